This design comes from an exercise in tuning for small area, a short achievable clock period and few clock cycles per item on the open sky130 flow, not from production work.
The RTL was checked by simulation tests, not by an equivalence proof against the original design.
The runs stand in the order in which they began. Some may have run side by side, so a run need not build on the results above it, and the first need not be the original design.
Not every run is shown, and edits may drop behaviour that the tests do not exercise.
Power is estimated from default activity; no workload was simulated.

[flow/config.mk]
export PLATFORM = sky130hd
export DESIGN_NAME = sigbox
export DESIGN_NICKNAME = sigbox
export VERILOG_FILES = /design/flow/design.v
export SDC_FILE = /design/flow/constraint.sdc
export NUM_CORES = 4
export LEC_CHECK = 0
export CAP_MARGIN = 20
export CORE_MARGIN = 2
export CORE_UTILIZATION = 40
export SLEW_MARGIN = 20
[flow/constraint.sdc]
create_clock -name core_clock -period 13.0 [get_ports {clk}]
set_input_delay 2.6000 -clock core_clock [delete_from_list [all_inputs] [get_ports {clk}]]
set_output_delay 2.6000 -clock core_clock [all_outputs]
set_load 0.01 [all_outputs]
[flow/design.v]
module sigbox (
    input  wire        clk,
    input  wire        rst,
    input  wire        acc_valid,
    output wire        acc_ready,
    input  wire [39:0] acc_addr,
    input  wire [15:0] acc_len,
    input  wire [1:0]  acc_kind,     
    input  wire [3:0]  acc_init,
    input  wire [1:0]  acc_pl,
    input  wire [31:0] acc_wdata,
    output reg         resp_valid,
    output reg         resp_allowed,
    output reg         resp_err,
    output reg  [7:0]  resp_slot,
    output reg  [15:0] resp_part_len,
    output reg         resp_split,
    output reg  [31:0] resp_rdata,
    output reg  [3:0]  resp_evt
);
    localparam NSLOT   = 39;         
    localparam LOGN    = 8;          
    localparam [7:0] NO_SLOT = 8'hFF;
    localparam [15:0] REG_SLOT = 16'd12;
    function automatic is_reserved(input integer s);
        is_reserved = (s == 15) || (s == 31) || (s >= 39);
    endfunction
    function automatic [39:0] slot_base(input integer s);
        if (s <= 14)       slot_base = 40'h00_0000_0000 + 40'h1_0000 * s;
        else if (s == 16)  slot_base = 40'h00_000F_0000;
        else if (s == 17)  slot_base = 40'h01_0000_0000;
        else if (s == 18)  slot_base = 40'h01_0004_0000;
        else if (s == 19)  slot_base = 40'h01_0008_0000;
        else if (s == 20)  slot_base = 40'h01_0010_0000;
        else if (s == 21)  slot_base = 40'h01_0100_0000;
        else if (s == 22)  slot_base = 40'h01_0200_0000;
        else if (s == 23)  slot_base = 40'h01_0400_0000;
        else if (s == 24)  slot_base = 40'h01_0500_0000;
        else if (s == 25)  slot_base = 40'h01_0510_0000;
        else if (s == 26)  slot_base = 40'h02_0000_0000;
        else if (s == 27)  slot_base = 40'h10_0000_0000;
        else if (s == 28)  slot_base = 40'h04_0000_0000;
        else if (s == 29)  slot_base = 40'h04_0001_0000;
        else if (s == 30)  slot_base = 40'h04_0002_0000;
        else if (s >= 32 && s <= 38)
                           slot_base = 40'h03_0000_0000 + 40'h1_0000 * (s - 32);
        else               slot_base = 40'h0;
    endfunction
    function automatic [31:0] slot_size(input integer s);
        if (s <= 14 || s == 16) slot_size = 32'h0001_0000;
        else if (s == 17)  slot_size = 32'h0004_0000;
        else if (s == 18)  slot_size = 32'h0000_4000;
        else if (s == 19)  slot_size = 32'h0000_4000;
        else if (s == 20)  slot_size = 32'h0008_0000;
        else if (s == 21)  slot_size = 32'h0080_0000;
        else if (s == 22)  slot_size = 32'h0040_0000;
        else if (s == 23)  slot_size = 32'h0100_0000;
        else if (s == 24)  slot_size = 32'h0010_0000;
        else if (s == 25)  slot_size = 32'h0004_0000;
        else if (s == 26)  slot_size = 32'h1000_0000;
        else if (s == 27)  slot_size = 32'h1000_0000;
        else if (s == 28)  slot_size = 32'h0000_1000;
        else if (s == 29)  slot_size = 32'h0001_0000;
        else if (s == 30)  slot_size = 32'h0000_1000;
        else if (s >= 32 && s <= 38) slot_size = 32'h0001_0000;
        else               slot_size = 32'h0;
    endfunction
    localparam [2:0] NONE = 3'b000, R = 3'b001, RW = 3'b011, RX = 3'b101;
    function automatic [11:0] slot_ceil(input integer s);
        if (s <= 14)       slot_ceil = {RW,   NONE, RW,   RW};
        else if (s == 16)  slot_ceil = {RW,   NONE, RW,   NONE};
        else if (s == 17)  slot_ceil = {NONE, NONE, NONE, RX};
        else if (s == 18)  slot_ceil = {NONE, NONE, R,    RW};
        else if (s == 19)  slot_ceil = {NONE, NONE, NONE, R};
        else if (s == 20)  slot_ceil = {NONE, NONE, NONE, RW};
        else if (s == 21)  slot_ceil = {NONE, NONE, RX,   RW};
        else if (s == 22)  slot_ceil = {NONE, NONE, RW,   RW};
        else if (s == 23)  slot_ceil = {NONE, NONE, RW,   NONE};
        else if (s == 24)  slot_ceil = {NONE, NONE, R,    NONE};
        else if (s == 25)  slot_ceil = {NONE, NONE, RW,   RW};
        else if (s == 26)  slot_ceil = {NONE, NONE, RW,   RW};
        else if (s == 27)  slot_ceil = {NONE, NONE, RW,   NONE};
        else if (s == 28)  slot_ceil = {NONE, NONE, RW,   RW};
        else if (s == 29)  slot_ceil = {NONE, NONE, R,    RW};
        else if (s == 30)  slot_ceil = {NONE, NONE, RW,   NONE};
        else if (s >= 32 && s <= 38) slot_ceil = {NONE, RW, RW, NONE};
        else               slot_ceil = 12'h000;
    endfunction
    reg [11:0] rule_q [0:NSLOT-1];   
    reg [63:0] lock_q;
    reg [5:0]  sel_q;
    reg [31:0] gen_q;
    reg [3:0]  err_q;
    reg [31:0] seq_q;                
    reg [39:0] log_addr   [0:LOGN-1];
    reg [31:0] log_seq    [0:LOGN-1];
    reg [15:0] log_len    [0:LOGN-1];
    reg [7:0]  log_slot   [0:LOGN-1];
    reg [3:0]  log_init   [0:LOGN-1];
    reg [1:0]  log_pl     [0:LOGN-1];
    reg [4:0]  log_kind   [0:LOGN-1];
    reg [15:0] log_repeat [0:LOGN-1];
    reg [31:0] log_gen    [0:LOGN-1];
    assign acc_ready = 1'b1;
    wire acc_fire = acc_valid && acc_ready;
    reg        hit;
    reg [7:0]  slot;
    reg [40:0] part_end;     
    reg [11:0] cur_rule;
    integer    i;
    always @(*) begin
        hit      = 1'b0;
        slot     = NO_SLOT;
        part_end = 41'h100_0000_0000;
        cur_rule = 12'h000;
        for (i = 0; i < NSLOT; i = i + 1) begin
            if (!is_reserved(i)) begin
                if ({1'b0, acc_addr} >= {1'b0, slot_base(i)} &&
                    {1'b0, acc_addr} <  {1'b0, slot_base(i)} + {9'b0, slot_size(i)}) begin
                    hit      = 1'b1;
                    slot     = i[7:0];
                    cur_rule = rule_q[i];
                end
            end
        end
        if (hit) begin
            part_end = {1'b0, slot_base(slot)} + {9'b0, slot_size(slot)};
        end else begin
            for (i = 0; i < NSLOT; i = i + 1) begin
                if (!is_reserved(i) && {1'b0, slot_base(i)} > {1'b0, acc_addr} &&
                    {1'b0, slot_base(i)} < part_end)
                    part_end = {1'b0, slot_base(i)};
            end
        end
    end
    wire [40:0] avail    = part_end - {1'b0, acc_addr};
    wire [15:0] part_len = (avail < {25'b0, acc_len}) ? avail[15:0] : acc_len;
    wire        split    = (part_len != acc_len);
    reg allowed;
    always @(*) begin
        case (acc_kind)
            2'd0:    allowed = hit && cur_rule[3*acc_pl + 0];
            2'd1:    allowed = hit && cur_rule[3*acc_pl + 1];
            2'd2:    allowed = hit && cur_rule[3*acc_pl + 2];
            default: allowed = 1'b0;
        endcase
    end
    wire posted_write = (acc_kind == 2'd1) && (acc_init != 4'd4);
    wire host_read    = (acc_kind == 2'd0) && (acc_init == 4'd5);
    wire err          = !allowed && !posted_write && !host_read;
    wire        reg_hit = allowed && (slot == REG_SLOT[7:0]);
    wire        reg_rd  = acc_fire && reg_hit && (acc_kind == 2'd0);
    wire        reg_wr  = acc_fire && reg_hit && (acc_kind == 2'd1);
    wire [15:0] reg_off = {acc_addr[15:2], 2'b00};
    wire        sel_rsv  = is_reserved(sel_q);
    wire [11:0] sel_ceil = slot_ceil(sel_q);
    wire [11:0] sel_rule = sel_rsv ? 12'h000 : rule_q[sel_q];
    wire [39:0] sel_base = slot_base(sel_q);
    wire [31:0] sel_size = slot_size(sel_q);
    wire [11:0] new_rule = acc_wdata[11:0];
    reg  [3:0]  rule_err;
    always @(*) begin
        if (lock_q[sel_q])
            rule_err = 4'h1;
        else if ((new_rule & ~sel_ceil) != 12'h000 || new_rule[2:0] != sel_ceil[2:0])
            rule_err = 4'h2;
        else if (acc_pl == 2'd3 &&
                 (new_rule[8:0] != sel_rule[8:0] || (new_rule[11:9] & ~sel_rule[11:9]) != 3'b000))
            rule_err = 4'h3;
        else if (sel_rsv)
            rule_err = 4'h4;
        else
            rule_err = 4'h0;
    end
    wire rule_wr     = reg_wr && (reg_off == 16'h0004);
    wire rule_accept = rule_wr && (rule_err == 4'h0);
    wire rule_refuse = rule_wr && (rule_err != 4'h0);
    wire lock0_wr    = reg_wr && (reg_off == 16'h0020);
    wire lock1_wr    = reg_wr && (reg_off == 16'h0024);
    wire new_lock    = (lock0_wr && (acc_wdata & ~lock_q[31:0])  != 32'h0) ||
                       (lock1_wr && (acc_wdata & ~lock_q[63:32]) != 32'h0);
    wire [2:0] newest = seq_q[2:0] - 3'd1;
    wire [2:0] rd_ent = reg_off[7:5];
    reg [31:0] rdata;
    always @(*) begin
        rdata = 32'h0;
        if (reg_off[15:8] == 8'h10) begin
            case (reg_off[4:2])
                3'd2: rdata = log_addr[rd_ent][31:0];
                3'd3: rdata = {24'h0, log_addr[rd_ent][39:32]};
                3'd4: rdata = log_seq[rd_ent];
                3'd5: rdata = {4'h0, log_init[rd_ent], log_slot[rd_ent], log_len[rd_ent]};
                3'd6: rdata = {log_repeat[rd_ent], 3'b000, log_kind[rd_ent], 6'h00, log_pl[rd_ent]};
                3'd7: rdata = log_gen[rd_ent];
                default: rdata = 32'h0;    
            endcase
        end else begin
            case (reg_off)
                16'h0000: rdata = {26'h0, sel_q};
                16'h0004: rdata = sel_rsv ? 32'h0 : {lock_q[sel_q], 19'h0, sel_rule[11:3], sel_ceil[2:0]};
                16'h0008: rdata = sel_rsv ? 32'h0 : {20'h0, sel_ceil};
                16'h0010: rdata = sel_rsv ? 32'h0 : sel_base[31:0];
                16'h0014: rdata = sel_rsv ? 32'h0 : {24'h0, sel_base[39:32]};
                16'h0018: rdata = sel_rsv ? 32'h0 : sel_size;
                16'h0020: rdata = lock_q[31:0];
                16'h0024: rdata = lock_q[63:32];
                16'h0028: rdata = gen_q;
                16'h0030: rdata = gen_q;
                16'h0034: rdata = {28'h0, err_q};
                16'h0038: rdata = seq_q;
                default:  rdata = 32'h0;
            endcase
        end
    end
    wire       violation  = acc_fire && !allowed;
    wire [4:0] kind_field = {1'b0, split, posted_write, acc_kind};
    wire       repeat_hit = (seq_q != 32'h0) &&
                            log_init[newest] == acc_init &&
                            log_slot[newest] == slot &&
                            log_kind[newest] == kind_field &&
                            log_addr[newest] == acc_addr;
    wire       new_entry  = violation && !repeat_hit;
    integer k;
    always @(posedge clk) begin
        if (rst) begin
            for (k = 0; k < NSLOT; k = k + 1)
                rule_q[k] <= slot_ceil(k);
            lock_q <= 64'h0;
            sel_q  <= 6'h0;
            gen_q  <= 32'h0;
            err_q  <= 4'h0;
            seq_q  <= 32'h0;
            for (k = 0; k < LOGN; k = k + 1) begin
                log_addr[k]   <= 40'h0;
                log_seq[k]    <= 32'h0;
                log_len[k]    <= 16'h0;
                log_slot[k]   <= 8'h0;
                log_init[k]   <= 4'h0;
                log_pl[k]     <= 2'h0;
                log_kind[k]   <= 5'h0;
                log_repeat[k] <= 16'h0;
                log_gen[k]    <= 32'h0;
            end
        end else begin
            if (reg_wr && reg_off == 16'h0000)
                sel_q <= acc_wdata[5:0];
            if (rule_accept) begin
                rule_q[sel_q] <= {new_rule[11:3], sel_ceil[2:0]};
                gen_q         <= gen_q + 32'd1;
            end
            if (rule_refuse)
                err_q <= rule_err;
            else if (reg_rd && reg_off == 16'h0034)
                err_q <= 4'h0;
            if (lock0_wr)
                lock_q[31:0]  <= lock_q[31:0]  | acc_wdata;
            if (lock1_wr)
                lock_q[63:32] <= lock_q[63:32] | acc_wdata;
            if (violation) begin
                if (repeat_hit) begin
                    if (log_repeat[newest] != 16'hFFFF)
                        log_repeat[newest] <= log_repeat[newest] + 16'd1;
                end else begin
                    seq_q                  <= seq_q + 32'd1;
                    log_addr[seq_q[2:0]]   <= acc_addr;
                    log_seq[seq_q[2:0]]    <= seq_q + 32'd1;
                    log_len[seq_q[2:0]]    <= part_len;
                    log_slot[seq_q[2:0]]   <= slot;
                    log_init[seq_q[2:0]]   <= acc_init;
                    log_pl[seq_q[2:0]]     <= acc_pl;
                    log_kind[seq_q[2:0]]   <= kind_field;
                    log_repeat[seq_q[2:0]] <= 16'h0;
                    log_gen[seq_q[2:0]]    <= gen_q;
                end
            end
        end
    end
    always @(posedge clk) begin
        if (rst) begin
            resp_valid    <= 1'b0;
            resp_allowed  <= 1'b0;
            resp_err      <= 1'b0;
            resp_slot     <= 8'h0;
            resp_part_len <= 16'h0;
            resp_split    <= 1'b0;
            resp_rdata    <= 32'h0;
            resp_evt      <= 4'h0;
        end else begin
            resp_valid    <= acc_fire;
            resp_allowed  <= allowed;
            resp_err      <= err;
            resp_slot     <= slot;
            resp_part_len <= part_len;
            resp_split    <= split;
            resp_rdata    <= reg_rd ? rdata : 32'h0;
            resp_evt      <= {new_lock, rule_refuse, rule_accept, new_entry};
        end
    end
endmodule
[flow/run.sh]
#!/bin/bash
# synth_recipe.tcl (not shown) runs the flow's synth.tcl, then flattens the netlist and writes it again
# the make line also repeats each setting of config.mk as NAME=value (left out here)
make -C /OpenROAD-flow-scripts/flow DESIGN_CONFIG=/design/flow/config.mk WORK_HOME=/design/flow/orfs CLKGATE_MAP_FILE= SYNTH_SCRIPT=/design/flow/synth_recipe.tcl finish
==> results.py, run 1 <==
metrics = {
    "drt": {
        "viasPerCell": 6.25,
        "via_count": 81600,
        "dr.pass1.iters": 8,
        "drc": 0,
        "routed_wl_mm": 444,
        "ant_nets": 0,
        "wl_per_cell_um": 34.0,
        "drt_first_iter_violations": 12800,
    },
    "global_route": {
        "grt_pass1_wl_mm": 617,
        "met3_usage_pct": 9.12,
        "grt_util_met2_pct": 45.8,
        "grt.total_usage_pct": 31.3,
        "grt_use_met1_pct": 43.5,
        "grt_max_degree": 111,
        "busiest_layer": "met2",
        "antenna_found_initial": 33,
        "grt_overflow": 0,
        "grt_pass1_vias": 78700,
    },
    "logic_synthesis": {
        "netlist_instances": 8255,
        "synth_area_leaders": "edfxtp_1, mux4_2, nor2_1",
        "synth_ff_type": "edfxtp_1",
        "synth_top_cell_by_area": "edfxtp_1",
        "synthArstFlopShare_pct": 0,
        "syn_area_mm2": 0.110,
        "synth-seq-area-share_pct": 58.2,
        "synth_top_area_share_pct": 54.4,
        "avgSynthCellArea_um2": 13.3,
        "synth_compound_area_share_pct": 7.05,
        "synthMuxAreaShare_pct": 16.7,
        "synth_fa_ha_area_share_pct": 0.749,
        "synth_xor_area_share_pct": 1.38,
        "yosysMostFrequentCell": "edfxtp_1",
        "synth-simple-area-share_pct": 12.8,
        "ys_ff_latch": 2198,
        "yosysWarnings": 1,
        "synth_cell_type_count": 112,
        "synth_edf_count": 1992,
        "ys_top_cells_by_count": "edfxtp_1, nor2_1, mux4_2",
        "synth_comb_area_leader": "multiplexers",
    },
    "setup_path": {
        "path_delay_family": "simple AND/OR/NAND/NOR gates",
        "criticalPathCategory": "in2reg",
        "slowest_delay_ps": 730,
        "crit_fanout": 19,
        "crit_required_ps": 13540,
        "cp-start-kind": "primary input",
        "end_kind": "register",
        "crit_top_cell": "a21o_1",
        "cp_num_cells": 39,
        "cp.arrival_ps": 13190,
        "reg2regPathDepth": 20,
        "cp_slowest_cell": "or4b_1",
        "cp.buffers_inverters": 7,
    },
    "pwr": {
        "switchingPower_mw": 4.27,
        "peakVddDrop_mv": 0.136,
        "powerDensity_mw_per_mm2": 130,
        "power_frac_comb_pct": 10.9,
        "intPower_mw": 12.6,
        "p_total_mw": 16.8,
        "pwr-share-seq_pct": 49.1,
        "netSwitchingFraction_pct": 25.4,
        "p_leak_nw": 46.3,
        "clkPwrFrac_pct": 40.0,
    },
    "placed_design": {
        "hpwl_mm": 318,
        "port_buffers": 162,
        "gp_congestion": 1.02,
        "placed_cell_area_mm2": 0.122,
    },
    "flow_run": {
        "max_cap_violations": 0,
    },
    "min_path": {
        "hold_depth": 2,
        "hold_path_class": "reg2reg",
    },
    "layout": {
        "fin_area_mm2": 0.130,
        "layout-drive-gt1-share_pct": 19.2,
        "final_util_pct": 47.5,
        "synthToLayoutAreaGrowth_pct": 18.1,
        "nFillCells": 24200,
        "finish.net_count": 9414,
    },
    "floorplanning": {
        "die_w_um": 528,
        "start_util_pct": 40.2,
        "ios": 164,
        "core.rowCount": 192,
        "die_h_um": 528,
        "die_area_mm2": 0.279,
        "core_mm2": 0.273,
    },
    "cts": {
        "ctsHoldBuffers": 0,
        "post_cts_resized": 0,
        "htree_levels": 4,
        "cts-buffers-inserted": 240,
        "cts_setup_buffers": 0,
        "clk_latency_ps": 940,
        "root_buffer": "clkbuf_16",
        "cts_max_path_buffers": 4,
        "cts_num_sinks": 2198,
        "clk_pin_slew_ps": 60,
        "cts_tree": "done",
    },
    "sta": {
        "slew_viol_final": 0,
        "skew_ps": 97.6,
        "hold-worst-slack_ps": 468,
        "fin_crit_ps": 12650,
        "fmax_ghz": 0.0791,
        "slew_headroom_pct": 9.18,
        "tightest_slew_ps": 1350,
        "setup_viol_count_final": 0,
        "finalCritPeriodShare_pct": 97.3,
        "rsz0062_at_grt": "no",
        "hold_viol_final": 0,
    },
    "run_status": {
        "status": "no timing/DRC/antenna violations",
    },
}
[power by group through the flow]
stage	clock network, mW	registers [mW]	logic, mW
floorplan	0	8.30	1.05
global placement	0	8.37	1.79
detailed placement	0	8.40	1.80
CTS	6.78	8.25	1.81
global route	7.05	8.28	1.91
finish	6.73	8.26	1.84
[per-layer routing]
metal  vias up  routed length (um)
met5         -                 178
met1     41700              174000
li1      33300                   -
met3       940               57000
met2      5654              192000
met4        26               20800
[sequential cells by signal, summed over array words and instances (netlist names), 3 cells and up, named ones only]
| name | cells |
|---|---|
| log_kind | 32 |
| log_init | 32 |
| log_gen | 256 |
| log_pl | 16 |
| rule_q | 768 |
| log_slot | 56 |
| lock_q | 64 |
| gen_q | 32 |
| resp_evt | 4 |
| sel_q | 6 |
| log_len | 128 |
| log_addr | 320 |
| resp_part_len | 16 |
| log_repeat | 128 |
| seq_q | 32 |
| err_q | 3 |
| log_seq | 256 |
| resp_rdata | 32 |
| resp_slot | 7 |
[cell families (layout without fill, tap and decap cells)]
family,count (synthesis),count (layout)
multiplexers,1019,1019
flip-flops,2198,2198
XOR/XNOR,171,171
AND/OR/NAND/NOR,2862,2862
other,2,678
AO/OA/AOI/OAI,1116,1116
adder cells (fa/ha/maj),66,66
buffers and inverters,821,1360
[worst register-to-register path, stage by stage (launching register included)]
cell,delay (ps)
dfxtp_4,810
clkinv_1,750
ha_4,990
buf_4,820
mux4_2,430
mux2i_1,610
o22ai_1,280
nor4_1,400
nand4_1,190
nor4_1,690
nand3_1,290
a21oi_1,340
nand4_1,410
or2_1,400
nand3_2,100
inv_4,130
buf_4,170
nand2_4,80
buf_4,220
buf_12,230
nor2_1,110
[layout by cell type (no fill, tap or decap), drive strengths merged, types with 37 or more instances in the layout]
cell type      synthesis  routed
mux4                 649     649
and3                  92      92
ha                    65      65
clkbuf               403     322
and2                 369     369
nor4                 108     108
nand2                421     421
dfxtp                206     206
inv                  137     143
clkinv                15     115
clkdlybuf4s50          0     155
mux2i                348     348
a31oi                 48      48
conb                   2     663
a21oi                221     221
xor2                  48      48
edfxtp              1992    1992
or3                   44      44
o21ai                154     154
o22ai                143     143
o31ai                 40      40
buf                  266     605
xnor2                122     122
nor2                1202    1202
nor3                 128     128
nand4                 94      94
a221oi                46      46
a22oi                 86      86
a21o                  37      37
nand3                178     178
[metrics by stage]
step,setup WS [ps],TNS (ps),cells
floorplan,49.5,0,8916
global placement,-316,-405870,12600
detailed placement,-176,-121270,12600
CTS,678,0,13000
global route,32.9,0,13100
finish,355,0,13100
[final timing paths]
kind                                       startpoint  slack [ps]                             to
worst min register to register  err_q[2]$_SDFFE_PP0P_         470          err_q[2]$_SDFFE_PP0P_
worst max-delay path                     acc_addr[37]         350  log_addr[3][27]$_SDFFCE_PN0P_
worst min-delay path            err_q[2]$_SDFFE_PP0P_         470          err_q[2]$_SDFFE_PP0P_
worst max register to register  seq_q[0]$_SDFFE_PP0N_        4230  log_addr[7][15]$_SDFFCE_PN0P_
[final cells by class]
class | count | area [um2] | area share (%)
diodes | 15 | 37.5 | 0.0289
clock buffers | 321 | 6600 | 5.09
clock inverters | 126 | 1050 | 0.807
inverters | 152 | 574 | 0.442
multi-input cells | 5897 | 45600 | 35.1
flip-flops and latches | 2198 | 64000 | 49.3
well taps | 3589 | 4490 | 3.46
repair buffers | 761 | 7480 | 5.76
Testbench counts, summed over its fixed seeds: cycles 32,008, items 32,000.
==> run 2, diff against run 1 <==
==> flow/design.v (replaced) <==
module sigbox (
    input  wire        clk,
    input  wire        rst,
    input  wire        acc_valid,
    output wire        acc_ready,
    input  wire [39:0] acc_addr,
    input  wire [15:0] acc_len,
    input  wire [1:0]  acc_kind,     
    input  wire [3:0]  acc_init,
    input  wire [1:0]  acc_pl,
    input  wire [31:0] acc_wdata,
    output reg         resp_valid,
    output reg         resp_allowed,
    output reg         resp_err,
    output wire [7:0]  resp_slot,
    output reg  [15:0] resp_part_len,
    output reg         resp_split,
    output reg  [31:0] resp_rdata,
    output reg  [3:0]  resp_evt
);
    localparam NSLOT = 39;           
    localparam LOGN  = 8;            
    function automatic is_reserved(input integer s);
        is_reserved = (s == 15) || (s == 31) || (s >= 39);
    endfunction
    function automatic [39:0] slot_base(input integer s);
        if (s <= 14)       slot_base = 40'h00_0000_0000 + 40'h1_0000 * s;
        else if (s == 16)  slot_base = 40'h00_000F_0000;
        else if (s == 17)  slot_base = 40'h01_0000_0000;
        else if (s == 18)  slot_base = 40'h01_0004_0000;
        else if (s == 19)  slot_base = 40'h01_0008_0000;
        else if (s == 20)  slot_base = 40'h01_0010_0000;
        else if (s == 21)  slot_base = 40'h01_0100_0000;
        else if (s == 22)  slot_base = 40'h01_0200_0000;
        else if (s == 23)  slot_base = 40'h01_0400_0000;
        else if (s == 24)  slot_base = 40'h01_0500_0000;
        else if (s == 25)  slot_base = 40'h01_0510_0000;
        else if (s == 26)  slot_base = 40'h02_0000_0000;
        else if (s == 27)  slot_base = 40'h10_0000_0000;
        else if (s == 28)  slot_base = 40'h04_0000_0000;
        else if (s == 29)  slot_base = 40'h04_0001_0000;
        else if (s == 30)  slot_base = 40'h04_0002_0000;
        else if (s >= 32 && s <= 38)
                           slot_base = 40'h03_0000_0000 + 40'h1_0000 * (s - 32);
        else               slot_base = 40'h0;
    endfunction
    function automatic [31:0] slot_size(input integer s);
        if (s <= 14 || s == 16) slot_size = 32'h0001_0000;
        else if (s == 17)  slot_size = 32'h0004_0000;
        else if (s == 18)  slot_size = 32'h0000_4000;
        else if (s == 19)  slot_size = 32'h0000_4000;
        else if (s == 20)  slot_size = 32'h0008_0000;
        else if (s == 21)  slot_size = 32'h0080_0000;
        else if (s == 22)  slot_size = 32'h0040_0000;
        else if (s == 23)  slot_size = 32'h0100_0000;
        else if (s == 24)  slot_size = 32'h0010_0000;
        else if (s == 25)  slot_size = 32'h0004_0000;
        else if (s == 26)  slot_size = 32'h1000_0000;
        else if (s == 27)  slot_size = 32'h1000_0000;
        else if (s == 28)  slot_size = 32'h0000_1000;
        else if (s == 29)  slot_size = 32'h0001_0000;
        else if (s == 30)  slot_size = 32'h0000_1000;
        else if (s >= 32 && s <= 38) slot_size = 32'h0001_0000;
        else               slot_size = 32'h0;
    endfunction
    localparam [2:0] NONE = 3'b000, R = 3'b001, RW = 3'b011, RX = 3'b101;
    function automatic [11:0] slot_ceil(input integer s);
        if (s <= 14)       slot_ceil = {RW,   NONE, RW,   RW};
        else if (s == 16)  slot_ceil = {RW,   NONE, RW,   NONE};
        else if (s == 17)  slot_ceil = {NONE, NONE, NONE, RX};
        else if (s == 18)  slot_ceil = {NONE, NONE, R,    RW};
        else if (s == 19)  slot_ceil = {NONE, NONE, NONE, R};
        else if (s == 20)  slot_ceil = {NONE, NONE, NONE, RW};
        else if (s == 21)  slot_ceil = {NONE, NONE, RX,   RW};
        else if (s == 22)  slot_ceil = {NONE, NONE, RW,   RW};
        else if (s == 23)  slot_ceil = {NONE, NONE, RW,   NONE};
        else if (s == 24)  slot_ceil = {NONE, NONE, R,    NONE};
        else if (s == 25)  slot_ceil = {NONE, NONE, RW,   RW};
        else if (s == 26)  slot_ceil = {NONE, NONE, RW,   RW};
        else if (s == 27)  slot_ceil = {NONE, NONE, RW,   NONE};
        else if (s == 28)  slot_ceil = {NONE, NONE, RW,   RW};
        else if (s == 29)  slot_ceil = {NONE, NONE, R,    RW};
        else if (s == 30)  slot_ceil = {NONE, NONE, RW,   NONE};
        else if (s >= 32 && s <= 38) slot_ceil = {NONE, RW, RW, NONE};
        else               slot_ceil = 12'h000;
    endfunction
    function automatic [7:0] slot_of(input [39:0] a);
        integer s;
        begin
            slot_of = 8'hFF;
            for (s = 0; s < NSLOT; s = s + 1)
                if (!is_reserved(s) &&
                    ((a ^ slot_base(s)) & ~({8'h0, slot_size(s)} - 40'd1)) == 40'h0)
                    slot_of = s[7:0];
        end
    endfunction
    wire [11:0] rule [0:63];         
    reg  [63:0] lock_q;
    reg  [5:0]  sel_q;
    reg  [31:0] gen_q;
    reg  [2:0]  err_q;               
    reg  [31:0] seq_q;               
    reg         full_q;              
    reg [39:0] lg_addr   [0:LOGN-1];
    reg [15:0] lg_len    [0:LOGN-1];
    reg        lg_split  [0:LOGN-1];
    reg [3:0]  lg_init   [0:LOGN-1];
    reg [1:0]  lg_pl     [0:LOGN-1];
    reg [1:0]  lg_kind   [0:LOGN-1];
    reg [15:0] lg_repeat [0:LOGN-1];
    reg [31:0] lg_gen    [0:LOGN-1];
    assign acc_ready = 1'b1;
    wire acc_fire = acc_valid;
    wire [23:0] blk = acc_addr[39:16];
    wire [15:0] off = acc_addr[15:0];
    reg  [63:0] hit_v;           
    reg  [7:0]  slot;
    reg         hit;
    reg         near64;          
    integer     s;
    always @(*) begin
        hit_v = 64'h0;
        for (s = 0; s < NSLOT; s = s + 1)
            if (!is_reserved(s))
                hit_v[s] = ((acc_addr ^ slot_base(s)) &
                            ~({8'h0, slot_size(s)} - 40'd1)) == 40'h0;
        hit  = |hit_v;
        slot = 8'hFF;
        for (s = 0; s < NSLOT; s = s + 1)
            if (hit_v[s]) slot = s[7:0];
        near64 = (blk == 24'hFF_FFFF);
        for (s = 0; s < NSLOT; s = s + 1)
            if (!is_reserved(s)) begin
                if (slot_size(s) >= 32'h1_0000 &&
                    {16'h0, blk} == (slot_base(s) + {8'h0, slot_size(s)}) / 40'h1_0000 - 40'd1)
                    near64 = 1'b1;
                if (slot_base(s) != 40'h0 && {16'h0, blk} == slot_base(s) / 40'h1_0000 - 40'd1)
                    near64 = 1'b1;
            end
    end
    wire small16k = hit_v[18] | hit_v[19];
    wire small4k  = hit_v[28] | hit_v[30];
    wire [16:0] end_off = small16k ? 17'h0_4000 : small4k ? 17'h0_1000 : 17'h1_0000;
    wire        may_split = small16k | small4k | near64;
    wire [16:0] reach   = {1'b0, off} + {1'b0, acc_len};
    wire        split   = may_split && (reach > end_off);
    wire [15:0] avail   = end_off[15:0] - off;
    wire [15:0] part_len = split ? avail : acc_len;
    reg [11:0] cur_rule;
    always @(*) begin
        cur_rule = 12'h000;
        for (s = 0; s < NSLOT; s = s + 1)
            if (!is_reserved(s) && hit_v[s]) cur_rule = cur_rule | rule[s];
    end
    reg allowed;
    always @(*) begin
        case (acc_kind)
            2'd0:    allowed = cur_rule[3*acc_pl + 0];
            2'd1:    allowed = cur_rule[3*acc_pl + 1];
            2'd2:    allowed = cur_rule[3*acc_pl + 2];
            default: allowed = 1'b0;
        endcase
    end
    wire posted_write = (acc_kind == 2'd1) && (acc_init != 4'd4);
    wire host_read    = (acc_kind == 2'd0) && (acc_init == 4'd5);
    wire err          = !allowed && !posted_write && !host_read;
    wire        reg_hit = allowed && hit_v[12];
    wire        reg_rd  = acc_fire && reg_hit && (acc_kind == 2'd0);
    wire        reg_wr  = acc_fire && reg_hit && (acc_kind == 2'd1);
    wire        main_off = (acc_addr[15:6] == 10'h0);
    wire        log_off  = (acc_addr[15:8] == 8'h10);
    wire        sel_rsv  = is_reserved(sel_q);
    wire [11:0] sel_ceil = slot_ceil(sel_q);
    wire [11:0] sel_rule = rule[sel_q];
    wire        sel_lock = lock_q[sel_q];
    wire [11:0] new_rule = acc_wdata[11:0];
    reg  [2:0]  rule_err;
    always @(*) begin
        if (sel_lock)
            rule_err = 3'h1;
        else if ((new_rule & ~sel_ceil) != 12'h000 || new_rule[2:0] != sel_ceil[2:0])
            rule_err = 3'h2;
        else if (acc_pl == 2'd3 &&
                 (new_rule[8:3] != sel_rule[8:3] || (new_rule[11:9] & ~sel_rule[11:9]) != 3'b000))
            rule_err = 3'h3;
        else if (sel_rsv)
            rule_err = 3'h4;
        else
            rule_err = 3'h0;
    end
    wire rule_wr     = reg_wr && main_off && (acc_addr[5:2] == 4'd1);
    wire rule_accept = rule_wr && (rule_err == 3'h0);
    wire rule_refuse = rule_wr && (rule_err != 3'h0);
    wire sel_wr      = reg_wr && main_off && (acc_addr[5:2] == 4'd0);
    wire lock0_wr    = reg_wr && main_off && (acc_addr[5:2] == 4'd8);
    wire lock1_wr    = reg_wr && main_off && (acc_addr[5:2] == 4'd9);
    wire new_lock    = (lock0_wr && (acc_wdata & ~lock_q[31:0])  != 32'h0) ||
                       (lock1_wr && (acc_wdata & ~lock_q[63:32]) != 32'h0);
    genvar gs, gb;
    generate
        for (gs = 0; gs < 64; gs = gs + 1) begin : g_rule
            for (gb = 0; gb < 12; gb = gb + 1) begin : g_bit
                localparam [11:0] CEIL = slot_ceil(gs);
                if (gs < NSLOT && !is_reserved(gs) && gb >= 3 && CEIL[gb]) begin : g_ff
                    reg q;
                    always @(posedge clk)
                        if (rst)
                            q <= 1'b1;
                        else if (rule_accept && sel_q == gs)
                            q <= new_rule[gb];
                    assign rule[gs][gb] = q;
                end else begin : g_const
                    assign rule[gs][gb] = CEIL[gb];
                end
            end
        end
    endgenerate
    wire       violation  = acc_fire && !allowed;
    wire       repeat_hit = (seq_q != 32'h0) &&
                            lg_init[0]  == acc_init &&
                            lg_kind[0]  == acc_kind &&
                            lg_split[0] == split &&
                            lg_addr[0]  == acc_addr;
    wire       new_entry  = violation && !repeat_hit;
    wire       rep_inc    = violation && repeat_hit && (lg_repeat[0] != 16'hFFFF);
    integer k;
    always @(posedge clk) begin
        if (new_entry) begin
            lg_addr[0]  <= acc_addr;
            lg_len[0]   <= part_len;
            lg_split[0] <= split;
            lg_init[0]  <= acc_init;
            lg_pl[0]    <= acc_pl;
            lg_kind[0]  <= acc_kind;
            lg_gen[0]   <= gen_q;
            for (k = 1; k < LOGN; k = k + 1) begin
                lg_addr[k]   <= lg_addr[k-1];
                lg_len[k]    <= lg_len[k-1];
                lg_split[k]  <= lg_split[k-1];
                lg_init[k]   <= lg_init[k-1];
                lg_pl[k]     <= lg_pl[k-1];
                lg_kind[k]   <= lg_kind[k-1];
                lg_repeat[k] <= lg_repeat[k-1];
                lg_gen[k]    <= lg_gen[k-1];
            end
        end
        if (new_entry)
            lg_repeat[0] <= 16'h0;
        else if (rep_inc)
            lg_repeat[0] <= lg_repeat[0] + 16'd1;
    end
    reg        rd_main_q, rd_log_q;
    reg [5:0]  rd_idx_q;
    wire       st_pend = rd_main_q && rd_idx_q[3:0] == 4'd13;
    always @(posedge clk) begin
        if (rst) begin
            lock_q    <= 64'h0;
            sel_q     <= 6'h0;
            gen_q     <= 32'h0;
            err_q     <= 3'h0;
            seq_q     <= 32'h0;
            full_q    <= 1'b0;
            rd_main_q <= 1'b0;
            rd_log_q  <= 1'b0;
        end else if (acc_fire) begin
            if (sel_wr)
                sel_q <= acc_wdata[5:0];
            if (rule_accept)
                gen_q <= gen_q + 32'd1;
            if (rule_refuse)
                err_q <= rule_err;
            else if (st_pend)
                err_q <= 3'h0;
            if (lock0_wr)
                lock_q[31:0]  <= lock_q[31:0]  | acc_wdata;
            if (lock1_wr)
                lock_q[63:32] <= lock_q[63:32] | acc_wdata;
            if (new_entry) begin
                seq_q <= seq_q + 32'd1;
                if (seq_q[2:0] == 3'd7)
                    full_q <= 1'b1;
            end
            rd_main_q <= reg_rd && main_off;
            rd_log_q  <= reg_rd && log_off;
        end
    end
    always @(posedge clk)
        if (acc_fire)
            rd_idx_q <= acc_addr[7:2];
    reg [6:0] slot_q;
    assign resp_slot = {slot_q[6], slot_q};
    always @(posedge clk) begin
        if (rst)
            resp_valid <= 1'b0;
        else
            resp_valid <= acc_fire;
        resp_allowed  <= allowed;
        resp_err      <= err;
        slot_q        <= slot[6:0];
        resp_part_len <= part_len;
        resp_split    <= split;
        resp_evt      <= {new_lock, rule_refuse, rule_accept, new_entry};
    end
    wire [2:0]  rd_ent  = rd_idx_q[5:3];
    wire [2:0]  rd_pos  = seq_q[2:0] - 3'd1 - rd_ent;
    wire        rd_val  = full_q || (rd_ent < seq_q[2:0]);
    wire [39:0] r_addr  = lg_addr[rd_pos];
    wire [1:0]  r_kind  = lg_kind[rd_pos];
    wire [3:0]  r_init  = lg_init[rd_pos];
    wire        r_post  = (r_kind == 2'd1) && (r_init != 4'd4);
    wire [31:0] r_seq   = seq_q - {29'h0, rd_pos};
    reg [31:0] log_word;
    always @(*) begin
        case (rd_idx_q[2:0])
            3'd2: log_word = r_addr[31:0];
            3'd3: log_word = {24'h0, r_addr[39:32]};
            3'd4: log_word = r_seq;
            3'd5: log_word = {4'h0, r_init, slot_of(r_addr), lg_len[rd_pos]};
            3'd6: log_word = {lg_repeat[rd_pos], 3'b000,
                              {1'b0, lg_split[rd_pos], r_post, r_kind}, 6'h00, lg_pl[rd_pos]};
            3'd7: log_word = lg_gen[rd_pos];
            default: log_word = 32'h0;    
        endcase
    end
    wire [39:0] sel_base = slot_base(sel_q);
    wire [31:0] sel_size = slot_size(sel_q);
    reg  [31:0] main_word;
    always @(*) begin
        case (rd_idx_q[3:0])
            4'd0:  main_word = {26'h0, sel_q};
            4'd1:  main_word = sel_rsv ? 32'h0 : {sel_lock, 19'h0, sel_rule};
            4'd2:  main_word = {20'h0, sel_ceil};
            4'd4:  main_word = sel_base[31:0];
            4'd5:  main_word = {24'h0, sel_base[39:32]};
            4'd6:  main_word = sel_size;
            4'd8:  main_word = lock_q[31:0];
            4'd9:  main_word = lock_q[63:32];
            4'd10: main_word = gen_q;
            4'd12: main_word = gen_q;
            4'd13: main_word = {29'h0, err_q};
            4'd14: main_word = seq_q;
            default: main_word = 32'h0;
        endcase
    end
    always @(*) begin
        resp_rdata = 32'h0;
        if (rd_main_q)
            resp_rdata = main_word;
        else if (rd_log_q && rd_val)
            resp_rdata = log_word;
    end
endmodule
==> run 2 against run 1 <==
Hold slack got worse by 40 ps. Clock power fell by 44%. Sequential power fell by 46%. Highest routed layer unchanged. Still clean on timing, DRC and antenna. Combinational power fell by 12%. Critical path type is now reg2out. Critical endpoint is now resp_rdata[25]. Final area fell by 51%. Clock skew fell by 59 ps. Largest power group unchanged. Power fell by 41%. Count of clock-buffer cells in the layout fell by 136. Register-to-register slack improved by 2900 ps.
==> results.py, run 2 <==
metrics = {
    "global_route": {
        "grt_pass1_wl_mm": 293,
        "busiest_layer": "met2",
        "antenna_found_initial": 16,
        "grt_use_met1_pct": 39.7,
        "grt_overflow": 0,
        "grt_pass1_vias": 40300,
        "met3_usage_pct": 5.88,
        "grt_util_met2_pct": 42.1,
        "grt.total_usage_pct": 28.3,
        "grt_max_degree": 193,
    },
    "logic_synthesis": {
        "synth_ff_type": "edfxtp_1",
        "syn_area_mm2": 0.0552,
        "synthArstFlopShare_pct": 0,
        "ys_top_cells_by_count": "edfxtp_1, nand2_1, dfxtp_1",
        "yosysMostFrequentCell": "edfxtp_1",
        "netlist_instances": 4641,
        "synth_area_leaders": "edfxtp_1, dfxtp_1, mux4_2",
        "synth_edf_count": 894,
        "synth_top_cell_by_area": "edfxtp_1",
        "synth-seq-area-share_pct": 59.4,
        "ys_ff_latch": 1192,
        "avgSynthCellArea_um2": 11.9,
        "yosysWarnings": 9,
        "synth_cell_type_count": 115,
        "synth_top_area_share_pct": 48.6,
    },
    "layout": {
        "regMostFlops": "lg_addr",
        "final_common_cell": "edfxtp_1",
        "top_regs": "lg_addr: 320 flops, lg_gen: 256 flops",
        "finish.net_count": 4884,
        "regArea_mm2": 0.0328,
        "synthToLayoutAreaGrowth_pct": 14.4,
        "multiInputGateArea_mm2": 0.0208,
        "nFillCells": 12400,
        "largest_reg_flops": 320,
        "final_cell_mix": "edfxtp_1, nand2_1, dfxtp_1",
        "layout-drive-gt1-share_pct": 10.7,
    },
    "floorplanning": {
        "start_util_pct": 40.2,
        "die_area_mm2": 0.141,
        "core.rowCount": 136,
        "ios": 164,
        "die_w_um": 376,
        "core_mm2": 0.137,
        "die_h_um": 376,
    },
    "setup_path": {
        "regToRegStartpoint": "sel_q[3]$_SDFFE_PP0P_",
        "startpoint": "rd_idx_q[3]$_DFFE_PP_",
        "criticalPathCategory": "reg2out",
        "crit_fanout": 101,
        "cp.arrival_ps": 7850,
        "cp-start-kind": "register",
        "crit_required_ps": 10400,
        "end_kind": "primary output",
    },
    "sta": {
        "fmax_ghz": 0.0957,
        "fin_crit_ps": 10450,
        "slew_viol_final": 0,
        "setup_slack_ps": 2550,
        "rsz0062_at_grt": "no",
        "tightest_slew_ps": 1260,
        "skew_ps": 38.1,
        "setup_viol_count_final": 0,
        "setup_tns_ps": 0,
        "finalCritPeriodShare_pct": 80.4,
        "hold_viol_final": 0,
        "slew_headroom_pct": 15.7,
    },
    "run_status": {
        "status": "no timing/DRC/antenna violations",
    },
    "cts": {
        "cts-buffers-inserted": 134,
        "cts_num_sinks": 1192,
        "cts_tree": "done",
        "htree_levels": 4,
        "root_buffer": "clkbuf_16",
        "ctsHoldBuffers": 0,
        "post_cts_resized": 0,
        "cts_setup_buffers": 0,
        "cts_max_path_buffers": 3,
        "clk_latency_ps": 780,
        "clk_pin_slew_ps": 60,
    },
    "drt": {
        "via_count": 42900,
        "viasPerCell": 6.45,
        "drt_first_iter_violations": 6619,
        "ant_nets": 0,
        "dr.pass1.iters": 7,
        "wl_per_cell_um": 30.6,
        "drc": 0,
        "routed_wl_mm": 204,
    },
    "flow_run": {
        "max_cap_violations": 0,
    },
    "pwr": {
        "peakVddDrop_mv": 0.126,
        "p_leak_nw": 21.9,
        "powerDensity_mw_per_mm2": 156,
    },
    "min_path": {
        "hold_path_class": "reg2reg",
        "worstHoldStart": "lg_gen[2][15]$_DFFE_PN_",
    },
    "placed_design": {
        "dp_slack_ps": 2720,
        "hpwl_mm": 145,
        "port_buffers": 162,
        "gp_congestion": 0.980,
    },
}
run 2: cell count changes after synthesis, moves of 54 or more:
cell and delta:
mux4_2 -562, and2_1 -330, mux2i_1 -275, o211ai_1 +97, clkbuf_1 -198, nand2_1 +76, buf_2 -65, buf_1 -54
dfxtp_1 +92, edfxtp_1 -1098, xnor2_1 -64, nor2_1 -938, a22o_1 +76
run 2: area by class of cell:
cell class | count | area share, %
Clock buffer | 185 | 5.89
Clock inverter | 55 | 0.834
Multi-Input combinational cell | 3031 | 32.9
Inverter | 97 | 0.620
Sequential cell | 1192 | 52.0
Tap cell | 1794 | 3.55
Antenna cell | 8 | 0.0317
Timing Repair Buffer | 286 | 4.18
run 2: through the flow:
stage	instance area (um2)	total power, mW	hold WS, ps	std cells	utilization [%]
finish	63200	9.85	428	6648	46.0
global route	63100	10.1	435	6644	46.0
CTS	63100	9.88	417	6640	46.0
detailed placement	58900	6.16	427	6400	42.9
global placement	58900	6.16	423	6399	42.9
floorplan	55200	5.47	417	4641	-
run 2: cell families (layout without fill, tap and decap cells):
kind of cell / after synthesis / after routing / synth area share [%]
mux: 204 / 204 / 5.78
other cells: 1 / 9 / 0.00679
fa+ha+maj: 44 / 44 / 1.03
xor+xnor: 131 / 131 / 2.11
compound gates: 1165 / 1165 / 15.0
flops: 1192 / 1192 / 59.4
simple gates: 1486 / 1486 / 13.6
buf+inv: 418 / 623 / 3.08
run 2: routing by layer:
metal | share of wire [%] | routed length (um)
met3 | 11 | 21500
met5 | 0.053 | 108
met1 | 41 | 83100
met2 | 44 | 88700
met4 | 5.0 | 10300
run 2: worst max-delay path, stage by stage, from the launching register on:
cell and delay [ps]:
edfxtp_1 500, inv_1 230, ha_1 270, fa_4 480, xor2_4 260, inv_8 500, buf_4 700, buf_4 570
mux4_2 380, nor2_1 100, nor3_1 80, nor3_1 370, o22ai_1 290, a221oi_1 1040, o22ai_1 430, clkdlybuf4s50_1 600
run 2: worst paths after layout:
check | end | slack [ps] | depth (start not counted)
max | resp_rdata[25] | 2550 | 15
min | lg_gen[3][15]$_DFFE_PN_ | 430 | 0
max reg2reg | gen_q[8]$_SDFFE_PP0P_ | 7160 | 16
min reg2reg | lg_gen[3][15]$_DFFE_PN_ | 430 | 0
run 2: power breakdown:
part           total, mW  internal [mW]  switching, mW
sequential          4.50           4.36          0.140
combinational       1.61          0.503           1.11
clock               3.74           2.15           1.59
total               9.85           7.01           2.84
Testbench counts for the RTL of run 2, summed over its fixed seeds: cycles 32,008, items 32,000.
==> run 3, diff against run 2 <==
--- a/flow/design.v
+++ b/flow/design.v
@@ -86,12 +86,61 @@
     endfunction
-    function automatic [7:0] slot_of(input [39:0] a);
+    function automatic slot_hit(input [39:0] a, input integer s);
+        slot_hit = !is_reserved(s) &&
+                   ((a ^ slot_base(s)) & ~({8'h0, slot_size(s)} - 40'd1)) == 40'h0;
+    endfunction
+    function automatic [5:0] slot_of(input [39:0] a);
         integer s;
         begin
-            slot_of = 8'hFF;
+            slot_of = 6'h3F;
             for (s = 0; s < NSLOT; s = s + 1)
-                if (!is_reserved(s) &&
-                    ((a ^ slot_base(s)) & ~({8'h0, slot_size(s)} - 40'd1)) == 40'h0)
-                    slot_of = s[7:0];
+                if (slot_hit(a, s)) slot_of = s[5:0];
         end
     endfunction
+    assign acc_ready = 1'b1;
+    wire [23:0] in_blk = acc_addr[39:16];
+    wire [15:0] in_off = acc_addr[15:0];
+    reg         in_near;
+    integer     s;
+    always @(*) begin
+        in_near = (in_blk == 24'hFF_FFFF);
+        for (s = 0; s < NSLOT; s = s + 1)
+            if (!is_reserved(s)) begin
+                if (slot_size(s) >= 32'h1_0000 &&
+                    {16'h0, in_blk} == (slot_base(s) + {8'h0, slot_size(s)}) / 40'h1_0000 - 40'd1)
+                    in_near = 1'b1;
+                if (slot_base(s) != 40'h0 && {16'h0, in_blk} == slot_base(s) / 40'h1_0000 - 40'd1)
+                    in_near = 1'b1;
+            end
+    end
+    wire        in_16k  = slot_hit(acc_addr, 18) || slot_hit(acc_addr, 19);
+    wire        in_4k   = slot_hit(acc_addr, 28) || slot_hit(acc_addr, 30);
+    wire [16:0] in_reach = {1'b0, in_off} + {1'b0, acc_len};
+    wire        in_split = in_16k ? (in_reach > 17'h0_4000) :
+                           in_4k  ? (in_reach > 17'h0_1000) :
+                           in_near && (in_reach > 17'h1_0000);
+    wire [15:0] in_end   = in_16k ? 16'h4000 : in_4k ? 16'h1000 : 16'h0000;
+    wire [15:0] in_plen  = in_split ? in_end - in_off : acc_len;
+    reg        a_v;
+    reg [39:0] a_addr;
+    reg [1:0]  a_kind;
+    reg [3:0]  a_init;
+    reg [1:0]  a_pl;
+    reg [31:0] a_wdata;
+    reg [5:0]  a_slot;
+    reg        a_split;
+    reg [15:0] a_plen;
+    always @(posedge clk) begin
+        if (rst)
+            a_v <= 1'b0;
+        else
+            a_v <= acc_valid;
+        a_addr  <= acc_addr;
+        a_kind  <= acc_kind;
+        a_init  <= acc_init;
+        a_pl    <= acc_pl;
+        a_wdata <= acc_wdata;
+        a_slot  <= slot_of(acc_addr);
+        a_split <= in_split;
+        a_plen  <= in_plen;
+    end
     wire [11:0] rule [0:63];         
@@ -103,2 +152,3 @@
     reg         full_q;              
+    reg         nz_q;                
     reg [39:0] lg_addr   [0:LOGN-1];
@@ -111,51 +161,9 @@
     reg [31:0] lg_gen    [0:LOGN-1];
-    assign acc_ready = 1'b1;
-    wire acc_fire = acc_valid;
-    wire [23:0] blk = acc_addr[39:16];
-    wire [15:0] off = acc_addr[15:0];
-    reg  [63:0] hit_v;           
-    reg  [7:0]  slot;
-    reg         hit;
-    reg         near64;          
-    integer     s;
-    always @(*) begin
-        hit_v = 64'h0;
-        for (s = 0; s < NSLOT; s = s + 1)
-            if (!is_reserved(s))
-                hit_v[s] = ((acc_addr ^ slot_base(s)) &
-                            ~({8'h0, slot_size(s)} - 40'd1)) == 40'h0;
-        hit  = |hit_v;
-        slot = 8'hFF;
-        for (s = 0; s < NSLOT; s = s + 1)
-            if (hit_v[s]) slot = s[7:0];
-        near64 = (blk == 24'hFF_FFFF);
-        for (s = 0; s < NSLOT; s = s + 1)
-            if (!is_reserved(s)) begin
-                if (slot_size(s) >= 32'h1_0000 &&
-                    {16'h0, blk} == (slot_base(s) + {8'h0, slot_size(s)}) / 40'h1_0000 - 40'd1)
-                    near64 = 1'b1;
-                if (slot_base(s) != 40'h0 && {16'h0, blk} == slot_base(s) / 40'h1_0000 - 40'd1)
-                    near64 = 1'b1;
-            end
-    end
-    wire small16k = hit_v[18] | hit_v[19];
-    wire small4k  = hit_v[28] | hit_v[30];
-    wire [16:0] end_off = small16k ? 17'h0_4000 : small4k ? 17'h0_1000 : 17'h1_0000;
-    wire        may_split = small16k | small4k | near64;
-    wire [16:0] reach   = {1'b0, off} + {1'b0, acc_len};
-    wire        split   = may_split && (reach > end_off);
-    wire [15:0] avail   = end_off[15:0] - off;
-    wire [15:0] part_len = split ? avail : acc_len;
-    reg [11:0] cur_rule;
-    always @(*) begin
-        cur_rule = 12'h000;
-        for (s = 0; s < NSLOT; s = s + 1)
-            if (!is_reserved(s) && hit_v[s]) cur_rule = cur_rule | rule[s];
-    end
+    wire [11:0] cur_rule = rule[a_slot];
     reg allowed;
     always @(*) begin
-        case (acc_kind)
-            2'd0:    allowed = cur_rule[3*acc_pl + 0];
-            2'd1:    allowed = cur_rule[3*acc_pl + 1];
-            2'd2:    allowed = cur_rule[3*acc_pl + 2];
+        case (a_kind)
+            2'd0:    allowed = cur_rule[3*a_pl + 0];
+            2'd1:    allowed = cur_rule[3*a_pl + 1];
+            2'd2:    allowed = cur_rule[3*a_pl + 2];
             default: allowed = 1'b0;
@@ -163,10 +171,10 @@
     end
-    wire posted_write = (acc_kind == 2'd1) && (acc_init != 4'd4);
-    wire host_read    = (acc_kind == 2'd0) && (acc_init == 4'd5);
+    wire posted_write = (a_kind == 2'd1) && (a_init != 4'd4);
+    wire host_read    = (a_kind == 2'd0) && (a_init == 4'd5);
     wire err          = !allowed && !posted_write && !host_read;
-    wire        reg_hit = allowed && hit_v[12];
-    wire        reg_rd  = acc_fire && reg_hit && (acc_kind == 2'd0);
-    wire        reg_wr  = acc_fire && reg_hit && (acc_kind == 2'd1);
-    wire        main_off = (acc_addr[15:6] == 10'h0);
-    wire        log_off  = (acc_addr[15:8] == 8'h10);
+    wire        reg_hit  = a_v && allowed && (a_slot == 6'd12);
+    wire        reg_rd   = reg_hit && (a_kind == 2'd0);
+    wire        reg_wr   = reg_hit && (a_kind == 2'd1);
+    wire        main_off = (a_addr[15:6] == 10'h0);
+    wire        log_off  = (a_addr[15:8] == 8'h10);
     wire        sel_rsv  = is_reserved(sel_q);
@@ -175,3 +183,3 @@
     wire        sel_lock = lock_q[sel_q];
-    wire [11:0] new_rule = acc_wdata[11:0];
+    wire [11:0] new_rule = a_wdata[11:0];
     reg  [2:0]  rule_err;
@@ -182,3 +190,3 @@
             rule_err = 3'h2;
-        else if (acc_pl == 2'd3 &&
+        else if (a_pl == 2'd3 &&
                  (new_rule[8:3] != sel_rule[8:3] || (new_rule[11:9] & ~sel_rule[11:9]) != 3'b000))
@@ -190,10 +198,11 @@
     end
-    wire rule_wr     = reg_wr && main_off && (acc_addr[5:2] == 4'd1);
+    wire rule_wr     = reg_wr && main_off && (a_addr[5:2] == 4'd1);
     wire rule_accept = rule_wr && (rule_err == 3'h0);
     wire rule_refuse = rule_wr && (rule_err != 3'h0);
-    wire sel_wr      = reg_wr && main_off && (acc_addr[5:2] == 4'd0);
-    wire lock0_wr    = reg_wr && main_off && (acc_addr[5:2] == 4'd8);
-    wire lock1_wr    = reg_wr && main_off && (acc_addr[5:2] == 4'd9);
-    wire new_lock    = (lock0_wr && (acc_wdata & ~lock_q[31:0])  != 32'h0) ||
-                       (lock1_wr && (acc_wdata & ~lock_q[63:32]) != 32'h0);
+    wire sel_wr      = reg_wr && main_off && (a_addr[5:2] == 4'd0);
+    wire lock0_wr    = reg_wr && main_off && (a_addr[5:2] == 4'd8);
+    wire lock1_wr    = reg_wr && main_off && (a_addr[5:2] == 4'd9);
+    wire new_lock    = (lock0_wr && (a_wdata & ~lock_q[31:0])  != 32'h0) ||
+                       (lock1_wr && (a_wdata & ~lock_q[63:32]) != 32'h0);
+    wire st_rd       = reg_rd && main_off && (a_addr[5:2] == 4'd13);
     genvar gs, gb;
@@ -203,3 +212,3 @@
                 localparam [11:0] CEIL = slot_ceil(gs);
-                if (gs < NSLOT && !is_reserved(gs) && gb >= 3 && CEIL[gb]) begin : g_ff
+                if (gb >= 3 && CEIL[gb]) begin : g_ff
                     reg q;
@@ -217,8 +226,8 @@
     endgenerate
-    wire       violation  = acc_fire && !allowed;
-    wire       repeat_hit = (seq_q != 32'h0) &&
-                            lg_init[0]  == acc_init &&
-                            lg_kind[0]  == acc_kind &&
-                            lg_split[0] == split &&
-                            lg_addr[0]  == acc_addr;
+    wire       violation  = a_v && !allowed;
+    wire       repeat_hit = nz_q &&
+                            lg_init[0]  == a_init &&
+                            lg_kind[0]  == a_kind &&
+                            lg_split[0] == a_split &&
+                            lg_addr[0]  == a_addr;
     wire       new_entry  = violation && !repeat_hit;
@@ -228,8 +237,8 @@
         if (new_entry) begin
-            lg_addr[0]  <= acc_addr;
-            lg_len[0]   <= part_len;
-            lg_split[0] <= split;
-            lg_init[0]  <= acc_init;
-            lg_pl[0]    <= acc_pl;
-            lg_kind[0]  <= acc_kind;
+            lg_addr[0]  <= a_addr;
+            lg_len[0]   <= a_plen;
+            lg_split[0] <= a_split;
+            lg_init[0]  <= a_init;
+            lg_pl[0]    <= a_pl;
+            lg_kind[0]  <= a_kind;
             lg_gen[0]   <= gen_q;
@@ -251,18 +260,14 @@
     end
-    reg        rd_main_q, rd_log_q;
-    reg [5:0]  rd_idx_q;
-    wire       st_pend = rd_main_q && rd_idx_q[3:0] == 4'd13;
     always @(posedge clk) begin
         if (rst) begin
-            lock_q    <= 64'h0;
-            sel_q     <= 6'h0;
-            gen_q     <= 32'h0;
-            err_q     <= 3'h0;
-            seq_q     <= 32'h0;
-            full_q    <= 1'b0;
-            rd_main_q <= 1'b0;
-            rd_log_q  <= 1'b0;
-        end else if (acc_fire) begin
+            lock_q <= 64'h0;
+            sel_q  <= 6'h0;
+            gen_q  <= 32'h0;
+            err_q  <= 3'h0;
+            seq_q  <= 32'h0;
+            full_q <= 1'b0;
+            nz_q   <= 1'b0;
+        end else begin
             if (sel_wr)
-                sel_q <= acc_wdata[5:0];
+                sel_q <= a_wdata[5:0];
             if (rule_accept)
@@ -271,10 +276,11 @@
                 err_q <= rule_err;
-            else if (st_pend)
+            else if (st_rd)
                 err_q <= 3'h0;
             if (lock0_wr)
-                lock_q[31:0]  <= lock_q[31:0]  | acc_wdata;
+                lock_q[31:0]  <= lock_q[31:0]  | a_wdata;
             if (lock1_wr)
-                lock_q[63:32] <= lock_q[63:32] | acc_wdata;
+                lock_q[63:32] <= lock_q[63:32] | a_wdata;
             if (new_entry) begin
                 seq_q <= seq_q + 32'd1;
+                nz_q  <= ~&seq_q;
                 if (seq_q[2:0] == 3'd7)
@@ -282,24 +288,5 @@
             end
-            rd_main_q <= reg_rd && main_off;
-            rd_log_q  <= reg_rd && log_off;
         end
     end
-    always @(posedge clk)
-        if (acc_fire)
-            rd_idx_q <= acc_addr[7:2];
-    reg [6:0] slot_q;
-    assign resp_slot = {slot_q[6], slot_q};
-    always @(posedge clk) begin
-        if (rst)
-            resp_valid <= 1'b0;
-        else
-            resp_valid <= acc_fire;
-        resp_allowed  <= allowed;
-        resp_err      <= err;
-        slot_q        <= slot[6:0];
-        resp_part_len <= part_len;
-        resp_split    <= split;
-        resp_evt      <= {new_lock, rule_refuse, rule_accept, new_entry};
-    end
-    wire [2:0]  rd_ent  = rd_idx_q[5:3];
+    wire [2:0]  rd_ent  = a_addr[7:5];
     wire [2:0]  rd_pos  = seq_q[2:0] - 3'd1 - rd_ent;
@@ -310,2 +297,3 @@
     wire        r_post  = (r_kind == 2'd1) && (r_init != 4'd4);
+    wire [5:0]  r_slot  = slot_of(r_addr);
     wire [31:0] r_seq   = seq_q - {29'h0, rd_pos};
@@ -313,3 +301,3 @@
     always @(*) begin
-        case (rd_idx_q[2:0])
+        case (a_addr[4:2])
             3'd2: log_word = r_addr[31:0];
@@ -317,3 +305,3 @@
             3'd4: log_word = r_seq;
-            3'd5: log_word = {4'h0, r_init, slot_of(r_addr), lg_len[rd_pos]};
+            3'd5: log_word = {4'h0, r_init, {2{&r_slot}}, r_slot, lg_len[rd_pos]};
             3'd6: log_word = {lg_repeat[rd_pos], 3'b000,
@@ -328,3 +316,3 @@
     always @(*) begin
-        case (rd_idx_q[3:0])
+        case (a_addr[5:2])
             4'd0:  main_word = {26'h0, sel_q};
@@ -344,8 +332,17 @@
     end
-    always @(*) begin
-        resp_rdata = 32'h0;
-        if (rd_main_q)
-            resp_rdata = main_word;
-        else if (rd_log_q && rd_val)
-            resp_rdata = log_word;
+    reg [6:0] slot_q;
+    assign resp_slot = {slot_q[6], slot_q};
+    always @(posedge clk) begin
+        if (rst)
+            resp_valid <= 1'b0;
+        else
+            resp_valid <= a_v;
+        resp_allowed  <= allowed;
+        resp_err      <= err;
+        slot_q        <= {&a_slot, a_slot};
+        resp_part_len <= a_plen;
+        resp_split    <= a_split;
+        resp_evt      <= {new_lock, rule_refuse, rule_accept, new_entry};
+        resp_rdata    <= (reg_rd && main_off) ? main_word :
+                         (reg_rd && log_off && rd_val) ? log_word : 32'h0;
     end
==> run 3 against run 2 <==
Count of clock-buffer cells in the layout is 16 higher. Non-clock buffer count is 26 lower. Flip-flop and latch count is 129 higher.
==> results.py, run 3 <==
metrics = {
    "layout": {
        "final_cell_mix": "edfxtp_1, nor2_1, dfxtp_1",
        "finish.net_count": 5053,
        "multiInputGateArea_mm2": 0.0211,
        "regMostFlops": "lg_addr",
        "largest_reg_flops": 320,
        "regArea_mm2": 0.0353,
        "layout-drive-gt1-share_pct": 10.7,
        "synthToLayoutAreaGrowth_pct": 14.3,
        "final_common_cell": "edfxtp_1",
        "nFillCells": 12900,
        "fin_area_mm2": 0.0664,
        "final_util_pct": 46.2,
        "top_regs": "lg_addr: 320 flops, lg_gen: 256 flops",
    },
    "logic_synthesis": {
        "ys_top_cells_by_count": "edfxtp_1, nor2_1, dfxtp_1",
        "yosysMostFrequentCell": "edfxtp_1",
        "avgSynthCellArea_um2": 12.0,
        "synth-simple-area-share_pct": 13.2,
        "synth_cell_type_count": 106,
        "synth_fa_ha_area_share_pct": 0.973,
        "synth_top_cell_by_area": "edfxtp_1",
        "synth_edf_count": 888,
        "synthMuxAreaShare_pct": 7.58,
        "synth_top_area_share_pct": 45.9,
        "syn_area_mm2": 0.0581,
        "synth-seq-area-share_pct": 60.8,
        "netlist_instances": 4852,
        "synth_xor_area_share_pct": 2.12,
        "synth_comb_area_leader": "simple AND/OR/NAND/NOR gates",
        "synth_ff_type": "edfxtp_1",
        "synth_compound_area_share_pct": 12.2,
        "yosysWarnings": 9,
        "synth_area_leaders": "edfxtp_1, dfxtp_1, mux2i_1",
        "ys_ff_latch": 1321,
        "synthArstFlopShare_pct": 0,
    },
    "global_route": {
        "grt_pass1_wl_mm": 291,
        "antenna_found_initial": 16,
        "grt_util_met2_pct": 41.1,
        "grt_pass1_vias": 40300,
        "grt.total_usage_pct": 26.8,
        "grt_overflow": 0,
        "grt_use_met1_pct": 38.5,
        "grt_max_degree": 198,
        "met3_usage_pct": 4.24,
        "busiest_layer": "met2",
    },
    "floorplanning": {
        "start_util_pct": 40.4,
        "core_mm2": 0.144,
        "ios": 164,
        "core.rowCount": 139,
        "die_area_mm2": 0.148,
        "die_h_um": 385,
        "die_w_um": 385,
    },
    "setup_path": {
        "regToRegStartpoint": "a_addr[5]$_DFF_P_",
        "r2r-end": "resp_rdata[22]$_DFF_P_",
        "crit_chain": "clkinv_1, ha_4, buf_4, buf_12, nand2b_1, nor2_2, buf_4, a22oi_1, a31oi_1, nor3_1, nand4_1, nor3_1, a2111oi_0, nand4bb_1, o221ai_1",
        "reg2reg_slack_ps": 6310,
        "criticalPathCategory": "reg2reg",
        "slowest_delay_ps": 760,
        "end_kind": "register",
        "path_delay_family": "buffers and inverters",
        "cp.buffers_inverters": 4,
        "reg2regPathDepth": 15,
        "cp.arrival_ps": 7380,
        "crit_required_ps": 13690,
        "crit_fanout": 110,
        "cp_slowest_cell": "ha_4",
        "cp-start-kind": "register",
    },
    "drt": {
        "routed_wl_mm": 202,
        "ant_nets": 0,
        "wl_per_cell_um": 29.1,
        "via_count": 43000,
        "drt_first_iter_violations": 6748,
        "dr.pass1.iters": 8,
        "viasPerCell": 6.20,
        "drc": 0,
    },
    "cts": {
        "cts_tree": "done",
        "post_cts_resized": 0,
        "htree_levels": 4,
        "cts_max_path_buffers": 3,
        "clk_pin_slew_ps": 60,
        "cts-buffers-inserted": 146,
        "clk_latency_ps": 790,
        "cts_num_sinks": 1321,
        "cts_setup_buffers": 0,
        "ctsHoldBuffers": 0,
        "root_buffer": "clkbuf_16",
    },
    "min_path": {
        "hold_path_class": "reg2reg",
        "hold_depth": 0,
        "hold-path-endpoint": "lg_len[7][15]$_DFFE_PP_",
        "worstHoldStart": "lg_len[6][15]$_DFFE_PP_",
    },
    "pwr": {
        "p_total_mw": 9.94,
        "peakVddDrop_mv": 0.108,
        "p_leak_nw": 22.6,
        "powerDensity_mw_per_mm2": 150,
    },
    "sta": {
        "fmax_ghz": 0.149,
        "hold-worst-slack_ps": 424,
        "setup_viol_count_final": 0,
        "skew_ps": 29.6,
        "slew_headroom_pct": 17.2,
        "tightest_slew_ps": 1240,
        "fin_crit_ps": 6690,
        "setup_tns_ps": 0,
        "finalCritPeriodShare_pct": 51.5,
        "slew_viol_final": 0,
        "rsz0062_at_grt": "no",
        "hold_viol_final": 0,
    },
    "placed_design": {
        "port_buffers": 162,
        "hpwl_mm": 138,
        "gp_congestion": 0.963,
        "placed_cell_area_mm2": 0.0617,
    },
    "run_status": {
        "status": "no timing/DRC/antenna violations",
    },
    "flow_run": {
        "max_cap_violations": 0,
    },
}
-- run 3: cells by family after synthesis --
kind of cell | after synthesis
flip-flops | 1321
other | 1
AO/OA/AOI/OAI | 1044
multiplexers | 329
buffers and inverters | 450
adder cells (fa/ha/maj) | 45
XOR/XNOR | 140
AND/OR/NAND/NOR | 1522
-- run 3: power breakdown --
group	switching (mW)	internal, mW
registers	0.109	4.64
clock network	1.75	2.40
logic	0.720	0.328
-- run 3: area by class of cell --
| class | count | share of cell area (%) |
|---|---|---|
| clock buffer | 201 | 6.06 |
| sequential | 1321 | 53.2 |
| timing repair buffer | 260 | 3.67 |
| inverter | 104 | 0.599 |
| tap | 1903 | 3.59 |
| clock inverter | 64 | 1.09 |
| antenna | 4 | 0.0151 |
| multi-input combinational | 3081 | 31.8 |
-- run 3: how the worst max path moves through the flow --
stage	from	endpoint	slack [ps]	depth (start not counted)
floorplan	a_pl[0]$_DFF_P_	resp_evt[0]$_DFF_P_	3750	11
detailed placement	acc_addr[0]	a_plen[2]$_DFF_P_	6220	15
CTS	a_addr[5]$_DFF_P_	resp_rdata[22]$_DFF_P_	6480	15
finish	a_addr[5]$_DFF_P_	resp_rdata[22]$_DFF_P_	6310	15
global placement	acc_addr[0]	a_plen[2]$_DFF_P_	6240	15
global route	a_addr[5]$_DFF_P_	resp_rdata[22]$_DFF_P_	6000	15
-- run 3: worst reg2reg max path: stages, from the launching register on --
cell and delay [ps]:
dfxtp_1 520, clkinv_1 430, ha_4 760, buf_4 570, buf_12 490, nand2b_1 680, nor2_2 210, buf_4 490
a22oi_1 140, a31oi_1 470, nor3_1 180, nand4_1 360, nor3_1 180, a2111oi_0 560, nand4bb_1 270, o221ai_1 280
-- run 3: metal layers --
| metal | vias to the layer above | share of wire [%] |
|---|---|---|
| met4 | 2 | 3.5 |
| met2 | 2404 | 45 |
| met1 | 21500 | 42 |
| li1 | 18700 | - |
| met5 | - | 0.0050 |
| met3 | 355 | 9.0 |
-- run 3: through the flow --
step                      setup slack, ps  cells
final                                6310   6938
after global routing                 6000   6936
after CTS                            6480   6934
after detailed placement             6220   6669
after global placement               6240   6669
after floorplan                      3750   4852
Testbench counts for the RTL of run 3, summed over its fixed seeds: cycles 32,016, items 32,000.
==> run 4, diff against run 3 <==
==> flow/flow/run.sh (new file) <==
#!/bin/bash
# Layout: the standard flow (standard.sh, unchanged synthesis), with
# timing repair aimed below the 13 ns clock period, a denser core and a
# clock tree built from smaller buffers. Each tool's output is in the ORFS
# logs under orfs/logs; make's own output goes to standard.log.
set -euo pipefail
bash standard.sh \
  SETUP_SLACK_MARGIN=8.0 \
  CORE_UTILIZATION=55 \
  "CTS_ARGS=-sink_clustering_enable -repair_clock_nets -dont_use_dummy_load -buf_list sky130_fd_sc_hd__clkbuf_8 -sink_clustering_size 25" \
  finish > standard.log 2>&1
==> flow/standard.sh (new file) <==
#!/bin/bash
# synth_recipe.tcl (not shown) runs the flow's synth.tcl, then flattens the netlist and writes it again
# the make line also repeats each setting of config.mk as NAME=value (left out here)
make -C /OpenROAD-flow-scripts/flow DESIGN_CONFIG=/design/flow/config.mk WORK_HOME=/design/flow/orfs CLKGATE_MAP_FILE= SYNTH_SCRIPT=/design/flow/synth_recipe.tcl "${@:-finish}"
removed: flow/run.sh
==> run 4 against run 3 <==
Sequential share of layout area is 0.70 points higher. Non-clock buffer count is 45 higher. Combinational power is 9% higher. Hold slack worse by 71 ps. Synthesized area stayed put. Synthesized cell count stayed put. Setup slack better by 1600 ps. Die area is 27% lower. Critical path type is now in2reg.
==> results.py, run 4 <==
metrics = {
    "logic_synthesis": {
        "avgSynthCellArea_um2": 12.0,
        "synth_cell_type_count": 106,
        "netlist_instances": 4852,
        "syn_area_mm2": 0.0581,
        "yosysWarnings": 9,
        "ys_top_cells_by_count": "edfxtp_1, nor2_1, dfxtp_1",
        "synth_top_area_share_pct": 45.9,
        "yosysMostFrequentCell": "edfxtp_1",
        "synth_edf_count": 888,
        "ys_ff_latch": 1321,
        "synth_top_cell_by_area": "edfxtp_1",
        "synth-seq-area-share_pct": 60.8,
        "synthArstFlopShare_pct": 0,
        "synth_ff_type": "edfxtp_1",
        "synth_area_leaders": "edfxtp_1, dfxtp_1, mux2i_1",
    },
    "setup_path": {
        "end_kind": "register",
        "crit_required_ps": 13730,
        "cp-start-kind": "primary input",
        "cp_slowest_cell": "a2111oi_4",
        "crit_chain": "buf_2, ha_4, nor2b_2, o31a_1, buf_4, o21ai_4, buf_4, a21oi_1, nor2_1, xnor2_2, nor4_2, a31oi_2, a2111oi_4, buf_6, mux2_4",
        "regToRegStartpoint": "a_addr[5]$_DFF_P_",
        "crit_fanout": 8,
        "reg2regPathDepth": 18,
        "criticalPathCategory": "in2reg",
        "slowest_delay_ps": 440,
        "reg2reg_slack_ps": 7940,
        "r2r-end": "resp_rdata[21]$_DFF_P_",
        "crit_top_cell": "buf_4",
        "cp.arrival_ps": 5800,
    },
    "cts": {
        "clk_pin_slew_ps": 60,
        "cts_tree": "done",
        "clk_latency_ps": 900,
        "cts_num_sinks": 1321,
        "root_buffer": "clkbuf_8",
        "htree_levels": 4,
        "cts-buffers-inserted": 210,
        "cts_max_path_buffers": 3,
    },
    "layout": {
        "top_regs": "lg_addr: 320 flops, lg_gen: 256 flops",
        "synthToLayoutAreaGrowth_pct": 12.9,
        "multiInputGateArea_mm2": 0.0220,
        "final_common_cell": "edfxtp_1",
        "regMostFlops": "lg_addr",
        "layout-drive-gt1-share_pct": 14.0,
        "regArea_mm2": 0.0354,
        "final_cell_mix": "edfxtp_1, nor2_1, dfxtp_1",
        "finish.net_count": 5163,
        "nFillCells": 8344,
        "largest_reg_flops": 320,
    },
    "min_path": {
        "hold_path_class": "reg2reg",
        "hold-path-endpoint": "resp_part_len[2]$_DFF_P_",
        "hold_depth": 0,
        "worstHoldStart": "a_plen[2]$_DFF_P_",
    },
    "drt": {
        "drt_first_iter_violations": 6512,
        "ant_nets": 0,
        "via_count": 43400,
        "routed_wl_mm": 197,
        "dr.pass1.iters": 9,
        "viasPerCell": 6.77,
        "drc": 0,
        "wl_per_cell_um": 30.7,
    },
    "global_route": {
        "grt_overflow": 0,
        "grt.total_usage_pct": 35.7,
        "grt_max_degree": 130,
        "grt_pass1_vias": 40900,
        "grt_pass1_wl_mm": 282,
        "antenna_found_initial": 14,
    },
    "sta": {
        "slew_viol_final": 0,
        "slew_headroom_pct": 22.3,
        "fin_crit_ps": 5060,
        "tightest_slew_ps": 1150,
        "setup_tns_ps": 0,
        "skew_ps": 86.9,
        "finalCritPeriodShare_pct": 39.0,
        "fmax_ghz": 0.197,
        "setup_viol_count_final": 0,
        "hold_viol_final": 0,
        "rsz0062_at_grt": "yes",
        "setup_slack_ps": 7940,
    },
    "floorplanning": {
        "start_util_pct": 55.3,
        "die_w_um": 329,
        "ios": 164,
        "core.rowCount": 119,
        "die_area_mm2": 0.108,
        "core_mm2": 0.105,
        "die_h_um": 329,
    },
    "pwr": {
        "powerDensity_mw_per_mm2": 134,
        "p_leak_nw": 22.7,
        "peakVddDrop_mv": 0.105,
    },
    "flow_run": {
        "max_cap_violations": 0,
    },
    "run_status": {
        "status": "no timing/DRC/antenna violations",
    },
    "placed_design": {
        "hpwl_mm": 130,
        "gp_congestion": 0.968,
        "port_buffers": 162,
        "dp_slack_ps": 6370,
    },
}
run 4: cell types whose count changed in the layout (fill, tap and decap cells not counted), moves of 14 or more:
cell	before	now
ha_1	37	22
dlymetal6s2s_1	0	16
clkbuf_16	147	1
clkdlybuf4s50_1	161	120
clkbuf_1	40	0
clkbuf_8	15	212
clkinv_2	14	0
nor3_1	77	63
ha_4	1	15
run 4: layer usage:
layer | share of wire (%) | track usage (%) | vias up
met5 | 0.025 | 0 | -
met4 | 3.8 | 12.8 | 8
met3 | 11 | 8.17 | 412
met2 | 44 | 53.2 | 2720
met1 | 41 | 51.3 | 21500
li1 | - | - | 18800
run 4: worst max-delay path by stage:
stage	from	cells past startpoint	endpoint	slack [ps]
global route	a_addr[5]$_DFF_P_	18	resp_rdata[21]$_DFF_P_	7860
floorplan	acc_addr[29]	11	a_plen[10]$_DFF_P_	7390
finish	acc_addr[2]	15	a_plen[11]$_DFF_P_	7940
detailed placement	acc_addr[0]	15	a_plen[15]$_DFF_P_	6370
global placement	acc_addr[0]	15	a_plen[0]$_DFF_P_	6400
CTS	a_addr[5]$_DFF_P_	18	resp_rdata[21]$_DFF_P_	7990
run 4: critical path, delay by kind of cell:
family | cells | cell delay, ps
AND/OR/NAND/NOR | 3 | 600
multiplexers | 1 | 310
AO/OA/AOI/OAI | 5 | 1160
XOR/XNOR | 1 | 140
buffers and inverters | 4 | 710
adder cells (fa/ha/maj) | 1 | 260
run 4: area by class of cell:
class	instances	share of cell area (%)
Sequential cell	1321	53.9
Multi-Input combinational cell	3081	33.5
Timing Repair Buffer	305	4.86
Clock buffer	210	4.41
Tap cell	1391	2.65
Inverter	104	0.639
Timing Repair inverter	1	0.0134
Antenna cell	2	0.00763
run 4: where the power goes:
part           total (mW)  switching [mW]  internal (mW)
sequential           4.75           0.111           4.64
combinational        1.14           0.757          0.384
clock                2.91            1.50           1.41
run 4: what timing repair did:
item	in CTS	in global routing
gates cloned	8	1
hold buffers	0	0
setup endpoints to repair	737	563
resized for setup	148	125
setup buffers	19	18
pin swaps	23	28
run 4: logic make-up after synthesis:
family | after synthesis | synth area share, %
DFF | 1321 | 60.8
and+or+nand+nor | 1522 | 13.2
muxes | 329 | 7.58
adders and majority gates | 45 | 0.973
xor gates and xnor gates | 140 | 2.12
buffers and inverters | 450 | 3.15
AOI/OAI and AO/OA | 1044 | 12.2
other | 1 | 0.00645
run 4: through the flow:
| step | instances | cell area, um2 | utilization, % | power [mW] | hold slack (ps) |
|---|---|---|---|---|---|
| 4_1_cts | 6394 | 64900 | 61.8 | 8.80 | 350 |
| 6_report | 6415 | 65600 | 62.5 | 8.81 | 353 |
| 3_5_place_dp | 6157 | 61100 | 58.2 | 5.85 | 345 |
| 3_3_place_gp | 6157 | 61100 | 58.2 | 5.85 | 334 |
| 2_1_floorplan | 4852 | 58400 | - | 5.42 | 326 |
| 5_1_grt | 6415 | 65600 | 62.5 | 9.07 | 362 |
==> run 5, diff against run 4 <==
--- a/flow/design.v
+++ b/flow/design.v
@@ -98,2 +98,20 @@
     endfunction
+    wire [11:0] rule [0:63];         
+    reg  [63:0] lock_q;
+    reg  [5:0]  sel_q;
+    reg  [31:0] gen_q;
+    reg  [2:0]  err_q;               
+    reg  [31:0] seq_q;               
+    reg         full_q;              
+    reg         nz_q;                
+    reg [39:0] lg_addr   [0:LOGN-1];
+    reg [15:0] lg_len    [0:LOGN-1];
+    reg        lg_split  [0:LOGN-1];
+    reg [3:0]  lg_init   [0:LOGN-1];
+    reg [1:0]  lg_pl     [0:LOGN-1];
+    reg [1:0]  lg_kind   [0:LOGN-1];
+    reg [15:0] lg_repeat [0:LOGN-1];
+    reg [31:0] lg_gen    [0:LOGN-1];
+    reg        ne_q;                 
+    reg        acc_q;                
     assign acc_ready = 1'b1;
@@ -120,6 +138,30 @@
                            in_near && (in_reach > 17'h1_0000);
-    wire [15:0] in_end   = in_16k ? 16'h4000 : in_4k ? 16'h1000 : 16'h0000;
-    wire [15:0] in_plen  = in_split ? in_end - in_off : acc_len;
+    wire [5:0]  in_slot  = slot_of(acc_addr);
+    wire [11:0] in_rule  = rule[in_slot];
+    reg         in_allow, in_fwd_bit;
+    always @(*) begin
+        case (acc_kind)
+            2'd0:    in_allow = in_rule[3*acc_pl + 0];
+            2'd1:    in_allow = in_rule[3*acc_pl + 1];
+            2'd2:    in_allow = in_rule[3*acc_pl + 2];
+            default: in_allow = 1'b0;
+        endcase
+        case (acc_kind)
+            2'd0:    in_fwd_bit = a_wdata[3*acc_pl + 0];
+            2'd1:    in_fwd_bit = a_wdata[3*acc_pl + 1];
+            2'd2:    in_fwd_bit = a_wdata[3*acc_pl + 2];
+            default: in_fwd_bit = 1'b0;
+        endcase
+        if (acc_pl == 2'd0)
+            in_fwd_bit = in_allow;       
+    end
+    wire in_eq0 = acc_addr == lg_addr[0] && acc_init == lg_init[0] && acc_kind == lg_kind[0];
+    wire in_eqp = acc_addr == a_addr     && acc_init == a_init     && acc_kind == a_kind;
+    wire [2:0] in_ent  = acc_addr[7:5];
+    wire [2:0] in_pos  = seq_q[2:0] - 3'd1 - in_ent;
+    wire       in_val0 = full_q || (in_ent < seq_q[2:0]);
+    wire       in_val1 = full_q || (seq_q[2:0] == 3'd7) || (in_ent <= seq_q[2:0]);
     reg        a_v;
     reg [39:0] a_addr;
+    reg [15:0] a_len;
     reg [1:0]  a_kind;
@@ -130,3 +172,7 @@
     reg        a_split;
-    reg [15:0] a_plen;
+    reg [1:0]  a_end;                
+    reg        a_allow, a_fwd_sel, a_fwd_bit;
+    reg        a_eq0, a_eqp;
+    reg [2:0]  a_pos;
+    reg        a_val0, a_val1;
     always @(posedge clk) begin
@@ -136,37 +182,23 @@
             a_v <= acc_valid;
-        a_addr  <= acc_addr;
-        a_kind  <= acc_kind;
-        a_init  <= acc_init;
-        a_pl    <= acc_pl;
-        a_wdata <= acc_wdata;
-        a_slot  <= slot_of(acc_addr);
-        a_split <= in_split;
-        a_plen  <= in_plen;
-    end
-    wire [11:0] rule [0:63];         
-    reg  [63:0] lock_q;
-    reg  [5:0]  sel_q;
-    reg  [31:0] gen_q;
-    reg  [2:0]  err_q;               
-    reg  [31:0] seq_q;               
-    reg         full_q;              
-    reg         nz_q;                
-    reg [39:0] lg_addr   [0:LOGN-1];
-    reg [15:0] lg_len    [0:LOGN-1];
-    reg        lg_split  [0:LOGN-1];
-    reg [3:0]  lg_init   [0:LOGN-1];
-    reg [1:0]  lg_pl     [0:LOGN-1];
-    reg [1:0]  lg_kind   [0:LOGN-1];
-    reg [15:0] lg_repeat [0:LOGN-1];
-    reg [31:0] lg_gen    [0:LOGN-1];
-    wire [11:0] cur_rule = rule[a_slot];
-    reg allowed;
-    always @(*) begin
-        case (a_kind)
-            2'd0:    allowed = cur_rule[3*a_pl + 0];
-            2'd1:    allowed = cur_rule[3*a_pl + 1];
-            2'd2:    allowed = cur_rule[3*a_pl + 2];
-            default: allowed = 1'b0;
-        endcase
+        a_addr    <= acc_addr;
+        a_len     <= acc_len;
+        a_kind    <= acc_kind;
+        a_init    <= acc_init;
+        a_pl      <= acc_pl;
+        a_wdata   <= acc_wdata;
+        a_slot    <= in_slot;
+        a_split   <= in_split;
+        a_end     <= {in_16k, in_4k};
+        a_allow   <= in_allow;
+        a_fwd_sel <= (in_slot == sel_q);
+        a_fwd_bit <= in_fwd_bit;
+        a_eq0     <= in_eq0;
+        a_eqp     <= in_eqp;
+        a_pos     <= in_pos;
+        a_val0    <= in_val0;
+        a_val1    <= in_val1;
     end
+    wire allowed = (acc_q && a_fwd_sel) ? a_fwd_bit : a_allow;
+    wire [15:0] end_off  = a_end[1] ? 16'h4000 : a_end[0] ? 16'h1000 : 16'h0000;
+    wire [15:0] part_len = a_split ? end_off - a_addr[15:0] : a_len;
     wire posted_write = (a_kind == 2'd1) && (a_init != 4'd4);
@@ -227,7 +259,3 @@
     wire       violation  = a_v && !allowed;
-    wire       repeat_hit = nz_q &&
-                            lg_init[0]  == a_init &&
-                            lg_kind[0]  == a_kind &&
-                            lg_split[0] == a_split &&
-                            lg_addr[0]  == a_addr;
+    wire       repeat_hit = nz_q && (ne_q ? a_eqp : a_eq0) && (lg_split[0] == a_split);
     wire       new_entry  = violation && !repeat_hit;
@@ -238,3 +266,3 @@
             lg_addr[0]  <= a_addr;
-            lg_len[0]   <= a_plen;
+            lg_len[0]   <= part_len;
             lg_split[0] <= a_split;
@@ -269,2 +297,4 @@
             nz_q   <= 1'b0;
+            ne_q   <= 1'b0;
+            acc_q  <= 1'b0;
         end else begin
@@ -288,7 +318,8 @@
             end
+            ne_q  <= new_entry;
+            acc_q <= rule_accept;
         end
     end
-    wire [2:0]  rd_ent  = a_addr[7:5];
-    wire [2:0]  rd_pos  = seq_q[2:0] - 3'd1 - rd_ent;
-    wire        rd_val  = full_q || (rd_ent < seq_q[2:0]);
+    wire [2:0]  rd_pos  = a_pos + {2'b00, ne_q};
+    wire        rd_val  = ne_q ? a_val1 : a_val0;
     wire [39:0] r_addr  = lg_addr[rd_pos];
@@ -342,3 +373,3 @@
         slot_q        <= {&a_slot, a_slot};
-        resp_part_len <= a_plen;
+        resp_part_len <= part_len;
         resp_split    <= a_split;
==> flow/flow/run.sh (replaced) <==
#!/bin/bash
# Layout: the standard flow (standard.sh, with its synthesis unchanged),
# with timing repair aimed below the 13 ns clock period, a denser core, and a
# clock tree of fewer, larger clusters. The ORFS logs of each step are under
# orfs/logs; make's own output goes to standard.log.
set -euo pipefail
bash standard.sh \
  SETUP_SLACK_MARGIN=8.5 \
  CORE_UTILIZATION=55 \
  "CTS_ARGS=-sink_clustering_enable -repair_clock_nets -dont_use_dummy_load -buf_list sky130_fd_sc_hd__clkbuf_16 -sink_clustering_size 25 -sink_clustering_max_diameter 80" \
  finish > standard.log 2>&1
==> run 5 against run 4 <==
Synthesized area grew 1.3%. Register-to-register slack gained 620 ps. Power shrank 3.1%.
==> results.py, run 5 <==
metrics = {
    "layout": {
        "multiInputGateArea_mm2": 0.0226,
        "largest_reg_flops": 320,
        "regArea_mm2": 0.0356,
        "finish.net_count": 5087,
        "final_common_cell": "edfxtp_1",
        "top_regs": "lg_addr: 320 flops, lg_gen: 256 flops",
        "regMostFlops": "lg_addr",
        "final_cell_mix": "edfxtp_1, nor2_1, dfxtp_1",
        "synthToLayoutAreaGrowth_pct": 11.4,
        "instances_no_fill": 6340,
        "nFillCells": 8394,
        "layout-drive-gt1-share_pct": 13.5,
    },
    "setup_path": {
        "crit_required_ps": 13550,
        "cp.arrival_ps": 5510,
        "crit_chain": "buf_8, or4_4, or4_4, buf_4, buf_6, nor3_4, nor3_2, o221a_2, or4_4, mux2_4",
        "regToRegStartpoint": "ne_q$_SDFF_PP0_",
        "cp-start-kind": "primary input",
        "reg2regPathDepth": 9,
        "r2r-end": "resp_rdata[12]$_DFF_P_",
        "cp_slowest_cell": "or4_4",
        "reg2reg_slack_ps": 8560,
        "criticalPathCategory": "in2reg",
        "slowest_delay_ps": 630,
        "crit_fanout": 6,
        "end_kind": "register",
        "crit_top_cell": "or4_4",
    },
    "logic_synthesis": {
        "synth_cell_type_count": 93,
        "netlist_instances": 4869,
        "yosysWarnings": 9,
        "synth_edf_count": 888,
        "ys_ff_latch": 1335,
        "synth_ff_type": "edfxtp_1",
        "synth_top_area_share_pct": 45.3,
        "ys_top_cells_by_count": "edfxtp_1, nor2_1, dfxtp_1",
        "yosysMostFrequentCell": "edfxtp_1",
        "avgSynthCellArea_um2": 12.1,
        "synth_area_leaders": "edfxtp_1, dfxtp_1, mux4_2",
        "synthArstFlopShare_pct": 0,
        "synth-seq-area-share_pct": 60.5,
        "syn_area_mm2": 0.0588,
        "synth_top_cell_by_area": "edfxtp_1",
    },
    "drt": {
        "drt_first_iter_violations": 6710,
        "ant_nets": 0,
        "viasPerCell": 6.86,
        "drc": 0,
        "dr.pass1.iters": 9,
        "wl_per_cell_um": 32.0,
        "routed_wl_mm": 203,
        "via_count": 43500,
    },
    "placed_design": {
        "dp_slack_ps": 5870,
        "place_inst": 6187,
        "port_buffers": 162,
        "hpwl_mm": 142,
        "gp_congestion": 1.03,
    },
    "global_route": {
        "grt_pass1_vias": 40200,
        "antenna_found_initial": 8,
        "grt.total_usage_pct": 36.1,
        "grt_max_degree": 186,
        "grt_overflow": 0,
        "grt_pass1_wl_mm": 287,
    },
    "sta": {
        "setup_viol_count_final": 0,
        "finalCritPeriodShare_pct": 38.2,
        "hold-worst-slack_ps": 411,
        "fmax_ghz": 0.202,
        "tightest_slew_ps": 1180,
        "slew_viol_final": 0,
        "setup_tns_ps": 0,
        "setup_slack_ps": 8040,
        "skew_ps": 66.9,
        "hold_viol_final": 0,
        "slew_headroom_pct": 20.9,
        "rsz0062_at_grt": "yes",
        "fin_crit_ps": 4960,
    },
    "cts": {
        "clk_pin_slew_ps": 100,
        "cts_num_sinks": 1335,
        "htree_levels": 3,
        "ctsHoldBuffers": 0,
        "root_buffer": "clkbuf_16",
        "clk_latency_ps": 670,
        "cts_tree": "done",
        "cts-buffers-inserted": 67,
        "cts_max_path_buffers": 3,
    },
    "min_path": {
        "hold_path_class": "reg2reg",
        "worstHoldStart": "a_addr[22]$_DFF_P_",
        "hold-path-endpoint": "lg_addr[0][22]$_DFFE_PP_",
        "hold_depth": 0,
    },
    "floorplanning": {
        "die_area_mm2": 0.110,
        "ios": 164,
        "die_h_um": 331,
        "die_w_um": 331,
        "start_util_pct": 55.6,
        "core_mm2": 0.106,
        "core.rowCount": 119,
    },
    "pwr": {
        "p_total_mw": 8.53,
        "p_leak_nw": 23.0,
        "pwr-share-seq_pct": 56.2,
        "intPower_mw": 6.12,
        "powerDensity_mw_per_mm2": 130,
        "switchingPower_mw": 2.41,
        "netSwitchingFraction_pct": 28.2,
        "clkPwrFrac_pct": 26.1,
        "power_frac_comb_pct": 17.7,
        "peakVddDrop_mv": 0.104,
    },
    "flow_run": {
        "max_cap_violations": 0,
    },
    "run_status": {
        "status": "no timing/DRC/antenna violations",
    },
}
[run 5: how the worst max path moves through the flow]
stage	depth (start not counted)	slack (ps)	from	end
global placement	11	6010	acc_addr[29]	a_fwd_bit$_DFF_P_
CTS	12	8150	acc_addr[30]	a_fwd_sel$_DFF_P_
finish	10	8040	acc_addr[28]	a_fwd_bit$_DFF_P_
detailed placement	11	5870	acc_addr[29]	a_fwd_bit$_DFF_P_
global route	12	8020	acc_addr[28]	a_fwd_sel$_DFF_P_
floorplan	13	7660	acc_addr[32]	a_fwd_sel$_DFF_P_
[run 5: layer usage]
metal	global-route usage [%]	routed length [um]	vias up	share of wire, %
met3	7.07	21900	461	11
met2	52.8	87700	2663	43
met1	52.4	82700	21700	41
met4	16.0	10700	4	5.3
li1	-	-	18600	-
met5	0	23	-	0.011
[run 5: cells by family (layout without fill, tap and decap cells)]
family          count (synthesis)  after routing  synth area share, %
compound gates                997            997                 11.5
xor+xnor                      193            193                 2.89
fa+ha+maj                      42             42                0.932
buf+inv                       410            485                 2.86
flops                        1335           1335                 60.5
mux                           373            373                 8.71
other cells                     1              6              0.00637
simple gates                 1518           1518                 12.6
[run 5: worst max-delay path: cells and delay by family]
family	cells	cell delay, ps
and+or+nand+nor	5	1960
buffers and inverters	3	390
AOI/OAI and AO/OA	1	270
muxes	1	270
[run 5: area by class of cell]
class | count | share of cell area [%]
Timing Repair inverter | 1 | 0.0172
Sequential cell | 1335 | 54.4
Clock buffer | 67 | 2.56
Inverter | 78 | 0.504
Antenna cell | 5 | 0.0191
Multi-Input combinational cell | 3124 | 34.5
Timing Repair Buffer | 339 | 5.36
Tap cell | 1391 | 2.65
[run 5: metrics by stage]
stage	area [um2]	utilization (%)
final	65600	62.0
after global routing	65500	62.0
after CTS	64900	61.4
after detailed placement	61800	58.5
after global placement	61800	58.5
after floorplan	59000	-
[run 5: power groups by stage]
| stage | sequential [mW] | combinational (mW) | clock [mW] |
|---|---|---|---|
| finish | 4.80 | 1.51 | 2.23 |
| global route | 4.81 | 1.57 | 2.40 |
| CTS | 4.79 | 1.42 | 2.27 |
| detailed placement | 4.89 | 1.33 | 0 |
| global placement | 4.88 | 1.32 | 0 |
| floorplan | 4.84 | 0.805 | 0 |
[run 5: repair_timing]
| item | CTS | global route |
|---|---|---|
| gates cloned | 4 | 7 |
| pin swaps | 38 | 23 |
| setup endpoints to repair | 281 | 200 |
| resized for setup | 416 | 69 |
| setup buffers | 49 | 21 |
Testbench counts for the RTL of run 5, summed over its fixed seeds: cycles 32,016, items 32,000.
==> run 6, diff against run 5 <==
--- a/flow/design.v
+++ b/flow/design.v
@@ -117,4 +117,23 @@
     assign acc_ready = 1'b1;
-    wire [23:0] in_blk = acc_addr[39:16];
-    wire [15:0] in_off = acc_addr[15:0];
+    reg        i_valid;
+    reg [39:0] i_addr;
+    reg [15:0] i_len;
+    reg [1:0]  i_kind;
+    reg [3:0]  i_init;
+    reg [1:0]  i_pl;
+    reg [31:0] i_wdata;
+    always @(posedge clk) begin
+        if (rst)
+            i_valid <= 1'b0;
+        else
+            i_valid <= acc_valid;
+        i_addr  <= acc_addr;
+        i_len   <= acc_len;
+        i_kind  <= acc_kind;
+        i_init  <= acc_init;
+        i_pl    <= acc_pl;
+        i_wdata <= acc_wdata;
+    end
+    wire [23:0] in_blk = i_addr[39:16];
+    wire [15:0] in_off = i_addr[15:0];
     reg         in_near;
@@ -132,5 +151,5 @@
     end
-    wire        in_16k  = slot_hit(acc_addr, 18) || slot_hit(acc_addr, 19);
-    wire        in_4k   = slot_hit(acc_addr, 28) || slot_hit(acc_addr, 30);
-    wire [16:0] in_reach = {1'b0, in_off} + {1'b0, acc_len};
+    wire        in_16k  = slot_hit(i_addr, 18) || slot_hit(i_addr, 19);
+    wire        in_4k   = slot_hit(i_addr, 28) || slot_hit(i_addr, 30);
+    wire [16:0] in_reach = {1'b0, in_off} + {1'b0, i_len};
     wire        in_split = in_16k ? (in_reach > 17'h0_4000) :
@@ -138,3 +157,3 @@
                            in_near && (in_reach > 17'h1_0000);
-    wire [5:0]  in_slot  = slot_of(acc_addr);
+    wire [5:0]  in_slot  = slot_of(i_addr);
     wire [11:0] in_rule  = rule[in_slot];
@@ -142,20 +161,20 @@
     always @(*) begin
-        case (acc_kind)
-            2'd0:    in_allow = in_rule[3*acc_pl + 0];
-            2'd1:    in_allow = in_rule[3*acc_pl + 1];
-            2'd2:    in_allow = in_rule[3*acc_pl + 2];
+        case (i_kind)
+            2'd0:    in_allow = in_rule[3*i_pl + 0];
+            2'd1:    in_allow = in_rule[3*i_pl + 1];
+            2'd2:    in_allow = in_rule[3*i_pl + 2];
             default: in_allow = 1'b0;
         endcase
-        case (acc_kind)
-            2'd0:    in_fwd_bit = a_wdata[3*acc_pl + 0];
-            2'd1:    in_fwd_bit = a_wdata[3*acc_pl + 1];
-            2'd2:    in_fwd_bit = a_wdata[3*acc_pl + 2];
+        case (i_kind)
+            2'd0:    in_fwd_bit = a_wdata[3*i_pl + 0];
+            2'd1:    in_fwd_bit = a_wdata[3*i_pl + 1];
+            2'd2:    in_fwd_bit = a_wdata[3*i_pl + 2];
             default: in_fwd_bit = 1'b0;
         endcase
-        if (acc_pl == 2'd0)
+        if (i_pl == 2'd0)
             in_fwd_bit = in_allow;       
     end
-    wire in_eq0 = acc_addr == lg_addr[0] && acc_init == lg_init[0] && acc_kind == lg_kind[0];
-    wire in_eqp = acc_addr == a_addr     && acc_init == a_init     && acc_kind == a_kind;
-    wire [2:0] in_ent  = acc_addr[7:5];
+    wire in_eq0 = i_addr == lg_addr[0] && i_init == lg_init[0] && i_kind == lg_kind[0];
+    wire in_eqp = i_addr == a_addr     && i_init == a_init     && i_kind == a_kind;
+    wire [2:0] in_ent  = i_addr[7:5];
     wire [2:0] in_pos  = seq_q[2:0] - 3'd1 - in_ent;
@@ -181,9 +200,9 @@
         else
-            a_v <= acc_valid;
-        a_addr    <= acc_addr;
-        a_len     <= acc_len;
-        a_kind    <= acc_kind;
-        a_init    <= acc_init;
-        a_pl      <= acc_pl;
-        a_wdata   <= acc_wdata;
+            a_v <= i_valid;
+        a_addr    <= i_addr;
+        a_len     <= i_len;
+        a_kind    <= i_kind;
+        a_init    <= i_init;
+        a_pl      <= i_pl;
+        a_wdata   <= i_wdata;
         a_slot    <= in_slot;
--- a/flow/flow/run.sh
+++ b/flow/flow/run.sh
@@ -7,3 +7,3 @@
 bash standard.sh \
-  SETUP_SLACK_MARGIN=8.5 \
+  SETUP_SLACK_MARGIN=9.0 \
   CORE_UTILIZATION=55 \
==> run 6 against run 5 <==
Power down 1.6%. Combinational power fell by 29%. Synthesized cell count is 4.9% higher. Final cell count rose by 6.0%. First-iteration DRC count increased by 13%. Critical path type is now reg2reg.
==> results.py, run 6 <==
metrics = {
    "cts": {
        "cts_num_sinks": 1432,
        "clk_latency_ps": 720,
        "clk_pin_slew_ps": 90,
        "htree_levels": 3,
        "root_buffer": "clkbuf_16",
        "cts-buffers-inserted": 71,
        "cts_tree": "done",
        "cts_max_path_buffers": 3,
    },
    "layout": {
        "finish.net_count": 5368,
        "final_common_cell": "edfxtp_1",
        "regMostFlops": "lg_addr",
        "synthToLayoutAreaGrowth_pct": 13.7,
        "top_regs": "lg_addr: 320 flops, lg_gen: 256 flops",
        "final_util_pct": 62.9,
        "layout-drive-gt1-share_pct": 14.1,
        "final_cell_mix": "edfxtp_1, dfxtp_1, nor2_1",
        "nFillCells": 8782,
        "largest_reg_flops": 320,
    },
    "logic_synthesis": {
        "synth_cell_type_count": 101,
        "synth_xor_area_share_pct": 2.81,
        "synth-seq-area-share_pct": 61.4,
        "synthArstFlopShare_pct": 0,
        "synthMuxAreaShare_pct": 7.11,
        "yosysMostFrequentCell": "edfxtp_1",
        "avgSynthCellArea_um2": 12.0,
        "ys_ff_latch": 1432,
        "synth_ff_type": "edfxtp_1",
        "ys_top_cells_by_count": "edfxtp_1, dfxtp_1, nor2_1",
        "syn_area_mm2": 0.0612,
        "synth-simple-area-share_pct": 12.6,
        "netlist_instances": 5109,
        "yosysWarnings": 9,
        "synth_top_cell_by_area": "edfxtp_1",
        "synth_fa_ha_area_share_pct": 0.892,
        "synth_comb_area_leader": "simple AND/OR/NAND/NOR gates",
        "synth_area_leaders": "edfxtp_1, dfxtp_1, mux2i_1",
        "synth_edf_count": 888,
        "synth_top_area_share_pct": 43.6,
        "synth_compound_area_share_pct": 12.2,
    },
    "sta": {
        "hold_viol_final": 0,
        "slew_viol_final": 0,
        "setup_tns_ps": 0,
        "hold-worst-slack_ps": 326,
        "rsz0062_at_grt": "yes",
        "setup_viol_count_final": 0,
        "finalCritPeriodShare_pct": 32.0,
        "fin_crit_ps": 4160,
        "fmax_ghz": 0.241,
        "skew_ps": 81.8,
        "tightest_slew_ps": 1410,
        "slew_headroom_pct": 5.71,
    },
    "floorplanning": {
        "ios": 164,
        "core.rowCount": 122,
        "die_area_mm2": 0.114,
        "core_mm2": 0.111,
        "die_w_um": 337,
        "die_h_um": 337,
        "start_util_pct": 55.3,
    },
    "setup_path": {
        "criticalPathCategory": "reg2reg",
        "crit_fanout": 6,
        "cp_slowest_cell": "o41ai_4",
        "cp.buffers_inverters": 6,
        "cp.arrival_ps": 4650,
        "path_delay_family": "compound AO/OA/AOI/OAI gates",
        "slowest_delay_ps": 480,
        "crit_required_ps": 13490,
        "end_kind": "register",
        "crit_chain": "buf_6, buf_16, nor3b_4, a32oi_2, o221ai_2, xnor2_1, a2111oi_2, o211ai_1, buf_4, o41ai_4, nand4_1, buf_12, buf_4, buf_12, o31ai_1, nand3_1",
        "cp-start-kind": "register",
    },
    "drt": {
        "viasPerCell": 6.94,
        "routed_wl_mm": 226,
        "ant_nets": 0,
        "drc": 0,
        "drt_first_iter_violations": 7555,
        "wl_per_cell_um": 33.6,
        "via_count": 46700,
        "dr.pass1.iters": 10,
    },
    "placed_design": {
        "hpwl_mm": 152,
        "gp_congestion": 1.05,
        "port_buffers": 162,
    },
    "pwr": {
        "p_total_mw": 8.39,
        "powerDensity_mw_per_mm2": 121,
        "p_leak_nw": 23.9,
        "peakVddDrop_mv": 0.127,
    },
    "min_path": {
        "hold_path_class": "reg2reg",
    },
    "run_status": {
        "status": "no timing/DRC/antenna violations",
    },
    "global_route": {
        "grt_max_degree": 188,
        "grt_overflow": 0,
        "grt.total_usage_pct": 38.6,
        "grt_pass1_wl_mm": 316,
        "antenna_found_initial": 12,
        "grt_pass1_vias": 42900,
    },
    "flow_run": {
        "max_cap_violations": 0,
    },
}
==> run 6: path summary, 6_finish.rpt <==
check                                            end             startpoint  slack (ps)  depth (start not counted)
max          g_rule[18].g_bit[3].g_ff.q$_SDFFE_PP1P_  sel_q[4]$_SDFFE_PP0P_        8840                         16
min                               a_wdata[6]$_DFF_P_     i_wdata[6]$_DFF_P_         330                          0
max reg2reg  g_rule[18].g_bit[3].g_ff.q$_SDFFE_PP1P_  sel_q[4]$_SDFFE_PP0P_        8840                         16
min reg2reg                       a_wdata[6]$_DFF_P_     i_wdata[6]$_DFF_P_         330                          0
==> run 6: stage by stage <==
step	area, um2	worst slack (ps)	cells
detailed placement	64300	7380	6511
floorplan	61400	8860	5109
global placement	64300	7260	6511
finish	69500	8840	6721
CTS	68300	8920	6670
global route	69500	8790	6715
==> run 6: final cells by class <==
class | count | area, um2 | area share, %
antenna | 7 | 17.5 | 0.0252
clock buffer | 71 | 1780 | 2.56
inverter | 97 | 410 | 0.590
multi-input combinational | 3235 | 23300 | 33.6
sequential | 1432 | 37600 | 54.1
tap | 1488 | 1860 | 2.68
timing repair buffer | 390 | 4460 | 6.41
timing repair inverter | 1 | 11.3 | 0.0162
==> run 6: where the power goes <==
group	switching (mW)	internal [mW]	total, mW
registers	0.0690	4.86	4.93
clock network	1.41	0.981	2.39
logic	0.708	0.364	1.07
total	2.19	6.20	8.39
==> run 6: timing repair <==
action | in CTS | in global routing
hold buffers | 0 | 0
gates resized for setup | 313 | 180
endpoints found under the setup margin | 891 | 348
setup buffers | 61 | 38
pin swaps | 52 | 60
gates cloned | 27 | 6
hold endpoints to repair | 0 | 0
==> run 6: cell families after synthesis <==
family / Yosys count
and+or+nand+nor: 1559
AOI/OAI and AO/OA: 1107
xor gates and xnor gates: 196
buffers and inverters: 443
adders and majority gates: 42
DFF: 1432
other: 1
muxes: 329
==> run 6: worst register-to-register path, cell delays in order, from the launching register on <==
cell and delay [ps]:
dfxtp_4 400, buf_6 140, buf_16 140, nor3b_4 360, a32oi_2 200, o221ai_2 340
xnor2_1 130, a2111oi_2 290, o211ai_1 170, buf_4 170, o41ai_4 480, nand4_1 270
buf_12 240, buf_4 140, buf_12 120, o31ai_1 260, nand3_1 120
==> run 6: per-layer routing <==
layer  global-route usage, %  wire, um  vias up
li1                        -         -    19600
met1                    53.7     86600    23100
met2                    57.1     97300     3325
met3                    8.47     27200      658
met4                    19.8     14600        6
met5                       0        43        -
Testbench counts for the RTL of run 6, summed over its fixed seeds: cycles 32,024, items 32,000.
==> run 7, diff against run 6 <==
--- a/flow/design.v
+++ b/flow/design.v
@@ -106,2 +106,4 @@
     reg         nz_q;                
+    reg  [11:3] sr_q;                
+    reg         sl_q;                
     reg [39:0] lg_addr   [0:LOGN-1];
@@ -232,4 +234,4 @@
     wire [11:0] sel_ceil = slot_ceil(sel_q);
-    wire [11:0] sel_rule = rule[sel_q];
-    wire        sel_lock = lock_q[sel_q];
+    wire [11:0] sel_rule = {sr_q, sel_ceil[2:0]};
+    wire        sel_lock = sl_q;
     wire [11:0] new_rule = a_wdata[11:0];
@@ -307,2 +309,4 @@
     end
+    localparam [11:0] CEIL0 = slot_ceil(0);
+    wire [11:0] new_sel_rule = rule[a_wdata[5:0]];
     always @(posedge clk) begin
@@ -318,5 +322,13 @@
             acc_q  <= 1'b0;
+            sr_q   <= CEIL0[11:3];
+            sl_q   <= 1'b0;
         end else begin
-            if (sel_wr)
+            if (sel_wr) begin
                 sel_q <= a_wdata[5:0];
+                sr_q  <= new_sel_rule[11:3];
+                sl_q  <= lock_q[a_wdata[5:0]];
+            end else if (rule_accept)
+                sr_q  <= new_rule[11:3];
+            if ((lock0_wr && !sel_q[5]) || (lock1_wr && sel_q[5]))
+                sl_q  <= sl_q | a_wdata[sel_q[4:0]];
             if (rule_accept)
==> flow/flow/run.sh (replaced) <==
#!/bin/bash
# Layout: the standard flow (standard.sh, with its synthesis unchanged),
# with timing repair aimed below the 13 ns clock period, a denser core, plain
# buffers on the ports, and a clock tree of fewer, larger clusters. The ORFS
# logs of each step are under orfs/logs; make's own output goes to
# standard.log.
set -euo pipefail
bash standard.sh \
  SETUP_SLACK_MARGIN=9.2 \
  CORE_UTILIZATION=65 \
  "BUFFER_PORTS_ARGS=-buffer_cell sky130_fd_sc_hd__buf_2" \
  "CTS_ARGS=-sink_clustering_enable -repair_clock_nets -dont_use_dummy_load -buf_list sky130_fd_sc_hd__clkbuf_16 -sink_clustering_size 25 -sink_clustering_max_diameter 80" \
  finish > standard.log 2>&1
==> run 7 against run 6 <==
Final cell count fell by 0.49%. Largest power group unchanged. Synthesized cell count grew 2.5%. Global-route usage up 4.5 points. Final area is 1.1% higher. Non-clock buffer count is 82 higher. Critical path type unchanged. Fmax grew 4.3%. Routed wire length is 3.9% lower.
==> results.py, run 7 <==
metrics = {
    "setup_path": {
        "cp_num_cells": 14,
        "reg2regPathDepth": 14,
        "crit_fanout": 7,
        "criticalPathCategory": "reg2reg",
        "r2r-end": "resp_rdata[27]$_DFF_P_",
        "end_kind": "register",
        "crit_end": "resp_rdata[27]$_DFF_P_",
        "cp.arrival_ps": 4480,
        "cp-start-kind": "register",
        "path_delay_family": "compound AO/OA/AOI/OAI gates",
        "startpoint": "ne_q$_SDFF_PP0_",
        "cp.buffers_inverters": 2,
        "crit_required_ps": 13500,
        "slowest_delay_ps": 850,
        "cp_slowest_cell": "a222oi_1",
        "reg2reg_slack_ps": 9020,
        "crit_top_cell": "ha_4",
        "crit_chain": "ha_4, ha_4, inv_8, buf_16, ha_4, nor2b_4, o21ai_4, nand4_1, or3_4, nor2_4, nand3b_1, xnor2_2, a222oi_1, o22ai_1",
        "regToRegStartpoint": "ne_q$_SDFF_PP0_",
    },
    "placed_design": {
        "placed_cell_area_mm2": 0.0637,
        "gp_congestion": 0.999,
        "hpwl_mm": 140,
        "port_buffers": 162,
    },
    "logic_synthesis": {
        "ys_top_cells_by_count": "edfxtp_1, dfxtp_1, nand2_1",
        "synth_ff_type": "edfxtp_1",
        "yosysWarnings": 9,
        "synth_edf_count": 888,
        "yosysMostFrequentCell": "edfxtp_1",
        "synth_top_cell_by_area": "edfxtp_1",
        "syn_area_mm2": 0.0616,
        "synth_cell_type_count": 98,
        "ys_ff_latch": 1442,
        "synth-seq-area-share_pct": 61.3,
        "avgSynthCellArea_um2": 11.8,
        "synth_area_leaders": "edfxtp_1, dfxtp_1, mux2i_1",
        "synthArstFlopShare_pct": 0,
        "synth_top_area_share_pct": 43.3,
        "netlist_instances": 5238,
    },
    "layout": {
        "layout-drive-gt1-share_pct": 17.5,
        "top_regs": "lg_addr: 320 flops, lg_gen: 256 flops",
        "final_common_cell": "edfxtp_1",
        "final_cell_mix": "edfxtp_1, dfxtp_1, nand2_1",
        "fin_area_mm2": 0.0703,
        "regMostFlops": "lg_addr",
        "synthToLayoutAreaGrowth_pct": 14.2,
        "largest_reg_flops": 320,
        "final_util_pct": 75.1,
        "finish.net_count": 5576,
        "diodes": 0,
    },
    "sta": {
        "rsz0062_at_grt": "yes",
        "tightest_slew_ps": 1280,
        "slew_headroom_pct": 13.6,
        "fin_crit_ps": 3980,
        "finalCritPeriodShare_pct": 30.6,
        "setup_viol_count_final": 0,
        "hold_viol_final": 0,
        "setup_tns_ps": 0,
        "fmax_ghz": 0.251,
        "slew_viol_final": 0,
        "skew_ps": 67.2,
    },
    "pwr": {
        "peakVddDrop_mv": 0.136,
        "p_leak_nw": 24.9,
        "powerDensity_mw_per_mm2": 123,
    },
    "drt": {
        "dr.pass1.iters": 9,
        "routed_wl_mm": 217,
        "viasPerCell": 7.21,
        "drc": 0,
        "ant_nets": 0,
        "wl_per_cell_um": 32.4,
        "drt_first_iter_violations": 8499,
        "via_count": 48200,
    },
    "floorplanning": {
        "die_w_um": 312,
        "ios": 164,
        "core_mm2": 0.0936,
        "start_util_pct": 65.8,
        "core.rowCount": 112,
        "die_h_um": 312,
        "die_area_mm2": 0.0972,
    },
    "cts": {
        "cts-buffers-inserted": 71,
        "cts_max_path_buffers": 3,
        "clk_latency_ps": 700,
        "htree_levels": 3,
        "cts_num_sinks": 1442,
        "cts_tree": "done",
        "root_buffer": "clkbuf_16",
        "clk_pin_slew_ps": 90,
        "ctsHoldBuffers": 0,
    },
    "run_status": {
        "status": "no timing/DRC/antenna violations",
    },
    "global_route": {
        "met3_usage_pct": 12.5,
        "grt_pass1_vias": 44600,
        "grt_use_met1_pct": 57.5,
        "grt.total_usage_pct": 43.1,
        "grt_overflow": 0,
        "grt_util_met2_pct": 63.3,
        "grt_max_degree": 196,
        "grt_pass1_wl_mm": 307,
        "busiest_layer": "met2",
        "antenna_found_initial": 9,
    },
    "flow_run": {
        "max_cap_violations": 0,
    },
    "min_path": {
        "hold_path_class": "reg2reg",
    },
}
[run 7: changes by cell type after synthesis, moves of 24 or more]
cell     before  now
o31ai_1      38   11
nor3_1       97  121
mux2i_1     216  300
nor2_1      456  379
o21ai_0     137  222
nand2_1     380  517
a22oi_1      81   35
[run 7: what timing repair did]
item | CTS | global route
cloned | 35 | 6
pin swaps | 88 | 96
gates resized for setup | 310 | 162
setup buffers | 127 | 59
setup endpoints to repair | 608 | 355
[run 7: per-layer routing]
| layer | vias to the layer above | part of all wire [%] |
|---|---|---|
| met5 | - | 0.038 |
| met4 | 12 | 7.7 |
| met3 | 848 | 14 |
| met2 | 4016 | 43 |
| met1 | 23300 | 35 |
| li1 | 20000 | - |
[run 7: report_power, final]
| part | total [mW] | internal [mW] | leakage [nW] | switching [mW] |
|---|---|---|---|---|
| clock network | 2.39 | 0.982 | 0.875 | 1.41 |
| registers | 4.96 | 4.89 | 13.0 | 0.0715 |
| logic | 1.26 | 0.466 | 11.0 | 0.798 |
[run 7: logic make-up (layout without fill, tap and decap cells)]
group | count (synthesis) | in the layout | share of synthesized area, %
and+or+nand+nor | 1577 | 1583 | 12.3
DFF | 1442 | 1442 | 61.3
AOI/OAI and AO/OA | 1131 | 1131 | 12.0
buffers and inverters | 444 | 634 | 2.86
muxes | 392 | 392 | 7.64
xor gates and xnor gates | 208 | 208 | 2.97
adders and majority gates | 43 | 43 | 0.903
other | 1 | 1 | 0.00609
[run 7: worst register-to-register path: stages (launching register included)]
cell and delay (ps):
dfxtp_4 380, ha_4 160, ha_4 360, inv_8 70, buf_16 170, ha_4 230
nor2b_4 130, o21ai_4 210, nand4_1 200, or3_4 400, nor2_4 130, nand3b_1 130
xnor2_2 230, a222oi_1 850, o22ai_1 170
[run 7: worst min path at each step]
stage	start	endpoint	slack, ps	depth (start not counted)
after detailed placement	i_wdata[19]$_DFF_P_	a_wdata[19]$_DFF_P_	310	0
after floorplan	i_wdata[0]$_DFF_P_	a_wdata[0]$_DFF_P_	310	0
after global placement	i_wdata[13]$_DFF_P_	a_wdata[13]$_DFF_P_	310	0
after CTS	i_wdata[4]$_DFF_P_	a_wdata[4]$_DFF_P_	330	0
final	i_wdata[4]$_DFF_P_	a_wdata[4]$_DFF_P_	330	0
after global routing	i_wdata[2]$_DFF_P_	a_wdata[2]$_DFF_P_	340	0
[run 7: final cells by class]
type                       instances  area, um2
clock buffer                      71       1780
fill                            6078      23300
inverter                          88        387
multi-input combinational       3358      23800
sequential                      1442      37900
tap                             1254       1570
timing repair buffer             472       4850
timing repair inverter             3       33.8
[run 7: per-stage QoR]
| stage | hold slack, ps | setup WS [ps] | power, mW | cells |
|---|---|---|---|---|
| 3_5_place_dp | 312 | 7090 | 5.99 | 6389 |
| 5_1_grt | 338 | 8850 | 8.78 | 6688 |
| 4_1_cts | 328 | 9050 | 8.49 | 6622 |
| 6_report | 327 | 9020 | 8.61 | 6688 |
| 2_1_floorplan | 310 | 9030 | 5.64 | 5238 |
| 3_3_place_gp | 310 | 7130 | 5.97 | 6388 |
Testbench counts for the RTL of run 7, summed over its fixed seeds: cycles 32,024, items 32,000.
==> run 8, diff against run 7 <==
--- a/flow/design.v
+++ b/flow/design.v
@@ -108,2 +108,4 @@
     reg         sl_q;                
+    reg  [11:0] sc_q;                
+    reg         srv_q;               
     reg [39:0] lg_addr   [0:LOGN-1];
@@ -197,2 +199,3 @@
     reg [2:0]  a_pos;
+    reg [7:0]  a_poh;
     reg        a_val0, a_val1;
@@ -218,2 +221,3 @@
         a_pos     <= in_pos;
+        a_poh     <= 8'b1 << in_pos;
         a_val0    <= in_val0;
@@ -232,4 +236,4 @@
     wire        log_off  = (a_addr[15:8] == 8'h10);
-    wire        sel_rsv  = is_reserved(sel_q);
-    wire [11:0] sel_ceil = slot_ceil(sel_q);
+    wire        sel_rsv  = srv_q;
+    wire [11:0] sel_ceil = sc_q;
     wire [11:0] sel_rule = {sr_q, sel_ceil[2:0]};
@@ -324,2 +328,4 @@
             sl_q   <= 1'b0;
+            sc_q   <= CEIL0;
+            srv_q  <= 1'b0;
         end else begin
@@ -329,2 +335,4 @@
                 sl_q  <= lock_q[a_wdata[5:0]];
+                sc_q  <= slot_ceil(a_wdata[5:0]);
+                srv_q <= is_reserved(a_wdata[5:0]);
             end else if (rule_accept)
@@ -355,5 +363,24 @@
     wire        rd_val  = ne_q ? a_val1 : a_val0;
-    wire [39:0] r_addr  = lg_addr[rd_pos];
-    wire [1:0]  r_kind  = lg_kind[rd_pos];
-    wire [3:0]  r_init  = lg_init[rd_pos];
+    wire [7:0]  rd_oh   = ne_q ? {a_poh[6:0], a_poh[7]} : a_poh;
+    reg  [39:0] r_addr;
+    reg  [15:0] r_len, r_rep;
+    reg  [31:0] r_gen;
+    reg  [1:0]  r_kind, r_pl;
+    reg  [3:0]  r_init;
+    reg         r_split;
+    integer     m;
+    always @(*) begin
+        r_addr = 40'h0; r_len = 16'h0; r_rep = 16'h0; r_gen = 32'h0;
+        r_kind = 2'h0; r_pl = 2'h0; r_init = 4'h0; r_split = 1'b0;
+        for (m = 0; m < LOGN; m = m + 1) begin
+            r_addr  = r_addr  | ({40{rd_oh[m]}} & lg_addr[m]);
+            r_len   = r_len   | ({16{rd_oh[m]}} & lg_len[m]);
+            r_rep   = r_rep   | ({16{rd_oh[m]}} & lg_repeat[m]);
+            r_gen   = r_gen   | ({32{rd_oh[m]}} & lg_gen[m]);
+            r_kind  = r_kind  | ({2{rd_oh[m]}}  & lg_kind[m]);
+            r_pl    = r_pl    | ({2{rd_oh[m]}}  & lg_pl[m]);
+            r_init  = r_init  | ({4{rd_oh[m]}}  & lg_init[m]);
+            r_split = r_split | (rd_oh[m] & lg_split[m]);
+        end
+    end
     wire        r_post  = (r_kind == 2'd1) && (r_init != 4'd4);
@@ -367,6 +394,5 @@
             3'd4: log_word = r_seq;
-            3'd5: log_word = {4'h0, r_init, {2{&r_slot}}, r_slot, lg_len[rd_pos]};
-            3'd6: log_word = {lg_repeat[rd_pos], 3'b000,
-                              {1'b0, lg_split[rd_pos], r_post, r_kind}, 6'h00, lg_pl[rd_pos]};
-            3'd7: log_word = lg_gen[rd_pos];
+            3'd5: log_word = {4'h0, r_init, {2{&r_slot}}, r_slot, r_len};
+            3'd6: log_word = {r_rep, 3'b000, {1'b0, r_split, r_post, r_kind}, 6'h00, r_pl};
+            3'd7: log_word = r_gen;
             default: log_word = 32'h0;    
--- a/flow/flow/run.sh
+++ b/flow/flow/run.sh
@@ -2,3 +2,4 @@
 # Layout: the standard flow (standard.sh, with its synthesis unchanged),
-# with timing repair aimed below the 13 ns clock period, a denser core, plain
+# with timing repair aimed below the 13 ns clock period at the worst paths
+# only, smaller repair margins for slew and load, a denser core, plain
 # buffers on the ports, and a clock tree of fewer, larger clusters. The ORFS
@@ -8,3 +9,6 @@
 bash standard.sh \
-  SETUP_SLACK_MARGIN=9.2 \
+  SETUP_SLACK_MARGIN=9.3 \
+  TNS_END_PERCENT=0 \
+  CAP_MARGIN=10 \
+  SLEW_MARGIN=10 \
   CORE_UTILIZATION=65 \
==> run 8 against run 7 <==
Still clean on timing, DRC and antenna. Final area shrank 7.2%. First-iteration DRC count shrank 1.8%. Register-to-register slack gained 90 ps. Sequential share of layout area grew 4.6 points. Synthesized cell count shrank 5.4%. Power shrank 4.1%. Routed wire length shrank 7.2%. Critical path type unchanged. Largest cell class unchanged.
==> results.py, run 8 <==
metrics = {
    "placed_design": {
        "port_buffers": 162,
        "gp_congestion": 1.05,
        "place_inst": 6118,
        "hpwl_mm": 137,
        "dp_slack_ps": 7810,
    },
    "global_route": {
        "grt.total_usage_pct": 40.5,
        "grt_pass1_vias": 41600,
        "antenna_found_initial": 10,
        "grt_pass1_wl_mm": 284,
        "grt_max_degree": 195,
        "grt_overflow": 0,
    },
    "logic_synthesis": {
        "yosysWarnings": 9,
        "synth_area_leaders": "edfxtp_1, dfxtp_1, a22oi_1",
        "synth_ff_type": "edfxtp_1",
        "ys_ff_latch": 1459,
        "ys_top_cells_by_count": "edfxtp_1, dfxtp_1, nand2_1",
        "netlist_instances": 4954,
        "synth_cell_type_count": 107,
        "synth-seq-area-share_pct": 62.6,
        "synth_top_area_share_pct": 43.8,
        "avgSynthCellArea_um2": 12.3,
        "synth_edf_count": 888,
        "syn_area_mm2": 0.0609,
        "yosysMostFrequentCell": "edfxtp_1",
        "synthArstFlopShare_pct": 0,
        "synth_top_cell_by_area": "edfxtp_1",
    },
    "drt": {
        "ant_nets": 0,
        "via_count": 45500,
        "wl_per_cell_um": 32.4,
        "drt_first_iter_violations": 8345,
        "dr.pass1.iters": 13,
        "routed_wl_mm": 201,
        "drc": 0,
        "viasPerCell": 7.31,
    },
    "layout": {
        "final_common_cell": "edfxtp_1",
        "layout-drive-gt1-share_pct": 11.2,
        "final_util_pct": 70.1,
        "instances_no_fill": 6218,
        "finish.net_count": 5102,
        "largest_reg_flops": 320,
        "final_cell_mix": "edfxtp_1, dfxtp_1, nand2_1",
        "synthToLayoutAreaGrowth_pct": 7.14,
        "nFillCells": 6659,
        "regMostFlops": "lg_addr",
        "top_regs": "lg_addr: 320 flops, lg_gen: 256 flops",
    },
    "run_status": {
        "status": "no timing/DRC/antenna violations",
    },
    "setup_path": {
        "crit_fanout": 36,
        "crit_required_ps": 13620,
        "slowest_delay_ps": 590,
        "regToRegStartpoint": "a_addr[4]$_DFF_P_",
        "path_delay_family": "buffers and inverters",
        "crit_chain": "buf_4, buf_4, nor2b_2, nand2b_1, a21oi_2, buf_4, nand2_1, a31oi_1, a311o_1",
        "cp.arrival_ps": 4520,
        "cp-start-kind": "register",
        "cp.buffers_inverters": 3,
        "reg2regPathDepth": 9,
        "end_kind": "register",
        "criticalPathCategory": "reg2reg",
        "r2r-end": "resp_rdata[16]$_DFF_P_",
        "crit_top_cell": "buf_4",
        "cp_slowest_cell": "a31oi_1",
        "reg2reg_slack_ps": 9100,
    },
    "floorplanning": {
        "core_mm2": 0.0930,
        "core.rowCount": 112,
        "ios": 164,
        "die_w_um": 310,
        "die_h_um": 310,
        "die_area_mm2": 0.0961,
        "start_util_pct": 65.4,
    },
    "sta": {
        "setup_tns_ps": 0,
        "finalCritPeriodShare_pct": 30.0,
        "skew_ps": 58.4,
        "slew_viol_final": 0,
        "fmax_ghz": 0.257,
        "fin_crit_ps": 3900,
        "slew_headroom_pct": 8.08,
        "setup_viol_count_final": 0,
        "setup_slack_ps": 9100,
        "rsz0062_at_grt": "yes",
        "hold_viol_final": 0,
        "tightest_slew_ps": 1370,
    },
    "pwr": {
        "p_leak_nw": 22.1,
        "powerDensity_mw_per_mm2": 127,
        "peakVddDrop_mv": 0.150,
    },
    "flow_run": {
        "max_cap_violations": 0,
    },
    "min_path": {
        "hold_depth": 0,
        "worstHoldStart": "i_wdata[19]$_DFF_P_",
        "hold_path_class": "reg2reg",
        "hold-path-endpoint": "a_wdata[19]$_DFF_P_",
    },
    "cts": {
        "cts_max_path_buffers": 3,
        "cts-buffers-inserted": 70,
        "cts_num_sinks": 1459,
        "root_buffer": "clkbuf_16",
        "htree_levels": 3,
        "clk_pin_slew_ps": 100,
        "cts_tree": "done",
        "clk_latency_ps": 690,
    },
}
-- run 8: power by group --
part           leakage (nW)  internal (mW)  total, mW  switching (mW)
Sequential             13.1           4.95       5.03          0.0751
Clock                 0.863          0.969       2.37            1.40
Combinational          8.13          0.269      0.868           0.599
-- run 8: metal layers --
| metal | share of wire [%] | global-route usage [%] | routed length (um) |
|---|---|---|---|
| met2 | 44 | 60.5 | 89100 |
| met1 | 37 | 56.9 | 74800 |
| met5 | 0.014 | 0 | 28 |
| met4 | 6.3 | 20.1 | 12700 |
| met3 | 12 | 8.15 | 24700 |
-- run 8: worst max-delay path by stage --
stage	start	end	slack (ps)	cells past startpoint
after global placement	rst	g_rule[16].g_bit[10].g_ff.q$_SDFFE_PP1P_	7810	4
after detailed placement	rst	g_rule[0].g_bit[3].g_ff.q$_SDFFE_PP1P_	7810	4
final	a_addr[4]$_DFF_P_	resp_rdata[16]$_DFF_P_	9100	9
after CTS	ne_q$_SDFF_PP0_	resp_rdata[23]$_DFF_P_	9100	12
after global routing	ne_q$_SDFF_PP0_	resp_rdata[30]$_DFF_P_	9130	14
after floorplan	ne_q$_SDFF_PP0_	lg_addr[0][0]$_DFFE_PP_	8850	9
-- run 8: repair_timing --
action                                  CTS  global route
pin swaps                                 1             9
gates cloned                              1             7
setup buffers                             6            12
resized for setup                        68            64
endpoints found under the setup margin  761           526
hold buffers                              0             0
-- run 8: logic make-up (layout without fill, tap and decap cells) --
group | after synthesis | in the layout | synth area share (%)
AOI/OAI and AO/OA | 1273 | 1273 | 15.1
xor gates and xnor gates | 212 | 212 | 3.05
adders and majority gates | 46 | 46 | 0.962
buffers and inverters | 431 | 431 | 2.90
DFF | 1459 | 1459 | 62.6
muxes | 187 | 193 | 4.06
other | 1 | 5 | 0.00616
and+or+nand+nor | 1345 | 1345 | 11.4
-- run 8: through the flow --
| stage | cell area, um2 | total power [mW] | hold WS, ps |
|---|---|---|---|
| global route | 65200 | 8.45 | 335 |
| global placement | 62600 | 5.91 | 310 |
| finish | 65200 | 8.27 | 320 |
| CTS | 64700 | 8.21 | 329 |
| floorplan | 60900 | 5.60 | 310 |
| detailed placement | 62600 | 5.92 | 312 |
-- run 8: final cells by class --
type                    count  area, um2  share of cell area [%]
flip-flops and latches   1459      38100                    58.5
multi-input cells        3070      21500                    33.0
repair buffers            269       1850                    2.83
clock buffers              70       1750                    2.69
well taps                1254       1570                    2.41
inverters                  92        360                   0.553
diodes                      4       10.0                  0.0153
Testbench counts for the RTL of run 8, summed over its fixed seeds: cycles 32,024, items 32,000.
==> run 9, diff against run 8 <==
--- a/flow/flow/run.sh
+++ b/flow/flow/run.sh
@@ -13,3 +13,3 @@
   SLEW_MARGIN=10 \
-  CORE_UTILIZATION=65 \
+  CORE_UTILIZATION=58 \
   "BUFFER_PORTS_ARGS=-buffer_cell sky130_fd_sc_hd__buf_2" \
==> run 9 against run 8 <==
Still clean. Clock skew rose by 30 ps. Register-to-register slack worse by 50 ps. Utilization decreased by 7.2 points. Fmax is 1.3% lower. Combinational power fell by 2%. Routed wire length grew 4.0%. Sequential share of layout area decreased by 0.065 points. Clock power about the same. Count of clock-buffer cells in the layout up 1. Synthesized cell count did not move. Setup slack lost 52 ps. Highest routed layer unchanged.
==> results.py, run 9 <==
metrics = {
    "run_status": {
        "status": "no timing/DRC/antenna violations",
    },
    "global_route": {
        "grt_pass1_wl_mm": 297,
        "grt_overflow": 0,
        "antenna_found_initial": 20,
        "grt.total_usage_pct": 38.1,
        "grt_pass1_vias": 41600,
        "grt_max_degree": 209,
    },
    "drt": {
        "wl_per_cell_um": 33.0,
        "viasPerCell": 7.05,
        "via_count": 44800,
        "dr.pass1.iters": 9,
        "drc": 0,
        "drt_first_iter_violations": 7215,
        "routed_wl_mm": 209,
        "ant_nets": 0,
    },
    "min_path": {
        "hold_path_class": "reg2reg",
    },
    "cts": {
        "cts_max_path_buffers": 3,
        "cts-buffers-inserted": 71,
        "cts_tree": "done",
        "clk_pin_slew_ps": 90,
        "cts_num_sinks": 1459,
        "ctsHoldBuffers": 0,
        "clk_latency_ps": 690,
        "htree_levels": 3,
        "root_buffer": "clkbuf_16",
    },
    "layout": {
        "instances_no_fill": 6347,
        "layout-drive-gt1-share_pct": 11.0,
        "largest_reg_flops": 320,
        "finish.net_count": 5101,
        "top_regs": "lg_addr: 320 flops, lg_gen: 256 flops",
        "regArea_mm2": 0.0382,
        "fin_area_mm2": 0.0653,
        "final_util_pct": 62.9,
        "regMostFlops": "lg_addr",
        "multiInputGateArea_mm2": 0.0214,
        "synthToLayoutAreaGrowth_pct": 7.32,
        "final_common_cell": "edfxtp_1",
        "nFillCells": 8104,
        "final_cell_mix": "edfxtp_1, dfxtp_1, nand2_1",
    },
    "setup_path": {
        "crit_required_ps": 13620,
        "reg2reg_slack_ps": 9050,
        "slowest_delay_ps": 740,
        "cp.arrival_ps": 4570,
        "cp.buffers_inverters": 2,
        "criticalPathCategory": "reg2reg",
        "path_delay_family": "compound AO/OA/AOI/OAI gates",
        "end_kind": "register",
        "cp_slowest_cell": "dfxtp_2",
        "cp-start-kind": "register",
        "crit_fanout": 38,
        "crit_chain": "buf_6, nor2b_1, nand2b_1, a21oi_2, buf_4, nand2_1, a31oi_1, a311o_1",
    },
    "floorplanning": {
        "die_area_mm2": 0.108,
        "ios": 164,
        "core_mm2": 0.104,
        "die_h_um": 328,
        "core.rowCount": 118,
        "die_w_um": 328,
        "start_util_pct": 58.6,
    },
    "sta": {
        "slew_headroom_pct": 16.4,
        "tightest_slew_ps": 1250,
        "finalCritPeriodShare_pct": 30.4,
        "setup_slack_ps": 9050,
        "fmax_ghz": 0.253,
        "rsz0062_at_grt": "yes",
        "slew_viol_final": 0,
        "hold_viol_final": 0,
        "setup_tns_ps": 0,
        "hold-worst-slack_ps": 288,
        "skew_ps": 88.1,
        "setup_viol_count_final": 0,
        "fin_crit_ps": 3950,
    },
    "logic_synthesis": {
        "synth_top_area_share_pct": 43.8,
        "netlist_instances": 4954,
        "avgSynthCellArea_um2": 12.3,
        "syn_area_mm2": 0.0609,
        "synth_ff_type": "edfxtp_1",
        "yosysMostFrequentCell": "edfxtp_1",
        "synth_edf_count": 888,
        "yosysWarnings": 9,
        "synth_cell_type_count": 107,
        "ys_ff_latch": 1459,
        "synthArstFlopShare_pct": 0,
        "synth-seq-area-share_pct": 62.6,
        "synth_area_leaders": "edfxtp_1, dfxtp_1, a22oi_1",
        "ys_top_cells_by_count": "edfxtp_1, dfxtp_1, nand2_1",
        "synth_top_cell_by_area": "edfxtp_1",
    },
    "placed_design": {
        "port_buffers": 162,
        "hpwl_mm": 146,
        "dp_slack_ps": 7940,
        "placed_cell_area_mm2": 0.0628,
        "place_inst": 6247,
        "gp_congestion": 0.986,
    },
    "pwr": {
        "p_total_mw": 8.28,
        "powerDensity_mw_per_mm2": 127,
        "peakVddDrop_mv": 0.145,
        "p_leak_nw": 22.1,
    },
    "flow_run": {
        "max_cap_violations": 0,
    },
}
-- run 9: changes by cell type in the layout (fill, tap and decap cells not counted), sizes merged --
cell / before / now
mux2: 56 / 53
buf: 267 / 268
clkinvlp: 2 / 0
clkinv: 3 / 5
diode: 4 / 8
bufbuf: 0 / 1
-- run 9: area by class of cell --
class	instances	share of cell area [%]
tap	1380	2.64
sequential	1459	58.4
antenna	8	0.0306
multi-input combinational	3067	32.7
timing repair buffer	270	2.93
inverter	92	0.531
clock buffer	71	2.72
-- run 9: cells by family after synthesis --
family	synth area share [%]
other	0.00616
and+or+nand+nor	11.4
muxes	4.06
adders and majority gates	0.962
xor gates and xnor gates	3.05
buffers and inverters	2.90
AOI/OAI and AO/OA	15.1
DFF	62.6
-- run 9: power by group --
part	internal, mW	total (mW)	switching (mW)
sequential	4.95	5.04	0.0867
clock	0.982	2.39	1.41
combinational	0.267	0.848	0.581
total	6.20	8.28	2.08
-- run 9: metal layers --
metal / share of wire (%) / track usage (%) / vias up
li1: - / - / 19100
met1: 38 / 52.9 / 22000
met2: 44 / 56.3 / 3108
met3: 12 / 9.38 / 554
met4: 5.7 / 18.8 / 8
met5: 0.017 / 0 / -
-- run 9: timing repair --
action                     4_1_cts  5_1_grt
setup buffers                   12        4
gates cloned                     4        1
pin swaps                        3        3
setup endpoints to repair      590      540
gates resized for setup         99       18
-- run 9: worst paths after layout --
| check | start | end | cells past startpoint |
|---|---|---|---|
| hold / removal | i_wdata[16]$_DFF_P_ | a_wdata[16]$_DFF_P_ | 0 |
| setup reg to reg | a_addr[4]$_DFF_P_ | resp_rdata[16]$_DFF_P_ | 8 |
| hold reg to reg | i_wdata[16]$_DFF_P_ | a_wdata[16]$_DFF_P_ | 0 |
| setup / recovery | a_addr[4]$_DFF_P_ | resp_rdata[16]$_DFF_P_ | 8 |
==> run 10, diff against run 9 <==
--- a/flow/design.v
+++ b/flow/design.v
@@ -200,2 +200,5 @@
     reg [7:0]  a_poh;
+    wire [7:0] in_lw = 8'h1 << i_addr[4:2];
+    reg [15:0] a_mw;                 
+    reg [7:2]  a_lw;                 
     reg        a_val0, a_val1;
@@ -222,2 +225,4 @@
         a_poh     <= 8'b1 << in_pos;
+        a_mw      <= (i_addr[15:6] == 10'h0) ? (16'h1 << i_addr[5:2]) : 16'h0;
+        a_lw      <= (i_addr[15:8] == 8'h10) ? in_lw[7:2] : 6'h0;
         a_val0    <= in_val0;
@@ -388,34 +393,23 @@
     wire [31:0] r_seq   = seq_q - {29'h0, rd_pos};
-    reg [31:0] log_word;
-    always @(*) begin
-        case (a_addr[4:2])
-            3'd2: log_word = r_addr[31:0];
-            3'd3: log_word = {24'h0, r_addr[39:32]};
-            3'd4: log_word = r_seq;
-            3'd5: log_word = {4'h0, r_init, {2{&r_slot}}, r_slot, r_len};
-            3'd6: log_word = {r_rep, 3'b000, {1'b0, r_split, r_post, r_kind}, 6'h00, r_pl};
-            3'd7: log_word = r_gen;
-            default: log_word = 32'h0;    
-        endcase
-    end
+    wire [31:0] log_word =
+        ({32{a_lw[2]}} & r_addr[31:0]) |
+        ({32{a_lw[3]}} & {24'h0, r_addr[39:32]}) |
+        ({32{a_lw[4]}} & r_seq) |
+        ({32{a_lw[5]}} & {4'h0, r_init, {2{&r_slot}}, r_slot, r_len}) |
+        ({32{a_lw[6]}} & {r_rep, 3'b000, {1'b0, r_split, r_post, r_kind}, 6'h00, r_pl}) |
+        ({32{a_lw[7]}} & r_gen);
     wire [39:0] sel_base = slot_base(sel_q);
     wire [31:0] sel_size = slot_size(sel_q);
-    reg  [31:0] main_word;
-    always @(*) begin
-        case (a_addr[5:2])
-            4'd0:  main_word = {26'h0, sel_q};
-            4'd1:  main_word = sel_rsv ? 32'h0 : {sel_lock, 19'h0, sel_rule};
-            4'd2:  main_word = {20'h0, sel_ceil};
-            4'd4:  main_word = sel_base[31:0];
-            4'd5:  main_word = {24'h0, sel_base[39:32]};
-            4'd6:  main_word = sel_size;
-            4'd8:  main_word = lock_q[31:0];
-            4'd9:  main_word = lock_q[63:32];
-            4'd10: main_word = gen_q;
-            4'd12: main_word = gen_q;
-            4'd13: main_word = {29'h0, err_q};
-            4'd14: main_word = seq_q;
-            default: main_word = 32'h0;
-        endcase
-    end
+    wire [31:0] main_word =
+        ({32{a_mw[0]}}  & {26'h0, sel_q}) |
+        ({32{a_mw[1] & !sel_rsv}} & {sel_lock, 19'h0, sel_rule}) |
+        ({32{a_mw[2]}}  & {20'h0, sel_ceil}) |
+        ({32{a_mw[4]}}  & sel_base[31:0]) |
+        ({32{a_mw[5]}}  & {24'h0, sel_base[39:32]}) |
+        ({32{a_mw[6]}}  & sel_size) |
+        ({32{a_mw[8]}}  & lock_q[31:0]) |
+        ({32{a_mw[9]}}  & lock_q[63:32]) |
+        ({32{a_mw[10] | a_mw[12]}} & gen_q) |
+        ({32{a_mw[13]}} & {29'h0, err_q}) |
+        ({32{a_mw[14]}} & seq_q);
     reg [6:0] slot_q;
@@ -433,4 +427,3 @@
         resp_evt      <= {new_lock, rule_refuse, rule_accept, new_entry};
-        resp_rdata    <= (reg_rd && main_off) ? main_word :
-                         (reg_rd && log_off && rd_val) ? log_word : 32'h0;
+        resp_rdata    <= {32{reg_rd}} & (main_word | ({32{rd_val}} & log_word));
     end
--- a/flow/flow/run.sh
+++ b/flow/flow/run.sh
@@ -13,3 +13,3 @@
   SLEW_MARGIN=10 \
-  CORE_UTILIZATION=58 \
+  CORE_UTILIZATION=65 \
   "BUFFER_PORTS_ARGS=-buffer_cell sky130_fd_sc_hd__buf_2" \
==> run 10 against run 9 <==
Still clean. Clock power about the same. Final area decreased by 0.81%. Utilization increased by 7.7 points. Global-route usage increased by 1.6 points. Final cell count decreased by 3.5%. Count of clock-buffer cells in the layout unchanged. First-iteration DRC count increased by 17%. Combinational power decreased by 9.0%.
==> results.py, run 10 <==
metrics = {
    "run_status": {
        "status": "no timing/DRC/antenna violations",
    },
    "drt": {
        "routed_wl_mm": 194,
        "wl_per_cell_um": 31.6,
        "via_count": 44400,
        "dr.pass1.iters": 13,
        "ant_nets": 0,
        "viasPerCell": 7.25,
        "drc": 0,
        "drt_first_iter_violations": 8426,
    },
    "cts": {
        "htree_levels": 3,
        "clk_latency_ps": 700,
        "cts-buffers-inserted": 71,
        "clk_pin_slew_ps": 100,
        "root_buffer": "clkbuf_16",
        "cts_max_path_buffers": 3,
        "cts_num_sinks": 1477,
        "cts_tree": "done",
    },
    "logic_synthesis": {
        "synth_ff_type": "edfxtp_1",
        "synth_top_area_share_pct": 44.4,
        "syn_area_mm2": 0.0601,
        "synth_top_cell_by_area": "edfxtp_1",
        "ys_ff_latch": 1477,
        "synth_area_leaders": "edfxtp_1, dfxtp_1, a22oi_1",
        "ys_top_cells_by_count": "edfxtp_1, dfxtp_1, a22oi_1",
        "avgSynthCellArea_um2": 12.3,
        "synth_edf_count": 888,
        "yosysWarnings": 9,
        "synth-seq-area-share_pct": 64.0,
        "yosysMostFrequentCell": "edfxtp_1",
        "netlist_instances": 4872,
        "synth_cell_type_count": 91,
        "synthArstFlopShare_pct": 0,
    },
    "sta": {
        "setup_tns_ps": 0,
        "rsz0062_at_grt": "yes",
        "finalCritPeriodShare_pct": 30.0,
        "slew_headroom_pct": 19.1,
        "hold_viol_final": 0,
        "fmax_ghz": 0.256,
        "fin_crit_ps": 3910,
        "tightest_slew_ps": 1200,
        "slew_viol_final": 0,
        "skew_ps": 77.7,
        "setup_viol_count_final": 0,
    },
    "global_route": {
        "grt_pass1_vias": 40800,
        "grt_pass1_wl_mm": 277,
        "grt_util_met2_pct": 59.8,
        "grt.total_usage_pct": 39.8,
        "grt_overflow": 0,
        "grt_max_degree": 199,
        "met3_usage_pct": 8.17,
        "grt_use_met1_pct": 55.6,
        "busiest_layer": "met2",
        "antenna_found_initial": 9,
    },
    "setup_path": {
        "slowest_delay_ps": 570,
        "path_delay_family": "compound AO/OA/AOI/OAI gates",
        "crit_fanout": 25,
        "cp_num_cells": 12,
        "reg2reg_slack_ps": 9090,
        "regToRegStartpoint": "ne_q$_SDFF_PP0_",
        "criticalPathCategory": "reg2reg",
        "crit_required_ps": 13560,
        "crit_end": "resp_rdata[24]$_DFF_P_",
        "end_kind": "register",
        "reg2regPathDepth": 12,
        "startpoint": "ne_q$_SDFF_PP0_",
        "crit_chain": "buf_6, mux2_4, buf_16, buf_16, a22oi_1, nand4b_1, buf_4, buf_4, a2bb2oi_1, a31oi_1, a2111oi_0, nor2_1",
        "r2r-end": "resp_rdata[24]$_DFF_P_",
        "cp.arrival_ps": 4470,
        "cp.buffers_inverters": 5,
        "cp-start-kind": "register",
        "cp_slowest_cell": "a2bb2oi_1",
    },
    "floorplanning": {
        "ios": 164,
        "die_area_mm2": 0.0948,
        "core_mm2": 0.0917,
        "die_w_um": 308,
        "start_util_pct": 65.5,
        "core.rowCount": 111,
        "die_h_um": 308,
    },
    "pwr": {
        "peakVddDrop_mv": 0.134,
        "p_leak_nw": 22.1,
        "p_total_mw": 8.23,
        "powerDensity_mw_per_mm2": 127,
    },
    "layout": {
        "synthToLayoutAreaGrowth_pct": 7.88,
        "layout-drive-gt1-share_pct": 11.3,
        "finish.net_count": 5079,
        "final_util_pct": 70.7,
        "largest_reg_flops": 320,
        "top_regs": "lg_addr: 320 flops, lg_gen: 256 flops",
        "final_common_cell": "edfxtp_1",
        "final_cell_mix": "edfxtp_1, dfxtp_1, a22oi_1",
        "regMostFlops": "lg_addr",
    },
    "flow_run": {
        "max_cap_violations": 0,
    },
    "min_path": {
        "hold_path_class": "reg2reg",
        "worstHoldStart": "i_wdata[0]$_DFF_P_",
    },
    "placed_design": {
        "port_buffers": 162,
        "gp_congestion": 1.02,
        "hpwl_mm": 133,
    },
}
[run 10: cell types whose count changed after synthesis, sizes merged, moves of 20 or more]
cell	delta
a21oi	-23
a22o	-29
a22oi	+31
and3	-27
mux2	-24
nand2	+23
nand3	+55
nand4	-20
nor2	+30
nor4	-24
o211ai	-20
o22ai	-42
[run 10: cell families after synthesis]
kind of cell / share of synthesized area [%]
flops: 64.0
buf+inv: 2.62
other cells: 0.00624
compound gates: 14.7
simple gates: 10.9
fa+ha+maj: 0.908
xor+xnor: 3.16
mux: 3.71
[run 10: what timing repair did]
action                     in CTS  in global routing
setup endpoints to repair     979                704
resized for setup              60                 86
hold buffers                    0                  0
setup buffers                  16                 37
cloned                          4                  7
pin swaps                       6                 20
[run 10: layout make-up]
| cell class | instances | area (um2) |
|---|---|---|
| antenna | 2 | 5.00 |
| multi-input combinational | 2994 | 20500 |
| inverter | 89 | 339 |
| clock buffer | 71 | 1780 |
| sequential | 1477 | 38500 |
| timing repair buffer | 306 | 2220 |
| tap | 1186 | 1480 |
| fill | 6579 | 26900 |
[run 10: per-stage QoR]
step	hold WS (ps)	cell area, um2	std cells	setup WS [ps]
2_1_floorplan	310	60100	4872	9320
3_3_place_gp	310	61900	5988	7520
3_5_place_dp	312	61900	5988	7430
4_1_cts	331	64100	6079	9050
5_1_grt	337	64800	6123	9080
6_report	331	64800	6125	9090
[run 10: layer usage]
metal,wire length [um],vias up
met5,75,-
li1,-,18800
met1,71900,21600
met2,85400,3382
met3,24000,612
met4,12300,10
[run 10: worst reg2reg max path, cell delays in order (launching register included)]
cell	delay, ps
dfxtp_4	430
buf_6	180
mux2_4	380
buf_16	200
buf_16	250
a22oi_1	230
nand4b_1	270
buf_4	240
buf_4	130
a2bb2oi_1	570
a31oi_1	280
a2111oi_0	560
nor2_1	80
[run 10: report_power, final]
part	internal, mW	total [mW]	leakage, nW	switching, mW
Combinational	0.249	0.772	7.89	0.524
Sequential	5.00	5.07	13.3	0.0698
Clock	0.982	2.39	0.875	1.40
Total	6.23	8.23	22.1	2.00
[run 10: worst min-delay path by stage]
stage                               endpoint  cells past startpoint
after floorplan           a_wdata[0]$_DFF_P_                      0
after global placement    a_wdata[2]$_DFF_P_                      0
after detailed placement  a_wdata[0]$_DFF_P_                      0
after CTS                 a_wdata[0]$_DFF_P_                      0
after global routing      a_wdata[6]$_DFF_P_                      0
final                     a_wdata[0]$_DFF_P_                      0
Testbench counts for the RTL of run 10, summed over its fixed seeds: cycles 32,024, items 32,000.

## static timing again, ports no longer ideal
Ports are ideal in the flow. The routed layouts listed here were re-timed in OpenROAD. Step 1 assumes that a clkbuf_16 drives the clock port and a buf_2 every other input. Step 2 times the ports against the registers' clock, not the clock port: input delays grow and output delays shrink by t, the midpoint of the rising clock arrivals with the driver on. Slacks: no drivers / after step 1 / after step 2; pairs: no drivers / after step 1.
run | t, ns | setup WS [ns] | worst hold slack (ns) | latest minus earliest clock arrival (ns) | pins driven straight from the clock port
run 1 | 0.993 | 0.355 / 0.432 / -0.561 | 0.468 / 0.468 / 0.468 | 0.098 / 0.098 | 1
run 2 | 0.843 | 2.553 / 2.473 / 2.571 | 0.428 / 0.428 / 0.428 | 0.038 / 0.038 | 1
run 3 | 0.857 | 6.309 / 6.309 / 6.178 | 0.424 / 0.424 / 0.424 | 0.030 / 0.030 | 1
run 4 | 0.932 | 7.936 / 7.936 / 7.038 | 0.353 / 0.353 / 0.353 | 0.087 / 0.087 | 1
run 5 | 0.719 | 8.038 / 8.078 / 7.359 | 0.411 / 0.411 / 0.411 | 0.070 / 0.069 | 1
run 6 | 0.756 | 8.844 / 8.844 / 8.538 | 0.326 / 0.326 / 0.326 | 0.082 / 0.081 | 1
run 7 | 0.740 | 9.017 / 9.017 / 8.608 | 0.327 / 0.327 / 0.327 | 0.069 / 0.069 | 1
run 8 | 0.743 | 9.103 / 9.064 / 8.523 | 0.320 / 0.320 / 0.320 | 0.058 / 0.058 | 1
run 9 | 0.724 | 9.051 / 9.051 / 8.412 | 0.288 / 0.288 / 0.288 | 0.088 / 0.088 | 1
run 10 | 0.739 | 9.095 / 9.030 / 8.621 | 0.331 / 0.331 / 0.331 | 0.078 / 0.078 | 1
Met with ideal ports but missed after step 2: setup timing in run 1. For run 1, which loses most, drivers alone change the setup slack by +0.077 ns; drivers and shift together by -0.916 ns.
